What follows belongs to an exercise in optimizing a design on an open flow for small area, a short achievable clock period and few clock cycles per item; a production flow would make more cautious choices. Where RTL was checked, it was by simulation tests only, not by an equivalence proof against the original. Runs are listed by start time; runs that overlapped did not see each other's results, and the first one shown may already differ from the original design. Not every run is shown, and edits may drop behaviour that the tests do not exercise. Only the layout flow was run in runs 1, 2, 5 and 10; the RTL was not checked for function there.

$ cat config.mk
export PLATFORM = sky130hd
export DESIGN_NAME = sha256_core
export DESIGN_NICKNAME = sha256_core
export VERILOG_FILES = /design/flow/design.v
export SDC_FILE = /design/flow/constraint.sdc
export NUM_CORES = 4
export LEC_CHECK = 0
export CAP_MARGIN = 20
export CORE_MARGIN = 2
export CORE_UTILIZATION = 40
export SLEW_MARGIN = 20
$ cat constraint.sdc
create_clock -name core_clock -period 15.0 [get_ports {clk}]
set_input_delay 3.0000 -clock core_clock [delete_from_list [all_inputs] [get_ports {clk}]]
set_output_delay 3.0000 -clock core_clock [all_outputs]
set_load 0.01 [all_outputs]
$ cat design.v
module sha256_core (
    input  wire         clk,
    input  wire         rst,
    input  wire         in_valid,
    output wire         in_ready,
    input  wire         in_first,
    input  wire [511:0] in_block,
    output reg          out_valid,
    output wire [255:0] out_digest
);
    localparam [1:0] S_IDLE = 2'd0,
                     S_ROUND = 2'd1,
                     S_FINAL = 2'd2;
    reg [1:0]  state;
    reg [5:0]  round;
    reg [255:0] hs;              
    reg [31:0] a, b, c, d, e, f, g, hh;
    reg [511:0] ws;              
    wire [5:0] round_k = round;
    reg [31:0] k_t;
    always @* begin
        case (round_k)
            6'd0:  k_t = 32'h428a2f98; 6'd1:  k_t = 32'h71374491; 6'd2:  k_t = 32'hb5c0fbcf; 6'd3:  k_t = 32'he9b5dba5;
            6'd4:  k_t = 32'h3956c25b; 6'd5:  k_t = 32'h59f111f1; 6'd6:  k_t = 32'h923f82a4; 6'd7:  k_t = 32'hab1c5ed5;
            6'd8:  k_t = 32'hd807aa98; 6'd9:  k_t = 32'h12835b01; 6'd10: k_t = 32'h243185be; 6'd11: k_t = 32'h550c7dc3;
            6'd12: k_t = 32'h72be5d74; 6'd13: k_t = 32'h80deb1fe; 6'd14: k_t = 32'h9bdc06a7; 6'd15: k_t = 32'hc19bf174;
            6'd16: k_t = 32'he49b69c1; 6'd17: k_t = 32'hefbe4786; 6'd18: k_t = 32'h0fc19dc6; 6'd19: k_t = 32'h240ca1cc;
            6'd20: k_t = 32'h2de92c6f; 6'd21: k_t = 32'h4a7484aa; 6'd22: k_t = 32'h5cb0a9dc; 6'd23: k_t = 32'h76f988da;
            6'd24: k_t = 32'h983e5152; 6'd25: k_t = 32'ha831c66d; 6'd26: k_t = 32'hb00327c8; 6'd27: k_t = 32'hbf597fc7;
            6'd28: k_t = 32'hc6e00bf3; 6'd29: k_t = 32'hd5a79147; 6'd30: k_t = 32'h06ca6351; 6'd31: k_t = 32'h14292967;
            6'd32: k_t = 32'h27b70a85; 6'd33: k_t = 32'h2e1b2138; 6'd34: k_t = 32'h4d2c6dfc; 6'd35: k_t = 32'h53380d13;
            6'd36: k_t = 32'h650a7354; 6'd37: k_t = 32'h766a0abb; 6'd38: k_t = 32'h81c2c92e; 6'd39: k_t = 32'h92722c85;
            6'd40: k_t = 32'ha2bfe8a1; 6'd41: k_t = 32'ha81a664b; 6'd42: k_t = 32'hc24b8b70; 6'd43: k_t = 32'hc76c51a3;
            6'd44: k_t = 32'hd192e819; 6'd45: k_t = 32'hd6990624; 6'd46: k_t = 32'hf40e3585; 6'd47: k_t = 32'h106aa070;
            6'd48: k_t = 32'h19a4c116; 6'd49: k_t = 32'h1e376c08; 6'd50: k_t = 32'h2748774c; 6'd51: k_t = 32'h34b0bcb5;
            6'd52: k_t = 32'h391c0cb3; 6'd53: k_t = 32'h4ed8aa4a; 6'd54: k_t = 32'h5b9cca4f; 6'd55: k_t = 32'h682e6ff3;
            6'd56: k_t = 32'h748f82ee; 6'd57: k_t = 32'h78a5636f; 6'd58: k_t = 32'h84c87814; 6'd59: k_t = 32'h8cc70208;
            6'd60: k_t = 32'h90befffa; 6'd61: k_t = 32'ha4506ceb; 6'd62: k_t = 32'hbef9a3f7; default: k_t = 32'hc67178f2;
        endcase
    end
    function [31:0] wj(input [511:0] v, input integer j);
        wj = v[511 - 32*j -: 32];
    endfunction
    function [31:0] hj(input [255:0] v, input integer j);
        hj = v[255 - 32*j -: 32];
    endfunction
    function [31:0] rotr(input [31:0] x, input integer n);
        rotr = (x >> n) | (x << (32 - n));
    endfunction
    wire [31:0] s0_w = rotr(wj(ws, 1), 7) ^ rotr(wj(ws, 1), 18) ^ (wj(ws, 1) >> 3);
    wire [31:0] s1_w = rotr(wj(ws, 14), 17) ^ rotr(wj(ws, 14), 19) ^ (wj(ws, 14) >> 10);
    wire [31:0] w_new = wj(ws, 0) + s0_w + wj(ws, 9) + s1_w;      
    wire [31:0] S1  = rotr(e, 6) ^ rotr(e, 11) ^ rotr(e, 25);
    wire [31:0] ch  = (e & f) ^ (~e & g);
    wire [31:0] S0  = rotr(a, 2) ^ rotr(a, 13) ^ rotr(a, 22);
    wire [31:0] maj = (a & b) ^ (a & c) ^ (b & c);
    wire [31:0] t1  = hh + S1 + ch + k_t + wj(ws, 0);
    wire [31:0] t2  = S0 + maj;
    always @(posedge clk) begin
        if (rst) begin
            state     <= S_IDLE;
            out_valid <= 1'b0;
        end else begin
            out_valid <= 1'b0;
            case (state)
                S_IDLE: begin
                    if (in_valid) begin
                        if (in_first) begin
                            hs <= {32'h6a09e667, 32'hbb67ae85, 32'h3c6ef372, 32'ha54ff53a,
                                   32'h510e527f, 32'h9b05688c, 32'h1f83d9ab, 32'h5be0cd19};
                            a <= 32'h6a09e667; b <= 32'hbb67ae85;
                            c <= 32'h3c6ef372; d <= 32'ha54ff53a;
                            e <= 32'h510e527f; f <= 32'h9b05688c;
                            g <= 32'h1f83d9ab; hh <= 32'h5be0cd19;
                        end else begin
                            {a, b, c, d, e, f, g, hh} <= hs;
                        end
                        ws <= in_block;
                        round <= 6'd0;
                        state <= S_ROUND;
                    end
                end
                S_ROUND: begin
                    hh <= g;
                    g  <= f;
                    f  <= e;
                    e  <= d + t1;
                    d  <= c;
                    c  <= b;
                    b  <= a;
                    a  <= t1 + t2;
                    ws <= {ws[479:0], w_new};
                    round <= round + 6'd1;
                    if (round == 6'd63)
                        state <= S_FINAL;
                end
                S_FINAL: begin
                    hs <= {hj(hs, 0) + a, hj(hs, 1) + b, hj(hs, 2) + c, hj(hs, 3) + d,
                           hj(hs, 4) + e, hj(hs, 5) + f, hj(hs, 6) + g, hj(hs, 7) + hh};
                    out_valid <= 1'b1;
                    state <= S_IDLE;
                end
                default: state <= S_IDLE;
            endcase
        end
    end
    assign in_ready   = (state == S_IDLE);
    assign out_digest = hs;
endmodule
$ cat run.sh
#!/bin/bash
# synth_recipe.tcl (not shown) runs the flow's synth.tcl, then flattens the netlist and writes it again
# the make line also repeats each setting of config.mk as NAME=value (left out here)
make -C /OpenROAD-flow-scripts/flow DESIGN_CONFIG=/design/flow/config.mk WORK_HOME=/design/flow/orfs CLKGATE_MAP_FILE= SYNTH_SCRIPT=/design/flow/synth_recipe.tcl finish
==> impl_metrics.json, run 1 <==
{
  "finClkSkew_ns": 0.03613,
  "syn_area_sq_mm": 0.07102,
  "firstDrtPassIters": 6,
  "root_buffer": "clkbuf_16",
  "clock.fmax_ghz": 0.1224,
  "synthCells": 7561,
  "drcViolationCount": 0,
  "register_area_sq_mm": 0.03163,
  "wl_per_cell_microns": 26.88,
  "row_count": 154,
  "r2r_end": "a[31]$_DFFE_PP_",
  "final_common_cell": "nand2_1",
  "cts_setup_buffers": 0,
  "ys_ff_latch": 1065,
  "synth_edf_count": 1030,
  "ys_seq_area_frac": 0.4454,
  "antenna_left": 0,
  "antenna_found_initial": 35,
  "worstHoldPathType": "reg -> reg",
  "cts-hold-fix-buffers": 0,
  "design.die.area_sq_mm": 0.1809,
  "finalWirelength_mm": 285.2,
  "clock_sinks": 1065,
  "hp-start": "ws[249]$_DFFE_PP_",
  "worstPathArrival_ns": 8.84,
  "hold_viol": 0,
  "setup_viol": 0,
  "slew_violations": 0,
  "place_hpwl_mm": 216.2,
  "drive_gt1_frac": 0.03819,
  "synth_nets": 8661,
  "end_kind": "flop",
  "fin_tns_setup_ns": 0,
  "worstSkewPairLatency_ns": 0.83,
  "area_growth_pct": 20.30,
  "avgViaCountPerCell": 5.615,
  "grt_pass1_wl_mm": 400.0,
  "crit_required_ns": 15.67,
  "status": "complete, no violations",
  "min_period_over_period": 0.5447,
  "cts_tree": "done",
  "grt_pass1_vias": 56037,
  "hold_path_depth": 2,
  "fin_nets": 9240,
  "critical_path_class": "reg -> reg",
  "cp_slowest_cell": "edfxtp_1",
  "ctsHtreeMaxLevel": 4,
  "grt_overflow": 0,
  "ios": 774,
  "drt_iter0_drc": 6803,
  "yosysWarningCount": 1,
  "ctsLongestPathBuffers": 3,
  "fill_cells": 16697,
  "min_period_ns": 8.170,
  "r2r-start": "e[26]$_DFFE_PP_",
  "synth.avg_cell_area_sq_um": 9.393,
  "max_stage_delay_ns": 0.55,
  "grt_max_degree": 239,
  "maxCapViolCount": 0,
  "track_usage": 0.3048,
  "mostFrequentLayoutCells": "2121 x nand2_1, 1030 x edfxtp_1, 772 x clkdlybuf4s50_1, 479 x o21ai_0, 389 x ha_1",
  "ys_types": 85,
  "slew_headroom": 0.1407,
  "die_x_microns": 425.4,
  "min_to": "ws[281]$_DFFE_PP_",
  "async_flop_share": 0,
  "tightest_slew_ns": 1.289,
  "gp_congestion": 0.9616,
  "cts-buffers-inserted": 135,
  "rr_worst_depth": 31,
  "synth_ff_type": "edfxtp_1",
  "crit_path_start_kind": "flop",
  "port-buffer-count": 773,
  "die_h_microns": 425.4,
  "clkSlewWorstSetupHoldPaths_ns": 0.06,
  "coreArea_sq_mm": 0.1763,
  "cp_common_cell": "fa_1",
  "r2r_setup_slack_ns": 6.83,
  "cts_resized": 0,
  "multi_input_area_sq_mm": 0.03664,
  "rsz0062_at_grt": "no",
  "vias": 59580,
  "crit_fanout": 6,
  "initial_core_util": 0.4028
}
[cell families (layout without fill, tap and decap cells)]
kind of cell               after synthesis  in the layout  synth area share
xor gates and xnor gates               543            543           0.06735
buffers and inverters                  753           1440           0.04017
AOI/OAI and AO/OA                     1461           1461            0.1286
and+or+nand+nor                       3081           3081            0.1843
DFF                                   1065           1065            0.4454
muxes                                   51             51          0.007523
adders and majority gates              607            607            0.1267
other                                    0             22                 0
[state kept, by name, indices dropped and copies added (netlist names)]
name and cells:
c 32, k_t 32, round 6, a 32
f 32, hh 32, out_valid 1, b 32
ws 512, state 2, hs 256, e 32
d 32, g 32
[worst max path at each step]
stage | start | cells after the start | endpoint
3_5_place_dp | rst | 10 | k_t[23]$_DFF_P_
4_1_cts | e[26]$_DFFE_PP_ | 31 | a[31]$_DFFE_PP_
5_1_grt | e[26]$_DFFE_PP_ | 31 | a[31]$_DFFE_PP_
3_3_place_gp | rst | 10 | k_t[23]$_DFF_P_
2_1_floorplan | in_first | 5 | hs[0]$_SDFFCE_PN1P_
6_report | e[26]$_DFFE_PP_ | 31 | a[31]$_DFFE_PP_
[critical path, delay by kind of cell, from the launching register on]
kind	cells	cell delay (ns)
compound gates	15	3.13
buf+inv	3	0.18
flops	1	0.55
fa+ha+maj	7	2.81
xor+xnor	4	1.05
simple gates	2	0.30
[layout make-up]
type,count,area share
clock buffers,162,0.04073
clock inverters,83,0.01306
repair buffers,821,0.09567
well taps,2340,0.03427
diodes,22,0.0006444
flip-flops and latches,1065,0.3702
multi-input cells,5743,0.4288
inverters,374,0.01662
[cells in the mapped netlist, drive strengths merged, types with 23 or more instances]
cell type / n / area share
nor3: 106 / 0.0075
clkbuf: 340 / 0.018
a31oi: 45 / 0.0042
edfxtp: 1030 / 0.44
xnor2: 336 / 0.041
nor2: 334 / 0.018
maj3: 23 / 0.0032
o21ai: 491 / 0.035
nand3b: 119 / 0.013
nand4: 26 / 0.0023
buf: 39 / 0.0024
or3: 25 / 0.0022
nand2b: 71 / 0.0063
xor2: 205 / 0.025
mux2i: 41 / 0.0058
and3: 40 / 0.0035
nand3: 100 / 0.0070
nor2b: 46 / 0.0041
fa: 195 / 0.055
o211ai: 40 / 0.0043
a211oi: 55 / 0.0060
inv: 373 / 0.020
o21a: 60 / 0.0063
nand2: 2121 / 0.11
a21o: 179 / 0.019
ha: 389 / 0.069
dfxtp: 35 / 0.0099
o21bai: 48 / 0.0051
a21oi: 348 / 0.025
[per-layer routing]
layer | track usage | share of wire
met1 | 0.4278 | 0.43
met5 | 0 | 0.00039
met4 | 0.1029 | 0.033
met3 | 0.05666 | 0.080
met2 | 0.4718 | 0.46
[stage by stage]
step           setup slack [ns]    util  instance area [sq um]  instances  hold WS (ns)
5_1_grt                   6.395  0.4845                  85410      10600        0.5169
3_3_place_gp              6.648  0.4582                  80790      10343        0.4878
6_report                  6.830  0.4846                  85440      10610        0.4956
3_5_place_dp              6.630  0.4582                  80790      10343        0.4897
4_1_cts                   6.920  0.4843                  85380      10588        0.4913
2_1_floorplan            0.6676       -                  71030       7561        0.4836
Power of run 1 is not shown: default switching activity piles up to over one toggle a cycle in this logic, so the estimate is an artifact.
==> inputs of run 2 (changes only) <==
==> design.v (replaced) <==
module sha256_core (
    input  wire         clk,
    input  wire         rst,
    input  wire         in_valid,
    output wire         in_ready,
    input  wire         in_first,
    input  wire [511:0] in_block,
    output reg          out_valid,
    output wire [255:0] out_digest
);
    localparam [255:0] IV = {32'h6a09e667, 32'hbb67ae85, 32'h3c6ef372, 32'ha54ff53a,
                             32'h510e527f, 32'h9b05688c, 32'h1f83d9ab, 32'h5be0cd19};
    reg  [5:0]   cnt;           
    reg          run;           
    reg          sv;            
    reg          nf;            
    reg          cf;            
    reg          rdy;
    reg  [255:0] hs;            
    reg  [31:0]  a, b, c, e, f, g;
    reg  [31:0]  p, q;          
    reg  [511:0] ws;            
    reg [31:0] kn;
    always @* begin
        case (cnt)
            6'd63: kn = 32'h428a2f98; 6'd0:  kn = 32'h71374491; 6'd1:  kn = 32'hb5c0fbcf; 6'd2:  kn = 32'he9b5dba5;
            6'd3:  kn = 32'h3956c25b; 6'd4:  kn = 32'h59f111f1; 6'd5:  kn = 32'h923f82a4; 6'd6:  kn = 32'hab1c5ed5;
            6'd7:  kn = 32'hd807aa98; 6'd8:  kn = 32'h12835b01; 6'd9:  kn = 32'h243185be; 6'd10: kn = 32'h550c7dc3;
            6'd11: kn = 32'h72be5d74; 6'd12: kn = 32'h80deb1fe; 6'd13: kn = 32'h9bdc06a7; 6'd14: kn = 32'hc19bf174;
            6'd15: kn = 32'he49b69c1; 6'd16: kn = 32'hefbe4786; 6'd17: kn = 32'h0fc19dc6; 6'd18: kn = 32'h240ca1cc;
            6'd19: kn = 32'h2de92c6f; 6'd20: kn = 32'h4a7484aa; 6'd21: kn = 32'h5cb0a9dc; 6'd22: kn = 32'h76f988da;
            6'd23: kn = 32'h983e5152; 6'd24: kn = 32'ha831c66d; 6'd25: kn = 32'hb00327c8; 6'd26: kn = 32'hbf597fc7;
            6'd27: kn = 32'hc6e00bf3; 6'd28: kn = 32'hd5a79147; 6'd29: kn = 32'h06ca6351; 6'd30: kn = 32'h14292967;
            6'd31: kn = 32'h27b70a85; 6'd32: kn = 32'h2e1b2138; 6'd33: kn = 32'h4d2c6dfc; 6'd34: kn = 32'h53380d13;
            6'd35: kn = 32'h650a7354; 6'd36: kn = 32'h766a0abb; 6'd37: kn = 32'h81c2c92e; 6'd38: kn = 32'h92722c85;
            6'd39: kn = 32'ha2bfe8a1; 6'd40: kn = 32'ha81a664b; 6'd41: kn = 32'hc24b8b70; 6'd42: kn = 32'hc76c51a3;
            6'd43: kn = 32'hd192e819; 6'd44: kn = 32'hd6990624; 6'd45: kn = 32'hf40e3585; 6'd46: kn = 32'h106aa070;
            6'd47: kn = 32'h19a4c116; 6'd48: kn = 32'h1e376c08; 6'd49: kn = 32'h2748774c; 6'd50: kn = 32'h34b0bcb5;
            6'd51: kn = 32'h391c0cb3; 6'd52: kn = 32'h4ed8aa4a; 6'd53: kn = 32'h5b9cca4f; 6'd54: kn = 32'h682e6ff3;
            6'd55: kn = 32'h748f82ee; 6'd56: kn = 32'h78a5636f; 6'd57: kn = 32'h84c87814; 6'd58: kn = 32'h8cc70208;
            6'd59: kn = 32'h90befffa; 6'd60: kn = 32'ha4506ceb; 6'd61: kn = 32'hbef9a3f7; default: kn = 32'hc67178f2;
        endcase
    end
    function [31:0] wj(input [511:0] v, input integer j);
        wj = v[511 - 32*j -: 32];
    endfunction
    function [31:0] hj(input [255:0] v, input integer j);
        hj = v[255 - 32*j -: 32];
    endfunction
    function [31:0] rotr(input [31:0] x, input integer n);
        rotr = (x >> n) | (x << (32 - n));
    endfunction
    wire last  = (cnt == 6'd63);
    wire pen   = (cnt == 6'd62);
    wire strm  = (cnt >= 6'd47) && !last;
    wire [255:0] hc = cf ? IV : hs;
    wire [255:0] hn = nf ? IV : hc;
    wire         cg = run & ~nf;
    wire [31:0] s0_w  = rotr(wj(ws, 1), 7) ^ rotr(wj(ws, 1), 18) ^ (wj(ws, 1) >> 3);
    wire [31:0] s1_w  = rotr(wj(ws, 14), 17) ^ rotr(wj(ws, 14), 19) ^ (wj(ws, 14) >> 10);
    wire [31:0] w_new = wj(ws, 0) + s0_w + wj(ws, 9) + s1_w;
    wire [3:0]  widx  = cnt[3:0] + 4'd1;
    wire [31:0] w_in  = in_block[511 - 32*widx -: 32];
    wire [31:0] w_sh  = strm ? w_in : w_new;
    wire [31:0] S1  = rotr(e, 6) ^ rotr(e, 11) ^ rotr(e, 25);
    wire [31:0] ch  = (e & f) ^ (~e & g);
    wire [31:0] S0  = rotr(a, 2) ^ rotr(a, 13) ^ rotr(a, 22);
    wire [31:0] mj  = (a & b) ^ (a & c) ^ (b & c);
    wire [31:0] ta  = p + S1 + ch + S0 + mj;
    wire [31:0] te  = q + S1 + ch;
    wire [31:0] ge  = last ? (g & {32{cg}}) : g;
    wire [31:0] ce  = last ? (c & {32{cg}}) : c;
    wire [31:0] xp  = last ? hj(hn, 7) : pen ? hj(hc, 0) : 32'd0;
    wire [31:0] xq1 = last ? hj(hn, 3) : pen ? hj(hc, 4) : 32'd0;
    wire [31:0] xq2 = last ? hj(hn, 7) : 32'd0;
    wire [31:0] kw  = kn + wj(ws, 0);
    wire [31:0] pn  = ge + kw + xp;
    wire [31:0] qn  = ce + ge + kw + xq1 + xq2;
    wire [31:0] f1 = hj(hc, 1) + (a & {32{run}});
    wire [31:0] f2 = hj(hc, 2) + (b & {32{run}});
    wire [31:0] f3 = hj(hc, 3) + c;
    wire [31:0] f5 = hj(hc, 5) + (e & {32{run}});
    wire [31:0] f6 = hj(hc, 6) + (f & {32{run}});
    wire [31:0] f7 = hj(hc, 7) + g;
    always @(posedge clk) begin
        ws <= {ws[479:0], w_sh};
        p  <= pn;
        q  <= qn;
        if (last) begin
            a <= nf ? hj(IV, 0) : run ? ta : hj(hs, 0);
            b <= nf ? hj(IV, 1) : f1;
            c <= nf ? hj(IV, 2) : f2;
            e <= nf ? hj(IV, 4) : run ? te : hj(hs, 4);
            f <= nf ? hj(IV, 5) : f5;
            g <= nf ? hj(IV, 6) : f6;
        end else begin
            a <= ta; b <= a; c <= b;
            e <= te; f <= e; g <= f;
        end
        if (last && run)
            hs <= {ta, f1, f2, f3, te, f5, f6, f7};
    end
    always @(posedge clk) begin
        if (rst) begin
            cnt       <= 6'd47;
            run       <= 1'b0;
            sv        <= 1'b0;
            cf        <= 1'b0;
            rdy       <= 1'b0;
            out_valid <= 1'b0;
        end else begin
            out_valid <= run & last;
            rdy       <= sv & (cnt == 6'd61);
            if (last) begin
                run <= sv;
                sv  <= 1'b0;
                cf  <= sv & nf;
                cnt <= sv ? 6'd0 : 6'd47;
            end else if (cnt == 6'd47) begin
                if (in_valid) sv <= 1'b1;
                if (in_valid | run) cnt <= 6'd48;
            end else begin
                cnt <= cnt + 6'd1;
            end
            if (pen && sv) nf <= in_first;
        end
    end
    assign in_ready   = rdy;
    assign out_digest = hs;
endmodule
==> run 2 against run 1 <==
Net effect:
- critical path depth down 5
- critical path type unchanged
- area after synthesis is 8.0% lower
- clock skew is 0.017 ns higher
- final area fell by 7.0%
- die area down 7.9%
- global-route usage increased by 1.8 points
- core utilization up 0.40 points
- still clean on timing, DRC and antenna
- wire length shrank 3.2%
==> impl_metrics.json, run 2 <==
{
  "cp_common_cell": "fa_1",
  "design.die.area_sq_mm": 0.1667,
  "worstHoldPathType": "reg -> reg",
  "slew_violations": 0,
  "max_stage_delay_ns": 0.76,
  "synth_edf_count": 257,
  "cts_setup_buffers": 0,
  "gp_congestion": 1.019,
  "ys_ff_latch": 1068,
  "path_buf_inv": 4,
  "multi_input_area_sq_mm": 0.03846,
  "end_kind": "flop",
  "drive_gt1_frac": 0.08181,
  "crit_fanout": 51,
  "synth_nets": 7748,
  "clock_sinks": 1068,
  "finalWirelength_mm": 276.0,
  "die_h_microns": 408.2,
  "async_flop_share": 0,
  "grt_max_degree": 108,
  "synth_top_area_cell": "dfxtp_1",
  "ios": 774,
  "cp_slowest_cell": "nor2_1",
  "tightest_slew_ns": 1.170,
  "worstSkewPairLatency_ns": 0.78,
  "fin_util": 0.4886,
  "fin_tns_setup_ns": 0,
  "register_area_sq_mm": 0.02397,
  "place_hpwl_mm": 223.0,
  "cts_tree": "done",
  "avgViaCountPerCell": 5.602,
  "area_growth_pct": 21.54,
  "root_buffer": "clkbuf_16",
  "grt_pass1_wl_mm": 386.3,
  "min_period_ns": 8.324,
  "final_common_cell": "dfxtp_1",
  "largest_register": "ws",
  "fill_cells": 15316,
  "ctsLongestPathBuffers": 3,
  "synth_ff_type": "dfxtp_1",
  "drcViolationCount": 0,
  "mostFrequentLayoutCells": "807 x dfxtp_1, 773 x clkdlybuf4s50_1, 492 x inv_1, 429 x a21oi_1, 425 x xnor2_1",
  "clkSlewWorstSetupHoldPaths_ns": 0.06,
  "grt_pass1_vias": 52929,
  "fin_nets": 8391,
  "wl_per_cell_microns": 29.15,
  "cts-hold-fix-buffers": 0,
  "antenna_left": 0,
  "synthCells": 6519,
  "top_regs": "ws: 512 flops, hs: 256 flops",
  "antenna_found_initial": 43,
  "final_area_sq_mm": 0.07944,
  "status": "complete, no violations",
  "vias": 53029,
  "yosys.area.top_type_share": 0.2484,
  "cts_resized": 0,
  "clock.fmax_ghz": 0.1201,
  "largest_reg_flops": 512,
  "worstPathArrival_ns": 8.93,
  "ys_top_cells_by_count": "811 x dfxtp_1, 493 x inv_1, 432 x a21oi_1",
  "coreArea_sq_mm": 0.1626,
  "crit_required_ns": 15.61,
  "port-buffer-count": 773,
  "maxCapViolCount": 0,
  "synth.avg_cell_area_sq_um": 10.03,
  "critical_path_class": "reg -> reg",
  "track_usage": 0.3226,
  "drt_iter0_drc": 4701,
  "syn_area_sq_mm": 0.06536,
  "cts-buffers-inserted": 112,
  "die_x_microns": 408.2,
  "finClkSkew_ns": 0.05341,
  "synthTopCellsByArea": "dfxtp_1 25%, edfxtp_1 12%, fa_1 8.9%",
  "initial_core_util": 0.4020,
  "yosysWarningCount": 1,
  "ctsHtreeMaxLevel": 3,
  "post_dp_cell_area_sq_mm": 0.07532,
  "ys_types": 81,
  "firstDrtPassIters": 6,
  "setup_viol": 0,
  "grt_overflow": 0,
  "rsz0062_at_grt": "no",
  "crit_path_start_kind": "flop",
  "synth_most_common_cell": "dfxtp_1",
  "crit_family": "adder cells",
  "ys_seq_area_frac": 0.3665,
  "holdWs_ns": 0.3087,
  "hold_viol": 0,
  "min_period_over_period": 0.5550,
  "row_count": 148,
  "slew_headroom": 0.2141
}
==> run 2: changes by cell type in the layout (fill, tap and decap cells not counted), moves of 94 or more <==
cell | before | now
or2_2 | 13 | 129
nand2_1 | 2121 | 390
and2_1 | 21 | 173
inv_1 | 371 | 492
edfxtp_1 | 1030 | 257
dfxtp_1 | 35 | 807
o21ai_0 | 479 | 344
nand3b_1 | 119 | 4
mux4_2 | 1 | 128
fa_1 | 195 | 289
==> run 2: worst reg2reg max path, stage by stage, from the launching register on <==
cell and delay, ns:
dfxtp_4 0.59, ha_1 0.55, nand2_1 0.22, nor2_4 0.11, buf_4 0.58, buf_4 0.46
nand2_2 0.09, nor2_1 0.76, a21oi_1 0.24, fa_1 0.48, fa_1 0.52, inv_1 0.06
fa_1 0.50, ha_1 0.18, inv_1 0.07, fa_1 0.46, nor2b_1 0.13, o21a_1 0.14
o21ai_0 0.15, a21oi_1 0.22, o21ai_0 0.28, o21ai_0 0.53, nand4_1 0.24, a31oi_1 0.30
a21o_1 0.17, a21oi_1 0.07, xnor2_1 0.12
==> run 2: cells by family after synthesis <==
logic type	Yosys count	synth area share
buffers and inverters	814	0.04676
and+or+nand+nor	1445	0.1097
DFF	1068	0.3665
adders and majority gates	740	0.1738
xor gates and xnor gates	636	0.08522
muxes	203	0.05603
AOI/OAI and AO/OA	1613	0.1620
==> run 2: area by class of cell <==
class | count | share of cell area
multi-input cells | 4637 | 0.4842
flip-flops and latches | 1068 | 0.3017
repair buffers | 848 | 0.1046
clock buffers | 160 | 0.04153
well taps | 2175 | 0.03426
inverters | 495 | 0.02339
clock inverters | 53 | 0.009355
diodes | 30 | 0.0009450
==> run 2: routing by layer <==
metal | vias to the layer above | GRT usage | share of wire | wire, microns
li1 | 24162 | - | - | -
met4 | 16 | 0.1872 | 0.068 | 18670
met2 | 2228 | 0.5797 | 0.51 | 139900
met3 | 509 | 0.05132 | 0.061 | 16840
met1 | 26114 | 0.3596 | 0.36 | 100400
met5 | - | 0 | 0.00041 | 113
==> run 2: worst paths after layout <==
| kind | from | end | slack, ns | cells after the start |
|---|---|---|---|---|
| hold reg to reg | ws[232]$_DFF_P_ | ws[264]$_DFF_P_ | 0.31 | 0 |
| hold / removal | ws[232]$_DFF_P_ | ws[264]$_DFF_P_ | 0.31 | 0 |
| setup reg to reg | cnt[0]$_SDFFE_PP1N_ | q[31]$_DFF_P_ | 6.68 | 26 |
| setup / recovery | cnt[0]$_SDFFE_PP1N_ | q[31]$_DFF_P_ | 6.68 | 26 |
==> run 2: metrics by stage <==
| step | setup WS (ns) | instances |
|---|---|---|
| floorplan | 6.814 | 6519 |
| global placement | 7.001 | 9223 |
| detailed placement | 6.975 | 9223 |
| CTS | 6.917 | 9436 |
| global route | 6.389 | 9461 |
| finish | 6.676 | 9466 |
Power of run 2 is left out for the same reason.
==> inputs of run 3 (changes only) <==
==> design.v (replaced) <==
module sha256_core (
    input  wire         clk,
    input  wire         rst,
    input  wire         in_valid,
    output wire         in_ready,
    input  wire         in_first,
    input  wire [511:0] in_block,
    output reg          out_valid,
    output wire [255:0] out_digest
);
    localparam [255:0] IV = {32'h6a09e667, 32'hbb67ae85, 32'h3c6ef372, 32'ha54ff53a,
                             32'h510e527f, 32'h9b05688c, 32'h1f83d9ab, 32'h5be0cd19};
    reg  [5:0]   cnt;           
    reg          run;           
    reg          sv;            
    reg          nf;            
    reg          cf;            
    reg          rdy;
    reg  [31:0]  r0, r1, r2, r3, r4, r5, r6, r7;    
    reg  [31:0]  a, b, c, e, f, g;
    reg  [31:0]  p, q;          
    reg  [31:0]  kw;            
    reg  [511:0] ws;            
    reg [31:0] kn;
    always @* begin
        case (cnt)
            6'd0: kn = 32'hb5c0fbcf; 6'd1: kn = 32'he9b5dba5; 6'd2: kn = 32'h3956c25b; 6'd3: kn = 32'h59f111f1;
            6'd4: kn = 32'h923f82a4; 6'd5: kn = 32'hab1c5ed5; 6'd6: kn = 32'hd807aa98; 6'd7: kn = 32'h12835b01;
            6'd8: kn = 32'h243185be; 6'd9: kn = 32'h550c7dc3; 6'd10: kn = 32'h72be5d74; 6'd11: kn = 32'h80deb1fe;
            6'd12: kn = 32'h9bdc06a7; 6'd13: kn = 32'hc19bf174; 6'd14: kn = 32'he49b69c1; 6'd15: kn = 32'hefbe4786;
            6'd16: kn = 32'h0fc19dc6; 6'd17: kn = 32'h240ca1cc; 6'd18: kn = 32'h2de92c6f; 6'd19: kn = 32'h4a7484aa;
            6'd20: kn = 32'h5cb0a9dc; 6'd21: kn = 32'h76f988da; 6'd22: kn = 32'h983e5152; 6'd23: kn = 32'ha831c66d;
            6'd24: kn = 32'hb00327c8; 6'd25: kn = 32'hbf597fc7; 6'd26: kn = 32'hc6e00bf3; 6'd27: kn = 32'hd5a79147;
            6'd28: kn = 32'h06ca6351; 6'd29: kn = 32'h14292967; 6'd30: kn = 32'h27b70a85; 6'd31: kn = 32'h2e1b2138;
            6'd32: kn = 32'h4d2c6dfc; 6'd33: kn = 32'h53380d13; 6'd34: kn = 32'h650a7354; 6'd35: kn = 32'h766a0abb;
            6'd36: kn = 32'h81c2c92e; 6'd37: kn = 32'h92722c85; 6'd38: kn = 32'ha2bfe8a1; 6'd39: kn = 32'ha81a664b;
            6'd40: kn = 32'hc24b8b70; 6'd41: kn = 32'hc76c51a3; 6'd42: kn = 32'hd192e819; 6'd43: kn = 32'hd6990624;
            6'd44: kn = 32'hf40e3585; 6'd45: kn = 32'h106aa070; 6'd46: kn = 32'h19a4c116; 6'd47: kn = 32'h1e376c08;
            6'd48: kn = 32'h2748774c; 6'd49: kn = 32'h34b0bcb5; 6'd50: kn = 32'h391c0cb3; 6'd51: kn = 32'h4ed8aa4a;
            6'd52: kn = 32'h5b9cca4f; 6'd53: kn = 32'h682e6ff3; 6'd54: kn = 32'h748f82ee; 6'd55: kn = 32'h78a5636f;
            6'd56: kn = 32'h84c87814; 6'd57: kn = 32'h8cc70208; 6'd58: kn = 32'h90befffa; 6'd59: kn = 32'ha4506ceb;
            6'd60: kn = 32'hbef9a3f7; 6'd61: kn = 32'hc67178f2; 6'd62: kn = 32'h428a2f98; default: kn = 32'h71374491;
        endcase
    end
    function [31:0] wj(input [511:0] v, input integer j);
        wj = v[511 - 32*j -: 32];
    endfunction
    function [31:0] hj(input [255:0] v, input integer j);
        hj = v[255 - 32*j -: 32];
    endfunction
    function [31:0] rotr(input [31:0] x, input integer n);
        rotr = (x >> n) | (x << (32 - n));
    endfunction
    reg last, pen, c61, strm, fin, lrun, ld;
    reg [3:0] widx;
    wire [31:0] s0_w  = rotr(wj(ws, 1), 7) ^ rotr(wj(ws, 1), 18) ^ (wj(ws, 1) >> 3);
    wire [31:0] s1_w  = rotr(wj(ws, 14), 17) ^ rotr(wj(ws, 14), 19) ^ (wj(ws, 14) >> 10);
    wire [31:0] w_new = wj(ws, 0) + s0_w + wj(ws, 9) + s1_w;
    wire [31:0] w_in  = in_block[511 - 32*widx -: 32];
    wire [31:0] w_sh  = strm ? w_in : w_new;
    wire [31:0] S1  = rotr(e, 6) ^ rotr(e, 11) ^ rotr(e, 25);
    wire [31:0] ch  = (e & f) ^ (~e & g);
    wire [31:0] S0  = rotr(a, 2) ^ rotr(a, 13) ^ rotr(a, 22);
    wire [31:0] mj  = (a & b) ^ (a & c) ^ (b & c);
    wire [31:0] ta  = p + S1 + ch + S0 + mj;
    wire [31:0] te  = q + S1 + ch;
    reg [31:0] iva, ive;
    always @* begin
        case ({c61, pen})
            2'b10:   begin iva = hj(IV, 3); ive = hj(IV, 7); end
            2'b01:   begin iva = hj(IV, 2); ive = hj(IV, 6); end
            default: begin iva = hj(IV, 1); ive = hj(IV, 5); end
        endcase
    end
    wire [31:0] sa  = ((cf & fin) ? iva : r0) + (a & {32{fin}});
    wire [31:0] se  = ((cf & fin) ? ive : r4) + (e & {32{fin}});
    wire [31:0] y0  = cf ? hj(IV, 0) : r2;
    wire [31:0] y4  = cf ? hj(IV, 4) : r6;
    wire [31:0] y7  = nf ? hj(IV, 7) : r2;
    wire [31:0] y3  = nf ? hj(IV, 3) : r6;
    wire [31:0] hh  = last ? y7 : g;
    wire [31:0] dd  = last ? y3 : c;
    wire [31:0] pn  = hh + kw + (pen ? y0 : 32'd0);
    wire [31:0] qn  = dd + hh + kw + (pen ? y4 : 32'd0);
    wire [31:0] kwn = kn + wj(ws, 1);                    
    always @(posedge clk) begin
        ws <= {ws[479:0], w_sh};
        p  <= pn;
        q  <= qn;
        kw <= kwn;
        a  <= ld ? (nf ? hj(IV, 0) : r1) : ta;
        e  <= ld ? (nf ? hj(IV, 4) : r5) : te;
        if (last) begin
            b <= nf ? hj(IV, 1) : sa;
            c <= nf ? hj(IV, 2) : r7;
            f <= nf ? hj(IV, 5) : se;
            g <= nf ? hj(IV, 6) : r3;
        end else begin
            b <= a; c <= b;
            f <= e; g <= f;
        end
        r0 <= lrun ? ta : r1;
        r1 <= r2; r2 <= r3; r3 <= se;
        r4 <= lrun ? te : r5;
        r5 <= r6; r6 <= r7; r7 <= sa;
    end
    always @(posedge clk) begin
        if (rst) begin
            cnt       <= 6'd47;
            last      <= 1'b0;
            pen       <= 1'b0;
            c61       <= 1'b0;
            strm      <= 1'b1;
            fin       <= 1'b0;
            lrun      <= 1'b0;
            ld        <= 1'b0;
            widx      <= 4'd0;
            run       <= 1'b0;
            sv        <= 1'b0;
            cf        <= 1'b0;
            rdy       <= 1'b0;
            out_valid <= 1'b0;
        end else begin
            cnt       <= cnt + 6'd1;
            last      <= (cnt == 6'd62);
            pen       <= (cnt == 6'd61);
            c61       <= (cnt == 6'd60);
            strm      <= (cnt >= 6'd46) && (cnt <= 6'd61);
            fin       <= run && (cnt >= 6'd60) && (cnt <= 6'd62);
            lrun      <= run && (cnt == 6'd62);
            ld        <= (cnt == 6'd62) && (in_first || !run);
            widx      <= cnt[3:0] + 4'd2;
            out_valid <= run & last;
            rdy       <= sv & (cnt == 6'd61);
            if (cnt == 6'd47) sv <= in_valid;
            if (pen && sv) nf <= in_first;
            if (last) begin
                run <= sv;
                sv  <= 1'b0;
                cf  <= sv & nf;
            end
        end
    end
    assign in_ready   = rdy;
    assign out_digest = {r0, r7, r6, r5, r4, r3, r2, r1};
endmodule
==> run 3 against run 2 <==
Net effect:
- area after synthesis shrank 13%
- count of clock-buffer cells in the layout is 2 lower
- non-clock buffer count is 8 higher
- final area down 11%
- setup slack gained 1.9 ns
- synthesized cell count fell by 14%
==> impl_metrics.json, run 3 <==
{
  "crit_required_ns": 15.63,
  "place_hpwl_mm": 200.7,
  "firstDrtPassIters": 5,
  "grt_pass1_vias": 46072,
  "final_area_sq_mm": 0.07065,
  "maxCapViolCount": 0,
  "ys_top_cells_by_count": "1110 x dfxtp_1, 365 x inv_1, 363 x xnor2_1",
  "critical_path_class": "reg -> reg",
  "multi_input_area_sq_mm": 0.03193,
  "crit_path_start_kind": "flop",
  "register_area_sq_mm": 0.02227,
  "synth_top_area_cell": "dfxtp_1",
  "die_h_microns": 380.3,
  "finalWirelength_mm": 246.9,
  "ctsLongestPathBuffers": 3,
  "yosysWarningCount": 1,
  "worstPathCellList": "xnor2_1 > xnor2_1 > xor2_1 > ha_1 > a21oi_1 > fa_1 > inv_1 > fa_1 > ha_1 > inv_1 > fa_1 > nor2b_1 > o31a_1 > o21ai_0 > a21boi_0 > o2111ai_1 > a21oi_1 > a2111oi_0 > o21bai_1 > xnor2_1 > o21ai_0",
  "yosys.area.top_type_share": 0.3924,
  "r2r_setup_slack_ns": 8.56,
  "clock.fmax_ghz": 0.1552,
  "drcViolationCount": 0,
  "gp_congestion": 1.004,
  "cts_resized": 0,
  "cts-buffers-inserted": 118,
  "synth_nets": 6665,
  "syn_area_sq_mm": 0.05663,
  "fin_tns_setup_ns": 0,
  "fin_nets": 7335,
  "synth_ff_type": "dfxtp_1",
  "ctsHtreeMaxLevel": 3,
  "tightest_slew_ns": 1.130,
  "worstSkewPairLatency_ns": 0.78,
  "initial_core_util": 0.4014,
  "status": "complete, no violations",
  "synthCells": 5590,
  "drt_iter0_drc": 4238,
  "synth_most_common_cell": "dfxtp_1",
  "worstPathArrival_ns": 7.07,
  "synth_edf_count": 1,
  "min_period_ns": 6.442,
  "hp-start": "ws[328]$_DFF_P_",
  "mostFrequentLayoutCells": "1104 x dfxtp_1, 773 x clkdlybuf4s50_1, 364 x inv_1, 363 x xnor2_1, 320 x nand2_1",
  "r2r_end": "a[31]$_DFF_P_",
  "async_flop_share": 0,
  "vias": 46343,
  "min_to": "ws[360]$_DFF_P_",
  "die_x_microns": 380.3,
  "avgViaCountPerCell": 5.600,
  "setup_viol": 0,
  "end_kind": "flop",
  "min_period_over_period": 0.4295,
  "worstHoldPathType": "reg -> reg",
  "clkSlewWorstSetupHoldPaths_ns": 0.06,
  "antenna_found_initial": 33,
  "drive_gt1_frac": 0.08129,
  "track_usage": 0.3327,
  "rr_worst_depth": 21,
  "fill_cells": 13073,
  "grt_pass1_wl_mm": 343.5,
  "ys_types": 86,
  "wl_per_cell_microns": 29.83,
  "r2r-start": "e[6]$_DFF_P_",
  "final_common_cell": "dfxtp_1",
  "hold_path_depth": 0,
  "coreArea_sq_mm": 0.1411,
  "dpl_worst_slack_ns": 8.174,
  "largest_reg_flops": 512,
  "slew_violations": 0,
  "port-buffer-count": 773,
  "rsz0062_at_grt": "no",
  "post_dp_cell_area_sq_mm": 0.06633,
  "design.die.area_sq_mm": 0.1446,
  "ios": 774,
  "antenna_left": 0,
  "grt_max_degree": 113,
  "crit_fanout": 7,
  "fin_util": 0.5008,
  "fin_ws_ns": 8.558,
  "root_buffer": "clkbuf_16",
  "finClkSkew_ns": 0.08490,
  "slew_headroom": 0.2385,
  "cts_setup_buffers": 0,
  "clock_sinks": 1111,
  "hold_viol": 0,
  "synth.avg_cell_area_sq_um": 10.13,
  "row_count": 138,
  "cp_slowest_cell": "xnor2_1",
  "ys_ff_latch": 1111,
  "max_stage_delay_ns": 0.68,
  "synthTopCellsByArea": "dfxtp_1 39%, fa_1 9.0%, ha_1 6.7%",
  "area_growth_pct": 24.75,
  "ys_seq_area_frac": 0.3929,
  "grt_overflow": 0,
  "largest_register": "ws",
  "cts-hold-fix-buffers": 0,
  "cts_tree": "done"
}
[run 3: worst max-delay path: cells and delay by family, from the launching register on]
kind                     cells  cell delay, ns
buffers and inverters        2            0.13
flip-flops                   1            0.56
AO/OA/AOI/OAI                9            2.66
XOR/XNOR                     4            1.22
adder cells (fa/ha/maj)      5            1.63
AND/OR/NAND/NOR              1            0.07
[run 3: metal layers]
metal / global-route usage / routed length [microns] / up-vias
met5: 0 / 28 / -
met4: 0.1735 / 14160 / 4
met3: 0.05040 / 17250 / 389
met2: 0.5544 / 116500 / 2155
met1: 0.4163 / 98910 / 22948
li1: - / - / 20847
[run 3: area by class of cell]
| type | instances | area share |
|---|---|---|
| timing repair buffer | 856 | 0.1185 |
| clock inverter | 62 | 0.01226 |
| antenna | 25 | 0.0008856 |
| tap | 1890 | 0.03347 |
| multi-input combinational | 3800 | 0.4519 |
| sequential | 1111 | 0.3152 |
| inverter | 373 | 0.01984 |
| clock buffer | 158 | 0.04791 |
[run 3: cell families after synthesis]
family,share of synthesized area
buf+inv,0.04514
flops,0.3929
simple gates,0.08840
compound gates,0.1659
mux,0.06648
fa+ha+maj,0.1626
xor+xnor,0.07857
[run 3: worst max path at each step]
stage                      start  cells after the start            end
floorplan                    rst                     10  kn[6]$_DFF_P_
global placement             rst                      9  kn[8]$_DFF_P_
detailed placement           rst                      9  kn[8]$_DFF_P_
CTS                 e[6]$_DFF_P_                     21  a[31]$_DFF_P_
global route        e[6]$_DFF_P_                     21  a[31]$_DFF_P_
finish              e[6]$_DFF_P_                     21  a[31]$_DFF_P_
[run 3: stage by stage]
step           hold WS, ns  std cells
2_1_floorplan       0.3096       5590
3_3_place_gp        0.3097       8030
3_5_place_dp        0.3121       8030
4_1_cts             0.2707       8250
5_1_grt             0.2772       8272
6_report            0.2695       8275
Testbench counts for the RTL of run 3, summed over its fixed seeds: cycles 78,288, items 1,221.
Power of run 3 is left out for the same reason.
==> inputs of run 4 (changes only) <==
==> flow/run.sh (new file) <==
#!/bin/bash
set -euo pipefail
bash standard.sh SETUP_SLACK_MARGIN=10.5 > standard_flow.log 2>&1
==> standard.sh (new file) <==
#!/bin/bash
# synth_recipe.tcl (not shown) runs the flow's synth.tcl, then flattens the netlist and writes it again
# the make line also repeats each setting of config.mk as NAME=value (left out here)
make -C /OpenROAD-flow-scripts/flow DESIGN_CONFIG=/design/flow/config.mk WORK_HOME=/design/flow/orfs CLKGATE_MAP_FILE= SYNTH_SCRIPT=/design/flow/synth_recipe.tcl "${@:-finish}"
removed: run.sh
==> run 4 against run 3 <==
Net effect:
- highest routed layer unchanged
- synthesized cell count did not move
- register-to-register slack improved by 1.6 ns
- worst hold slack gained 0.034 ns
- final cell count rose by 2.6%
- count of clock-buffer cells in the layout is 8 lower
- still clean
- wire length up 4.2%
- critical path depth fell by 2
- die area did not move
- clock skew is 0.0041 ns higher
- core utilization rose by 3.6 points
- global-route usage up 1.1 points
==> impl_metrics.json, run 4 <==
{
  "ys_seq_area_frac": 0.3929,
  "r2r-start": "a[7]$_DFF_P_",
  "avgViaCountPerCell": 5.645,
  "rsz0062_at_grt": "yes",
  "port-buffer-count": 773,
  "worstSkewPairLatency_ns": 0.78,
  "clock.fmax_ghz": 0.2070,
  "min_to": "ws[390]$_DFF_P_",
  "die_h_microns": 380.3,
  "drcViolationCount": 0,
  "mostFrequentLayoutCells": "883 x dfxtp_1, 515 x clkdlybuf4s50_1, 351 x inv_1, 308 x nand2_1, 299 x xnor2_1",
  "crit_required_ns": 15.66,
  "place_hpwl_mm": 199.3,
  "ys_types": 86,
  "ys_top_cells_by_count": "1110 x dfxtp_1, 365 x inv_1, 363 x xnor2_1",
  "min_period_ns": 4.831,
  "crit_fanout": 6,
  "fin_util": 0.5371,
  "synth_edf_count": 1,
  "row_count": 138,
  "final_common_cell": "dfxtp_1",
  "hold_viol": 0,
  "r2r_setup_slack_ns": 10.17,
  "gp_congestion": 1.002,
  "synthCells": 5590,
  "tightest_slew_ns": 1.008,
  "synth_nets": 6665,
  "crit_path_start_kind": "flop",
  "worstHoldPathType": "reg -> reg",
  "ctsHtreeMaxLevel": 3,
  "cts-buffers-inserted": 114,
  "r2r_end": "r0[24]$_DFF_P_",
  "grt_pass1_wl_mm": 353.7,
  "vias": 47907,
  "grt_pass1_vias": 47118,
  "grt_max_degree": 66,
  "largest_reg_flops": 512,
  "syn_area_sq_mm": 0.05663,
  "die_x_microns": 380.3,
  "synth_most_common_cell": "dfxtp_1",
  "hold_path_depth": 0,
  "hp-start": "ws[358]$_DFF_P_",
  "finClkSkew_ns": 0.08904,
  "grt_overflow": 0,
  "maxCapViolCount": 0,
  "cts-hold-fix-buffers": 0,
  "area_growth_pct": 33.79,
  "async_flop_share": 0,
  "root_buffer": "clkbuf_16",
  "synth_top_area_cell": "dfxtp_1",
  "fin_nets": 7539,
  "initial_core_util": 0.4014,
  "finalWirelength_mm": 257.3,
  "drt_iter0_drc": 4111,
  "worstPathArrival_ns": 5.49,
  "antenna_left": 0,
  "drive_gt1_frac": 0.1977,
  "track_usage": 0.3439,
  "slew_headroom": 0.3210,
  "coreArea_sq_mm": 0.1411,
  "fin_tns_setup_ns": 0,
  "ys_ff_latch": 1111,
  "rr_worst_depth": 19,
  "slew_violations": 0,
  "wl_per_cell_microns": 30.32,
  "firstDrtPassIters": 6,
  "clkSlewWorstSetupHoldPaths_ns": 0.06,
  "status": "complete, no violations",
  "ios": 774,
  "synthTopCellsByArea": "dfxtp_1 39%, fa_1 9.0%, ha_1 6.7%",
  "synth_ff_type": "dfxtp_1",
  "min_period_over_period": 0.3220,
  "setup_viol": 0,
  "ctsLongestPathBuffers": 3,
  "cts_tree": "done",
  "design.die.area_sq_mm": 0.1446,
  "antenna_found_initial": 41,
  "end_kind": "flop",
  "yosysWarningCount": 1,
  "yosys.area.top_type_share": 0.3924,
  "largest_register": "ws",
  "synth.avg_cell_area_sq_um": 10.13,
  "critical_path_class": "reg -> reg",
  "clock_sinks": 1111
}
run 4: cell counts after synthesis:
Identical to the previous run, type by type.
run 4: area by class of cell:
type / count / area (sq um)
fill: 12552 / 65300
multi-input combinational: 3802 / 34420
sequential: 1111 / 22750
timing repair buffer: 1061 / 10510
clock buffer: 150 / 3229
tap: 1890 / 2365
inverter: 373 / 1485
clock inverter: 63 / 913.4
antenna: 36 / 90.09
timing repair inverter: 1 / 8.758
run 4: worst max path at each step:
stage,slack [ns],to,from,depth (start not counted)
after CTS,10.17,q[31]$_DFF_P_,nf$_DFFE_PP_,18
after global routing,10.10,r0[31]$_DFF_P_,e[8]$_DFF_P_,21
final,10.17,r0[24]$_DFF_P_,a[7]$_DFF_P_,19
after global placement,8.29,kn[4]$_DFF_P_,rst,10
after detailed placement,8.22,kn[6]$_DFF_P_,rst,8
after floorplan,10.27,kn[14]$_DFF_P_,rst,11
run 4: cell families after synthesis:
| group | after synthesis | share of synthesized area |
|---|---|---|
| adder cells (fa/ha/maj) | 589 | 0.1626 |
| buffers and inverters | 679 | 0.04514 |
| AND/OR/NAND/NOR | 1073 | 0.08840 |
| XOR/XNOR | 508 | 0.07857 |
| multiplexers | 246 | 0.06648 |
| flip-flops | 1111 | 0.3929 |
| AO/OA/AOI/OAI | 1384 | 0.1659 |
run 4: stage by stage:
step	hold slack (ns)	cell area, sq um	worst slack (ns)	std cells
after CTS	0.3110	74220	10.17	8374
final	0.3031	75760	10.17	8487
after detailed placement	0.3121	66570	8.223	8029
after floorplan	0.3096	57070	10.27	5590
after global routing	0.3280	75740	10.10	8476
after global placement	0.3096	66570	8.290	8029
run 4: critical path: stages, from the launching register on:
cell	delay, ns
dfxtp_4	0.40
xor2_1	0.18
xnor2_2	0.34
xor2_1	0.14
ha_1	0.21
o21bai_1	0.19
fa_1	0.60
fa_1	0.46
ha_4	0.32
nand2_1	0.08
o31ai_4	0.32
a21oi_4	0.14
o21a_4	0.25
o21ai_4	0.22
buf_6	0.14
buf_6	0.09
a21o_1	0.12
a21oi_2	0.06
xnor2_1	0.17
mux2_4	0.27
run 4: timing repair:
item / 4_1_cts / 5_1_grt
resized for setup: 994 / 190
setup endpoints to repair: 455 / 108
setup buffers: 118 / 74
pin swaps: 101 / 124
gates cloned: 14 / 3
run 4: metal layers:
layer	up-vias	GRT usage	share of wire
li1	21297	-	-
met4	8	0.2036	0.067
met3	477	0.04490	0.072
met5	-	0	0.00021
met2	2428	0.5693	0.47
met1	23697	0.4288	0.39
Power of run 4 is left out for the same reason.
==> inputs of run 5 (changes only) <==
--- a/design.v
+++ b/design.v
@@ -18,2 +18,3 @@
     reg          rdy;
+    reg          rst_r;         
     reg  [31:0]  r0, r1, r2, r3, r4, r5, r6, r7;    
@@ -23,23 +24,36 @@
     reg  [511:0] ws;            
-    reg [31:0] kn;
-    always @* begin
-        case (cnt)
-            6'd0: kn = 32'hb5c0fbcf; 6'd1: kn = 32'he9b5dba5; 6'd2: kn = 32'h3956c25b; 6'd3: kn = 32'h59f111f1;
-            6'd4: kn = 32'h923f82a4; 6'd5: kn = 32'hab1c5ed5; 6'd6: kn = 32'hd807aa98; 6'd7: kn = 32'h12835b01;
-            6'd8: kn = 32'h243185be; 6'd9: kn = 32'h550c7dc3; 6'd10: kn = 32'h72be5d74; 6'd11: kn = 32'h80deb1fe;
-            6'd12: kn = 32'h9bdc06a7; 6'd13: kn = 32'hc19bf174; 6'd14: kn = 32'he49b69c1; 6'd15: kn = 32'hefbe4786;
-            6'd16: kn = 32'h0fc19dc6; 6'd17: kn = 32'h240ca1cc; 6'd18: kn = 32'h2de92c6f; 6'd19: kn = 32'h4a7484aa;
-            6'd20: kn = 32'h5cb0a9dc; 6'd21: kn = 32'h76f988da; 6'd22: kn = 32'h983e5152; 6'd23: kn = 32'ha831c66d;
-            6'd24: kn = 32'hb00327c8; 6'd25: kn = 32'hbf597fc7; 6'd26: kn = 32'hc6e00bf3; 6'd27: kn = 32'hd5a79147;
-            6'd28: kn = 32'h06ca6351; 6'd29: kn = 32'h14292967; 6'd30: kn = 32'h27b70a85; 6'd31: kn = 32'h2e1b2138;
-            6'd32: kn = 32'h4d2c6dfc; 6'd33: kn = 32'h53380d13; 6'd34: kn = 32'h650a7354; 6'd35: kn = 32'h766a0abb;
-            6'd36: kn = 32'h81c2c92e; 6'd37: kn = 32'h92722c85; 6'd38: kn = 32'ha2bfe8a1; 6'd39: kn = 32'ha81a664b;
-            6'd40: kn = 32'hc24b8b70; 6'd41: kn = 32'hc76c51a3; 6'd42: kn = 32'hd192e819; 6'd43: kn = 32'hd6990624;
-            6'd44: kn = 32'hf40e3585; 6'd45: kn = 32'h106aa070; 6'd46: kn = 32'h19a4c116; 6'd47: kn = 32'h1e376c08;
-            6'd48: kn = 32'h2748774c; 6'd49: kn = 32'h34b0bcb5; 6'd50: kn = 32'h391c0cb3; 6'd51: kn = 32'h4ed8aa4a;
-            6'd52: kn = 32'h5b9cca4f; 6'd53: kn = 32'h682e6ff3; 6'd54: kn = 32'h748f82ee; 6'd55: kn = 32'h78a5636f;
-            6'd56: kn = 32'h84c87814; 6'd57: kn = 32'h8cc70208; 6'd58: kn = 32'h90befffa; 6'd59: kn = 32'ha4506ceb;
-            6'd60: kn = 32'hbef9a3f7; 6'd61: kn = 32'hc67178f2; 6'd62: kn = 32'h428a2f98; default: kn = 32'h71374491;
-        endcase
-    end
+    wire [63:0] cdec = 64'd1 << cnt;
+    wire [31:0] kn;
+    assign kn[ 0] = |(cdec & 64'h98b616ea7e8452af);
+    assign kn[ 1] = |(cdec & 64'h3cfc429a2e6d9b05);
+    assign kn[ 2] = |(cdec & 64'h11d358356a97bd33);
+    assign kn[ 3] = |(cdec & 64'h4ed9849981be0945);
+    assign kn[ 4] = |(cdec & 64'hf526650f94702d6c);
+    assign kn[ 5] = |(cdec & 64'h3ce62b59a48c3d1a);
+    assign kn[ 6] = |(cdec & 64'h3cf921853ff76e2d);
+    assign kn[ 7] = |(cdec & 64'hfc661269473bdb7b);
+    assign kn[ 8] = |(cdec & 64'h54a15317bf53ef8b);
+    assign kn[ 9] = |(cdec & 64'h56f9098c578090f7);
+    assign kn[10] = |(cdec & 64'hcc2798a3038d9720);
+    assign kn[11] = |(cdec & 64'h6d3e857b663546e3);
+    assign kn[12] = |(cdec & 64'h250312040a412eab);
+    assign kn[13] = |(cdec & 64'h7dabb4e5b3166a41);
+    assign kn[14] = |(cdec & 64'hadb1c6d512c0e6a7);
+    assign kn[15] = |(cdec & 64'h145a655008bb2957);
+    assign kn[16] = |(cdec & 64'hb2c08940eba561da);
+    assign kn[17] = |(cdec & 64'hc660b5fcd940ecd4);
+    assign kn[18] = |(cdec & 64'h86f4d241484a9e76);
+    assign kn[19] = |(cdec & 64'h557d3bcfb266fe30);
+    assign kn[20] = |(cdec & 64'hbc1e8ce2c2f8fd3e);
+    assign kn[21] = |(cdec & 64'hb4a2e26b6cfc851a);
+    assign kn[22] = |(cdec & 64'h3b092338162d180d);
+    assign kn[23] = |(cdec & 64'h57da4c505c35fc8b);
+    assign kn[24] = |(cdec & 64'h801546174a05b22f);
+    assign kn[25] = |(cdec & 64'h70198b6ad62994b0);
+    assign kn[26] = |(cdec & 64'h3b4b9a0dfe37c301);
+    assign kn[27] = |(cdec & 64'h12bcc08182dd906e);
+    assign kn[28] = |(cdec & 64'h94d6fc2a2b7016dd);
+    assign kn[29] = |(cdec & 64'h98e710ccc3a6c527);
+    assign kn[30] = |(cdec & 64'he0f81f0f0c38e64a);
+    assign kn[31] = |(cdec & 64'h3f001ff00fc0f873);
     function [31:0] wj(input [511:0] v, input integer j);
@@ -54,3 +68,3 @@
     reg last, pen, c61, strm, fin, lrun, ld;
-    reg [3:0] widx;
+    reg [15:0] wsel;            
     wire [31:0] s0_w  = rotr(wj(ws, 1), 7) ^ rotr(wj(ws, 1), 18) ^ (wj(ws, 1) >> 3);
@@ -58,4 +72,10 @@
     wire [31:0] w_new = wj(ws, 0) + s0_w + wj(ws, 9) + s1_w;
-    wire [31:0] w_in  = in_block[511 - 32*widx -: 32];
-    wire [31:0] w_sh  = strm ? w_in : w_new;
+    reg  [31:0] w_in;
+    integer j;
+    always @* begin
+        w_in = 32'd0;
+        for (j = 0; j < 16; j = j + 1)
+            w_in = w_in | (in_block[511 - 32*j -: 32] & {32{wsel[j]}});
+    end
+    wire [31:0] w_sh  = w_in | (w_new & {32{~strm}});
     wire [31:0] S1  = rotr(e, 6) ^ rotr(e, 11) ^ rotr(e, 25);
@@ -106,4 +126,6 @@
     end
+    always @(posedge clk)
+        rst_r <= rst;
     always @(posedge clk) begin
-        if (rst) begin
+        if (rst_r) begin
             cnt       <= 6'd47;
@@ -116,3 +138,3 @@
             ld        <= 1'b0;
-            widx      <= 4'd0;
+            wsel      <= 16'd1;
             run       <= 1'b0;
@@ -131,3 +153,3 @@
             ld        <= (cnt == 6'd62) && (in_first || !run);
-            widx      <= cnt[3:0] + 4'd2;
+            wsel      <= ((cnt >= 6'd46) && (cnt <= 6'd61)) ? (16'd1 << (cnt[3:0] + 4'd2)) : 16'd0;
             out_valid <= run & last;
==> flow/run.sh (replaced) <==
#!/bin/bash
# Layout flow: the standard ORFS flow (standard.sh, unchanged, with
# the standard flow's config.mk and SDC), with two settings on make's command line:
#  - the port buffers that the flow puts on every input and output are
#    sky130_fd_sc_hd__buf_1 rather than the delay buffer it picks by default.
# make's full output goes to standard_flow.log here; ORFS keeps each step's
# log under orfs/logs.
set -euo pipefail
bash standard.sh SETUP_SLACK_MARGIN=10.5 "BUFFER_PORTS_ARGS=-buffer_cell sky130_fd_sc_hd__buf_1" > standard_flow.log 2>&1
--- a/config.mk
+++ b/config.mk
@@ -10,2 +10,4 @@
 export CORE_UTILIZATION = 40
+export CTS_BUF_LIST = sky130_fd_sc_hd__clkbuf_8
+export CTS_CLUSTER_SIZE = 24
 export SLEW_MARGIN = 20
==> run 5 against run 4 <==
Net effect:
- clock skew is 0.013 ns lower
- sequential cell count shrank 19
- final area fell by 5.2%
- final cell count increased by 1.8%
- highest routed layer unchanged
- via count up 3.8%
==> impl_metrics.json, run 5 <==
{
  "synth.avg_cell_area_sq_um": 9.798,
  "fill_cells": 12181,
  "coreArea_sq_mm": 0.1356,
  "end_kind": "flop",
  "gp_congestion": 1.019,
  "track_usage": 0.3704,
  "port-buffer-count": 773,
  "firstDrtPassIters": 6,
  "place_hpwl_mm": 202.3,
  "ys_types": 89,
  "ctsHtreeMaxLevel": 4,
  "die_x_microns": 373.9,
  "drive_gt1_frac": 0.2660,
  "ys_top_cells_by_count": "1091 x dfxtp_1, 380 x inv_1, 377 x xnor2_1",
  "yosys.area.top_type_share": 0.3991,
  "ys_ff_latch": 1092,
  "largest_reg_flops": 512,
  "synthTopCellsByArea": "dfxtp_1 40%, fa_1 9.3%, ha_1 6.5%",
  "avgViaCountPerCell": 5.755,
  "syn_area_sq_mm": 0.05472,
  "slew_violations": 0,
  "synth_ff_type": "dfxtp_1",
  "area_growth_pct": 31.21,
  "crit_path_start_kind": "flop",
  "rsz0062_at_grt": "yes",
  "min_period_ns": 4.956,
  "grt_overflow": 0,
  "setup_viol": 0,
  "finClkSkew_ns": 0.07644,
  "synth_nets": 6641,
  "grt_max_degree": 62,
  "largest_register": "ws",
  "finalWirelength_mm": 268.8,
  "grt_pass1_wl_mm": 366.8,
  "cts-buffers-inserted": 179,
  "initial_core_util": 0.4034,
  "synth_most_common_cell": "dfxtp_1",
  "synthCells": 5585,
  "tightest_slew_ns": 1.113,
  "vias": 49746,
  "antenna_found_initial": 42,
  "synth_top_area_cell": "dfxtp_1",
  "mostFrequentLayoutCells": "778 x dfxtp_1, 537 x buf_1, 405 x inv_1, 349 x buf_4, 317 x xnor2_1",
  "wl_per_cell_microns": 31.10,
  "yosysWarningCount": 1,
  "synth_edf_count": 1,
  "design.die.area_sq_mm": 0.1398,
  "clock.fmax_ghz": 0.2018,
  "async_flop_share": 0,
  "crit_fanout": 7,
  "fin_tns_setup_ns": 0,
  "ys_seq_area_frac": 0.3997,
  "clkSlewWorstSetupHoldPaths_ns": 0.06,
  "final_common_cell": "dfxtp_1",
  "ctsLongestPathBuffers": 3,
  "worstPathArrival_ns": 5.77,
  "drcViolationCount": 0,
  "clock_sinks": 1092,
  "row_count": 135,
  "maxCapViolCount": 0,
  "ios": 774,
  "crit_required_ns": 15.82,
  "status": "complete, no violations",
  "cts-hold-fix-buffers": 0,
  "grt_pass1_vias": 48671,
  "worstHoldPathType": "reg -> reg",
  "die_h_microns": 373.9,
  "hold_viol": 0,
  "fin_nets": 7754,
  "worstSkewPairLatency_ns": 0.93,
  "cts_tree": "done",
  "root_buffer": "clkbuf_8",
  "critical_path_class": "reg -> reg",
  "min_period_over_period": 0.3304,
  "antenna_left": 0,
  "drt_iter0_drc": 4845,
  "slew_headroom": 0.2580
}
run 5: changes by cell type in the layout (fill, tap and decap cells not counted), sizes merged, moves of 57 or more:
| cell | change |
|---|---|
| clkdlybuf4s50 | -515 |
| clkbuf | +74 |
| mux2i | -64 |
| dlygate4sd2 | -193 |
| o211ai | -70 |
| a22oi | +177 |
| inv | +57 |
| buf | +927 |
| clkdlybuf4s15 | -61 |
| mux4 | -97 |
run 5: cells by family (layout without fill, tap and decap cells):
group | after synthesis | count (layout) | synth area share
compound gates | 1497 | 1497 | 0.1901
xor+xnor | 509 | 509 | 0.08147
fa+ha+maj | 569 | 569 | 0.1638
buf+inv | 671 | 1925 | 0.04603
flops | 1092 | 1092 | 0.3997
mux | 78 | 78 | 0.01573
other cells | 0 | 22 | 0
simple gates | 1169 | 1171 | 0.1033
run 5: area by class of cell:
type / instances / area, sq um / share of cell area
Antenna cell: 22 / 55.05 / 0.0007668
Clock buffer: 222 / 3055 / 0.04256
Clock inverter: 102 / 967.2 / 0.01347
Inverter: 383 / 1463 / 0.02037
Multi-Input combinational cell: 3824 / 33540 / 0.4672
Sequential cell: 1092 / 22690 / 0.3160
Tap cell: 1781 / 2228 / 0.03104
Timing Repair Buffer: 1218 / 7799 / 0.1086
run 5: critical path, cell delays in order (launching register included):
cell and delay, ns:
dfxtp_4 0.41, xnor2_4 0.25, xnor2_2 0.15, buf_6 0.16
xnor2_2 0.06, ha_1 0.30, inv_2 0.04, fa_1 0.49
inv_1 0.05, fa_1 0.48, ha_2 0.19, inv_2 0.04
fa_2 0.34, nor2b_1 0.12, o21a_1 0.18, o21ai_2 0.09
a21oi_2 0.14, buf_6 0.12, nand4_1 0.24, a31o_4 0.36
buf_4 0.15, buf_6 0.12, xnor2_4 0.12, mux2_4 0.26
run 5: path summary, 6_finish.rpt:
path              startpoint         endpoint  slack [ns]  cells past startpoint
max reg2reg     e[7]$_DFF_P_   r0[21]$_DFF_P_       10.04                     23
max             e[7]$_DFF_P_   r0[21]$_DFF_P_       10.04                     23
min          ws[306]$_DFF_P_  ws[338]$_DFF_P_        0.30                      0
min reg2reg  ws[306]$_DFF_P_  ws[338]$_DFF_P_        0.30                      0
run 5: routing by layer:
metal | up-vias | global-route usage | share of wire
li1 | 21820 | - | -
met2 | 2822 | 0.5941 | 0.45
met1 | 24333 | 0.4363 | 0.37
met4 | 16 | 0.2735 | 0.090
met5 | - | 0 | 0.00037
met3 | 755 | 0.08040 | 0.087
run 5: timing repair:
| item | 4_1_cts | 5_1_grt |
|---|---|---|
| endpoints found under the setup margin | 498 | 139 |
| gates cloned | 12 | 2 |
| resized for setup | 1159 | 328 |
| pin swaps | 114 | 198 |
| setup buffers | 253 | 109 |
run 5: metrics by stage:
step                      std cells  area (sq um)  hold slack [ns]  setup WS (ns)    util
after detailed placement       7922         59490           0.3121          8.717  0.4386
after global routing           8633         71770           0.3131          9.900  0.5291
after floorplan                5585         54880           0.3096          10.46       -
after CTS                      8511         69290           0.3081          10.06  0.5108
final                          8644         71800           0.3050          10.04  0.5293
after global placement         7922         59480           0.3097          8.733  0.4386
Power of run 5 is left out for the same reason.
==> inputs of run 6 (changes only) <==
--- a/design.v
+++ b/design.v
@@ -24,36 +24,23 @@
     reg  [511:0] ws;            
-    wire [63:0] cdec = 64'd1 << cnt;
-    wire [31:0] kn;
-    assign kn[ 0] = |(cdec & 64'h98b616ea7e8452af);
-    assign kn[ 1] = |(cdec & 64'h3cfc429a2e6d9b05);
-    assign kn[ 2] = |(cdec & 64'h11d358356a97bd33);
-    assign kn[ 3] = |(cdec & 64'h4ed9849981be0945);
-    assign kn[ 4] = |(cdec & 64'hf526650f94702d6c);
-    assign kn[ 5] = |(cdec & 64'h3ce62b59a48c3d1a);
-    assign kn[ 6] = |(cdec & 64'h3cf921853ff76e2d);
-    assign kn[ 7] = |(cdec & 64'hfc661269473bdb7b);
-    assign kn[ 8] = |(cdec & 64'h54a15317bf53ef8b);
-    assign kn[ 9] = |(cdec & 64'h56f9098c578090f7);
-    assign kn[10] = |(cdec & 64'hcc2798a3038d9720);
-    assign kn[11] = |(cdec & 64'h6d3e857b663546e3);
-    assign kn[12] = |(cdec & 64'h250312040a412eab);
-    assign kn[13] = |(cdec & 64'h7dabb4e5b3166a41);
-    assign kn[14] = |(cdec & 64'hadb1c6d512c0e6a7);
-    assign kn[15] = |(cdec & 64'h145a655008bb2957);
-    assign kn[16] = |(cdec & 64'hb2c08940eba561da);
-    assign kn[17] = |(cdec & 64'hc660b5fcd940ecd4);
-    assign kn[18] = |(cdec & 64'h86f4d241484a9e76);
-    assign kn[19] = |(cdec & 64'h557d3bcfb266fe30);
-    assign kn[20] = |(cdec & 64'hbc1e8ce2c2f8fd3e);
-    assign kn[21] = |(cdec & 64'hb4a2e26b6cfc851a);
-    assign kn[22] = |(cdec & 64'h3b092338162d180d);
-    assign kn[23] = |(cdec & 64'h57da4c505c35fc8b);
-    assign kn[24] = |(cdec & 64'h801546174a05b22f);
-    assign kn[25] = |(cdec & 64'h70198b6ad62994b0);
-    assign kn[26] = |(cdec & 64'h3b4b9a0dfe37c301);
-    assign kn[27] = |(cdec & 64'h12bcc08182dd906e);
-    assign kn[28] = |(cdec & 64'h94d6fc2a2b7016dd);
-    assign kn[29] = |(cdec & 64'h98e710ccc3a6c527);
-    assign kn[30] = |(cdec & 64'he0f81f0f0c38e64a);
-    assign kn[31] = |(cdec & 64'h3f001ff00fc0f873);
+    reg [31:0] kn;
+    always @* begin
+        case (cnt)
+            6'd0: kn = 32'hb5c0fbcf; 6'd1: kn = 32'he9b5dba5; 6'd2: kn = 32'h3956c25b; 6'd3: kn = 32'h59f111f1;
+            6'd4: kn = 32'h923f82a4; 6'd5: kn = 32'hab1c5ed5; 6'd6: kn = 32'hd807aa98; 6'd7: kn = 32'h12835b01;
+            6'd8: kn = 32'h243185be; 6'd9: kn = 32'h550c7dc3; 6'd10: kn = 32'h72be5d74; 6'd11: kn = 32'h80deb1fe;
+            6'd12: kn = 32'h9bdc06a7; 6'd13: kn = 32'hc19bf174; 6'd14: kn = 32'he49b69c1; 6'd15: kn = 32'hefbe4786;
+            6'd16: kn = 32'h0fc19dc6; 6'd17: kn = 32'h240ca1cc; 6'd18: kn = 32'h2de92c6f; 6'd19: kn = 32'h4a7484aa;
+            6'd20: kn = 32'h5cb0a9dc; 6'd21: kn = 32'h76f988da; 6'd22: kn = 32'h983e5152; 6'd23: kn = 32'ha831c66d;
+            6'd24: kn = 32'hb00327c8; 6'd25: kn = 32'hbf597fc7; 6'd26: kn = 32'hc6e00bf3; 6'd27: kn = 32'hd5a79147;
+            6'd28: kn = 32'h06ca6351; 6'd29: kn = 32'h14292967; 6'd30: kn = 32'h27b70a85; 6'd31: kn = 32'h2e1b2138;
+            6'd32: kn = 32'h4d2c6dfc; 6'd33: kn = 32'h53380d13; 6'd34: kn = 32'h650a7354; 6'd35: kn = 32'h766a0abb;
+            6'd36: kn = 32'h81c2c92e; 6'd37: kn = 32'h92722c85; 6'd38: kn = 32'ha2bfe8a1; 6'd39: kn = 32'ha81a664b;
+            6'd40: kn = 32'hc24b8b70; 6'd41: kn = 32'hc76c51a3; 6'd42: kn = 32'hd192e819; 6'd43: kn = 32'hd6990624;
+            6'd44: kn = 32'hf40e3585; 6'd45: kn = 32'h106aa070; 6'd46: kn = 32'h19a4c116; 6'd47: kn = 32'h1e376c08;
+            6'd48: kn = 32'h2748774c; 6'd49: kn = 32'h34b0bcb5; 6'd50: kn = 32'h391c0cb3; 6'd51: kn = 32'h4ed8aa4a;
+            6'd52: kn = 32'h5b9cca4f; 6'd53: kn = 32'h682e6ff3; 6'd54: kn = 32'h748f82ee; 6'd55: kn = 32'h78a5636f;
+            6'd56: kn = 32'h84c87814; 6'd57: kn = 32'h8cc70208; 6'd58: kn = 32'h90befffa; 6'd59: kn = 32'ha4506ceb;
+            6'd60: kn = 32'hbef9a3f7; 6'd61: kn = 32'hc67178f2; 6'd62: kn = 32'h428a2f98; default: kn = 32'h71374491;
+        endcase
+    end
     function [31:0] wj(input [511:0] v, input integer j);
@@ -68,3 +55,3 @@
     reg last, pen, c61, strm, fin, lrun, ld;
-    reg [15:0] wsel;            
+    reg [3:0] widx;
     wire [31:0] s0_w  = rotr(wj(ws, 1), 7) ^ rotr(wj(ws, 1), 18) ^ (wj(ws, 1) >> 3);
@@ -72,10 +59,4 @@
     wire [31:0] w_new = wj(ws, 0) + s0_w + wj(ws, 9) + s1_w;
-    reg  [31:0] w_in;
-    integer j;
-    always @* begin
-        w_in = 32'd0;
-        for (j = 0; j < 16; j = j + 1)
-            w_in = w_in | (in_block[511 - 32*j -: 32] & {32{wsel[j]}});
-    end
-    wire [31:0] w_sh  = w_in | (w_new & {32{~strm}});
+    wire [31:0] w_in  = in_block[511 - 32*widx -: 32];
+    wire [31:0] w_sh  = strm ? w_in : w_new;
     wire [31:0] S1  = rotr(e, 6) ^ rotr(e, 11) ^ rotr(e, 25);
@@ -138,3 +119,3 @@
             ld        <= 1'b0;
-            wsel      <= 16'd1;
+            widx      <= 4'd0;
             run       <= 1'b0;
@@ -153,3 +134,3 @@
             ld        <= (cnt == 6'd62) && (in_first || !run);
-            wsel      <= ((cnt >= 6'd46) && (cnt <= 6'd61)) ? (16'd1 << (cnt[3:0] + 4'd2)) : 16'd0;
+            widx      <= cnt[3:0] + 4'd2;
             out_valid <= run & last;
--- a/config.mk
+++ b/config.mk
@@ -10,4 +10,2 @@
 export CORE_UTILIZATION = 40
-export CTS_BUF_LIST = sky130_fd_sc_hd__clkbuf_8
-export CTS_CLUSTER_SIZE = 24
 export SLEW_MARGIN = 20
==> run 6 against run 5 <==
Net effect:
- still clean on timing, DRC and antenna
- setup slack improved by 0.098 ns
- non-clock buffer count decreased by 172
- clock skew increased by 0.0066 ns
- critical path type unchanged
==> impl_metrics.json, run 6 <==
{
  "yosys.area.top_type_share": 0.3925,
  "clkSlewWorstSetupHoldPaths_ns": 0.07,
  "worstPathArrival_ns": 5.47,
  "holdWs_ns": 0.2895,
  "antenna_left": 0,
  "final_common_cell": "dfxtp_1",
  "setup_viol": 0,
  "synth_nets": 6673,
  "ctsHtreeMaxLevel": 3,
  "largest_register": "ws",
  "post_dp_cell_area_sq_mm": 0.06156,
  "ys_seq_area_frac": 0.3930,
  "largest_reg_flops": 512,
  "wl_per_cell_microns": 29.80,
  "final_area_sq_mm": 0.07049,
  "row_count": 138,
  "syn_area_sq_mm": 0.05667,
  "crit_family": "compound AO/OA/AOI/OAI gates",
  "ys_types": 86,
  "die_h_microns": 380.4,
  "design.die.area_sq_mm": 0.1447,
  "mostFrequentLayoutCells": "985 x dfxtp_1, 773 x buf_1, 352 x inv_1, 315 x nand2_1, 301 x nor2_1",
  "synth_top_area_cell": "dfxtp_1",
  "dpl_worst_slack_ns": 8.211,
  "hold_viol": 0,
  "slew_headroom": 0.2518,
  "crit_path_start_kind": "flop",
  "gp_congestion": 1.065,
  "rsz0062_at_grt": "yes",
  "drt_iter0_drc": 5243,
  "track_usage": 0.3363,
  "synth_edf_count": 1,
  "area_growth_pct": 24.39,
  "max_stage_delay_ns": 0.51,
  "yosysWarningCount": 1,
  "worstSkewPairLatency_ns": 0.78,
  "synth_ff_type": "dfxtp_1",
  "root_buffer": "clkbuf_16",
  "fin_ws_ns": 10.14,
  "tightest_slew_ns": 1.111,
  "synthCells": 5598,
  "ctsLongestPathBuffers": 3,
  "crit_fanout": 7,
  "die_x_microns": 380.4,
  "min_period_ns": 4.859,
  "grt_pass1_vias": 46369,
  "synthTopCellsByArea": "dfxtp_1 39%, fa_1 9.0%, ha_1 6.7%",
  "critical_path_class": "reg -> reg",
  "maxCapViolCount": 0,
  "min_period_over_period": 0.3239,
  "grt_max_degree": 66,
  "worstPathCellList": "buf_12 > nor2_4 > buf_12 > nand2_4 > o21ai_4 > fa_1 > fa_1 > ha_2 > inv_2 > fa_2 > nand2b_4 > a21o_1 > a21boi_4 > a311oi_4 > a211oi_2 > o21a_1 > o2111ai_2 > nand2_2 > a221o_1 > xnor2_1",
  "drcViolationCount": 0,
  "drive_gt1_frac": 0.1703,
  "vias": 47942,
  "clock.fmax_ghz": 0.2058,
  "coreArea_sq_mm": 0.1411,
  "cts-buffers-inserted": 117,
  "grt_pass1_wl_mm": 346.7,
  "crit_required_ns": 15.61,
  "ios": 774,
  "synth_most_common_cell": "dfxtp_1",
  "cts_tree": "done",
  "cp_slowest_cell": "edfxtp_1",
  "clock_sinks": 1112,
  "worstHoldPathType": "reg -> reg",
  "finalWirelength_mm": 252.5,
  "grt_overflow": 0,
  "initial_core_util": 0.4017,
  "avgViaCountPerCell": 5.658,
  "synth.avg_cell_area_sq_um": 10.12,
  "firstDrtPassIters": 5,
  "path_buf_inv": 3,
  "end_kind": "flop",
  "slew_violations": 0,
  "finClkSkew_ns": 0.08300,
  "port-buffer-count": 773,
  "fin_nets": 7531,
  "cts-hold-fix-buffers": 0,
  "fin_tns_setup_ns": 0,
  "place_hpwl_mm": 195.9,
  "ys_top_cells_by_count": "1111 x dfxtp_1, 368 x inv_1, 363 x xnor2_1",
  "status": "complete, no violations",
  "async_flop_share": 0,
  "ys_ff_latch": 1112,
  "antenna_found_initial": 39
}
-- run 6: cell types whose count changed after synthesis, moves of 20 or more --
cell      previous run  this run
a21o_1             184       146
a22oi_1            188        11
and3_1              62        40
dfxtp_1           1091      1111
mux2i_1             14        78
mux4_2               0        96
nand2_1            301       325
nand4_1             75        19
o211ai_1            32       102
o21ai_0            249       273
-- run 6: path summary, 6_finish.rpt --
| kind | startpoint | endpoint | slack, ns | depth (start not counted) |
|---|---|---|---|---|
| max reg2reg | nf$_DFFE_PP_ | q[31]$_DFF_P_ | 10.14 | 20 |
| max | nf$_DFFE_PP_ | q[31]$_DFF_P_ | 10.14 | 20 |
| min reg2reg | ws[373]$_DFF_P_ | ws[405]$_DFF_P_ | 0.29 | 0 |
| min | ws[373]$_DFF_P_ | ws[405]$_DFF_P_ | 0.29 | 0 |
-- run 6: stage by stage --
| step | instances | utilization |
|---|---|---|
| after global placement | 8028 | 0.4364 |
| after floorplan | 5598 | - |
| after global routing | 8466 | 0.4995 |
| after detailed placement | 8029 | 0.4364 |
| after CTS | 8346 | 0.4853 |
| final | 8474 | 0.4997 |
-- run 6: worst register-to-register path, stage by stage, from the launching register on --
cell,delay (ns)
edfxtp_1,0.51
buf_12,0.21
nor2_4,0.21
buf_12,0.17
nand2_4,0.06
o21ai_4,0.08
fa_1,0.47
fa_1,0.48
ha_2,0.22
inv_2,0.06
fa_2,0.21
nand2b_4,0.13
a21o_1,0.18
a21boi_4,0.09
a311oi_4,0.43
a211oi_2,0.14
o21a_1,0.25
o2111ai_2,0.27
nand2_2,0.10
a221o_1,0.32
xnor2_1,0.13
-- run 6: final cells by class --
class	count	area, sq um
well taps	1890	2365
clock buffers	148	3257
clock inverters	69	854.6
inverters	373	1454
repair inverters	1	8.758
repair buffers	1046	5665
multi-input cells	3805	34250
fillers	12981	70580
flip-flops and latches	1112	22550
diodes	30	75.07
-- run 6: metal layers --
metal	global-route usage	wire, microns
met1	0.4192	98900
met2	0.5473	116300
met3	0.05147	19080
met4	0.2067	18260
met5	0	52
-- run 6: kinds of logic after synthesis --
family	share of synthesized area
xor gates and xnor gates	0.07852
muxes	0.06604
adders and majority gates	0.1625
and+or+nand+nor	0.08856
buffers and inverters	0.04535
DFF	0.3930
AOI/OAI and AO/OA	0.1660
-- run 6: timing repair --
| action | in CTS | in global routing |
|---|---|---|
| setup endpoints to repair | 212 | 106 |
| pin swaps | 109 | 133 |
| gates resized for setup | 427 | 219 |
| setup buffers | 91 | 93 |
| gates cloned | 9 | 5 |
Testbench counts for the RTL of run 6, summed over its fixed seeds: cycles 78,296, items 1,221.
Power of run 6 is left out for the same reason.
==> inputs of run 7 (changes only) <==
--- a/design.v
+++ b/design.v
@@ -24,23 +24,36 @@
     reg  [511:0] ws;            
-    reg [31:0] kn;
-    always @* begin
-        case (cnt)
-            6'd0: kn = 32'hb5c0fbcf; 6'd1: kn = 32'he9b5dba5; 6'd2: kn = 32'h3956c25b; 6'd3: kn = 32'h59f111f1;
-            6'd4: kn = 32'h923f82a4; 6'd5: kn = 32'hab1c5ed5; 6'd6: kn = 32'hd807aa98; 6'd7: kn = 32'h12835b01;
-            6'd8: kn = 32'h243185be; 6'd9: kn = 32'h550c7dc3; 6'd10: kn = 32'h72be5d74; 6'd11: kn = 32'h80deb1fe;
-            6'd12: kn = 32'h9bdc06a7; 6'd13: kn = 32'hc19bf174; 6'd14: kn = 32'he49b69c1; 6'd15: kn = 32'hefbe4786;
-            6'd16: kn = 32'h0fc19dc6; 6'd17: kn = 32'h240ca1cc; 6'd18: kn = 32'h2de92c6f; 6'd19: kn = 32'h4a7484aa;
-            6'd20: kn = 32'h5cb0a9dc; 6'd21: kn = 32'h76f988da; 6'd22: kn = 32'h983e5152; 6'd23: kn = 32'ha831c66d;
-            6'd24: kn = 32'hb00327c8; 6'd25: kn = 32'hbf597fc7; 6'd26: kn = 32'hc6e00bf3; 6'd27: kn = 32'hd5a79147;
-            6'd28: kn = 32'h06ca6351; 6'd29: kn = 32'h14292967; 6'd30: kn = 32'h27b70a85; 6'd31: kn = 32'h2e1b2138;
-            6'd32: kn = 32'h4d2c6dfc; 6'd33: kn = 32'h53380d13; 6'd34: kn = 32'h650a7354; 6'd35: kn = 32'h766a0abb;
-            6'd36: kn = 32'h81c2c92e; 6'd37: kn = 32'h92722c85; 6'd38: kn = 32'ha2bfe8a1; 6'd39: kn = 32'ha81a664b;
-            6'd40: kn = 32'hc24b8b70; 6'd41: kn = 32'hc76c51a3; 6'd42: kn = 32'hd192e819; 6'd43: kn = 32'hd6990624;
-            6'd44: kn = 32'hf40e3585; 6'd45: kn = 32'h106aa070; 6'd46: kn = 32'h19a4c116; 6'd47: kn = 32'h1e376c08;
-            6'd48: kn = 32'h2748774c; 6'd49: kn = 32'h34b0bcb5; 6'd50: kn = 32'h391c0cb3; 6'd51: kn = 32'h4ed8aa4a;
-            6'd52: kn = 32'h5b9cca4f; 6'd53: kn = 32'h682e6ff3; 6'd54: kn = 32'h748f82ee; 6'd55: kn = 32'h78a5636f;
-            6'd56: kn = 32'h84c87814; 6'd57: kn = 32'h8cc70208; 6'd58: kn = 32'h90befffa; 6'd59: kn = 32'ha4506ceb;
-            6'd60: kn = 32'hbef9a3f7; 6'd61: kn = 32'hc67178f2; 6'd62: kn = 32'h428a2f98; default: kn = 32'h71374491;
-        endcase
-    end
+    wire [63:0] cdec = 64'd1 << cnt;
+    wire [31:0] kn;
+    assign kn[ 0] = |(cdec & 64'h98b616ea7e8452af);
+    assign kn[ 1] = |(cdec & 64'h3cfc429a2e6d9b05);
+    assign kn[ 2] = |(cdec & 64'h11d358356a97bd33);
+    assign kn[ 3] = |(cdec & 64'h4ed9849981be0945);
+    assign kn[ 4] = |(cdec & 64'hf526650f94702d6c);
+    assign kn[ 5] = |(cdec & 64'h3ce62b59a48c3d1a);
+    assign kn[ 6] = |(cdec & 64'h3cf921853ff76e2d);
+    assign kn[ 7] = |(cdec & 64'hfc661269473bdb7b);
+    assign kn[ 8] = |(cdec & 64'h54a15317bf53ef8b);
+    assign kn[ 9] = |(cdec & 64'h56f9098c578090f7);
+    assign kn[10] = |(cdec & 64'hcc2798a3038d9720);
+    assign kn[11] = |(cdec & 64'h6d3e857b663546e3);
+    assign kn[12] = |(cdec & 64'h250312040a412eab);
+    assign kn[13] = |(cdec & 64'h7dabb4e5b3166a41);
+    assign kn[14] = |(cdec & 64'hadb1c6d512c0e6a7);
+    assign kn[15] = |(cdec & 64'h145a655008bb2957);
+    assign kn[16] = |(cdec & 64'hb2c08940eba561da);
+    assign kn[17] = |(cdec & 64'hc660b5fcd940ecd4);
+    assign kn[18] = |(cdec & 64'h86f4d241484a9e76);
+    assign kn[19] = |(cdec & 64'h557d3bcfb266fe30);
+    assign kn[20] = |(cdec & 64'hbc1e8ce2c2f8fd3e);
+    assign kn[21] = |(cdec & 64'hb4a2e26b6cfc851a);
+    assign kn[22] = |(cdec & 64'h3b092338162d180d);
+    assign kn[23] = |(cdec & 64'h57da4c505c35fc8b);
+    assign kn[24] = |(cdec & 64'h801546174a05b22f);
+    assign kn[25] = |(cdec & 64'h70198b6ad62994b0);
+    assign kn[26] = |(cdec & 64'h3b4b9a0dfe37c301);
+    assign kn[27] = |(cdec & 64'h12bcc08182dd906e);
+    assign kn[28] = |(cdec & 64'h94d6fc2a2b7016dd);
+    assign kn[29] = |(cdec & 64'h98e710ccc3a6c527);
+    assign kn[30] = |(cdec & 64'he0f81f0f0c38e64a);
+    assign kn[31] = |(cdec & 64'h3f001ff00fc0f873);
     function [31:0] wj(input [511:0] v, input integer j);
==> run 7 against run 6 <==
Net effect:
- final area down 0.44%
- non-clock buffer count up 11
- sequential share of layout area is 0.76 points lower
- first-iteration DRC count is 9.6% lower
- maximum frequency is 1.1% higher
- synthesized cell count is 0.48% lower
- critical path depth up 1
- die area fell by 0.90%
- global-route usage rose by 0.44 points
- sequential cell count is 32 lower
- count of clock-buffer cells in the layout did not move
- largest cell class unchanged
==> impl_metrics.json, run 7 <==
{
  "hp-start": "ws[439]$_DFF_P_",
  "ys_top_cells_by_count": "1079 x dfxtp_1, 366 x xnor2_1, 358 x inv_1",
  "critical_path_class": "reg -> reg",
  "clkSlewWorstSetupHoldPaths_ns": 0.08,
  "antenna_left": 0,
  "wl_met2_mm": 112.2,
  "synth_xor_area_frac": 0.08018,
  "synth_nets": 6628,
  "min_to": "ws[471]$_DFF_P_",
  "synth_top_area_cell": "dfxtp_1",
  "synth_edf_count": 1,
  "mostFrequentLayoutCells": "935 x dfxtp_1, 771 x buf_1, 346 x inv_1, 308 x xnor2_1, 296 x a21oi_1",
  "worstSkewPairLatency_ns": 0.76,
  "synth_fa_ha_area_frac": 0.1598,
  "rsz0062_at_grt": "yes",
  "r2r-start": "a[23]$_DFF_P_",
  "yosysWarningCount": 1,
  "r2r_setup_slack_ns": 10.19,
  "worstHoldPathType": "reg -> reg",
  "drive_gt1_frac": 0.1900,
  "cp_slowest_cell": "fa_1",
  "syn_area_sq_mm": 0.05615,
  "slew_violations": 0,
  "setup_viol": 0,
  "port-buffer-count": 773,
  "antenna_found_initial": 26,
  "gp_congestion": 1.015,
  "synth.avg_cell_area_sq_um": 10.08,
  "largest_register": "ws",
  "final_common_cell": "dfxtp_1",
  "grt_pass1_wl_mm": 345.7,
  "clock.fmax_ghz": 0.2081,
  "finClkSkew_ns": 0.06468,
  "area_growth_pct": 24.98,
  "clock_sinks": 1080,
  "synth_ff_type": "dfxtp_1",
  "synth_comb_area_leader": "compound AO/OA/AOI/OAI gates",
  "fin_nets": 7493,
  "die_h_microns": 378.7,
  "coreArea_sq_mm": 0.1394,
  "hold_viol": 0,
  "status": "complete, no violations",
  "crit_fanout": 3,
  "ctsHtreeMaxLevel": 3,
  "drcViolationCount": 0,
  "post_dp_cell_area_sq_mm": 0.06098,
  "design.die.area_sq_mm": 0.1434,
  "final_area_sq_mm": 0.07018,
  "cts_tree": "done",
  "min_period_over_period": 0.3204,
  "vias": 47784,
  "rr_worst_depth": 21,
  "end_kind": "flop",
  "avgViaCountPerCell": 5.676,
  "holdWs_ns": 0.2777,
  "row_count": 137,
  "r2r_end": "r0[29]$_DFF_P_",
  "ios": 774,
  "grt_overflow": 0,
  "track_usage": 0.3407,
  "maxCapViolCount": 0,
  "worstPathArrival_ns": 5.43,
  "worstPathCellList": "clkinvlp_4 > xnor2_4 > xnor2_1 > ha_1 > inv_2 > fa_1 > inv_1 > fa_1 > ha_2 > inv_2 > fa_2 > nor2b_2 > o31a_1 > nor4_4 > buf_6 > o31ai_4 > o211ai_1 > a21oi_1 > a21oi_1 > xnor2_1 > mux2_2",
  "fin_tns_setup_ns": 0,
  "tightest_slew_ns": 1.167,
  "drt_iter0_drc": 4739,
  "grt_pass1_vias": 46451,
  "max_stage_delay_ns": 0.50,
  "top_layer": "met5",
  "crit_family": "adder cells",
  "cts-buffers-inserted": 110,
  "crit_required_ns": 15.62,
  "hold_path_depth": 0,
  "ys_ff_latch": 1080,
  "crit_path_start_kind": "flop",
  "place_hpwl_mm": 195.8,
  "grt_max_degree": 76,
  "path_buf_inv": 5,
  "synthSimpleGateAreaFrac": 0.09159,
  "fin_util": 0.5036,
  "wl_met3_mm": 19.85,
  "path_depth": 21,
  "synthTopCellsByArea": "dfxtp_1 38%, fa_1 9.1%, ha_1 6.4%",
  "ys_types": 94,
  "die_x_microns": 378.7,
  "ctsLongestPathBuffers": 3,
  "firstDrtPassIters": 5,
  "wl_per_cell_microns": 29.90,
  "root_buffer": "clkbuf_16",
  "slew_headroom": 0.2219,
  "met1_length_mm": 105.5,
  "ys_seq_area_frac": 0.3852,
  "synth_most_common_cell": "dfxtp_1",
  "min_period_ns": 4.806,
  "fill_cells": 12848,
  "synth_compound_area_frac": 0.1714,
  "finalWirelength_mm": 251.7,
  "largest_reg_flops": 512,
  "synthCells": 5571,
  "muxShareOfSynthArea": 0.06674,
  "async_flop_share": 0,
  "yosys.area.top_type_share": 0.3847,
  "initial_core_util": 0.4029
}
==> run 7: final cells by class <==
| class | count | area [sq um] | area share |
|---|---|---|---|
| Multi-Input combinational cell | 3824 | 34700 | 0.4944 |
| Sequential cell | 1080 | 21920 | 0.3124 |
| Timing Repair Buffer | 1057 | 5787 | 0.08246 |
| Clock buffer | 148 | 3065 | 0.04368 |
| Tap cell | 1876 | 2347 | 0.03345 |
| Inverter | 362 | 1401 | 0.01997 |
| Clock inverter | 59 | 922.1 | 0.01314 |
| Antenna cell | 11 | 27.53 | 0.0003922 |
| Timing Repair inverter | 1 | 8.758 | 0.0001248 |
==> run 7: logic make-up (layout without fill, tap and decap cells) <==
group,Yosys count,in the layout
multiplexers,242,242
adder cells (fa/ha/maj),570,570
AND/OR/NAND/NOR,1071,1072
XOR/XNOR,514,514
flip-flops,1080,1080
buffers and inverters,668,1627
other,0,11
AO/OA/AOI/OAI,1426,1426
==> run 7: worst max-delay path by stage <==
stage,startpoint,endpoint,slack [ns]
after detailed placement,last$_SDFF_PP0_,q[31]$_DFF_P_,8.85
after floorplan,last$_SDFF_PP0_,q[31]$_DFF_P_,10.48
after global routing,e[12]$_DFF_P_,r0[29]$_DFF_P_,10.02
after global placement,last$_SDFF_PP0_,q[31]$_DFF_P_,8.90
after CTS,e[7]$_DFF_P_,r0[29]$_DFF_P_,10.25
final,a[23]$_DFF_P_,r0[29]$_DFF_P_,10.19
==> run 7: what timing repair did <==
action                     CTS  global route
gates resized for setup    541           250
setup endpoints to repair  247            98
hold endpoints to repair     0             0
pin swaps                  105           119
hold buffers                 0             0
cloned                      12             4
setup buffers              111            83
==> run 7: metrics by stage <==
step,setup slack [ns],instances
floorplan,10.48,5571
finish,10.19,8418
detailed placement,8.854,7990
global route,10.02,8409
CTS,10.25,8320
global placement,8.903,7990
==> run 7: worst register-to-register path: stages, from the launching register on <==
cell	delay, ns
dfxtp_4	0.36
clkinvlp_4	0.20
xnor2_4	0.32
xnor2_1	0.11
ha_1	0.30
inv_2	0.04
fa_1	0.50
inv_1	0.05
fa_1	0.48
ha_2	0.18
inv_2	0.04
fa_2	0.36
nor2b_2	0.13
o31a_1	0.23
nor4_4	0.07
buf_6	0.15
o31ai_4	0.28
o211ai_1	0.24
a21oi_1	0.18
a21oi_1	0.09
xnor2_1	0.15
mux2_2	0.26
==> run 7: metal layers <==
metal / GRT usage / vias up
met1: 0.4555 / 23593
met3: 0.05926 / 532
met4: 0.1534 / 8
li1: - / 21228
met2: 0.5373 / 2423
met5: 0 / -
Testbench counts for the RTL of run 7, summed over its fixed seeds: cycles 78,296, items 1,221.
Power of run 7 is left out for the same reason.
==> inputs of run 8 (changes only) <==
==> design.v: back to that of run 6 <==
--- a/flow/run.sh
+++ b/flow/run.sh
@@ -8,2 +8,2 @@
 set -euo pipefail
-bash standard.sh SETUP_SLACK_MARGIN=10.5 "BUFFER_PORTS_ARGS=-buffer_cell sky130_fd_sc_hd__buf_1" > standard_flow.log 2>&1
+bash standard.sh SETUP_SLACK_MARGIN=12 "BUFFER_PORTS_ARGS=-buffer_cell sky130_fd_sc_hd__buf_1" > standard_flow.log 2>&1
==> run 8 against run 7 <==
Net effect:
- final area up 16%
- via count up 5.9%
- maximum frequency down 1.6%
- worst hold slack better by 0.026 ns
- clock skew down 0.0010 ns
- area after synthesis up 0.92%
- final cell count up 5.6%
- sequential share of layout area down 2.6 points
- global-route usage up 0.95 points
- core utilization up 7.1 points
- highest routed layer unchanged
==> impl_metrics.json, run 8 <==
{
  "min_period_ns": 4.886,
  "hold_viol": 0,
  "final_common_cell": "dfxtp_1",
  "wl_per_cell_microns": 29.96,
  "drcViolationCount": 0,
  "largest_reg_flops": 512,
  "synth.avg_cell_area_sq_um": 10.12,
  "antenna_found_initial": 29,
  "clkSlewWorstSetupHoldPaths_ns": 0.07,
  "synth_most_common_cell": "dfxtp_1",
  "tightest_slew_ns": 1.144,
  "drive_gt1_frac": 0.3593,
  "synth_ff_type": "dfxtp_1",
  "crit_family": "adder cells",
  "min_period_over_period": 0.3257,
  "maxCapViolCount": 0,
  "synthTopCellsByArea": "dfxtp_1 39%, fa_1 9.0%, ha_1 6.7%",
  "fin_ws_ns": 10.11,
  "slew_violations": 0,
  "antenna_left": 0,
  "min_to": "ws[473]$_DFF_P_",
  "grt_pass1_wl_mm": 362.8,
  "ys_ff_latch": 1112,
  "cp_slowest_cell": "fa_1",
  "crit_required_ns": 15.67,
  "worstPathCellList": "buf_12 > xnor2_4 > xnor2_4 > buf_12 > xor2_2 > ha_2 > o21bai_4 > fa_1 > fa_1 > ha_4 > nand2_4 > o31ai_4 > a21oi_4 > buf_6 > buf_6 > o21ai_4 > a31oi_4 > o21bai_1 > a21oi_1 > xnor2_1 > mux2_2",
  "ys_top_cells_by_count": "1111 x dfxtp_1, 368 x inv_1, 363 x xnor2_1",
  "yosys.area.top_type_share": 0.3925,
  "fill_cells": 11585,
  "coreArea_sq_mm": 0.1411,
  "slew_headroom": 0.2375,
  "synth_nets": 6673,
  "status": "complete, no violations",
  "path_buf_inv": 4,
  "cts_tree": "done",
  "port-buffer-count": 773,
  "worstHoldPathType": "reg -> reg",
  "mostFrequentLayoutCells": "751 x dfxtp_1, 498 x buf_1, 473 x buf_4, 440 x buf_6, 336 x inv_1",
  "fin_tns_setup_ns": 0,
  "async_flop_share": 0,
  "clock_sinks": 1112,
  "gp_congestion": 0.9890,
  "die_x_microns": 380.4,
  "row_count": 138,
  "worstSkewPairLatency_ns": 0.79,
  "ys_types": 86,
  "cts-buffers-inserted": 115,
  "firstDrtPassIters": 6,
  "fin_nets": 7967,
  "clock.fmax_ghz": 0.2047,
  "ctsLongestPathBuffers": 3,
  "cts-hold-fix-buffers": 0,
  "rr_worst_depth": 21,
  "dpl_worst_slack_ns": 8.487,
  "yosysWarningCount": 1,
  "hp-start": "ws[441]$_DFF_P_",
  "critical_path_class": "reg -> reg",
  "root_buffer": "clkbuf_16",
  "synth_top_area_cell": "dfxtp_1",
  "synthCells": 5598,
  "grt_overflow": 0,
  "track_usage": 0.3502,
  "worstPathArrival_ns": 5.56,
  "ys_seq_area_frac": 0.3930,
  "die_h_microns": 380.4,
  "r2r_end": "r0[20]$_DFF_P_",
  "rsz0062_at_grt": "yes",
  "vias": 50588,
  "syn_area_sq_mm": 0.05667,
  "finalWirelength_mm": 266.4,
  "finClkSkew_ns": 0.06366,
  "max_stage_delay_ns": 0.52,
  "r2r_setup_slack_ns": 10.11,
  "grt_pass1_vias": 49587,
  "crit_path_start_kind": "flop",
  "drt_iter0_drc": 5219,
  "end_kind": "flop",
  "r2r-start": "e[11]$_DFF_P_",
  "crit_fanout": 4,
  "critPathLaunch": "e[11]$_DFF_P_",
  "design.die.area_sq_mm": 0.1447,
  "avgViaCountPerCell": 5.690,
  "largest_register": "ws",
  "ios": 774,
  "setup_viol": 0,
  "path_depth": 21,
  "area_growth_pct": 43.09,
  "hold_path_depth": 0,
  "ctsHtreeMaxLevel": 3,
  "place_hpwl_mm": 186.0,
  "synth_edf_count": 1,
  "initial_core_util": 0.4017,
  "grt_max_degree": 81
}
[run 8: cell type report]
| type | instances | area (sq um) | share of cell area |
|---|---|---|---|
| multi-input cells | 3804 | 37910 | 0.4675 |
| flip-flops and latches | 1112 | 23230 | 0.2865 |
| repair buffers | 1484 | 11990 | 0.1479 |
| clock buffers | 168 | 3368 | 0.04154 |
| well taps | 1890 | 2365 | 0.02917 |
| inverters | 373 | 1474 | 0.01818 |
| clock inverters | 45 | 693.2 | 0.008549 |
| diodes | 13 | 32.53 | 0.0004012 |
| repair inverters | 2 | 17.52 | 0.0002160 |
[run 8: logic make-up after synthesis]
group                    after synthesis  synth area share
AO/OA/AOI/OAI                       1386            0.1660
flip-flops                          1112            0.3930
AND/OR/NAND/NOR                     1076           0.08856
buffers and inverters                682           0.04535
adder cells (fa/ha/maj)              589            0.1625
XOR/XNOR                             508           0.07852
multiplexers                         245           0.06604
[run 8: repair_timing]
action / CTS / global route
gates resized for setup: 1699 / 410
pin swaps: 366 / 335
setup buffers: 450 / 185
setup endpoints to repair: 632 / 601
cloned: 19 / 2
[run 8: worst max path at each step]
stage                                end  slack, ns
final                     r0[20]$_DFF_P_      10.11
after global routing       q[31]$_DFF_P_       9.96
after CTS                  q[31]$_DFF_P_      10.17
after detailed placement   q[31]$_DFF_P_       8.49
after global placement     q[31]$_DFF_P_       8.51
after floorplan           r0[30]$_DFF_P_      10.61
[run 8: metal layers]
layer	global-route usage	up-vias	wire (microns)
li1	-	22111	-
met1	0.4317	24935	99720
met2	0.5728	2882	123200
met3	0.06222	640	23510
met4	0.2076	20	19840
met5	0	-	160
[run 8: through the flow]
step                cell area (sq um)  instances  hold WS, ns    util
floorplan                       58090       5598       0.3096       -
global placement                62460       8008       0.3097  0.4427
detailed placement              62460       8008       0.3121  0.4427
CTS                             77450       8690       0.3034  0.5490
global route                    81070       8886       0.3160  0.5747
finish                          81080       8891       0.3039  0.5748
Testbench counts for the RTL of run 8, summed over its fixed seeds: cycles 78,296, items 1,221.
Power of run 8 is left out for the same reason.
==> inputs of run 9 (changes only) <==
==> design.v: back to that of run 7 <==
--- a/flow/run.sh
+++ b/flow/run.sh
@@ -8,2 +8,2 @@
 set -euo pipefail
-bash standard.sh SETUP_SLACK_MARGIN=12 "BUFFER_PORTS_ARGS=-buffer_cell sky130_fd_sc_hd__buf_1" > standard_flow.log 2>&1
+bash standard.sh SETUP_SLACK_MARGIN=10 "BUFFER_PORTS_ARGS=-buffer_cell sky130_fd_sc_hd__buf_1" > standard_flow.log 2>&1
==> run 9 against run 8 <==
Net effect:
- largest cell class unchanged
- synthesized cell count shrank 0.48%
- critical path type unchanged
- critical endpoint is now kw[30]$_DFF_P_
- global-route usage shrank 1.9 points
- maximum frequency shrank 2.0%
==> impl_metrics.json, run 9 <==
{
  "slew_headroom": 0.3212,
  "crit_path_end": "kw[30]$_DFF_P_",
  "min_period_ns": 4.986,
  "slew_violations": 0,
  "ys_ff_latch": 1080,
  "rr_worst_depth": 22,
  "yosys.area.top_type_share": 0.3847,
  "row_count": 137,
  "dpl_worst_slack_ns": 8.927,
  "root_buffer": "clkbuf_16",
  "worstHoldPathType": "reg -> reg",
  "ys_top_cells_by_count": "1079 x dfxtp_1, 366 x xnor2_1, 358 x inv_1",
  "r2r-start": "cnt[2]$_SDFF_PP1_",
  "tightest_slew_ns": 1.016,
  "synth_ff_type": "dfxtp_1",
  "design.die.area_sq_mm": 0.1434,
  "crit_required_ns": 15.67,
  "grt_pass1_vias": 46026,
  "fill_cells": 13196,
  "hold_viol": 0,
  "area_growth_pct": 19.54,
  "fin_ws_ns": 10.01,
  "synthCells": 5571,
  "worstPathCellList": "buf_12 > inv_1 > buf_4 > ha_1 > buf_4 > clkinvlp_4 > nor2_4 > o21ai_1 > o21ai_2 > a211oi_2 > nand4_1 > ha_4 > fa_1 > a211o_1 > o211ai_1 > a21oi_2 > a21bo_2 > a31oi_4 > o31ai_4 > a211o_1 > a21oi_1 > xnor2_1",
  "crit_fanout": 16,
  "path_buf_inv": 5,
  "min_period_over_period": 0.3324,
  "r2r_end": "kw[30]$_DFF_P_",
  "mostFrequentLayoutCells": "1011 x dfxtp_1, 773 x buf_1, 354 x inv_1, 327 x xnor2_1, 321 x a21oi_1",
  "antenna_found_initial": 24,
  "largest_reg_flops": 512,
  "avgViaCountPerCell": 5.753,
  "synth_most_common_cell": "dfxtp_1",
  "ys_seq_area_frac": 0.3852,
  "die_x_microns": 378.7,
  "hold_path_depth": 0,
  "ys_types": 94,
  "antenna_left": 0,
  "yosysWarningCount": 1,
  "ctsHtreeMaxLevel": 3,
  "firstDrtPassIters": 6,
  "synth_top_area_cell": "dfxtp_1",
  "path_depth": 22,
  "cts-buffers-inserted": 111,
  "critPathLaunch": "cnt[2]$_SDFF_PP1_",
  "rsz0062_at_grt": "yes",
  "vias": 47691,
  "setup_viol": 0,
  "holdWs_ns": 0.3034,
  "initial_core_util": 0.4029,
  "coreArea_sq_mm": 0.1394,
  "async_flop_share": 0,
  "worstPathArrival_ns": 5.66,
  "synthTopCellsByArea": "dfxtp_1 38%, fa_1 9.1%, ha_1 6.4%",
  "synth_nets": 6628,
  "drive_gt1_frac": 0.1285,
  "syn_area_sq_mm": 0.05615,
  "finalWirelength_mm": 244.8,
  "max_stage_delay_ns": 0.45,
  "cp_slowest_cell": "fa_1",
  "post_dp_cell_area_sq_mm": 0.06089,
  "clock_sinks": 1080,
  "final_common_cell": "dfxtp_1",
  "place_hpwl_mm": 193.6,
  "grt_pass1_wl_mm": 338.5,
  "fin_nets": 7351,
  "maxCapViolCount": 0,
  "fin_tns_setup_ns": 0,
  "drt_iter0_drc": 5419,
  "status": "complete, no violations",
  "clkSlewWorstSetupHoldPaths_ns": 0.06,
  "finClkSkew_ns": 0.03861,
  "track_usage": 0.3316,
  "cts_tree": "done",
  "crit_path_start_kind": "flop",
  "synth.avg_cell_area_sq_um": 10.08,
  "ctsLongestPathBuffers": 3,
  "wl_per_cell_microns": 29.53,
  "gp_congestion": 1.061,
  "port-buffer-count": 773,
  "end_kind": "flop",
  "grt_overflow": 0,
  "crit_family": "compound AO/OA/AOI/OAI gates",
  "final_area_sq_mm": 0.06712,
  "die_h_microns": 378.7,
  "synth_edf_count": 1,
  "r2r_setup_slack_ns": 10.01,
  "largest_register": "ws",
  "clock.fmax_ghz": 0.2005,
  "ios": 774,
  "grt_max_degree": 72,
  "critical_path_class": "reg -> reg",
  "worstSkewPairLatency_ns": 0.75,
  "drcViolationCount": 0
}
==> run 9: final cells by class <==
cell class | count | area [sq um] | area share
diodes | 24 | 60.06 | 0.0008947
multi-input cells | 3824 | 33190 | 0.4945
inverters | 362 | 1376 | 0.02050
clock buffers | 147 | 3074 | 0.04580
flip-flops and latches | 1080 | 21770 | 0.3243
clock inverters | 62 | 1001 | 0.01491
repair buffers | 915 | 4304 | 0.06412
well taps | 1876 | 2347 | 0.03497
==> run 9: logic make-up (layout without fill, tap and decap cells) <==
kind of cell | after synthesis | after routing | share of synthesized area
DFF | 1080 | 1080 | 0.3852
adders and majority gates | 570 | 570 | 0.1598
buffers and inverters | 668 | 1486 | 0.04501
xor gates and xnor gates | 514 | 514 | 0.08018
muxes | 242 | 242 | 0.06674
other | 0 | 24 | 0
and+or+nand+nor | 1071 | 1072 | 0.09159
AOI/OAI and AO/OA | 1426 | 1426 | 0.1714
==> run 9: metrics by stage <==
step,std cells,util
floorplan,5571,-
global placement,7986,0.4369
detailed placement,7986,0.4370
CTS,8220,0.4732
global route,8278,0.4814
finish,8290,0.4817
==> run 9: worst min-delay path by stage <==
stage                          from         endpoint
floorplan            ws[68]$_DFF_P_  ws[100]$_DFF_P_
CTS                 ws[411]$_DFF_P_  ws[443]$_DFF_P_
global placement     ws[14]$_DFF_P_   ws[46]$_DFF_P_
finish              ws[411]$_DFF_P_  ws[443]$_DFF_P_
global route        ws[110]$_DFF_P_  ws[142]$_DFF_P_
detailed placement   ws[86]$_DFF_P_  ws[118]$_DFF_P_
==> run 9: worst register-to-register path, stage by stage, from the launching register on <==
cell,delay (ns)
dfxtp_4,0.40
buf_12,0.17
inv_1,0.07
buf_4,0.21
ha_1,0.22
buf_4,0.20
clkinvlp_4,0.15
nor2_4,0.07
o21ai_1,0.17
o21ai_2,0.11
a211oi_2,0.30
nand4_1,0.30
ha_4,0.28
fa_1,0.45
a211o_1,0.29
o211ai_1,0.17
a21oi_2,0.13
a21bo_2,0.28
a31oi_4,0.25
o31ai_4,0.10
a211o_1,0.31
a21oi_1,0.17
xnor2_1,0.13
==> run 9: repair_timing <==
action / CTS / global route
resized for setup: 171 / 166
setup buffers: 23 / 40
setup endpoints to repair: 120 / 75
gates cloned: 2 / 6
pin swaps: 18 / 42
hold endpoints to repair: 0 / 0
hold buffers: 0 / 0
==> run 9: routing by layer <==
metal	routed length, microns	share of wire	track usage	vias to the layer above
li1	-	-	-	20933
met4	15240	0.062	0.1639	14
met2	108000	0.44	0.5202	2585
met5	80	0.00033	0	-
met1	101000	0.41	0.4379	23562
met3	20480	0.084	0.06121	597
Testbench counts for the RTL of run 9, summed over its fixed seeds: cycles 78,296, items 1,221.
Power of run 9 is left out for the same reason.
==> inputs of run 10 (changes only) <==
--- a/design.v
+++ b/design.v
@@ -78,3 +78,9 @@
     wire [31:0] mj  = (a & b) ^ (a & c) ^ (b & c);
-    wire [31:0] ta  = p + S1 + ch + S0 + mj;
+    wire [31:0] l1s = p ^ ch ^ mj;
+    wire [31:0] l1c = {(p[30:0] & ch[30:0]) | (p[30:0] & mj[30:0]) | (ch[30:0] & mj[30:0]), 1'b0};
+    wire [31:0] l2s = l1s ^ l1c ^ S0;
+    wire [31:0] l2c = {(l1s[30:0] & l1c[30:0]) | (l1s[30:0] & S0[30:0]) | (l1c[30:0] & S0[30:0]), 1'b0};
+    wire [31:0] l3s = l2s ^ l2c ^ S1;
+    wire [31:0] l3c = {(l2s[30:0] & l2c[30:0]) | (l2s[30:0] & S1[30:0]) | (l2c[30:0] & S1[30:0]), 1'b0};
+    wire [31:0] ta  = l3s + l3c;
     wire [31:0] te  = q + S1 + ch;
==> run 10 against run 9 <==
Net effect:
- still clean
- clock skew grew 0.030 ns
- final cell count grew 2.1%
- wire length grew 7.5%
- die area grew 0.60%
==> impl_metrics.json, run 10 <==
{
  "place_hpwl_mm": 208.1,
  "grt_max_degree": 108,
  "setup_viol": 0,
  "root_buffer": "clkbuf_16",
  "synthCells": 5687,
  "vias": 47971,
  "drcViolationCount": 0,
  "synth_top_area_cell": "dfxtp_1",
  "synth.avg_cell_area_sq_um": 9.932,
  "cts-buffers-inserted": 112,
  "area_growth_pct": 20.87,
  "min_period_ns": 5.409,
  "synth_nets": 6744,
  "top_usage_layer": "met2",
  "maxCapViolCount": 0,
  "min_period_over_period": 0.3606,
  "ios": 774,
  "grt_use_met1": 0.4343,
  "avgViaCountPerCell": 5.667,
  "synthTopCellsByArea": "dfxtp_1 38%, fa_1 10%, ha_1 5.7%",
  "clock_sinks": 1080,
  "max_stage_delay_ns": 0.57,
  "row_count": 137,
  "ys_ff_latch": 1080,
  "syn_area_sq_mm": 0.05649,
  "worstPathArrival_ns": 6.06,
  "fin_nets": 7533,
  "mostFrequentLayoutCells": "1034 x dfxtp_1, 773 x buf_1, 518 x inv_1, 306 x xnor2_1, 277 x fa_1",
  "slew_violations": 0,
  "hold_viol": 0,
  "largest_register": "ws",
  "hp-start": "ws[327]$_DFF_P_",
  "ctsHtreeMaxLevel": 3,
  "die_x_microns": 379.8,
  "initial_core_util": 0.4038,
  "finalWirelength_mm": 263.3,
  "grtUsageMet3": 0.05994,
  "crit_required_ns": 15.65,
  "clkSlewWorstSetupHoldPaths_ns": 0.06,
  "ys_seq_area_frac": 0.3829,
  "crit_fanout": 4,
  "largest_reg_flops": 512,
  "crit_family": "compound AO/OA/AOI/OAI gates",
  "slew_headroom": 0.2444,
  "critPathLaunch": "g[3]$_DFF_P_",
  "grt_pass1_vias": 47135,
  "worstSkewPairLatency_ns": 0.78,
  "port-buffer-count": 773,
  "end_kind": "flop",
  "ys_top_cells_by_count": "1079 x dfxtp_1, 529 x inv_1, 322 x xnor2_1",
  "firstDrtPassIters": 5,
  "wl_per_cell_microns": 31.10,
  "r2r-start": "g[3]$_DFF_P_",
  "critical_path_class": "reg -> reg",
  "async_flop_share": 0,
  "grt_pass1_wl_mm": 360.4,
  "ctsLongestPathBuffers": 3,
  "drt_iter0_drc": 4727,
  "cp_slowest_cell": "fa_1",
  "tightest_slew_ns": 1.132,
  "synth_edf_count": 1,
  "cts_tree": "done",
  "coreArea_sq_mm": 0.1399,
  "rsz0062_at_grt": "yes",
  "worstHoldPathType": "reg -> reg",
  "cp_common_cell": "fa_1",
  "track_usage": 0.3521,
  "yosys.area.top_type_share": 0.3824,
  "yosysWarningCount": 1,
  "antenna_found_initial": 41,
  "antenna_left": 0,
  "crit_path_start_kind": "flop",
  "worstPathCellList": "mux2i_4 > fa_1 > fa_1 > fa_1 > inv_1 > ha_4 > nor2b_2 > o31a_1 > o31a_1 > o41a_1 > a211oi_4 > a31oi_4 > a21oi_2 > o21ai_2 > or4b_1 > and3_1",
  "die_h_microns": 379.8,
  "ys_types": 83,
  "fin_tns_setup_ns": 0,
  "synth_most_common_cell": "dfxtp_1",
  "gp_congestion": 1.018,
  "synth_ff_type": "dfxtp_1",
  "final_common_cell": "dfxtp_1",
  "status": "complete, no violations",
  "drive_gt1_frac": 0.1288,
  "clock.fmax_ghz": 0.1849,
  "path_buf_inv": 1,
  "grt_overflow": 0,
  "design.die.area_sq_mm": 0.1442,
  "gr-usage-met2": 0.5587,
  "finClkSkew_ns": 0.06842
}
-- run 10: final timing paths --
check             slack (ns)         endpoint  cells after the start
hold / removal          0.31  ws[359]$_DFF_P_                      0
setup / recovery        9.59    a[31]$_DFF_P_                     16
hold reg to reg         0.31  ws[359]$_DFF_P_                      0
setup reg to reg        9.59    a[31]$_DFF_P_                     16
-- run 10: what timing repair did --
item                       4_1_cts  5_1_grt
gates cloned                     4        6
pin swaps                       54       60
hold buffers                     0        0
setup endpoints to repair      179       70
setup buffers                   55       57
gates resized for setup        250      153
-- run 10: stage by stage --
step / cell area, sq um / hold WS, ns / util / worst slack, ns / cells
final: 68280 / 0.3110 / 0.4881 / 9.591 / 8465
after global routing: 68240 / 0.3095 / 0.4879 / 9.455 / 8452
after CTS: 67030 / 0.3085 / 0.4792 / 9.503 / 8383
after detailed placement: 61410 / 0.3121 / 0.4391 / 7.927 / 8116
after global placement: 61410 / 0.3095 / 0.4390 / 7.947 / 8116
after floorplan: 56510 / 0.3096 / - / 9.989 / 5687
-- run 10: layer usage --
| metal | wire [microns] | vias up |
|---|---|---|
| li1 | - | 21314 |
| met1 | 102000 | 23558 |
| met2 | 118200 | 2449 |
| met3 | 20520 | 628 |
| met4 | 22410 | 22 |
| met5 | 140 | - |
-- run 10: cells by family (layout without fill, tap and decap cells) --
kind of cell / Yosys count / in the layout / synth area share
AO/OA/AOI/OAI: 1396 / 1396 / 0.1675
AND/OR/NAND/NOR: 1099 / 1100 / 0.09461
flip-flops: 1080 / 1080 / 0.3829
buffers and inverters: 838 / 1720 / 0.05578
adder cells (fa/ha/maj): 544 / 544 / 0.1580
XOR/XNOR: 480 / 480 / 0.07443
multiplexers: 250 / 250 / 0.06672
other: 0 / 19 / 0
-- run 10: worst register-to-register path, stage by stage, from the launching register on --
cell	delay, ns
dfxtp_1	0.50
mux2i_4	0.14
fa_1	0.57
fa_1	0.44
fa_1	0.51
inv_1	0.06
ha_4	0.25
nor2b_2	0.16
o31a_1	0.27
o31a_1	0.29
o41a_1	0.54
a211oi_4	0.40
a31oi_4	0.17
a21oi_2	0.20
o21ai_2	0.09
or4b_1	0.53
and3_1	0.16
-- run 10: layout make-up --
class,count,area (sq um)
Sequential cell,1080,21750
Clock buffer,134,3027
Timing Repair Buffer,978,4913
Antenna cell,19,47.55
Tap cell,1876,2347
Clock inverter,74,991.0
Multi-Input combinational cell,3770,33160
Inverter,534,2039
Fill cell,13187,71600
Power of run 10 is left out for the same reason.
==> inputs of run 11 (changes only) <==
--- a/design.v
+++ b/design.v
@@ -78,9 +78,3 @@
     wire [31:0] mj  = (a & b) ^ (a & c) ^ (b & c);
-    wire [31:0] l1s = p ^ ch ^ mj;
-    wire [31:0] l1c = {(p[30:0] & ch[30:0]) | (p[30:0] & mj[30:0]) | (ch[30:0] & mj[30:0]), 1'b0};
-    wire [31:0] l2s = l1s ^ l1c ^ S0;
-    wire [31:0] l2c = {(l1s[30:0] & l1c[30:0]) | (l1s[30:0] & S0[30:0]) | (l1c[30:0] & S0[30:0]), 1'b0};
-    wire [31:0] l3s = l2s ^ l2c ^ S1;
-    wire [31:0] l3c = {(l2s[30:0] & l2c[30:0]) | (l2s[30:0] & S1[30:0]) | (l2c[30:0] & S1[30:0]), 1'b0};
-    wire [31:0] ta  = l3s + l3c;
+    wire [31:0] ta  = p + S1 + ch + S0 + mj;
     wire [31:0] te  = q + S1 + ch;
--- a/config.mk
+++ b/config.mk
@@ -10,2 +10,4 @@
 export CORE_UTILIZATION = 40
+export CTS_CLUSTER_DIAMETER = 80
+export CTS_CLUSTER_SIZE = 20
 export SLEW_MARGIN = 20
==> run 11 against run 10 <==
Net effect:
- still clean on timing, DRC and antenna
- critical path depth up 5
- count of clock-buffer cells in the layout down 60
- via count is 1.3% lower
- die area down 0.59%
- worst hold slack got worse by 0.0059 ns
- maximum frequency increased by 9.8%
==> impl_metrics.json, run 11 <==
{
  "status": "complete, no violations",
  "largest_reg_flops": 512,
  "crit_path_start_kind": "flop",
  "ios": 774,
  "fin_ws_ns": 10.07,
  "area_growth_pct": 16.07,
  "async_flop_share": 0,
  "ctsLongestPathBuffers": 3,
  "design.die.area_sq_mm": 0.1434,
  "syn_area_sq_mm": 0.05615,
  "synthTopCellsByArea": "dfxtp_1 38%, fa_1 9.1%, ha_1 6.4%",
  "antenna_left": 0,
  "synthCells": 5571,
  "root_buffer": "clkbuf_16",
  "grt_pass1_wl_mm": 336.7,
  "ys_types": 94,
  "synth_most_common_cell": "dfxtp_1",
  "antenna_found_initial": 22,
  "end_kind": "flop",
  "largest_register": "ws",
  "grt_overflow": 0,
  "grt_max_degree": 72,
  "finClkSkew_ns": 0.04454,
  "drive_gt1_frac": 0.1190,
  "vias": 47326,
  "grt_pass1_vias": 45705,
  "ys_ff_latch": 1080,
  "final_area_sq_mm": 0.06517,
  "worstSkewPairLatency_ns": 0.70,
  "hold_viol": 0,
  "clkSlewWorstSetupHoldPaths_ns": 0.09,
  "clock.fmax_ghz": 0.2029,
  "place_hpwl_mm": 193.6,
  "clock_sinks": 1080,
  "yosysWarningCount": 1,
  "crit_required_ns": 15.58,
  "synth.avg_cell_area_sq_um": 10.08,
  "fin_nets": 7315,
  "row_count": 137,
  "slew_headroom": 0.3063,
  "tightest_slew_ns": 1.033,
  "setup_viol": 0,
  "fin_tns_setup_ns": 0,
  "synth_edf_count": 1,
  "ys_top_cells_by_count": "1079 x dfxtp_1, 366 x xnor2_1, 358 x inv_1",
  "crit_fanout": 16,
  "ctsHtreeMaxLevel": 3,
  "cts-hold-fix-buffers": 0,
  "initial_core_util": 0.4029,
  "worstPathArrival_ns": 5.50,
  "synth_top_area_cell": "dfxtp_1",
  "yosys.area.top_type_share": 0.3847,
  "gp_congestion": 1.061,
  "synth_ff_type": "dfxtp_1",
  "cts_tree": "done",
  "worstHoldPathType": "reg -> reg",
  "track_usage": 0.3301,
  "die_h_microns": 378.7,
  "firstDrtPassIters": 6,
  "min_period_ns": 4.928,
  "drt_iter0_drc": 5303,
  "min_period_over_period": 0.3285,
  "maxCapViolCount": 0,
  "post_dp_cell_area_sq_mm": 0.06089,
  "rsz0062_at_grt": "yes",
  "avgViaCountPerCell": 5.791,
  "drcViolationCount": 0,
  "slew_violations": 0,
  "synth_nets": 6628,
  "dpl_worst_slack_ns": 8.927,
  "port-buffer-count": 773,
  "coreArea_sq_mm": 0.1394,
  "die_x_microns": 378.7,
  "critical_path_class": "reg -> reg",
  "finalWirelength_mm": 242.5,
  "ys_seq_area_frac": 0.3852,
  "final_common_cell": "dfxtp_1",
  "fin_util": 0.4676,
  "wl_per_cell_microns": 29.68,
  "cts-buffers-inserted": 71,
  "mostFrequentLayoutCells": "1013 x dfxtp_1, 773 x buf_1, 354 x inv_1, 329 x xnor2_1, 322 x a21oi_1"
}
==> run 11: cell types whose count changed after synthesis, moves of 42 or more <==
cell and delta:
inv_1 -171, a21oi_1 +62, mux2i_1 -55, xnor2_1 +44, a21o_1 -42, mux2_2 +47
==> run 11: worst paths after layout <==
kind / start / endpoint / slack [ns] / cells after the start
max: cnt[2]$_SDFF_PP1_ / kw[31]$_DFF_P_ / 10.07 / 21
min: ws[167]$_DFF_P_ / ws[199]$_DFF_P_ / 0.31 / 0
max reg2reg: cnt[2]$_SDFF_PP1_ / kw[31]$_DFF_P_ / 10.07 / 21
min reg2reg: ws[167]$_DFF_P_ / ws[199]$_DFF_P_ / 0.31 / 0
==> run 11: kinds of logic (layout without fill, tap and decap cells) <==
group | after synthesis | after routing | synth area share
buffers and inverters | 668 | 1385 | 0.04501
XOR/XNOR | 514 | 514 | 0.08018
flip-flops | 1080 | 1080 | 0.3852
AO/OA/AOI/OAI | 1426 | 1426 | 0.1714
AND/OR/NAND/NOR | 1071 | 1071 | 0.09159
adder cells (fa/ha/maj) | 570 | 570 | 0.1598
multiplexers | 242 | 242 | 0.06674
other | 0 | 8 | 0
==> run 11: what timing repair did <==
| item | CTS | global route |
|---|---|---|
| pin swaps | 19 | 43 |
| resized for setup | 176 | 184 |
| setup buffers | 31 | 39 |
| cloned | 2 | 3 |
| setup endpoints to repair | 117 | 74 |
==> run 11: routing by layer <==
metal	vias up	part of all wire	GRT usage	routed length, microns
li1	20804	-	-	-
met1	23359	0.41	0.4380	99630
met2	2583	0.44	0.5184	107000
met3	564	0.085	0.05514	20530
met4	16	0.063	0.1664	15280
met5	-	0.00038	0	91
==> run 11: worst max-delay path, cell delays in order, from the launching register on <==
cell	delay, ns
dfxtp_4	0.41
buf_12	0.16
inv_1	0.05
buf_4	0.21
ha_1	0.21
buf_4	0.19
clkinvlp_4	0.15
nor2_4	0.07
a21oi_1	0.18
o22ai_1	0.11
a2111oi_1	0.61
nand3_1	0.29
ha_1	0.39
and3_1	0.21
and4_1	0.26
a41oi_2	0.24
o21ai_2	0.14
a32oi_2	0.30
nor3_1	0.12
nor3_2	0.23
a21oi_1	0.11
xnor2_1	0.13
==> run 11: cell type report <==
class,instances,area [sq um]
fillers,13377,74190
multi-input cells,3823,33260
flip-flops and latches,1080,21780
repair buffers,920,4299
well taps,1876,2347
clock buffers,74,1788
inverters,362,1380
clock inverters,29,290.3
diodes,8,20.02
==> run 11: through the flow <==
step                hold slack [ns]  std cells
floorplan                    0.3096       5571
global placement             0.3097       7986
detailed placement           0.3121       7986
CTS                          0.3118       8122
global route                 0.3217       8168
finish                       0.3051       8172
Testbench counts for the RTL of run 11, summed over its fixed seeds: cycles 78,296, items 1,221.
Power of run 11 is left out for the same reason.
==> inputs of run 12 (changes only) <==
--- a/config.mk
+++ b/config.mk
@@ -10,4 +10,4 @@
 export CORE_UTILIZATION = 40
-export CTS_CLUSTER_DIAMETER = 80
-export CTS_CLUSTER_SIZE = 20
+export CTS_CLUSTER_DIAMETER = 100
+export CTS_CLUSTER_SIZE = 24
 export SLEW_MARGIN = 20
==> run 12 against run 11 <==
Net effect:
- worst hold slack lost 0.039 ns
- maximum frequency shrank 1.2%
- first-iteration DRC count grew 3.8%
- count of clock-buffer cells in the layout shrank 15
- final area shrank 0.92%
- register-to-register slack lost 0.06 ns
- via count shrank 0.67%
- area after synthesis is the same
- sequential cell count is the same
==> impl_metrics.json, run 12 <==
{
  "cts_tree": "done",
  "grt_pass1_wl_mm": 335.8,
  "synth_edf_count": 1,
  "largest_register": "ws",
  "fin_ws_ns": 10.01,
  "async_flop_share": 0,
  "synth_top_area_cell": "dfxtp_1",
  "synth.avg_cell_area_sq_um": 10.08,
  "r2r_setup_slack_ns": 10.01,
  "dpl_worst_slack_ns": 8.927,
  "row_count": 137,
  "grt_overflow": 0,
  "maxCapViolCount": 0,
  "drt_iter0_drc": 5503,
  "fin_nets": 7293,
  "crit_required_ns": 15.61,
  "syn_area_sq_mm": 0.05615,
  "cts-hold-fix-buffers": 0,
  "ys_top_cells_by_count": "1079 x dfxtp_1, 366 x xnor2_1, 358 x inv_1",
  "worstPathCellList": "buf_12 > inv_1 > buf_4 > ha_1 > buf_4 > clkinvlp_4 > nor2_4 > a21oi_1 > o22ai_1 > a2111oi_1 > nand3_1 > ha_1 > and3_1 > a211oi_2 > a21bo_2 > a31oi_4 > o31ai_4 > a211o_1 > a21oi_1 > xnor2_1",
  "path_buf_inv": 5,
  "ios": 774,
  "rsz0062_at_grt": "yes",
  "fill_cells": 13409,
  "status": "complete, no violations",
  "crit_family": "compound AO/OA/AOI/OAI gates",
  "grt_pass1_vias": 45394,
  "synth_most_common_cell": "dfxtp_1",
  "ctsHtreeMaxLevel": 2,
  "fin_tns_setup_ns": 0,
  "r2r-start": "cnt[2]$_SDFF_PP1_",
  "min_to": "ws[336]$_DFF_P_",
  "area_growth_pct": 15.00,
  "hold_path_depth": 0,
  "root_buffer": "clkbuf_16",
  "final_common_cell": "dfxtp_1",
  "end_kind": "flop",
  "gp_congestion": 1.061,
  "clock_sinks": 1080,
  "drive_gt1_frac": 0.1113,
  "port-buffer-count": 773,
  "clock.fmax_ghz": 0.2005,
  "coreArea_sq_mm": 0.1394,
  "drcViolationCount": 0,
  "finClkSkew_ns": 0.07844,
  "slew_violations": 0,
  "slew_headroom": 0.2585,
  "yosysWarningCount": 1,
  "critical_path_class": "reg -> reg",
  "antenna_found_initial": 21,
  "cp_slowest_cell": "a2111oi_1",
  "mostFrequentLayoutCells": "1013 x dfxtp_1, 773 x buf_1, 354 x inv_1, 326 x xnor2_1, 322 x a21oi_1",
  "avgViaCountPerCell": 5.780,
  "grt_max_degree": 72,
  "synth_nets": 6628,
  "rr_worst_depth": 20,
  "die_h_microns": 378.7,
  "synth_ff_type": "dfxtp_1",
  "firstDrtPassIters": 6,
  "min_period_over_period": 0.3325,
  "vias": 47011,
  "fin_util": 0.4633,
  "clkSlewWorstSetupHoldPaths_ns": 0.10,
  "r2r_end": "kw[30]$_DFF_P_",
  "ys_ff_latch": 1080,
  "setup_viol": 0,
  "min_period_ns": 4.987,
  "ys_seq_area_frac": 0.3852,
  "largest_reg_flops": 512,
  "antenna_left": 0,
  "ctsLongestPathBuffers": 3,
  "track_usage": 0.3287,
  "hold_viol": 0,
  "synthTopCellsByArea": "dfxtp_1 38%, fa_1 9.1%, ha_1 6.4%",
  "hp-start": "ws[304]$_DFF_P_",
  "worstPathArrival_ns": 5.59,
  "worstHoldPathType": "reg -> reg",
  "design.die.area_sq_mm": 0.1434,
  "crit_fanout": 16,
  "yosys.area.top_type_share": 0.3847,
  "ys_types": 94,
  "die_x_microns": 378.7,
  "synthCells": 5571,
  "place_hpwl_mm": 193.6,
  "initial_core_util": 0.4029,
  "cts-buffers-inserted": 53,
  "worstSkewPairLatency_ns": 0.72,
  "crit_path_start_kind": "flop",
  "wl_per_cell_microns": 29.84,
  "max_stage_delay_ns": 0.68,
  "finalWirelength_mm": 242.8,
  "tightest_slew_ns": 1.104
}
run 12: worst register-to-register path, cell delays in order (launching register included):
cell and delay (ns):
dfxtp_4 0.41, buf_12 0.17, inv_1 0.06, buf_4 0.21, ha_1 0.22, buf_4 0.19
clkinvlp_4 0.16, nor2_4 0.07, a21oi_1 0.18, o22ai_1 0.11, a2111oi_1 0.68, nand3_1 0.31
ha_1 0.41, and3_1 0.21, a211oi_2 0.28, a21bo_2 0.31, a31oi_4 0.25, o31ai_4 0.10
a211o_1 0.31, a21oi_1 0.17, xnor2_1 0.13
run 12: layout make-up:
class | instances | area [sq um] | share of cell area
repair buffers | 915 | 4303 | 0.06664
well taps | 1876 | 2347 | 0.03635
inverters | 362 | 1380 | 0.02137
clock buffers | 59 | 1401 | 0.02170
multi-input cells | 3824 | 33190 | 0.5141
clock inverters | 11 | 153.9 | 0.002383
flip-flops and latches | 1080 | 21770 | 0.3372
diodes | 7 | 17.52 | 0.0002713
run 12: stage by stage:
| stage | std cells | area [sq um] | hold slack [ns] |
|---|---|---|---|
| 2_1_floorplan | 5571 | 56150 | 0.3096 |
| 3_3_place_gp | 7986 | 60880 | 0.3097 |
| 4_1_cts | 8087 | 63470 | 0.2718 |
| 3_5_place_dp | 7986 | 60890 | 0.3121 |
| 5_1_grt | 8129 | 64560 | 0.2821 |
| 6_report | 8134 | 64570 | 0.2664 |
run 12: logic make-up after synthesis:
logic type | after synthesis | share of synthesized area
compound gates | 1426 | 0.1714
flops | 1080 | 0.3852
simple gates | 1071 | 0.09159
buf+inv | 668 | 0.04501
fa+ha+maj | 570 | 0.1598
xor+xnor | 514 | 0.08018
mux | 242 | 0.06674
run 12: what timing repair did:
action | in CTS | in global routing
pin swaps | 20 | 33
endpoints found under the hold margin | 0 | 0
setup buffers | 29 | 35
cloned | 2 | 5
endpoints found under the setup margin | 116 | 73
gates resized for setup | 171 | 167
run 12: how the worst max path moves through the flow:
| stage | start | to | slack, ns | cells past startpoint |
|---|---|---|---|---|
| 2_1_floorplan | last$_SDFF_PP0_ | q[31]$_DFF_P_ | 10.13 | 19 |
| 3_3_place_gp | e[7]$_DFF_P_ | r0[29]$_DFF_P_ | 8.83 | 20 |
| 3_5_place_dp | last$_SDFF_PP0_ | q[31]$_DFF_P_ | 8.93 | 17 |
| 4_1_cts | e[21]$_DFF_P_ | r0[30]$_DFF_P_ | 9.97 | 15 |
| 5_1_grt | a[23]$_DFF_P_ | r0[29]$_DFF_P_ | 9.84 | 21 |
| 6_report | cnt[2]$_SDFF_PP1_ | kw[30]$_DFF_P_ | 10.01 | 20 |
run 12: metal layers:
| layer | wire length, microns | GRT usage |
|---|---|---|
| met1 | 100300 | 0.4390 |
| met2 | 108200 | 0.5202 |
| met3 | 19770 | 0.05034 |
| met4 | 14440 | 0.1566 |
| met5 | 80 | 0 |
Power of run 12 is left out for the same reason.
==> inputs of run 13 (changes only) <==
--- a/config.mk
+++ b/config.mk
@@ -7,3 +7,3 @@
 export LEC_CHECK = 0
-export CAP_MARGIN = 20
+export CAP_MARGIN = 5
 export CORE_MARGIN = 2
@@ -12,2 +12,2 @@
 export CTS_CLUSTER_SIZE = 24
-export SLEW_MARGIN = 20
+export SLEW_MARGIN = 5
==> run 13 against run 12 <==
Net effect:
- synthesized cell count unchanged
- non-clock buffer count up 9
- highest routed layer unchanged
- setup slack better by 0.012 ns
- critical endpoint unchanged
- worst hold slack worse by 0.017 ns
- still clean
- maximum frequency up 0.23%
- critical path depth down 2
- via count up 0.21%
- sequential cell count unchanged
- clock skew up 0.0054 ns
- global-route usage about the same
- final area about the same
==> impl_metrics.json, run 13 <==
{
  "root_buffer": "clkbuf_16",
  "synth_ff_type": "dfxtp_1",
  "synthTopCellsByArea": "dfxtp_1 38%, fa_1 9.1%, ha_1 6.4%",
  "clock.fmax_ghz": 0.2010,
  "tightest_slew_ns": 0.9953,
  "worstSkewPairLatency_ns": 0.72,
  "synth_most_common_cell": "dfxtp_1",
  "gr-usage-met2": 0.5180,
  "largest_reg_flops": 512,
  "ctsHtreeMaxLevel": 2,
  "synth_nets": 6628,
  "grt_pass1_vias": 45435,
  "synth_comb_area_leader": "compound AO/OA/AOI/OAI gates",
  "worstPathArrival_ns": 5.59,
  "drive_gt1_frac": 0.1128,
  "finalWirelength_mm": 242.4,
  "yosysWarningCount": 1,
  "maxCapViolCount": 0,
  "cts_tree": "done",
  "drcViolationCount": 0,
  "cts-hold-fix-buffers": 0,
  "mostFrequentLayoutCells": "1013 x dfxtp_1, 773 x buf_1, 355 x inv_1, 329 x xnor2_1, 325 x a21oi_1",
  "synth_fa_ha_area_frac": 0.1598,
  "ys_top_cells_by_count": "1079 x dfxtp_1, 366 x xnor2_1, 358 x inv_1",
  "port-buffer-count": 773,
  "cts-buffers-inserted": 53,
  "antenna_found_initial": 27,
  "slew_violations": 0,
  "ys_ff_latch": 1080,
  "area_growth_pct": 14.94,
  "min_period_over_period": 0.3317,
  "finClkSkew_ns": 0.08387,
  "top_usage_layer": "met2",
  "end_kind": "flop",
  "ios": 774,
  "wl_per_cell_microns": 29.73,
  "design.die.area_sq_mm": 0.1434,
  "crit_path_start_kind": "flop",
  "critical_path_class": "reg -> reg",
  "setup_viol": 0,
  "grtUsageMet3": 0.05491,
  "synth_edf_count": 1,
  "ctsLongestPathBuffers": 3,
  "drt_iter0_drc": 5270,
  "vias": 47112,
  "synthCells": 5571,
  "hold_viol": 0,
  "synth.avg_cell_area_sq_um": 10.08,
  "status": "complete, no violations",
  "worstHoldPathType": "reg -> reg",
  "rsz0062_at_grt": "yes",
  "synth_top_area_cell": "dfxtp_1",
  "fin_tns_setup_ns": 0,
  "die_x_microns": 378.7,
  "clkSlewWorstSetupHoldPaths_ns": 0.10,
  "ys_types": 94,
  "synthSimpleGateAreaFrac": 0.09159,
  "crit_fanout": 71,
  "grt_max_degree": 72,
  "die_h_microns": 378.7,
  "fill_cells": 13320,
  "async_flop_share": 0,
  "synth_xor_area_frac": 0.08018,
  "grt_overflow": 0,
  "track_usage": 0.3289,
  "fin_cells": 8156,
  "fin_nets": 7301,
  "firstDrtPassIters": 8,
  "antenna_left": 0,
  "grt_pass1_wl_mm": 336.6,
  "initial_core_util": 0.4029,
  "syn_area_sq_mm": 0.05615,
  "synth_compound_area_frac": 0.1714,
  "numPlacedInstances": 7986,
  "crit_required_ns": 15.61,
  "min_period_ns": 4.976,
  "avgViaCountPerCell": 5.776,
  "slew_headroom": 0.3349,
  "row_count": 137,
  "largest_register": "ws",
  "ys_seq_area_frac": 0.3852,
  "yosys.area.top_type_share": 0.3847,
  "grt_use_met1": 0.4357,
  "clock_sinks": 1080,
  "final_common_cell": "dfxtp_1",
  "coreArea_sq_mm": 0.1394,
  "place_hpwl_mm": 193.3,
  "muxShareOfSynthArea": 0.06674,
  "gp_congestion": 1.061
}
## run 13: what timing repair did
item | CTS | global route
cloned | 3 | 2
pin swaps | 19 | 41
gates resized for setup | 164 | 164
setup endpoints to repair | 115 | 71
setup buffers | 28 | 46
endpoints found under the hold margin | 0 | 0
## run 13: routing by layer
metal / vias up / wire, microns
li1: 20741 / -
met1: 23228 / 100200
met2: 2571 / 107400
met3: 558 / 20420
met4: 14 / 14290
met5: - / 91
## run 13: cell families (layout without fill, tap and decap cells)
kind of cell	count (synthesis)	count (layout)
other	0	19
buffers and inverters	668	1358
DFF	1080	1080
and+or+nand+nor	1071	1071
adders and majority gates	570	570
muxes	242	242
AOI/OAI and AO/OA	1426	1426
xor gates and xnor gates	514	514
## run 13: final cells by class
type                       count  area (sq um)  area share
inverter                     362          1376     0.02133
clock buffer                  63          1456     0.02257
multi-input combinational   3823         33100      0.5129
antenna                       19         47.55   0.0007367
sequential                  1080         21760      0.3372
tap                         1876          2347     0.03637
clock inverter                 9         112.6    0.001745
timing repair buffer         924          4337     0.06720
## run 13: final timing paths
| kind | startpoint | end | slack, ns | cells past startpoint |
|---|---|---|---|---|
| worst max-delay path | cnt[5]$_SDFF_PP1_ | kw[30]$_DFF_P_ | 10.02 | 18 |
| worst max register to register | cnt[5]$_SDFF_PP1_ | kw[30]$_DFF_P_ | 10.02 | 18 |
| worst min register to register | ws[366]$_DFF_P_ | ws[398]$_DFF_P_ | 0.25 | 0 |
| worst min-delay path | ws[366]$_DFF_P_ | ws[398]$_DFF_P_ | 0.25 | 0 |
## run 13: worst max-delay path, stage by stage (launching register included)
cell,delay (ns)
dfxtp_2,0.33
buf_6,0.32
buf_8,0.41
nor2_1,0.09
buf_4,0.21
nand2_1,0.11
a21o_1,0.26
nand2_1,0.13
or2_2,0.37
nor4_2,0.55
nand4_1,0.23
ha_1,0.40
a211o_1,0.28
a41o_1,0.24
a31oi_4,0.19
o31ai_4,0.09
a211o_1,0.31
a21oi_1,0.18
xnor2_1,0.13
## run 13: metrics by stage
step	worst slack [ns]	area, sq um	util	hold slack (ns)
2_1_floorplan	10.13	56150	-	0.3096
3_3_place_gp	8.835	60880	0.4369	0.3097
3_5_place_dp	8.845	60880	0.4369	0.3121
4_1_cts	9.965	63460	0.4554	0.2625
5_1_grt	9.884	64510	0.4629	0.2775
6_report	10.02	64540	0.4631	0.2498
Power of run 13 is left out for the same reason.
==> inputs of run 14 (changes only) <==
--- a/config.mk
+++ b/config.mk
@@ -7,3 +7,3 @@
 export LEC_CHECK = 0
-export CAP_MARGIN = 5
+export CAP_MARGIN = 20
 export CORE_MARGIN = 2
@@ -12,2 +12,3 @@
 export CTS_CLUSTER_SIZE = 24
-export SLEW_MARGIN = 5
+export PLACE_DENSITY = 0.72
+export SLEW_MARGIN = 20
==> run 14 against run 13 <==
Net effect:
- still clean
- area after synthesis unchanged
- maximum frequency rose by 0.16%
- synthesized cell count unchanged
- final cell count down 0.12%
- count of clock-buffer cells in the layout decreased by 6
- via count rose by 0.47%
- global-route usage grew 1.6 points
- die area unchanged
- first-iteration DRC count fell by 3.8%
- sequential share of layout area rose by 0.079 points
- sequential cell count stayed put
- non-clock buffer count fell by 10
- largest cell class unchanged
==> impl_metrics.json, run 14 <==
{
  "status": "complete, no violations",
  "antenna_found_initial": 47,
  "cts-buffers-inserted": 54,
  "grtUsageMet3": 0.06357,
  "critical_path_class": "reg -> reg",
  "min_period_over_period": 0.3312,
  "gr-usage-met2": 0.5514,
  "grt_pass1_wl_mm": 348.1,
  "grt_use_met1": 0.4270,
  "ys_types": 94,
  "yosysWarningCount": 1,
  "slew_violations": 0,
  "antenna_left": 0,
  "row_count": 137,
  "cts-hold-fix-buffers": 0,
  "port-buffer-count": 773,
  "r2r-start": "a[23]$_DFF_P_",
  "ys_seq_area_frac": 0.3852,
  "fin_nets": 7293,
  "r2r_end": "r0[29]$_DFF_P_",
  "finClkSkew_ns": 0.05072,
  "crit_path_end": "r0[29]$_DFF_P_",
  "crit_path_start_kind": "flop",
  "firstDrtPassIters": 6,
  "fill_cells": 13290,
  "syn_area_sq_mm": 0.05615,
  "drt_iter0_drc": 5069,
  "final_common_cell": "dfxtp_1",
  "design.die.area_sq_mm": 0.1434,
  "worstSkewPairLatency_ns": 0.72,
  "synth.avg_cell_area_sq_um": 10.08,
  "ys_top_cells_by_count": "1079 x dfxtp_1, 366 x xnor2_1, 358 x inv_1",
  "rsz0062_at_grt": "yes",
  "cts_tree": "done",
  "track_usage": 0.3452,
  "die_x_microns": 378.7,
  "avgViaCountPerCell": 5.811,
  "fin_tns_setup_ns": 0,
  "worstHoldPathType": "reg -> reg",
  "ios": 774,
  "synth_nets": 6628,
  "maxCapViolCount": 0,
  "tightest_slew_ns": 1.082,
  "grt_pass1_vias": 46032,
  "top_usage_layer": "met2",
  "ctsLongestPathBuffers": 3,
  "clock_sinks": 1080,
  "dpl_worst_slack_ns": 8.744,
  "hold_viol": 0,
  "root_buffer": "clkbuf_16",
  "numPlacedInstances": 7988,
  "fin_ws_ns": 10.03,
  "drcViolationCount": 0,
  "multi_input_area_sq_mm": 0.03306,
  "min_period_ns": 4.968,
  "grt_max_degree": 116,
  "async_flop_share": 0,
  "rr_worst_depth": 21,
  "place_hpwl_mm": 208.2,
  "initial_core_util": 0.4029,
  "clock.fmax_ghz": 0.2013,
  "crit_required_ns": 15.61,
  "grt_overflow": 0,
  "area_growth_pct": 14.74,
  "die_h_microns": 378.7,
  "synth_most_common_cell": "dfxtp_1",
  "largest_register": "ws",
  "synthCells": 5571,
  "mostFrequentLayoutCells": "1015 x dfxtp_1, 773 x buf_1, 353 x inv_1, 328 x xnor2_1, 325 x a21oi_1",
  "gp_congestion": 1.022,
  "slew_headroom": 0.2727,
  "clkSlewWorstSetupHoldPaths_ns": 0.09,
  "drive_gt1_frac": 0.1104,
  "synth_edf_count": 1,
  "crit_fanout": 5,
  "coreArea_sq_mm": 0.1394,
  "end_kind": "flop",
  "yosys.area.top_type_share": 0.3847,
  "vias": 47334,
  "wl_per_cell_microns": 31.32,
  "hp-start": "ws[444]$_DFF_P_",
  "ys_ff_latch": 1080,
  "setup_viol": 0,
  "worstPathArrival_ns": 5.58,
  "synth_top_area_cell": "dfxtp_1",
  "ctsHtreeMaxLevel": 2,
  "r2r_setup_slack_ns": 10.03,
  "critPathLaunch": "a[23]$_DFF_P_",
  "register_area_sq_mm": 0.02177,
  "synth_ff_type": "dfxtp_1",
  "largest_reg_flops": 512,
  "fin_cells": 8146,
  "finalWirelength_mm": 255.1,
  "synthTopCellsByArea": "dfxtp_1 38%, fa_1 9.1%, ha_1 6.4%"
}
## run 14: cell counts after synthesis
Identical to the previous run, type by type.
## run 14: worst min-delay path by stage
stage          slack (ns)  cells after the start         endpoint
2_1_floorplan        0.31                      0  ws[100]$_DFF_P_
3_3_place_gp         0.31                      0  ws[447]$_DFF_P_
3_5_place_dp         0.31                      0  ws[479]$_DFF_P_
4_1_cts              0.30                      0  ws[299]$_DFF_P_
5_1_grt              0.32                      0  ws[467]$_DFF_P_
6_report             0.31                      0  ws[476]$_DFF_P_
## run 14: cell families (layout without fill, tap and decap cells)
family,count (synthesis),after routing,share of synthesized area
flops,1080,1080,0.3852
fa+ha+maj,570,570,0.1598
compound gates,1426,1426,0.1714
mux,242,242,0.06674
buf+inv,668,1346,0.04501
other cells,0,20,0
xor+xnor,514,514,0.08018
simple gates,1071,1072,0.09159
## run 14: timing repair
item	4_1_cts	5_1_grt
resized for setup	179	144
setup endpoints to repair	123	61
gates cloned	0	3
endpoints found under the hold margin	0	0
pin swaps	22	25
setup buffers	32	33
## run 14: worst max-delay path: stages (launching register included)
cell and delay (ns):
dfxtp_4 0.43, clkinvlp_4 0.22, xnor2_4 0.36, xnor2_2 0.09, ha_1 0.27, inv_1 0.05
fa_1 0.51, inv_1 0.05, fa_1 0.49, ha_2 0.18, inv_1 0.05, fa_2 0.35
nor2b_2 0.14, o31a_1 0.23, nor4_2 0.06, buf_4 0.17, o31ai_4 0.27, o211ai_1 0.21
a21oi_1 0.19, a21oi_1 0.10, xnor2_1 0.16, mux2_2 0.27
## run 14: metrics by stage
| stage | instance area (sq um) | utilization | hold slack (ns) |
|---|---|---|---|
| CTS | 63450 | 0.4553 | 0.2961 |
| floorplan | 56150 | - | 0.3096 |
| global route | 64400 | 0.4621 | 0.3184 |
| global placement | 60890 | 0.4369 | 0.3095 |
| detailed placement | 60910 | 0.4371 | 0.3121 |
| finish | 64420 | 0.4623 | 0.3082 |
## run 14: layer usage
| metal | wire length [microns] | share of wire |
|---|---|---|
| met1 | 97860 | 0.38 |
| met2 | 115400 | 0.45 |
| met3 | 21800 | 0.085 |
| met4 | 19970 | 0.078 |
| met5 | 138 | 0.00054 |
## run 14: final cells by class
type | count | share of cell area
sequential | 1080 | 0.3380
multi-input combinational | 3824 | 0.5132
clock buffer | 57 | 0.02146
tap | 1876 | 0.03643
inverter | 362 | 0.02177
antenna | 20 | 0.0007769
clock inverter | 13 | 0.003243
timing repair buffer | 914 | 0.06514
Power of run 14 is left out for the same reason.
==> inputs of run 15 (changes only) <==
--- a/config.mk
+++ b/config.mk
@@ -12,3 +12,3 @@
 export CTS_CLUSTER_SIZE = 24
-export PLACE_DENSITY = 0.72
 export SLEW_MARGIN = 20
+export TNS_END_PERCENT = 5
==> run 15 against run 14 <==
Net effect:
- core utilization is 0.27 points lower
- maximum frequency is 1.6% lower
- sequential cell count stayed put
- worst hold slack worse by 0.041 ns
- register-to-register slack worse by 0.08 ns
- critical endpoint is now kw[30]$_DFF_P_
- clock skew is 0.020 ns higher
- critical path depth is 1 lower
- sequential share of layout area is 0.17 points higher
- largest cell class unchanged
- synthesized cell count stayed put
==> impl_metrics.json, run 15 <==
{
  "maxCapViolCount": 0,
  "ys_types": 94,
  "fill_cells": 13443,
  "async_flop_share": 0,
  "synth_edf_count": 1,
  "mostFrequentLayoutCells": "1015 x dfxtp_1, 773 x buf_1, 355 x inv_1, 332 x xnor2_1, 326 x a21oi_1",
  "fin_tns_setup_ns": 0,
  "ctsLongestPathBuffers": 3,
  "drcViolationCount": 0,
  "cts-buffers-inserted": 53,
  "multi_input_area_sq_mm": 0.03292,
  "slew_violations": 0,
  "clock.fmax_ghz": 0.1980,
  "die_h_microns": 378.7,
  "end_kind": "flop",
  "crit_required_ns": 15.61,
  "slew_headroom": 0.2350,
  "yosys.area.top_type_share": 0.3847,
  "avgViaCountPerCell": 5.767,
  "synthTopCellsByArea": "dfxtp_1 38%, fa_1 9.1%, ha_1 6.4%",
  "tightest_slew_ns": 1.139,
  "setup_viol": 0,
  "coreArea_sq_mm": 0.1394,
  "hp-start": "ws[428]$_DFF_P_",
  "wl_per_cell_microns": 29.71,
  "design.die.area_sq_mm": 0.1434,
  "finalWirelength_mm": 241.2,
  "crit_fanout": 16,
  "synth_ff_type": "dfxtp_1",
  "synthCells": 5571,
  "fin_cells": 8120,
  "fin_nets": 7273,
  "antenna_left": 0,
  "status": "complete, no violations",
  "synth_nets": 6628,
  "syn_area_sq_mm": 0.05615,
  "drive_gt1_frac": 0.1038,
  "critical_path_class": "reg -> reg",
  "r2r-start": "cnt[2]$_SDFF_PP1_",
  "ys_ff_latch": 1080,
  "gp_congestion": 1.061,
  "min_period_over_period": 0.3367,
  "grt_overflow": 0,
  "track_usage": 0.3287,
  "rsz0062_at_grt": "yes",
  "min_period_ns": 5.050,
  "ys_seq_area_frac": 0.3852,
  "port-buffer-count": 773,
  "r2r_setup_slack_ns": 9.95,
  "worstHoldPathType": "reg -> reg",
  "place_hpwl_mm": 193.6,
  "root_buffer": "clkbuf_16",
  "grt_pass1_wl_mm": 335.8,
  "grt_pass1_vias": 45371,
  "drt_iter0_drc": 5458,
  "numPlacedInstances": 7986,
  "firstDrtPassIters": 7,
  "vias": 46824,
  "register_area_sq_mm": 0.02176,
  "synth.avg_cell_area_sq_um": 10.08,
  "r2r_end": "kw[30]$_DFF_P_",
  "synth_most_common_cell": "dfxtp_1",
  "hold_path_depth": 0,
  "synth_top_area_cell": "dfxtp_1",
  "largest_register": "ws",
  "fin_util": 0.4596,
  "row_count": 137,
  "clkSlewWorstSetupHoldPaths_ns": 0.10,
  "crit_path_start_kind": "flop",
  "rr_worst_depth": 20,
  "worstSkewPairLatency_ns": 0.71,
  "initial_core_util": 0.4029,
  "hold_viol": 0,
  "yosysWarningCount": 1,
  "ios": 774,
  "die_x_microns": 378.7,
  "largest_reg_flops": 512,
  "ctsHtreeMaxLevel": 2,
  "min_to": "ws[460]$_DFF_P_",
  "antenna_found_initial": 22,
  "area_growth_pct": 14.06,
  "ys_top_cells_by_count": "1079 x dfxtp_1, 366 x xnor2_1, 358 x inv_1",
  "clock_sinks": 1080,
  "grt_max_degree": 72,
  "worstPathArrival_ns": 5.66,
  "cts_tree": "done",
  "finClkSkew_ns": 0.07112,
  "final_common_cell": "dfxtp_1"
}
[run 15: area by class of cell]
type	instances	area share
diodes	13	0.0005079
clock buffers	59	0.02188
clock inverters	11	0.002403
inverters	362	0.02149
multi-input cells	3823	0.5140
flip-flops and latches	1080	0.3397
well taps	1876	0.03665
repair buffers	896	0.06341
[run 15: what timing repair did]
| action | CTS | global route |
|---|---|---|
| setup buffers | 27 | 21 |
| gates cloned | 2 | 1 |
| resized for setup | 157 | 118 |
| endpoints found under the setup margin | 116 | 78 |
| hold buffers | 0 | 0 |
| pin swaps | 16 | 25 |
[run 15: cell families (layout without fill, tap and decap cells)]
kind of cell | after synthesis | count (layout) | synth area share
AND/OR/NAND/NOR | 1071 | 1071 | 0.09159
other | 0 | 13 | 0
buffers and inverters | 668 | 1328 | 0.04501
XOR/XNOR | 514 | 514 | 0.08018
AO/OA/AOI/OAI | 1426 | 1426 | 0.1714
adder cells (fa/ha/maj) | 570 | 570 | 0.1598
flip-flops | 1080 | 1080 | 0.3852
multiplexers | 242 | 242 | 0.06674
[run 15: how the worst max path moves through the flow]
stage,from,endpoint,slack [ns],cells after the start
finish,cnt[2]$_SDFF_PP1_,kw[30]$_DFF_P_,9.95,20
global route,cnt[2]$_SDFF_PP1_,kw[30]$_DFF_P_,9.82,23
CTS,e[18]$_DFF_P_,r0[30]$_DFF_P_,9.95,17
detailed placement,last$_SDFF_PP0_,q[31]$_DFF_P_,8.93,17
global placement,e[7]$_DFF_P_,r0[29]$_DFF_P_,8.83,20
floorplan,last$_SDFF_PP0_,q[31]$_DFF_P_,10.13,19
[run 15: worst max-delay path: stages, from the launching register on]
cell and delay [ns]:
dfxtp_2 0.43, buf_12 0.19, inv_1 0.05, buf_4 0.20, ha_1 0.21, buf_4 0.19
clkinvlp_4 0.16, nor2_4 0.07, a21oi_1 0.17, o22ai_1 0.10, a2111oi_1 0.64, nand3_1 0.30
ha_1 0.39, and3_1 0.20, a211oi_2 0.37, a21bo_2 0.33, a31oi_4 0.25, o31ai_4 0.10
a211o_1 0.31, a21oi_1 0.17, xnor2_1 0.13
[run 15: per-layer routing]
layer,part of all wire,vias up,track usage
met4,0.059,12,0.1573
met1,0.41,23098,0.4390
met5,0.00029,-,0
met2,0.44,2488,0.5201
met3,0.082,532,0.04998
li1,-,20694,-
[run 15: through the flow]
| stage | cell area [sq um] | setup WS, ns | hold slack, ns |
|---|---|---|---|
| finish | 64050 | 9.950 | 0.2676 |
| global placement | 60880 | 8.835 | 0.3097 |
| global route | 64020 | 9.820 | 0.2821 |
| detailed placement | 60890 | 8.927 | 0.3121 |
| CTS | 63390 | 9.949 | 0.2718 |
| floorplan | 56150 | 10.13 | 0.3096 |
Power of run 15 is left out for the same reason.
==> inputs of run 16 (changes only) <==
--- a/flow/run.sh
+++ b/flow/run.sh
@@ -8,2 +8,2 @@
 set -euo pipefail
-bash standard.sh SETUP_SLACK_MARGIN=10 "BUFFER_PORTS_ARGS=-buffer_cell sky130_fd_sc_hd__buf_1" > standard_flow.log 2>&1
+bash standard.sh SETUP_SLACK_MARGIN=10.25 "BUFFER_PORTS_ARGS=-buffer_cell sky130_fd_sc_hd__buf_1" > standard_flow.log 2>&1
--- a/config.mk
+++ b/config.mk
@@ -13,2 +13 @@
 export SLEW_MARGIN = 20
-export TNS_END_PERCENT = 5
==> run 16 against run 15 <==
Net effect:
- register-to-register slack better by 0.17 ns
- critical path depth down 2
- synthesized cell count unchanged
- non-clock buffer count up 84
- worst hold slack better by 0.029 ns
- clock skew down 0.020 ns
- die area unchanged
- critical path type unchanged
- critical endpoint is now r0[29]$_DFF_P_
- largest cell class unchanged
- highest routed layer unchanged
==> impl_metrics.json, run 16 <==
{
  "status": "complete, no violations",
  "slew_headroom": 0.3142,
  "synthCells": 5571,
  "place_hpwl_mm": 192.9,
  "yosys.area.top_type_share": 0.3847,
  "antenna_found_initial": 24,
  "crit_required_ns": 15.60,
  "rr_worst_depth": 18,
  "cts-buffers-inserted": 54,
  "cp_slowest_cell": "fa_1",
  "antenna_left": 0,
  "die_h_microns": 378.7,
  "maxCapViolCount": 0,
  "largest_register": "ws",
  "finClkSkew_ns": 0.05146,
  "cts_tree": "done",
  "ys_top_cells_by_count": "1079 x dfxtp_1, 366 x xnor2_1, 358 x inv_1",
  "vias": 46813,
  "setup_viol": 0,
  "grt_overflow": 0,
  "fin_tns_setup_ns": 0,
  "synth_fa_ha_area_frac": 0.1598,
  "wl_per_cell_microns": 29.68,
  "grt_max_degree": 78,
  "tightest_slew_ns": 1.026,
  "ctsHtreeMaxLevel": 2,
  "largest_reg_flops": 512,
  "syn_area_sq_mm": 0.05615,
  "end_kind": "flop",
  "synth_comb_area_leader": "compound AO/OA/AOI/OAI gates",
  "min_period_over_period": 0.3256,
  "mostFrequentLayoutCells": "1004 x dfxtp_1, 773 x buf_1, 348 x inv_1, 311 x a21oi_1, 306 x xnor2_1",
  "drive_gt1_frac": 0.1406,
  "async_flop_share": 0,
  "multi_input_area_sq_mm": 0.03407,
  "crit_fanout": 6,
  "area_growth_pct": 17.96,
  "synth.avg_cell_area_sq_um": 10.08,
  "die_x_microns": 378.7,
  "worstPathCellList": "xor2_1 > xnor2_2 > xor2_1 > ha_1 > o21bai_1 > fa_1 > fa_1 > ha_1 > o21a_1 > o31a_1 > nor4_4 > buf_6 > o31ai_4 > o211ai_1 > a21oi_1 > a21oi_2 > xnor2_2 > mux2_4",
  "drt_iter0_drc": 4863,
  "gp_congestion": 1.029,
  "synth_nets": 6628,
  "track_usage": 0.3285,
  "register_area_sq_mm": 0.02182,
  "synth_most_common_cell": "dfxtp_1",
  "root_buffer": "clkbuf_16",
  "synthSimpleGateAreaFrac": 0.09159,
  "initial_core_util": 0.4029,
  "worstPathArrival_ns": 5.49,
  "synth_compound_area_frac": 0.1714,
  "worstHoldPathType": "reg -> reg",
  "ys_types": 94,
  "fill_cells": 13266,
  "grt_pass1_vias": 45285,
  "cts-hold-fix-buffers": 0,
  "row_count": 137,
  "finalWirelength_mm": 243.3,
  "muxShareOfSynthArea": 0.06674,
  "ys_ff_latch": 1080,
  "synth_ff_type": "dfxtp_1",
  "path_depth": 18,
  "yosysWarningCount": 1,
  "clock_sinks": 1080,
  "crit_path_start_kind": "flop",
  "fin_util": 0.4753,
  "clkSlewWorstSetupHoldPaths_ns": 0.10,
  "synth_edf_count": 1,
  "synthTopCellsByArea": "dfxtp_1 38%, fa_1 9.1%, ha_1 6.4%",
  "ios": 774,
  "crit_family": "compound AO/OA/AOI/OAI gates",
  "clock.fmax_ghz": 0.2048,
  "max_stage_delay_ns": 0.57,
  "critical_path_class": "reg -> reg",
  "final_common_cell": "dfxtp_1",
  "grt_pass1_wl_mm": 335.7,
  "synth_xor_area_frac": 0.08018,
  "hold_path_depth": 0,
  "ctsLongestPathBuffers": 3,
  "port-buffer-count": 773,
  "ys_seq_area_frac": 0.3852,
  "avgViaCountPerCell": 5.710,
  "hold_viol": 0,
  "drcViolationCount": 0,
  "coreArea_sq_mm": 0.1394,
  "rsz0062_at_grt": "yes",
  "firstDrtPassIters": 6,
  "path_buf_inv": 1,
  "design.die.area_sq_mm": 0.1434,
  "worstSkewPairLatency_ns": 0.71,
  "slew_violations": 0,
  "synth_top_area_cell": "dfxtp_1",
  "fin_nets": 7359,
  "min_period_ns": 4.884
}
[run 16: cell counts after synthesis]
No cell type changed its count.
[run 16: worst reg2reg max path: cells and delay by family (launching register included)]
family	cells	cell delay, ns
fa+ha+maj	4	1.48
mux	1	0.26
flops	1	0.50
buf+inv	1	0.15
xor+xnor	4	0.79
compound gates	7	1.56
simple gates	1	0.07
[run 16: final timing paths]
check	start	end	slack, ns
max reg2reg	e[10]$_DFF_P_	r0[29]$_DFF_P_	10.12
min	ws[365]$_DFF_P_	ws[397]$_DFF_P_	0.30
min reg2reg	ws[365]$_DFF_P_	ws[397]$_DFF_P_	0.30
max	e[10]$_DFF_P_	r0[29]$_DFF_P_	10.12
[run 16: logic make-up after synthesis]
kind of cell / count (synthesis)
multiplexers: 242
flip-flops: 1080
buffers and inverters: 668
adder cells (fa/ha/maj): 570
XOR/XNOR: 514
AO/OA/AOI/OAI: 1426
AND/OR/NAND/NOR: 1071
[run 16: repair_timing]
action                                  4_1_cts  5_1_grt
endpoints found under the hold margin         0        0
cloned                                        4        7
endpoints found under the setup margin      157       82
gates resized for setup                     332      236
pin swaps                                    48       82
setup buffers                                59       65
[run 16: layer usage]
| layer | track usage | share of wire |
|---|---|---|
| met1 | 0.4447 | 0.42 |
| met2 | 0.5190 | 0.45 |
| met3 | 0.04708 | 0.078 |
| met4 | 0.1487 | 0.056 |
| met5 | 0 | 0.00020 |
[run 16: cell type report]
| cell class | count | share of cell area |
|---|---|---|
| Multi-Input combinational cell | 3824 | 0.5145 |
| Sequential cell | 1080 | 0.3294 |
| Timing Repair Buffer | 980 | 0.07594 |
| Tap cell | 1876 | 0.03544 |
| Clock buffer | 58 | 0.02110 |
| Inverter | 362 | 0.02095 |
| Clock inverter | 10 | 0.002361 |
| Antenna cell | 9 | 0.0003400 |
[run 16: per-stage QoR]
| stage | setup slack [ns] | hold WS, ns | instance area, sq um | instances |
|---|---|---|---|---|
| 2_1_floorplan | 10.31 | 0.3096 | 56150 | 5571 |
| 3_3_place_gp | 8.752 | 0.3097 | 60900 | 7987 |
| 3_5_place_dp | 8.709 | 0.3121 | 60910 | 7987 |
| 4_1_cts | 10.19 | 0.3066 | 64440 | 8118 |
| 5_1_grt | 10.02 | 0.3055 | 66220 | 8195 |
| 6_report | 10.12 | 0.2967 | 66230 | 8199 |
Power of run 16 is left out for the same reason.
==> inputs of run 17 (changes only) <==
--- a/flow/run.sh
+++ b/flow/run.sh
@@ -8,2 +8,2 @@
 set -euo pipefail
-bash standard.sh SETUP_SLACK_MARGIN=10.25 "BUFFER_PORTS_ARGS=-buffer_cell sky130_fd_sc_hd__buf_1" > standard_flow.log 2>&1
+bash standard.sh SETUP_SLACK_MARGIN=10 "BUFFER_PORTS_ARGS=-buffer_cell sky130_fd_sc_hd__buf_1" > standard_flow.log 2>&1
--- a/config.mk
+++ b/config.mk
@@ -9,3 +9,3 @@
 export CORE_MARGIN = 2
-export CORE_UTILIZATION = 40
+export CORE_UTILIZATION = 50
 export CTS_CLUSTER_DIAMETER = 100
==> run 17 against run 16 <==
Net effect:
- final cell count fell by 5.6%
- worst hold slack improved by 0.016 ns
- first-iteration DRC count rose by 12%
- critical path type unchanged
- register-to-register slack got worse by 0.14 ns
- core utilization rose by 10 points
- setup slack got worse by 0.14 ns
- still clean on timing, DRC and antenna
- via count rose by 1.4%
==> impl_metrics.json, run 17 <==
{
  "status": "complete, no violations",
  "firstDrtPassIters": 5,
  "ios": 774,
  "wl_per_cell_microns": 31.77,
  "syn_area_sq_mm": 0.05615,
  "dpl_worst_slack_ns": 8.678,
  "synth_ff_type": "dfxtp_1",
  "r2r_setup_slack_ns": 9.97,
  "ctsHtreeMaxLevel": 2,
  "hp-start": "ws[163]$_DFF_P_",
  "gp_congestion": 1.071,
  "worstPathCellList": "inv_1 > ha_1 > buf_4 > nand3_1 > nand2_1 > a311oi_1 > nand4_1 > ha_1 > o21ai_1 > o21bai_1 > a211oi_2 > a21bo_2 > a31oi_4 > o31ai_4 > a211o_1 > a21oi_1 > xnor2_1",
  "mostFrequentLayoutCells": "1010 x dfxtp_1, 773 x buf_1, 351 x inv_1, 330 x xnor2_1, 325 x a21oi_1",
  "r2r-start": "cnt[0]$_SDFF_PP1_",
  "cts-hold-fix-buffers": 0,
  "coreArea_sq_mm": 0.1110,
  "crit_family": "compound AO/OA/AOI/OAI gates",
  "min_period_over_period": 0.3351,
  "synth_top_area_cell": "dfxtp_1",
  "largest_reg_flops": 512,
  "yosysWarningCount": 1,
  "ys_types": 94,
  "synth_most_common_cell": "dfxtp_1",
  "setup_viol": 0,
  "synth.avg_cell_area_sq_um": 10.08,
  "critical_path_class": "reg -> reg",
  "antenna_found_initial": 52,
  "largest_register": "ws",
  "crit_path_start_kind": "flop",
  "worstSkewPairLatency_ns": 0.73,
  "ys_seq_area_frac": 0.3852,
  "tightest_slew_ns": 1.214,
  "r2r_end": "kw[30]$_DFF_P_",
  "path_buf_inv": 2,
  "clock_sinks": 1080,
  "ys_top_cells_by_count": "1079 x dfxtp_1, 366 x xnor2_1, 358 x inv_1",
  "finClkSkew_ns": 0.04191,
  "end_kind": "flop",
  "synthCells": 5571,
  "drive_gt1_frac": 0.1097,
  "grtUsageMet3": 0.1035,
  "cts-buffers-inserted": 53,
  "max_stage_delay_ns": 0.76,
  "clkSlewWorstSetupHoldPaths_ns": 0.09,
  "track_usage": 0.4159,
  "drt_iter0_drc": 5427,
  "cp_slowest_cell": "a311oi_1",
  "die_h_microns": 339.1,
  "cts_tree": "done",
  "yosys.area.top_type_share": 0.3847,
  "synth_edf_count": 1,
  "drcViolationCount": 0,
  "fin_ws_ns": 9.974,
  "grt_pass1_wl_mm": 340.8,
  "rr_worst_depth": 17,
  "worstPathArrival_ns": 5.65,
  "gr-usage-met2": 0.6365,
  "initial_core_util": 0.5060,
  "synth_nets": 6628,
  "fin_tns_setup_ns": 0,
  "grt_max_degree": 72,
  "maxCapViolCount": 0,
  "finalWirelength_mm": 245.9,
  "avgViaCountPerCell": 6.134,
  "fin_util": 0.5751,
  "crit_required_ns": 15.63,
  "top_usage_layer": "met2",
  "die_x_microns": 339.1,
  "fin_nets": 7282,
  "antenna_left": 0,
  "vias": 47483,
  "ctsLongestPathBuffers": 3,
  "crit_fanout": 22,
  "ys_ff_latch": 1080,
  "final_common_cell": "dfxtp_1",
  "grt_overflow": 0,
  "row_count": 122,
  "place_hpwl_mm": 197.5,
  "hold_viol": 0,
  "clock.fmax_ghz": 0.1989,
  "design.die.area_sq_mm": 0.1150,
  "port-buffer-count": 773,
  "critPathLaunch": "cnt[0]$_SDFF_PP1_",
  "grt_pass1_vias": 45950,
  "slew_violations": 0,
  "hold_path_depth": 0,
  "async_flop_share": 0,
  "area_growth_pct": 13.67,
  "worstHoldPathType": "reg -> reg",
  "root_buffer": "clkbuf_16",
  "min_period_ns": 5.026,
  "cp_common_cell": "ha_1",
  "rsz0062_at_grt": "yes",
  "grt_use_met1": 0.5242,
  "synthTopCellsByArea": "dfxtp_1 38%, fa_1 9.1%, ha_1 6.4%",
  "min_to": "ws[195]$_DFF_P_",
  "slew_headroom": 0.1906
}
run 17: cell counts after synthesis:
No cell type changed its count.
run 17: worst max path at each step:
stage	end	slack [ns]	cells past startpoint
4_1_cts	r0[29]$_DFF_P_	9.93	22
3_3_place_gp	kw[31]$_DFF_P_	8.65	20
2_1_floorplan	q[31]$_DFF_P_	10.13	19
5_1_grt	kw[30]$_DFF_P_	9.86	17
6_report	kw[30]$_DFF_P_	9.97	17
3_5_place_dp	q[30]$_DFF_P_	8.68	17
run 17: area by class of cell:
cell class | instances | area, sq um
antenna | 18 | 45.04
clock buffer | 54 | 1330
clock inverter | 11 | 130.1
fill | 9835 | 47150
inverter | 362 | 1386
multi-input combinational | 3824 | 33110
sequential | 1080 | 21770
tap | 1488 | 1862
timing repair buffer | 904 | 4188
run 17: routing by layer:
metal | share of wire | wire length [microns] | vias to the layer above
li1 | - | - | 20696
met2 | 0.44 | 107600 | 2827
met3 | 0.10 | 25130 | 607
met5 | 0.00059 | 145 | -
met4 | 0.077 | 18950 | 26
met1 | 0.38 | 94040 | 23327
run 17: timing repair:
action,4_1_cts,5_1_grt
resized for setup,184,140
setup endpoints to repair,126,66
gates cloned,3,1
pin swaps,14,36
setup buffers,18,42
run 17: kinds of logic after synthesis:
group | synth area share
muxes | 0.06674
adders and majority gates | 0.1598
AOI/OAI and AO/OA | 0.1714
and+or+nand+nor | 0.09159
buffers and inverters | 0.04501
DFF | 0.3852
xor gates and xnor gates | 0.08018
run 17: stage by stage:
stage / area (sq um) / hold WS [ns] / instances
floorplan: 56150 / 0.3096 / 5571
detailed placement: 60380 / 0.3121 / 7594
finish: 63830 / 0.3127 / 7741
global route: 63780 / 0.3166 / 7725
global placement: 60380 / 0.3097 / 7594
CTS: 62800 / 0.3054 / 7680
Power of run 17 is left out for the same reason.

-- static timing again, ports no longer ideal --
How much do the figures lean on ideal ports? The routed layouts below were timed once more, with nothing changed but the port constraints.
Step 1, drivers: a clkbuf_16 drives clk and a buf_2 each remaining input, both assumed.
Step 2 times the ports against the registers' clock, not the clock port: input delays grow and output delays shrink by t, the midpoint of the rising clock arrivals with the driver on.
Three values: ideal, step 1, step 2; two values: the first two.
run	t, ns	slack for setup (ns)	clock arrival spread, ns
run 1	0.905	6.830 / 6.830 / 6.544	0.049 / 0.049
run 2	0.818	6.676 / 6.676 / 6.676	0.056 / 0.056
run 3	0.796	8.558 / 8.558 / 8.101	0.085 / 0.085
run 4	0.796	10.170 / 10.170 / 9.731	0.090 / 0.090
run 5	0.976	10.044 / 10.044 / 9.868	0.077 / 0.077
run 6	0.793	10.141 / 10.141 / 9.800	0.083 / 0.083
run 7	0.805	10.194 / 10.194 / 9.756	0.064 / 0.065
run 8	0.839	10.114 / 10.114 / 10.101	0.068 / 0.069
run 9	0.807	10.014 / 10.014 / 9.787	0.041 / 0.041
run 10	0.824	9.591 / 9.591 / 9.584	0.068 / 0.069
run 11	0.758	10.072 / 10.072 / 9.773	0.050 / 0.050
run 12	0.754	10.013 / 10.013 / 9.765	0.080 / 0.080
run 13	0.752	10.024 / 10.024 / 9.824	0.086 / 0.085
run 14	0.776	10.032 / 10.032 / 9.632	0.053 / 0.053
run 15	0.754	9.950 / 9.950 / 9.764	0.075 / 0.075
run 16	0.762	10.116 / 10.116 / 9.874	0.054 / 0.054
run 17	0.766	9.974 / 9.974 / 9.650	0.055 / 0.055
After both steps setup and hold are still met in every run listed. The setup slack of run 3, which loses most, moves by 0.000 ns with the drivers and by -0.457 ns with both steps.
